Context: an optimization exercise on an open-source flow, tuned for small area. The choices shown serve that exercise and are no tape-out recipe. RTL that was checked went through simulation tests only; none was proved equivalent to the original. The runs stand in the order in which they began. Some may have run side by side, so a run need not build on the results above it, and the first need not be the original design. Not every run is shown, and edits may drop behaviour that the tests do not exercise. The RTL of run 2 was laid out without a check of its function. No activity file was given, so power comes from the tool's default toggle rates.

File: design/flow/design.v
module pwm_trip_filter (
    input  wire       clk,
    input  wire       rst,
    input  wire       in_act,    
    input  wire       ce,        
    input  wire [9:0] n,         
    output reg        level      
);
    reg       in_q;
    reg [9:0] fcnt;
    always @(posedge clk) begin
        if (rst) begin
            in_q  <= 1'b0;
            level <= 1'b0;
            fcnt  <= 10'd0;
        end else begin
            in_q <= in_act;
            if (ce) begin
                if (in_q != level) begin
                    if (fcnt >= n) begin
                        level <= in_q;
                        fcnt  <= 10'd0;
                    end else begin
                        fcnt <= fcnt + 10'd1;
                    end
                end else begin
                    fcnt <= 10'd0;
                end
            end
        end
    end
endmodule
module pwm_leg (
    input  wire        clk,
    input  wire        rst,
    input  wire        start,       
    input  wire        cmd_en,
    input  wire        cmd_h,
    input  wire        measure,     
    input  wire        adapt_en,
    input  wire        sw_now,      
    input  wire [15:0] dt_fix,
    input  wire [15:0] dt_min,
    input  wire [15:0] dt_max,
    input  wire [11:0] margin,
    output reg         gh,          
    output reg         gl,          
    output wire [15:0] dt_rise,     
    output wire [15:0] dt_fall,     
    output reg         fb,          
    output wire        fb_enter     
);
    reg        cur_en;
    reg        cur_h;
    reg [15:0] dcnt;
    reg [15:0] dtr;
    reg [15:0] dtf;
    reg        win;
    reg        win_fall;
    reg [15:0] tm;
    reg        swq;
    reg [6:0]  miss;
    assign dt_rise = adapt_en ? dtr : dt_fix;
    assign dt_fall = adapt_en ? dtf : dt_fix;
    wire        changed  = (cmd_en != cur_en) || (cmd_en && (cmd_h != cur_h));
    wire        edge_hl  = cur_en && cmd_en && (cmd_h != cur_h);
    wire [15:0] dt_sel   = cmd_h ? dt_rise : dt_fall;
    wire        trans    = win && (win_fall ? (swq && !sw_now) : (!swq && sw_now));
    wire        seen     = !changed && trans;
    wire        missed   = !changed && win && !trans && (dcnt == 16'd0);
    wire [16:0] tm_marg  = {1'b0, tm} + {5'd0, margin};
    wire [15:0] dt_new   = (tm_marg < {1'b0, dt_min}) ? dt_min :
                           (tm_marg > {1'b0, dt_max}) ? dt_max : tm_marg[15:0];
    assign fb_enter = missed && (miss == 7'd63);
    always @(posedge clk) begin
        if (rst) begin
            cur_en <= 1'b0;
            cur_h  <= 1'b0;
            dcnt   <= 16'd0;
            gh     <= 1'b0;
            gl     <= 1'b0;
        end else begin
            cur_en <= cmd_en;
            cur_h  <= cmd_h;
            if (!cmd_en) begin
                gh   <= 1'b0;
                gl   <= 1'b0;
                dcnt <= 16'd0;
            end else if (changed) begin
                gh   <= cmd_h && (dt_sel == 16'd0);
                gl   <= !cmd_h && (dt_sel == 16'd0);
                dcnt <= dt_sel;
            end else if (dcnt != 16'd0) begin
                dcnt <= dcnt - 16'd1;
                if (dcnt == 16'd1) begin
                    gh <= cur_h;
                    gl <= !cur_h;
                end
            end
        end
    end
    always @(posedge clk) begin
        if (rst) begin
            win      <= 1'b0;
            win_fall <= 1'b0;
            tm       <= 16'd0;
            swq      <= 1'b0;
            miss     <= 7'd0;
            fb       <= 1'b0;
            dtr      <= 16'd0;
            dtf      <= 16'd0;
        end else begin
            swq <= sw_now;
            if (changed) begin
                win      <= adapt_en && measure && edge_hl;
                win_fall <= !cmd_h;
                tm       <= 16'd0;
            end else if (win) begin
                if (trans || dcnt == 16'd0)
                    win <= 1'b0;
                else
                    tm <= tm + 16'd1;
            end
            if (start) begin
                dtr  <= dt_fix;
                dtf  <= dt_fix;
                miss <= 7'd0;
                fb   <= 1'b0;
            end else if (seen) begin
                if (win_fall)
                    dtf <= dt_new;
                else
                    dtr <= dt_new;
                miss <= 7'd0;
                fb   <= 1'b0;
            end else if (missed) begin
                if (miss != 7'd64)
                    miss <= miss + 7'd1;
                if (miss == 7'd63) begin
                    fb  <= 1'b1;
                    dtr <= dt_fix;
                    dtf <= dt_fix;
                end
            end
        end
    end
endmodule
module pwm_cmp (
    input  wire [15:0] duty,
    input  wire [19:0] t_pwm,
    input  wire [7:0]  min_pulse,
    output wire [19:0] cmp
);
    wire [15:0] d    = duty[15] ? 16'h8000 : duty;
    wire [35:0] prod = d * t_pwm + 36'h4000;
    wire [20:0] raw  = prod[35:15];
    wire [20:0] p    = {9'd0, min_pulse, 4'd0};
    wire [20:0] t    = {1'b0, t_pwm};
    assign cmp = ((raw != 21'd0) && (raw < p))   ? 20'd0 :
                 ((raw < t) && (raw + p > t))    ? t_pwm :
                 raw[19:0];
endmodule
module pwm_axis (
    input  wire        clk,
    input  wire        rst,
    input  wire [19:0] t_pwm,         
    input  wire [1:0]  k_sel,         
    input  wire        inv_h,         
    input  wire        inv_l,         
    input  wire [7:0]  min_pulse,     
    input  wire [15:0] dt_min,
    input  wire [15:0] dt_max,
    input  wire [15:0] dt_fix,
    input  wire [11:0] margin,
    input  wire        adapt_en,
    input  wire        sw_inv,
    input  wire [9:0]  filt_n,        
    input  wire        filt_clk,      
    input  wire        trip_pol,      
    input  wire        trip_en,
    input  wire        trip_action,   
    input  wire [7:0]  latch_n,       
    input  wire [15:0] win,           
    input  wire [9:0]  gfilt_n,       
    input  wire        gfilt_clk,
    input  wire        gtrip_pol,
    input  wire        gtrip_en,
    input  wire        gmode,         
    input  wire        gmask,         
    input  wire        pwm_on,        
    input  wire [15:0] duty_u,        
    input  wire [15:0] duty_v,
    input  wire [15:0] duty_w,
    input  wire [2:0]  rel,           
    input  wire [2:0]  sw,            
    input  wire        trip_in,       
    input  wire        gtrip_in,      
    input  wire        sto,           
    input  wire        fault_clear,   
    input  wire        clr_fb_seen,   
    input  wire        clr_trip_total,  
    output wire [2:0]  gate_h,        
    output wire [2:0]  gate_l,        
    output wire        tick,          
    output reg         on,
    output reg         sto_now,
    output wire        trip_now,
    output wire [2:0]  fb_now,
    output reg  [2:0]  fb_seen,
    output wire        in_level,
    output wire        g_level,
    output reg         window_open,
    output reg         latched,
    output reg  [7:0]  win_count,
    output reg  [15:0] trip_total,
    output reg         ev_pwm,
    output reg  [19:0] cmp_u,
    output reg  [19:0] cmp_v,
    output reg  [19:0] cmp_w,
    output reg  [2:0]  released,
    output wire [15:0] dt_rise_u,
    output wire [15:0] dt_fall_u,
    output wire [15:0] dt_rise_v,
    output wire [15:0] dt_fall_v,
    output wire [15:0] dt_rise_w,
    output wire [15:0] dt_fall_w
);
    reg  [19:0] cnt;
    reg  [1:0]  pidx;
    wire [1:0]  kmax  = (k_sel == 2'd0) ? 2'd0 : (k_sel == 2'd1) ? 2'd1 : 2'd3;
    wire        pend  = (cnt >= t_pwm - 20'd1);    
    wire        ps    = (cnt == 20'd0);            
    assign tick = pend && (pidx >= kmax);
    always @(posedge clk) begin
        if (rst) begin
            cnt  <= 20'd0;
            pidx <= 2'd0;
        end else if (pend) begin
            cnt  <= 20'd0;
            pidx <= (pidx >= kmax) ? 2'd0 : pidx + 2'd1;
        end else begin
            cnt <= cnt + 20'd1;
        end
    end
    reg  [2:0] pre;
    always @(posedge clk) begin
        if (rst)
            pre <= 3'd0;
        else
            pre <= pre + 3'd1;
    end
    wire ax_level;
    wire gr_level;
    pwm_trip_filter u_ftrip (
        .clk    (clk),
        .rst    (rst),
        .in_act (trip_in ^ trip_pol),
        .ce     (!filt_clk || (pre == 3'd7)),
        .n      (filt_n),
        .level  (ax_level)
    );
    pwm_trip_filter u_fgtrip (
        .clk    (clk),
        .rst    (rst),
        .in_act (gtrip_in ^ gtrip_pol),
        .ce     (!gfilt_clk || (pre == 3'd7)),
        .n      (gfilt_n),
        .level  (gr_level)
    );
    assign in_level = ax_level;
    assign g_level  = gmask && gr_level;
    reg  hold_r;
    reg  counted;
    reg  [15:0] wper;
    wire trip_act = (trip_en && ax_level) || (gtrip_en && !gmode && g_level);
    wire hold     = on && !sto_now && (trip_act || (hold_r && !ps));
    assign trip_now = hold;
    wire counted_now = counted && !ps;
    wire tp_new      = hold && !counted_now;
    wire closing     = on && ps && window_open && (wper >= win);
    wire [7:0] wc_inc = win_count + 8'd1;
    wire [7:0] wc_new = (window_open) ? wc_inc : 8'd1;
    wire latch_cnt   = tp_new && (wc_new >= latch_n);
    wire latch_grp   = on && !sto_now && gtrip_en && gmode && g_level;
    wire latch_now   = latch_cnt || latch_grp;
    wire win_opens   = tp_new && !window_open;
    wire start = tick && pwm_on && !on && !sto_now && !latched;
    wire stop  = on && ((pend && !pwm_on) || sto_now || latch_now);
    always @(posedge clk) begin
        if (rst) begin
            on          <= 1'b0;
            sto_now     <= 1'b0;
            latched     <= 1'b0;
            hold_r      <= 1'b0;
            counted     <= 1'b0;
            window_open <= 1'b0;
            win_count   <= 8'd0;
            wper        <= 16'd0;
            trip_total  <= 16'd0;
        end else begin
            sto_now <= sto;
            latched <= (latched && !fault_clear) || latch_now;
            if (start)
                on <= 1'b1;
            else if (stop)
                on <= 1'b0;
            if (clr_trip_total)
                trip_total <= 16'd0;
            else if (tp_new && trip_total != 16'hFFFF)
                trip_total <= trip_total + 16'd1;
            if (!on) begin
                hold_r      <= 1'b0;
                counted     <= 1'b0;
                window_open <= 1'b0;
                win_count   <= 8'd0;
                wper        <= 16'd0;
            end else begin
                hold_r  <= hold;
                counted <= counted_now || tp_new;
                if (closing) begin
                    window_open <= 1'b0;
                    win_count   <= 8'd0;
                    wper        <= 16'd0;
                end else begin
                    if (window_open && ps)
                        wper <= wper + 16'd1;
                    if (tp_new) begin
                        win_count <= wc_new;
                        if (!window_open) begin
                            window_open <= 1'b1;
                            wper        <= 16'd1;
                        end
                    end
                end
            end
        end
    end
    wire [19:0] cmp_u_new;
    wire [19:0] cmp_v_new;
    wire [19:0] cmp_w_new;
    pwm_cmp u_cmp_u (.duty(duty_u), .t_pwm(t_pwm), .min_pulse(min_pulse), .cmp(cmp_u_new));
    pwm_cmp u_cmp_v (.duty(duty_v), .t_pwm(t_pwm), .min_pulse(min_pulse), .cmp(cmp_v_new));
    pwm_cmp u_cmp_w (.duty(duty_w), .t_pwm(t_pwm), .min_pulse(min_pulse), .cmp(cmp_w_new));
    wire load = tick && (start || (on && !stop));
    always @(posedge clk) begin
        if (rst) begin
            cmp_u    <= 20'd0;
            cmp_v    <= 20'd0;
            cmp_w    <= 20'd0;
            released <= 3'b111;
        end else if (load) begin
            cmp_u    <= cmp_u_new;
            cmp_v    <= cmp_v_new;
            cmp_w    <= cmp_w_new;
            released <= rel;
        end
    end
    wire        run    = on && !sto_now;
    wire [2:0]  cmd_en;
    wire [2:0]  cmd_h;
    wire [59:0] cmp_all = {cmp_w, cmp_v, cmp_u};
    wire [2:0]  gh;
    wire [2:0]  gl;
    wire [2:0]  fb_enter;
    wire [47:0] dtr_all;
    wire [47:0] dtf_all;
    genvar i;
    generate
        for (i = 0; i < 3; i = i + 1) begin : g_leg
            assign cmd_en[i] = run && (hold ? trip_action : !released[i]);
            assign cmd_h[i]  = !hold && (cnt < cmp_all[20*i +: 20]);
            pwm_leg u_leg (
                .clk      (clk),
                .rst      (rst),
                .start    (start),
                .cmd_en   (cmd_en[i]),
                .cmd_h    (cmd_h[i]),
                .measure  (!hold),
                .adapt_en (adapt_en),
                .sw_now   (sw[i] ^ sw_inv),
                .dt_fix   (dt_fix),
                .dt_min   (dt_min),
                .dt_max   (dt_max),
                .margin   (margin),
                .gh       (gh[i]),
                .gl       (gl[i]),
                .dt_rise  (dtr_all[16*i +: 16]),
                .dt_fall  (dtf_all[16*i +: 16]),
                .fb       (fb_now[i]),
                .fb_enter (fb_enter[i])
            );
        end
    endgenerate
    assign gate_h = gh ^ {3{inv_h}};
    assign gate_l = gl ^ {3{inv_l}};
    assign dt_rise_u = dtr_all[15:0];
    assign dt_fall_u = dtf_all[15:0];
    assign dt_rise_v = dtr_all[31:16];
    assign dt_fall_v = dtf_all[31:16];
    assign dt_rise_w = dtr_all[47:32];
    assign dt_fall_w = dtf_all[47:32];
    always @(posedge clk) begin
        if (rst) begin
            fb_seen <= 3'b000;
            ev_pwm  <= 1'b0;
        end else begin
            fb_seen <= (clr_fb_seen ? 3'b000 : fb_seen) | fb_enter;
            ev_pwm  <= (win_opens && !closing) || (latch_now && !latched) || (|fb_enter);
        end
    end
endmodule
File: design/flow/run.sh
#!/bin/bash
# synth_recipe.tcl (not shown) runs the flow's synth.tcl, then flattens the netlist and writes it again
# the make line also repeats each setting of config.mk as NAME=value (left out here)
make -C /OpenROAD-flow-scripts/flow DESIGN_CONFIG=/design/flow/config.mk WORK_HOME=/design/flow/orfs CLKGATE_MAP_FILE= SYNTH_SCRIPT=/design/flow/synth_recipe.tcl finish
File: design/flow/config.mk
export PLATFORM = sky130hd
export DESIGN_NAME = pwm_axis
export DESIGN_NICKNAME = pwm_axis
export VERILOG_FILES = /design/flow/design.v
export SDC_FILE = /design/flow/constraint.sdc
export NUM_CORES = 4
export LEC_CHECK = 0
export CAP_MARGIN = 20
export CORE_MARGIN = 2
export CORE_UTILIZATION = 35
export SLEW_MARGIN = 20
File: design/flow/constraint.sdc
create_clock -name core_clock -period 13.0 [get_ports {clk}]
set_input_delay 2.6000 -clock core_clock [delete_from_list [all_inputs] [get_ports {clk}]]
set_output_delay 2.6000 -clock core_clock [all_outputs]
set_load 0.01 [all_outputs]
==> impl_metrics.csv, run 1 <==
group,metric,value,unit
drt,wl_per_cell,20.6,um
die,initial_core_util,0.352,
critical_path,cp_data_required_time,13.53,ns
sta,layout_setup_ws,0.640,ns
layout,nFillCells,18400,
sta,rsz0062_at_grt,"no",
power_and_ir_drop,seq_power_share,0.074,
yosys,yosysSeqAreaShare,0.126,
yosys,synth_cell_types,91,
clock_tree,hold_buffers,0,
yosys,synth_compound_area_frac,0.122,
clock_tree,clk_pin_slew,0.08,ns
power_and_ir_drop,clockPowerShare,0.078,
yosys,synth_edf_count,0,
grt,top_usage_layer,"met2",
yosys,synthXorXnorAreaFrac,0.0457,
yosys,synth_area,63500,um^2
critical_path,arrival,12.89,ns
layout,layout-drive-gt1-share,0.0432,
yosys,async_reset_ff_frac,0,
grt,grt_start_max_net_pins,120,
layout,area_growth,13.8,%
grt,grt_overflow,0,
grt,use_met1,0.286,
drt,post-route-drc-count,0,
grt,grt_first_pass_wirelength,336,mm
clock_tree,clockRootBuffer,"clkbuf_16",
grt,grtUsageMet2,0.410,
placed_design,io_buffer_count,413,
sta,layout_min_cycle_time,12.36,ns
die,die_width,430,um
clock_tree,numCtsBuffers,42,
drt,route.vias.total,55300,
layout,utilization,0.401,
layout,regArea,7990,um^2
yosys,synth_seq_cells,399,
clock_tree,clkSinkCount,399,
die,core,180000,um^2
yosys,synth_top_flop_cell,"dfxtp_1",
critical_path,start_kind,"primary input",
drt,dr.first_iter.drc_count,3570,
critical_path,path_class,"in2reg",
power_and_ir_drop,switching_share,0.539,
clock_tree,htreeDepth,2,
power_and_ir_drop,combPwrFrac,0.849,
sta,worstMarginPinSlew,1.14,ns
placed_design,post_dp_cell_area,70700,um^2
grt,track_usage,0.232,
critical_path,cpPeakStageDelay,0.83,ns
placed_design,pre_cts_slack,-0.166,ns
power_and_ir_drop,ir_drop,0.000353,V
power_and_ir_drop,p_leak,34.1,nW
layout,nets,9836,
critical_path,cpMostUsedCell,"fa_1",
run_status,status,"complete, no violations",
drt,drtAntennaViolNets,0,
drt,routed_wl,216,mm
sta,hold_viol,0,
sta,holdWs,0.418,ns
yosys,yosys-top-cells-area,"fa_1, ha_1, dfxtp_1",
power_and_ir_drop,power.internal,0.00771,W
sta,fmax,80.9,MHz
critical_path,critPathCaptureType,"register",
yosys,synthAdderAreaFrac,0.397,
yosys,synth_comb_area_leader,"adder cells",
placed_design,gp_congestion,0.964,
clock_tree,worstSkewPairLatency,0.60,ns
yosys,synth.top_cell.area_share,0.239,
power_and_ir_drop,p_sw,0.00902,W
power_and_ir_drop,power.density,232,nW/um^2
die,die-area,185000,um^2
die,die_h,430,um
sta,max_slew_margin,0.241,
grt,antenna_found_initial,12,
critical_path,r2r_slack,6.73,ns
job,drv_cap,0,
yosys,synth_warnings,3,
die,io_pins,414,
yosys,yosys.area_share.simple,0.196,
min_path,min_path_type,"reg2reg",
sta,min_period_over_period,0.951,
clock_tree,cts_tree,"done",
placed_design,hpwl,177,mm
critical_path,cpMaxStageDelayCell,"xnor2_1",
sta,maxSlewViolCount,0,
layout,multi_input_area,49600,um^2
clock_tree,clockBufferDepth,3,
yosys,synth_mux_area_frac,0.0200,
critical_path,worstPathMaxFanout,19,
sta,clock_skew,0.0236,ns
grt,met3_usage,0.0214,
drt,vias_per_cell,5.28,
grt,grt_pass1_vias,56900,
yosys,synth_top_cell_by_area,"fa_1",
sta,setup-violations-final,0,
yosys,syn_area_per_cell,8.16,um^2
yosys,syn_inst,7779,
layout,stdcell_area,72200,um^2
drt,dr.pass1.iters,6,
die,row_count,156,
-- power by group through the flow --
| stage | logic [W] | registers, W | clock network, W |
|---|---|---|---|
| floorplan | 0.00952 | 0.00126 | 0 |
| global placement | 0.0137 | 0.00126 | 0 |
| detailed placement | 0.0139 | 0.00126 | 0 |
| CTS | 0.0140 | 0.00123 | 0.00132 |
| global route | 0.0158 | 0.00123 | 0.00137 |
| finish | 0.0142 | 0.00123 | 0.00130 |
-- kinds of logic after synthesis --
group	count (synthesis)
xor gates and xnor gates	330
AOI/OAI and AO/OA	1218
muxes	126
buffers and inverters	1563
and+or+nand+nor	2585
DFF	399
adders and majority gates	1558
-- cell usage after synthesis, drive strengths merged (11+ instances only) --
library cell / n
o21a: 40
o31ai: 20
nor2: 503
nand4: 110
or2: 11
nand3: 122
a22o: 11
and4: 15
o21ai: 245
and3: 48
a211oi: 125
a21oi: 382
dfxtp: 399
a221o: 14
inv: 1192
a21o: 135
xor2: 158
and2: 424
a31oi: 36
a211o: 11
a21boi: 14
nor3b: 14
ha: 802
or3: 31
nand2: 960
mux2i: 118
buf: 41
fa: 756
nand2b: 66
clkbuf: 330
o211ai: 54
o21bai: 27
nor2b: 99
nor3: 99
xnor2: 172
nor4: 50
-- worst paths after layout --
| kind | from | to | cells after the start |
|---|---|---|---|
| min | pre[0] | pre[0] | 1 |
| max | duty_w[15] | cmp_w[0] | 37 |
| max reg2reg | g_leg[1].u_leg.tm[0] | g_leg[1].u_leg.dtf[1] | 18 |
| min reg2reg | pre[0] | pre[0] | 1 |
-- metal layers --
metal  up-vias  part of all wire
met3       408             0.043
met4         2             0.049
met1     27500              0.41
met2      1601              0.50
met5         -          0.000060
li1      25900                 -
-- what timing repair did --
action                     in CTS  in global routing
resized for setup               0                  6
setup endpoints to repair       0                 38
setup buffers                   0                  7
-- state kept, by name (all words and copies together) (netlist names), 8 cells and up --
| register | flops |
|---|---|
| cnt | 20 |
| cmp_v | 20 |
| g_leg.u_leg.tm | 48 |
| g_leg.u_leg.miss | 21 |
| trip_total | 16 |
| g_leg.u_leg.dcnt | 48 |
| win_count | 8 |
| wper | 16 |
| cmp_w | 20 |
| g_leg.u_leg.dtf | 48 |
| u_ftrip.fcnt | 10 |
| u_fgtrip.fcnt | 10 |
| g_leg.u_leg.dtr | 48 |
| cmp_u | 20 |
-- cell usage in the layout, fill, tap and decap left out, types with 15 or more instances in the layout --
cell,instances
or3_1,31
and3_1,48
inv_1,1192
nor2_1,501
nor2b_1,94
and2_1,424
a211oi_1,124
nand4_1,110
buf_12,15
o21a_1,40
nand2_1,960
o21ai_0,199
mux2i_1,118
a31oi_1,36
nor4_1,48
clkbuf_16,43
nor3_1,99
o31ai_1,20
nand3_1,121
xor2_1,156
a21oi_1,379
nand2b_1,65
xnor2_1,171
o21ai_1,41
clkdlybuf4s50_1,391
and4_1,15
o211ai_1,52
fa_1,756
buf_4,190
a21o_1,135
buf_2,20
ha_1,802
dfxtp_1,399
o21bai_1,27
-- metrics by stage --
| stage | std cells | power, W | setup TNS [ns] |
|---|---|---|---|
| 6_report | 10500 | 0.0167 | 0 |
| 5_1_grt | 10500 | 0.0184 | 0 |
| 4_1_cts | 10500 | 0.0166 | 0 |
| 3_5_place_dp | 10400 | 0.0152 | -4.06 |
| 3_3_place_gp | 10400 | 0.0149 | -4.90 |
| 2_1_floorplan | 7779 | 0.0108 | 0 |
-- worst max-delay path: cells and delay by family --
kind | cells | cell delay, ns
fa+ha+maj | 9 | 4.17
simple gates | 11 | 1.85
compound gates | 6 | 1.48
buf+inv | 8 | 1.43
xor+xnor | 2 | 0.98
mux | 1 | 0.34
-- area by class of cell --
type,instances,area share
Tap cell,2370,0.0410
Multi-Input combinational cell,5817,0.687
Sequential cell,399,0.111
Antenna cell,8,0.000277
Inverter,1192,0.0619
Clock inverter,14,0.00255
Timing Repair Buffer,616,0.0795
Clock buffer,60,0.0174
==> run 2, diff against run 1 <==
--- a/design/flow/design.v
+++ b/design/flow/design.v
@@ -43,8 +43,8 @@
     input  wire [15:0] dt_min,
     input  wire [15:0] dt_max,
     input  wire [11:0] margin,
-    output reg         gh,          
-    output reg         gl,          
+    output wire        gh,          
+    output wire        gl,          
     output wire [15:0] dt_rise,     
     output wire [15:0] dt_fall,     
     output reg         fb,          
@@ -57,108 +57,513 @@
     reg [15:0] dtf;
     reg        win;
     reg        win_fall;
-    reg [15:0] tm;
     reg        swq;
-    reg [6:0]  miss;
+    reg [5:0]  miss;        
     assign dt_rise = adapt_en ? dtr : dt_fix;
     assign dt_fall = adapt_en ? dtf : dt_fix;
     wire        changed  = (cmd_en != cur_en) || (cmd_en && (cmd_h != cur_h));
     wire        edge_hl  = cur_en && cmd_en && (cmd_h != cur_h);
     wire [15:0] dt_sel   = cmd_h ? dt_rise : dt_fall;
+    wire        dz       = (dcnt == 16'd0);
+    assign gh = cur_en && cur_h && dz;
+    assign gl = cur_en && !cur_h && dz;
     wire        trans    = win && (win_fall ? (swq && !sw_now) : (!swq && sw_now));
     wire        seen     = !changed && trans;
-    wire        missed   = !changed && win && !trans && (dcnt == 16'd0);
-    wire [16:0] tm_marg  = {1'b0, tm} + {5'd0, margin};
+    wire        missed   = !changed && win && !trans && dz;
+    wire [16:0] tm_marg  = {1'b0, dt_sel} - {1'b0, dcnt} + {5'd0, margin};
     wire [15:0] dt_new   = (tm_marg < {1'b0, dt_min}) ? dt_min :
                            (tm_marg > {1'b0, dt_max}) ? dt_max : tm_marg[15:0];
-    assign fb_enter = missed && (miss == 7'd63);
+    assign fb_enter = missed && !fb && (miss == 6'd63);
     always @(posedge clk) begin
-        if (rst) begin
-            cur_en <= 1'b0;
-            cur_h  <= 1'b0;
-            dcnt   <= 16'd0;
-            gh     <= 1'b0;
-            gl     <= 1'b0;
-        end else begin
-            cur_en <= cmd_en;
-            cur_h  <= cmd_h;
-            if (!cmd_en) begin
-                gh   <= 1'b0;
-                gl   <= 1'b0;
-                dcnt <= 16'd0;
-            end else if (changed) begin
-                gh   <= cmd_h && (dt_sel == 16'd0);
-                gl   <= !cmd_h && (dt_sel == 16'd0);
-                dcnt <= dt_sel;
-            end else if (dcnt != 16'd0) begin
-                dcnt <= dcnt - 16'd1;
-                if (dcnt == 16'd1) begin
-                    gh <= cur_h;
-                    gl <= !cur_h;
-                end
-            end
-        end
+        cur_h <= cmd_h;
+        swq   <= sw_now;
+        if (changed)
+            dcnt <= dt_sel;
+        else if (!dz)
+            dcnt <= dcnt - 16'd1;
+        if (changed)
+            win_fall <= !cmd_h;
+        if (start || seen)
+            miss <= 6'd0;
+        else if (missed && !fb)
+            miss <= miss + 6'd1;
     end
     always @(posedge clk) begin
         if (rst) begin
-            win      <= 1'b0;
-            win_fall <= 1'b0;
-            tm       <= 16'd0;
-            swq      <= 1'b0;
-            miss     <= 7'd0;
-            fb       <= 1'b0;
-            dtr      <= 16'd0;
-            dtf      <= 16'd0;
+            cur_en <= 1'b0;
+            win    <= 1'b0;
+            fb     <= 1'b0;
+            dtr    <= 16'd0;
+            dtf    <= 16'd0;
         end else begin
-            swq <= sw_now;
-            if (changed) begin
-                win      <= adapt_en && measure && edge_hl;
-                win_fall <= !cmd_h;
-                tm       <= 16'd0;
-            end else if (win) begin
-                if (trans || dcnt == 16'd0)
-                    win <= 1'b0;
-                else
-                    tm <= tm + 16'd1;
-            end
+            cur_en <= cmd_en;
+            if (changed)
+                win <= adapt_en && measure && edge_hl;
+            else if (trans || dz)
+                win <= 1'b0;
             if (start) begin
-                dtr  <= dt_fix;
-                dtf  <= dt_fix;
-                miss <= 7'd0;
-                fb   <= 1'b0;
+                dtr <= dt_fix;
+                dtf <= dt_fix;
+                fb  <= 1'b0;
             end else if (seen) begin
                 if (win_fall)
                     dtf <= dt_new;
                 else
                     dtr <= dt_new;
-                miss <= 7'd0;
-                fb   <= 1'b0;
-            end else if (missed) begin
-                if (miss != 7'd64)
-                    miss <= miss + 7'd1;
-                if (miss == 7'd63) begin
-                    fb  <= 1'b1;
-                    dtr <= dt_fix;
-                    dtf <= dt_fix;
-                end
+                fb <= 1'b0;
+            end else if (fb_enter) begin
+                fb  <= 1'b1;
+                dtr <= dt_fix;
+                dtf <= dt_fix;
             end
         end
     end
 endmodule
 module pwm_cmp (
     input  wire [15:0] duty,
-    input  wire [19:0] t_pwm,
+    input  wire [19:0] t,         
+    input  wire [21:0] t3,        
+    input  wire [19:0] tmp,       
     input  wire [7:0]  min_pulse,
     output wire [19:0] cmp
 );
-    wire [15:0] d    = duty[15] ? 16'h8000 : duty;
-    wire [35:0] prod = d * t_pwm + 36'h4000;
-    wire [20:0] raw  = prod[35:15];
-    wire [20:0] p    = {9'd0, min_pulse, 4'd0};
-    wire [20:0] t    = {1'b0, t_pwm};
-    assign cmp = ((raw != 21'd0) && (raw < p))   ? 20'd0 :
-                 ((raw < t) && (raw + p > t))    ? t_pwm :
-                 raw[19:0];
+    wire [14:0] d = duty[14:0];
+    wire [6:0] s1, s2, s3;
+    genvar r;
+    generate for (r = 0; r < 7; r = r + 1) begin : g_dig
+        assign s1[r] = d[2*r] & !d[2*r+1];
+        assign s2[r] = !d[2*r] & d[2*r+1];
+        assign s3[r] = d[2*r] & d[2*r+1];
+    end endgenerate
+    wire pp0_0 = (s1[0] & t[0]) | (s3[0] & t3[0]);
+    wire pp0_1 = (s1[0] & t[1]) | (s2[0] & t[0]) | (s3[0] & t3[1]);
+    wire pp0_2 = (s1[0] & t[2]) | (s2[0] & t[1]) | (s3[0] & t3[2]);
+    wire pp0_3 = (s1[0] & t[3]) | (s2[0] & t[2]) | (s3[0] & t3[3]);
+    wire pp0_4 = (s1[0] & t[4]) | (s2[0] & t[3]) | (s3[0] & t3[4]);
+    wire pp0_5 = (s1[0] & t[5]) | (s2[0] & t[4]) | (s3[0] & t3[5]);
+    wire pp0_6 = (s1[0] & t[6]) | (s2[0] & t[5]) | (s3[0] & t3[6]);
+    wire pp0_7 = (s1[0] & t[7]) | (s2[0] & t[6]) | (s3[0] & t3[7]);
+    wire pp0_8 = (s1[0] & t[8]) | (s2[0] & t[7]) | (s3[0] & t3[8]);
+    wire pp0_9 = (s1[0] & t[9]) | (s2[0] & t[8]) | (s3[0] & t3[9]);
+    wire pp0_10 = (s1[0] & t[10]) | (s2[0] & t[9]) | (s3[0] & t3[10]);
+    wire pp0_11 = (s1[0] & t[11]) | (s2[0] & t[10]) | (s3[0] & t3[11]);
+    wire pp0_12 = (s1[0] & t[12]) | (s2[0] & t[11]) | (s3[0] & t3[12]);
+    wire pp0_13 = (s1[0] & t[13]) | (s2[0] & t[12]) | (s3[0] & t3[13]);
+    wire pp0_14 = (s1[0] & t[14]) | (s2[0] & t[13]) | (s3[0] & t3[14]);
+    wire pp0_15 = (s1[0] & t[15]) | (s2[0] & t[14]) | (s3[0] & t3[15]);
+    wire pp0_16 = (s1[0] & t[16]) | (s2[0] & t[15]) | (s3[0] & t3[16]);
+    wire pp0_17 = (s1[0] & t[17]) | (s2[0] & t[16]) | (s3[0] & t3[17]);
+    wire pp0_18 = (s1[0] & t[18]) | (s2[0] & t[17]) | (s3[0] & t3[18]);
+    wire pp0_19 = (s1[0] & t[19]) | (s2[0] & t[18]) | (s3[0] & t3[19]);
+    wire pp0_20 = (s2[0] & t[19]) | (s3[0] & t3[20]);
+    wire pp0_21 = (s3[0] & t3[21]);
+    wire pp1_0 = (s1[1] & t[0]) | (s3[1] & t3[0]);
+    wire pp1_1 = (s1[1] & t[1]) | (s2[1] & t[0]) | (s3[1] & t3[1]);
+    wire pp1_2 = (s1[1] & t[2]) | (s2[1] & t[1]) | (s3[1] & t3[2]);
+    wire pp1_3 = (s1[1] & t[3]) | (s2[1] & t[2]) | (s3[1] & t3[3]);
+    wire pp1_4 = (s1[1] & t[4]) | (s2[1] & t[3]) | (s3[1] & t3[4]);
+    wire pp1_5 = (s1[1] & t[5]) | (s2[1] & t[4]) | (s3[1] & t3[5]);
+    wire pp1_6 = (s1[1] & t[6]) | (s2[1] & t[5]) | (s3[1] & t3[6]);
+    wire pp1_7 = (s1[1] & t[7]) | (s2[1] & t[6]) | (s3[1] & t3[7]);
+    wire pp1_8 = (s1[1] & t[8]) | (s2[1] & t[7]) | (s3[1] & t3[8]);
+    wire pp1_9 = (s1[1] & t[9]) | (s2[1] & t[8]) | (s3[1] & t3[9]);
+    wire pp1_10 = (s1[1] & t[10]) | (s2[1] & t[9]) | (s3[1] & t3[10]);
+    wire pp1_11 = (s1[1] & t[11]) | (s2[1] & t[10]) | (s3[1] & t3[11]);
+    wire pp1_12 = (s1[1] & t[12]) | (s2[1] & t[11]) | (s3[1] & t3[12]);
+    wire pp1_13 = (s1[1] & t[13]) | (s2[1] & t[12]) | (s3[1] & t3[13]);
+    wire pp1_14 = (s1[1] & t[14]) | (s2[1] & t[13]) | (s3[1] & t3[14]);
+    wire pp1_15 = (s1[1] & t[15]) | (s2[1] & t[14]) | (s3[1] & t3[15]);
+    wire pp1_16 = (s1[1] & t[16]) | (s2[1] & t[15]) | (s3[1] & t3[16]);
+    wire pp1_17 = (s1[1] & t[17]) | (s2[1] & t[16]) | (s3[1] & t3[17]);
+    wire pp1_18 = (s1[1] & t[18]) | (s2[1] & t[17]) | (s3[1] & t3[18]);
+    wire pp1_19 = (s1[1] & t[19]) | (s2[1] & t[18]) | (s3[1] & t3[19]);
+    wire pp1_20 = (s2[1] & t[19]) | (s3[1] & t3[20]);
+    wire pp1_21 = (s3[1] & t3[21]);
+    wire pp2_0 = (s1[2] & t[0]) | (s3[2] & t3[0]);
+    wire pp2_1 = (s1[2] & t[1]) | (s2[2] & t[0]) | (s3[2] & t3[1]);
+    wire pp2_2 = (s1[2] & t[2]) | (s2[2] & t[1]) | (s3[2] & t3[2]);
+    wire pp2_3 = (s1[2] & t[3]) | (s2[2] & t[2]) | (s3[2] & t3[3]);
+    wire pp2_4 = (s1[2] & t[4]) | (s2[2] & t[3]) | (s3[2] & t3[4]);
+    wire pp2_5 = (s1[2] & t[5]) | (s2[2] & t[4]) | (s3[2] & t3[5]);
+    wire pp2_6 = (s1[2] & t[6]) | (s2[2] & t[5]) | (s3[2] & t3[6]);
+    wire pp2_7 = (s1[2] & t[7]) | (s2[2] & t[6]) | (s3[2] & t3[7]);
+    wire pp2_8 = (s1[2] & t[8]) | (s2[2] & t[7]) | (s3[2] & t3[8]);
+    wire pp2_9 = (s1[2] & t[9]) | (s2[2] & t[8]) | (s3[2] & t3[9]);
+    wire pp2_10 = (s1[2] & t[10]) | (s2[2] & t[9]) | (s3[2] & t3[10]);
+    wire pp2_11 = (s1[2] & t[11]) | (s2[2] & t[10]) | (s3[2] & t3[11]);
+    wire pp2_12 = (s1[2] & t[12]) | (s2[2] & t[11]) | (s3[2] & t3[12]);
+    wire pp2_13 = (s1[2] & t[13]) | (s2[2] & t[12]) | (s3[2] & t3[13]);
+    wire pp2_14 = (s1[2] & t[14]) | (s2[2] & t[13]) | (s3[2] & t3[14]);
+    wire pp2_15 = (s1[2] & t[15]) | (s2[2] & t[14]) | (s3[2] & t3[15]);
+    wire pp2_16 = (s1[2] & t[16]) | (s2[2] & t[15]) | (s3[2] & t3[16]);
+    wire pp2_17 = (s1[2] & t[17]) | (s2[2] & t[16]) | (s3[2] & t3[17]);
+    wire pp2_18 = (s1[2] & t[18]) | (s2[2] & t[17]) | (s3[2] & t3[18]);
+    wire pp2_19 = (s1[2] & t[19]) | (s2[2] & t[18]) | (s3[2] & t3[19]);
+    wire pp2_20 = (s2[2] & t[19]) | (s3[2] & t3[20]);
+    wire pp2_21 = (s3[2] & t3[21]);
+    wire pp3_0 = (s1[3] & t[0]) | (s3[3] & t3[0]);
+    wire pp3_1 = (s1[3] & t[1]) | (s2[3] & t[0]) | (s3[3] & t3[1]);
+    wire pp3_2 = (s1[3] & t[2]) | (s2[3] & t[1]) | (s3[3] & t3[2]);
+    wire pp3_3 = (s1[3] & t[3]) | (s2[3] & t[2]) | (s3[3] & t3[3]);
+    wire pp3_4 = (s1[3] & t[4]) | (s2[3] & t[3]) | (s3[3] & t3[4]);
+    wire pp3_5 = (s1[3] & t[5]) | (s2[3] & t[4]) | (s3[3] & t3[5]);
+    wire pp3_6 = (s1[3] & t[6]) | (s2[3] & t[5]) | (s3[3] & t3[6]);
+    wire pp3_7 = (s1[3] & t[7]) | (s2[3] & t[6]) | (s3[3] & t3[7]);
+    wire pp3_8 = (s1[3] & t[8]) | (s2[3] & t[7]) | (s3[3] & t3[8]);
+    wire pp3_9 = (s1[3] & t[9]) | (s2[3] & t[8]) | (s3[3] & t3[9]);
+    wire pp3_10 = (s1[3] & t[10]) | (s2[3] & t[9]) | (s3[3] & t3[10]);
+    wire pp3_11 = (s1[3] & t[11]) | (s2[3] & t[10]) | (s3[3] & t3[11]);
+    wire pp3_12 = (s1[3] & t[12]) | (s2[3] & t[11]) | (s3[3] & t3[12]);
+    wire pp3_13 = (s1[3] & t[13]) | (s2[3] & t[12]) | (s3[3] & t3[13]);
+    wire pp3_14 = (s1[3] & t[14]) | (s2[3] & t[13]) | (s3[3] & t3[14]);
+    wire pp3_15 = (s1[3] & t[15]) | (s2[3] & t[14]) | (s3[3] & t3[15]);
+    wire pp3_16 = (s1[3] & t[16]) | (s2[3] & t[15]) | (s3[3] & t3[16]);
+    wire pp3_17 = (s1[3] & t[17]) | (s2[3] & t[16]) | (s3[3] & t3[17]);
+    wire pp3_18 = (s1[3] & t[18]) | (s2[3] & t[17]) | (s3[3] & t3[18]);
+    wire pp3_19 = (s1[3] & t[19]) | (s2[3] & t[18]) | (s3[3] & t3[19]);
+    wire pp3_20 = (s2[3] & t[19]) | (s3[3] & t3[20]);
+    wire pp3_21 = (s3[3] & t3[21]);
+    wire pp4_0 = (s1[4] & t[0]) | (s3[4] & t3[0]);
+    wire pp4_1 = (s1[4] & t[1]) | (s2[4] & t[0]) | (s3[4] & t3[1]);
+    wire pp4_2 = (s1[4] & t[2]) | (s2[4] & t[1]) | (s3[4] & t3[2]);
+    wire pp4_3 = (s1[4] & t[3]) | (s2[4] & t[2]) | (s3[4] & t3[3]);
+    wire pp4_4 = (s1[4] & t[4]) | (s2[4] & t[3]) | (s3[4] & t3[4]);
+    wire pp4_5 = (s1[4] & t[5]) | (s2[4] & t[4]) | (s3[4] & t3[5]);
+    wire pp4_6 = (s1[4] & t[6]) | (s2[4] & t[5]) | (s3[4] & t3[6]);
+    wire pp4_7 = (s1[4] & t[7]) | (s2[4] & t[6]) | (s3[4] & t3[7]);
+    wire pp4_8 = (s1[4] & t[8]) | (s2[4] & t[7]) | (s3[4] & t3[8]);
+    wire pp4_9 = (s1[4] & t[9]) | (s2[4] & t[8]) | (s3[4] & t3[9]);
+    wire pp4_10 = (s1[4] & t[10]) | (s2[4] & t[9]) | (s3[4] & t3[10]);
+    wire pp4_11 = (s1[4] & t[11]) | (s2[4] & t[10]) | (s3[4] & t3[11]);
+    wire pp4_12 = (s1[4] & t[12]) | (s2[4] & t[11]) | (s3[4] & t3[12]);
+    wire pp4_13 = (s1[4] & t[13]) | (s2[4] & t[12]) | (s3[4] & t3[13]);
+    wire pp4_14 = (s1[4] & t[14]) | (s2[4] & t[13]) | (s3[4] & t3[14]);
+    wire pp4_15 = (s1[4] & t[15]) | (s2[4] & t[14]) | (s3[4] & t3[15]);
+    wire pp4_16 = (s1[4] & t[16]) | (s2[4] & t[15]) | (s3[4] & t3[16]);
+    wire pp4_17 = (s1[4] & t[17]) | (s2[4] & t[16]) | (s3[4] & t3[17]);
+    wire pp4_18 = (s1[4] & t[18]) | (s2[4] & t[17]) | (s3[4] & t3[18]);
+    wire pp4_19 = (s1[4] & t[19]) | (s2[4] & t[18]) | (s3[4] & t3[19]);
+    wire pp4_20 = (s2[4] & t[19]) | (s3[4] & t3[20]);
+    wire pp4_21 = (s3[4] & t3[21]);
+    wire pp5_0 = (s1[5] & t[0]) | (s3[5] & t3[0]);
+    wire pp5_1 = (s1[5] & t[1]) | (s2[5] & t[0]) | (s3[5] & t3[1]);
+    wire pp5_2 = (s1[5] & t[2]) | (s2[5] & t[1]) | (s3[5] & t3[2]);
+    wire pp5_3 = (s1[5] & t[3]) | (s2[5] & t[2]) | (s3[5] & t3[3]);
+    wire pp5_4 = (s1[5] & t[4]) | (s2[5] & t[3]) | (s3[5] & t3[4]);
+    wire pp5_5 = (s1[5] & t[5]) | (s2[5] & t[4]) | (s3[5] & t3[5]);
+    wire pp5_6 = (s1[5] & t[6]) | (s2[5] & t[5]) | (s3[5] & t3[6]);
+    wire pp5_7 = (s1[5] & t[7]) | (s2[5] & t[6]) | (s3[5] & t3[7]);
+    wire pp5_8 = (s1[5] & t[8]) | (s2[5] & t[7]) | (s3[5] & t3[8]);
+    wire pp5_9 = (s1[5] & t[9]) | (s2[5] & t[8]) | (s3[5] & t3[9]);
+    wire pp5_10 = (s1[5] & t[10]) | (s2[5] & t[9]) | (s3[5] & t3[10]);
+    wire pp5_11 = (s1[5] & t[11]) | (s2[5] & t[10]) | (s3[5] & t3[11]);
+    wire pp5_12 = (s1[5] & t[12]) | (s2[5] & t[11]) | (s3[5] & t3[12]);
+    wire pp5_13 = (s1[5] & t[13]) | (s2[5] & t[12]) | (s3[5] & t3[13]);
+    wire pp5_14 = (s1[5] & t[14]) | (s2[5] & t[13]) | (s3[5] & t3[14]);
+    wire pp5_15 = (s1[5] & t[15]) | (s2[5] & t[14]) | (s3[5] & t3[15]);
+    wire pp5_16 = (s1[5] & t[16]) | (s2[5] & t[15]) | (s3[5] & t3[16]);
+    wire pp5_17 = (s1[5] & t[17]) | (s2[5] & t[16]) | (s3[5] & t3[17]);
+    wire pp5_18 = (s1[5] & t[18]) | (s2[5] & t[17]) | (s3[5] & t3[18]);
+    wire pp5_19 = (s1[5] & t[19]) | (s2[5] & t[18]) | (s3[5] & t3[19]);
+    wire pp5_20 = (s2[5] & t[19]) | (s3[5] & t3[20]);
+    wire pp5_21 = (s3[5] & t3[21]);
+    wire pp6_0 = (s1[6] & t[0]) | (s3[6] & t3[0]);
+    wire pp6_1 = (s1[6] & t[1]) | (s2[6] & t[0]) | (s3[6] & t3[1]);
+    wire pp6_2 = (s1[6] & t[2]) | (s2[6] & t[1]) | (s3[6] & t3[2]);
+    wire pp6_3 = (s1[6] & t[3]) | (s2[6] & t[2]) | (s3[6] & t3[3]);
+    wire pp6_4 = (s1[6] & t[4]) | (s2[6] & t[3]) | (s3[6] & t3[4]);
+    wire pp6_5 = (s1[6] & t[5]) | (s2[6] & t[4]) | (s3[6] & t3[5]);
+    wire pp6_6 = (s1[6] & t[6]) | (s2[6] & t[5]) | (s3[6] & t3[6]);
+    wire pp6_7 = (s1[6] & t[7]) | (s2[6] & t[6]) | (s3[6] & t3[7]);
+    wire pp6_8 = (s1[6] & t[8]) | (s2[6] & t[7]) | (s3[6] & t3[8]);
+    wire pp6_9 = (s1[6] & t[9]) | (s2[6] & t[8]) | (s3[6] & t3[9]);
+    wire pp6_10 = (s1[6] & t[10]) | (s2[6] & t[9]) | (s3[6] & t3[10]);
+    wire pp6_11 = (s1[6] & t[11]) | (s2[6] & t[10]) | (s3[6] & t3[11]);
+    wire pp6_12 = (s1[6] & t[12]) | (s2[6] & t[11]) | (s3[6] & t3[12]);
+    wire pp6_13 = (s1[6] & t[13]) | (s2[6] & t[12]) | (s3[6] & t3[13]);
+    wire pp6_14 = (s1[6] & t[14]) | (s2[6] & t[13]) | (s3[6] & t3[14]);
+    wire pp6_15 = (s1[6] & t[15]) | (s2[6] & t[14]) | (s3[6] & t3[15]);
+    wire pp6_16 = (s1[6] & t[16]) | (s2[6] & t[15]) | (s3[6] & t3[16]);
+    wire pp6_17 = (s1[6] & t[17]) | (s2[6] & t[16]) | (s3[6] & t3[17]);
+    wire pp6_18 = (s1[6] & t[18]) | (s2[6] & t[17]) | (s3[6] & t3[18]);
+    wire pp6_19 = (s1[6] & t[19]) | (s2[6] & t[18]) | (s3[6] & t3[19]);
+    wire pp6_20 = (s2[6] & t[19]) | (s3[6] & t3[20]);
+    wire pp6_21 = (s3[6] & t3[21]);
+    wire pp7_0 = d[14] & t[0];
+    wire pp7_1 = d[14] & t[1];
+    wire pp7_2 = d[14] & t[2];
+    wire pp7_3 = d[14] & t[3];
+    wire pp7_4 = d[14] & t[4];
+    wire pp7_5 = d[14] & t[5];
+    wire pp7_6 = d[14] & t[6];
+    wire pp7_7 = d[14] & t[7];
+    wire pp7_8 = d[14] & t[8];
+    wire pp7_9 = d[14] & t[9];
+    wire pp7_10 = d[14] & t[10];
+    wire pp7_11 = d[14] & t[11];
+    wire pp7_12 = d[14] & t[12];
+    wire pp7_13 = d[14] & t[13];
+    wire pp7_14 = d[14] & t[14];
+    wire pp7_15 = d[14] & t[15];
+    wire pp7_16 = d[14] & t[16];
+    wire pp7_17 = d[14] & t[17];
+    wire pp7_18 = d[14] & t[18];
+    wire pp7_19 = d[14] & t[19];
+    wire hs0 = pp0_12 ^ pp1_10;
+    wire hc0 = pp0_12 & pp1_10;
+    wire fs1 = pp0_13 ^ pp1_11 ^ pp2_9;
+    wire fc1 = (pp0_13 & pp1_11) | (pp2_9 & (pp0_13 ^ pp1_11));
+    wire fs2 = pp0_14 ^ pp1_12 ^ pp2_10;
+    wire fc2 = (pp0_14 & pp1_12) | (pp2_10 & (pp0_14 ^ pp1_12));
+    wire fs3 = pp3_8 ^ pp4_6 ^ pp5_4;
+    wire fc3 = (pp3_8 & pp4_6) | (pp5_4 & (pp3_8 ^ pp4_6));
+    wire fs4 = pp0_15 ^ pp1_13 ^ pp2_11;
+    wire fc4 = (pp0_15 & pp1_13) | (pp2_11 & (pp0_15 ^ pp1_13));
+    wire fs5 = pp3_9 ^ pp4_7 ^ pp5_5;
+    wire fc5 = (pp3_9 & pp4_7) | (pp5_5 & (pp3_9 ^ pp4_7));
+    wire fs6 = pp0_16 ^ pp1_14 ^ pp2_12;
+    wire fc6 = (pp0_16 & pp1_14) | (pp2_12 & (pp0_16 ^ pp1_14));
+    wire fs7 = pp3_10 ^ pp4_8 ^ pp5_6;
+    wire fc7 = (pp3_10 & pp4_8) | (pp5_6 & (pp3_10 ^ pp4_8));
+    wire fs8 = pp0_17 ^ pp1_15 ^ pp2_13;
+    wire fc8 = (pp0_17 & pp1_15) | (pp2_13 & (pp0_17 ^ pp1_15));
+    wire fs9 = pp3_11 ^ pp4_9 ^ pp5_7;
+    wire fc9 = (pp3_11 & pp4_9) | (pp5_7 & (pp3_11 ^ pp4_9));
+    wire fs10 = pp0_18 ^ pp1_16 ^ pp2_14;
+    wire fc10 = (pp0_18 & pp1_16) | (pp2_14 & (pp0_18 ^ pp1_16));
+    wire fs11 = pp3_12 ^ pp4_10 ^ pp5_8;
+    wire fc11 = (pp3_12 & pp4_10) | (pp5_8 & (pp3_12 ^ pp4_10));
+    wire fs12 = pp0_19 ^ pp1_17 ^ pp2_15;
+    wire fc12 = (pp0_19 & pp1_17) | (pp2_15 & (pp0_19 ^ pp1_17));
+    wire fs13 = pp3_13 ^ pp4_11 ^ pp5_9;
+    wire fc13 = (pp3_13 & pp4_11) | (pp5_9 & (pp3_13 ^ pp4_11));
+    wire fs14 = pp0_20 ^ pp1_18 ^ pp2_16;
+    wire fc14 = (pp0_20 & pp1_18) | (pp2_16 & (pp0_20 ^ pp1_18));
+    wire fs15 = pp3_14 ^ pp4_12 ^ pp5_10;
+    wire fc15 = (pp3_14 & pp4_12) | (pp5_10 & (pp3_14 ^ pp4_12));
+    wire fs16 = pp0_21 ^ pp1_19 ^ pp2_17;
+    wire fc16 = (pp0_21 & pp1_19) | (pp2_17 & (pp0_21 ^ pp1_19));
+    wire fs17 = pp3_15 ^ pp4_13 ^ pp5_11;
+    wire fc17 = (pp3_15 & pp4_13) | (pp5_11 & (pp3_15 ^ pp4_13));
+    wire fs18 = pp1_20 ^ pp2_18 ^ pp3_16;
+    wire fc18 = (pp1_20 & pp2_18) | (pp3_16 & (pp1_20 ^ pp2_18));
+    wire hs19 = pp4_14 ^ pp5_12;
+    wire hc19 = pp4_14 & pp5_12;
+    wire fs20 = pp1_21 ^ pp2_19 ^ pp3_17;
+    wire fc20 = (pp1_21 & pp2_19) | (pp3_17 & (pp1_21 ^ pp2_19));
+    wire hs21 = pp4_15 ^ pp5_13;
+    wire hc21 = pp4_15 & pp5_13;
+    wire fs22 = pp2_20 ^ pp3_18 ^ pp4_16;
+    wire fc22 = (pp2_20 & pp3_18) | (pp4_16 & (pp2_20 ^ pp3_18));
+    wire hs23 = pp2_21 ^ pp3_19;
+    wire hc23 = pp2_21 & pp3_19;
+    wire hs24 = pp0_8 ^ pp1_6;
+    wire hc24 = pp0_8 & pp1_6;
+    wire fs25 = pp0_9 ^ pp1_7 ^ pp2_5;
+    wire fc25 = (pp0_9 & pp1_7) | (pp2_5 & (pp0_9 ^ pp1_7));
+    wire fs26 = pp0_10 ^ pp1_8 ^ pp2_6;
+    wire fc26 = (pp0_10 & pp1_8) | (pp2_6 & (pp0_10 ^ pp1_8));
+    wire hs27 = pp3_4 ^ pp4_2;
+    wire hc27 = pp3_4 & pp4_2;
+    wire fs28 = pp0_11 ^ pp1_9 ^ pp2_7;
+    wire fc28 = (pp0_11 & pp1_9) | (pp2_7 & (pp0_11 ^ pp1_9));
+    wire fs29 = pp3_5 ^ pp4_3 ^ pp5_1;
+    wire fc29 = (pp3_5 & pp4_3) | (pp5_1 & (pp3_5 ^ pp4_3));
+    wire fs30 = hs0 ^ pp2_8 ^ pp3_6;
+    wire fc30 = (hs0 & pp2_8) | (pp3_6 & (hs0 ^ pp2_8));
+    wire fs31 = pp4_4 ^ pp5_2 ^ pp6_0;
+    wire fc31 = (pp4_4 & pp5_2) | (pp6_0 & (pp4_4 ^ pp5_2));
+    wire fs32 = hc0 ^ fs1 ^ pp3_7;
+    wire fc32 = (hc0 & fs1) | (pp3_7 & (hc0 ^ fs1));
+    wire fs33 = pp4_5 ^ pp5_3 ^ pp6_1;
+    wire fc33 = (pp4_5 & pp5_3) | (pp6_1 & (pp4_5 ^ pp5_3));
+    wire fs34 = fc1 ^ fs2 ^ fs3;
+    wire fc34 = (fc1 & fs2) | (fs3 & (fc1 ^ fs2));
+    wire fs35 = pp6_2 ^ pp7_0 ^ 1'b1;
+    wire fc35 = (pp6_2 & pp7_0) | (1'b1 & (pp6_2 ^ pp7_0));
+    wire fs36 = fc2 ^ fc3 ^ fs4;
+    wire fc36 = (fc2 & fc3) | (fs4 & (fc2 ^ fc3));
+    wire fs37 = fs5 ^ pp6_3 ^ pp7_1;
+    wire fc37 = (fs5 & pp6_3) | (pp7_1 & (fs5 ^ pp6_3));
+    wire fs38 = fc4 ^ fc5 ^ fs6;
+    wire fc38 = (fc4 & fc5) | (fs6 & (fc4 ^ fc5));
+    wire fs39 = fs7 ^ pp6_4 ^ pp7_2;
+    wire fc39 = (fs7 & pp6_4) | (pp7_2 & (fs7 ^ pp6_4));
+    wire fs40 = fc6 ^ fc7 ^ fs8;
+    wire fc40 = (fc6 & fc7) | (fs8 & (fc6 ^ fc7));
+    wire fs41 = fs9 ^ pp6_5 ^ pp7_3;
+    wire fc41 = (fs9 & pp6_5) | (pp7_3 & (fs9 ^ pp6_5));
+    wire fs42 = fc8 ^ fc9 ^ fs10;
+    wire fc42 = (fc8 & fc9) | (fs10 & (fc8 ^ fc9));
+    wire fs43 = fs11 ^ pp6_6 ^ pp7_4;
+    wire fc43 = (fs11 & pp6_6) | (pp7_4 & (fs11 ^ pp6_6));
+    wire fs44 = fc10 ^ fc11 ^ fs12;
+    wire fc44 = (fc10 & fc11) | (fs12 & (fc10 ^ fc11));
+    wire fs45 = fs13 ^ pp6_7 ^ pp7_5;
+    wire fc45 = (fs13 & pp6_7) | (pp7_5 & (fs13 ^ pp6_7));
+    wire fs46 = fc12 ^ fc13 ^ fs14;
+    wire fc46 = (fc12 & fc13) | (fs14 & (fc12 ^ fc13));
+    wire fs47 = fs15 ^ pp6_8 ^ pp7_6;
+    wire fc47 = (fs15 & pp6_8) | (pp7_6 & (fs15 ^ pp6_8));
+    wire fs48 = fc14 ^ fc15 ^ fs16;
+    wire fc48 = (fc14 & fc15) | (fs16 & (fc14 ^ fc15));
+    wire fs49 = fs17 ^ pp6_9 ^ pp7_7;
+    wire fc49 = (fs17 & pp6_9) | (pp7_7 & (fs17 ^ pp6_9));
+    wire fs50 = fc16 ^ fc17 ^ fs18;
+    wire fc50 = (fc16 & fc17) | (fs18 & (fc16 ^ fc17));
+    wire fs51 = hs19 ^ pp6_10 ^ pp7_8;
+    wire fc51 = (hs19 & pp6_10) | (pp7_8 & (hs19 ^ pp6_10));
+    wire fs52 = fc18 ^ hc19 ^ fs20;
+    wire fc52 = (fc18 & hc19) | (fs20 & (fc18 ^ hc19));
+    wire fs53 = hs21 ^ pp6_11 ^ pp7_9;
+    wire fc53 = (hs21 & pp6_11) | (pp7_9 & (hs21 ^ pp6_11));
+    wire fs54 = fc20 ^ hc21 ^ fs22;
+    wire fc54 = (fc20 & hc21) | (fs22 & (fc20 ^ hc21));
+    wire fs55 = pp5_14 ^ pp6_12 ^ pp7_10;
+    wire fc55 = (pp5_14 & pp6_12) | (pp7_10 & (pp5_14 ^ pp6_12));
+    wire fs56 = fc22 ^ hs23 ^ pp4_17;
+    wire fc56 = (fc22 & hs23) | (pp4_17 & (fc22 ^ hs23));
+    wire fs57 = pp5_15 ^ pp6_13 ^ pp7_11;
+    wire fc57 = (pp5_15 & pp6_13) | (pp7_11 & (pp5_15 ^ pp6_13));
+    wire fs58 = hc23 ^ pp3_20 ^ pp4_18;
+    wire fc58 = (hc23 & pp3_20) | (pp4_18 & (hc23 ^ pp3_20));
+    wire fs59 = pp5_16 ^ pp6_14 ^ pp7_12;
+    wire fc59 = (pp5_16 & pp6_14) | (pp7_12 & (pp5_16 ^ pp6_14));
+    wire fs60 = pp3_21 ^ pp4_19 ^ pp5_17;
+    wire fc60 = (pp3_21 & pp4_19) | (pp5_17 & (pp3_21 ^ pp4_19));
+    wire hs61 = pp6_15 ^ pp7_13;
+    wire hc61 = pp6_15 & pp7_13;
+    wire fs62 = pp4_20 ^ pp5_18 ^ pp6_16;
+    wire fc62 = (pp4_20 & pp5_18) | (pp6_16 & (pp4_20 ^ pp5_18));
+    wire hs63 = pp4_21 ^ pp5_19;
+    wire hc63 = pp4_21 & pp5_19;
+    wire hs64 = pp0_6 ^ pp1_4;
+    wire hc64 = pp0_6 & pp1_4;
+    wire fs65 = pp0_7 ^ pp1_5 ^ pp2_3;
+    wire fc65 = (pp0_7 & pp1_5) | (pp2_3 & (pp0_7 ^ pp1_5));
+    wire fs66 = hs24 ^ pp2_4 ^ pp3_2;
+    wire fc66 = (hs24 & pp2_4) | (pp3_2 & (hs24 ^ pp2_4));
+    wire fs67 = hc24 ^ fs25 ^ pp3_3;
+    wire fc67 = (hc24 & fs25) | (pp3_3 & (hc24 ^ fs25));
+    wire fs68 = fc25 ^ fs26 ^ hs27;
+    wire fc68 = (fc25 & fs26) | (hs27 & (fc25 ^ fs26));
+    wire fs69 = fc26 ^ hc27 ^ fs28;
+    wire fc69 = (fc26 & hc27) | (fs28 & (fc26 ^ hc27));
+    wire fs70 = fc28 ^ fc29 ^ fs30;
+    wire fc70 = (fc28 & fc29) | (fs30 & (fc28 ^ fc29));
+    wire fs71 = fc30 ^ fc31 ^ fs32;
+    wire fc71 = (fc30 & fc31) | (fs32 & (fc30 ^ fc31));
+    wire fs72 = fc32 ^ fc33 ^ fs34;
+    wire fc72 = (fc32 & fc33) | (fs34 & (fc32 ^ fc33));
+    wire fs73 = fc34 ^ fc35 ^ fs36;
+    wire fc73 = (fc34 & fc35) | (fs36 & (fc34 ^ fc35));
+    wire fs74 = fc36 ^ fc37 ^ fs38;
+    wire fc74 = (fc36 & fc37) | (fs38 & (fc36 ^ fc37));
+    wire fs75 = fc38 ^ fc39 ^ fs40;
+    wire fc75 = (fc38 & fc39) | (fs40 & (fc38 ^ fc39));
+    wire fs76 = fc40 ^ fc41 ^ fs42;
+    wire fc76 = (fc40 & fc41) | (fs42 & (fc40 ^ fc41));
+    wire fs77 = fc42 ^ fc43 ^ fs44;
+    wire fc77 = (fc42 & fc43) | (fs44 & (fc42 ^ fc43));
+    wire fs78 = fc44 ^ fc45 ^ fs46;
+    wire fc78 = (fc44 & fc45) | (fs46 & (fc44 ^ fc45));
+    wire fs79 = fc46 ^ fc47 ^ fs48;
+    wire fc79 = (fc46 & fc47) | (fs48 & (fc46 ^ fc47));
+    wire fs80 = fc48 ^ fc49 ^ fs50;
+    wire fc80 = (fc48 & fc49) | (fs50 & (fc48 ^ fc49));
+    wire fs81 = fc50 ^ fc51 ^ fs52;
+    wire fc81 = (fc50 & fc51) | (fs52 & (fc50 ^ fc51));
+    wire fs82 = fc52 ^ fc53 ^ fs54;
+    wire fc82 = (fc52 & fc53) | (fs54 & (fc52 ^ fc53));
+    wire fs83 = fc54 ^ fc55 ^ fs56;
+    wire fc83 = (fc54 & fc55) | (fs56 & (fc54 ^ fc55));
+    wire fs84 = fc56 ^ fc57 ^ fs58;
+    wire fc84 = (fc56 & fc57) | (fs58 & (fc56 ^ fc57));
+    wire fs85 = fc58 ^ fc59 ^ fs60;
+    wire fc85 = (fc58 & fc59) | (fs60 & (fc58 ^ fc59));
+    wire fs86 = fc60 ^ hc61 ^ fs62;
+    wire fc86 = (fc60 & hc61) | (fs62 & (fc60 ^ hc61));
+    wire fs87 = fc62 ^ hs63 ^ pp6_17;
+    wire fc87 = (fc62 & hs63) | (pp6_17 & (fc62 ^ hs63));
+    wire fs88 = hc63 ^ pp5_20 ^ pp6_18;
+    wire fc88 = (hc63 & pp5_20) | (pp6_18 & (hc63 ^ pp5_20));
+    wire hs89 = pp5_21 ^ pp6_19;
+    wire hc89 = pp5_21 & pp6_19;
+    wire hs90 = pp0_4 ^ pp1_2;
+    wire hc90 = pp0_4 & pp1_2;
+    wire fs91 = pp0_5 ^ pp1_3 ^ pp2_1;
+    wire fc91 = (pp0_5 & pp1_3) | (pp2_1 & (pp0_5 ^ pp1_3));
+    wire fs92 = hs64 ^ pp2_2 ^ pp3_0;
+    wire fc92 = (hs64 & pp2_2) | (pp3_0 & (hs64 ^ pp2_2));
+    wire fs93 = hc64 ^ fs65 ^ pp3_1;
+    wire fc93 = (hc64 & fs65) | (pp3_1 & (hc64 ^ fs65));
+    wire fs94 = fc65 ^ fs66 ^ pp4_0;
+    wire fc94 = (fc65 & fs66) | (pp4_0 & (fc65 ^ fs66));
+    wire fs95 = fc66 ^ fs67 ^ pp4_1;
+    wire fc95 = (fc66 & fs67) | (pp4_1 & (fc66 ^ fs67));
+    wire fs96 = fc67 ^ fs68 ^ pp5_0;
+    wire fc96 = (fc67 & fs68) | (pp5_0 & (fc67 ^ fs68));
+    wire fs97 = fc68 ^ fs69 ^ fs29;
+    wire fc97 = (fc68 & fs69) | (fs29 & (fc68 ^ fs69));
+    wire fs98 = fc69 ^ fs70 ^ fs31;
+    wire fc98 = (fc69 & fs70) | (fs31 & (fc69 ^ fs70));
+    wire fs99 = fc70 ^ fs71 ^ fs33;
+    wire fc99 = (fc70 & fs71) | (fs33 & (fc70 ^ fs71));
+    wire fs100 = fc71 ^ fs72 ^ fs35;
+    wire fc100 = (fc71 & fs72) | (fs35 & (fc71 ^ fs72));
+    wire fs101 = fc72 ^ fs73 ^ fs37;
+    wire fc101 = (fc72 & fs73) | (fs37 & (fc72 ^ fs73));
+    wire fs102 = fc73 ^ fs74 ^ fs39;
+    wire fc102 = (fc73 & fs74) | (fs39 & (fc73 ^ fs74));
+    wire fs103 = fc74 ^ fs75 ^ fs41;
+    wire fc103 = (fc74 & fs75) | (fs41 & (fc74 ^ fs75));
+    wire fs104 = fc75 ^ fs76 ^ fs43;
+    wire fc104 = (fc75 & fs76) | (fs43 & (fc75 ^ fs76));
+    wire fs105 = fc76 ^ fs77 ^ fs45;
+    wire fc105 = (fc76 & fs77) | (fs45 & (fc76 ^ fs77));
+    wire fs106 = fc77 ^ fs78 ^ fs47;
+    wire fc106 = (fc77 & fs78) | (fs47 & (fc77 ^ fs78));
+    wire fs107 = fc78 ^ fs79 ^ fs49;
+    wire fc107 = (fc78 & fs79) | (fs49 & (fc78 ^ fs79));
+    wire fs108 = fc79 ^ fs80 ^ fs51;
+    wire fc108 = (fc79 & fs80) | (fs51 & (fc79 ^ fs80));
+    wire fs109 = fc80 ^ fs81 ^ fs53;
+    wire fc109 = (fc80 & fs81) | (fs53 & (fc80 ^ fs81));
+    wire fs110 = fc81 ^ fs82 ^ fs55;
+    wire fc110 = (fc81 & fs82) | (fs55 & (fc81 ^ fs82));
+    wire fs111 = fc82 ^ fs83 ^ fs57;
+    wire fc111 = (fc82 & fs83) | (fs57 & (fc82 ^ fs83));
+    wire fs112 = fc83 ^ fs84 ^ fs59;
+    wire fc112 = (fc83 & fs84) | (fs59 & (fc83 ^ fs84));
+    wire fs113 = fc84 ^ fs85 ^ hs61;
+    wire fc113 = (fc84 & fs85) | (hs61 & (fc84 ^ fs85));
+    wire fs114 = fc85 ^ fs86 ^ pp7_14;
+    wire fc114 = (fc85 & fs86) | (pp7_14 & (fc85 ^ fs86));
+    wire fs115 = fc86 ^ fs87 ^ pp7_15;
+    wire fc115 = (fc86 & fs87) | (pp7_15 & (fc86 ^ fs87));
+    wire fs116 = fc87 ^ fs88 ^ pp7_16;
+    wire fc116 = (fc87 & fs88) | (pp7_16 & (fc87 ^ fs88));
+    wire fs117 = fc88 ^ hs89 ^ pp7_17;
+    wire fc117 = (fc88 & hs89) | (pp7_17 & (fc88 ^ hs89));
+    wire fs118 = hc89 ^ pp6_20 ^ pp7_18;
+    wire fc118 = (hc89 & pp6_20) | (pp7_18 & (hc89 ^ pp6_20));
+    wire hs119 = pp6_21 ^ pp7_19;
+    wire hc119 = pp6_21 & pp7_19;
+    wire [34:0] ra = {hc119, fc118, fc117, fc116, fc115, fc114, fc113, fc112, fc111, fc110, fc109, fc108, fc107, fc106, fc105, fc104, fc103, fc102, fc101, fc100, fc99, fc98, fc97, fc96, fc95, fc94, fc93, fc92, fc91, hc90, hs90, pp0_3, pp0_2, pp0_1, pp0_0};
+    wire [34:0] rb = {1'b0, hs119, fs118, fs117, fs116, fs115, fs114, fs113, fs112, fs111, fs110, fs109, fs108, fs107, fs106, fs105, fs104, fs103, fs102, fs101, fs100, fs99, fs98, fs97, fs96, fs95, fs94, fs93, fs92, fs91, pp2_0, pp1_1, pp1_0, 1'b0, 1'b0};
+    wire [15:0] lc;
+    assign lc[0] = 1'b0;
+    genvar k;
+    generate for (k = 0; k < 15; k = k + 1) begin : g_rc
+        assign lc[k+1] = (ra[k] & rb[k]) | (lc[k] & (ra[k] ^ rb[k]));
+    end endgenerate
+    wire [19:0] hi = ra[34:15] + rb[34:15] + lc[15];
+    wire [34:0] prod = {hi, 15'd0};
+    wire [19:0] raw  = prod[34:15];
+    wire low  = !duty[15] && (raw[19:12] == 8'd0) && (raw[11:4] < min_pulse)
+                && (raw[11:0] != 12'd0);
+    wire high = duty[15] || (raw > tmp);
+    assign cmp = low ? 20'd0 : high ? t : raw;
 endmodule
 module pwm_axis (
     input  wire        clk,
@@ -227,19 +632,24 @@
 );
     reg  [19:0] cnt;
     reg  [1:0]  pidx;
-    wire [1:0]  kmax  = (k_sel == 2'd0) ? 2'd0 : (k_sel == 2'd1) ? 2'd1 : 2'd3;
-    wire        pend  = (cnt >= t_pwm - 20'd1);    
-    wire        ps    = (cnt == 20'd0);            
-    assign tick = pend && (pidx >= kmax);
+    reg         ps;                             
+    wire [20:0] cnt_inc = {1'b0, cnt} + 21'd1;
+    wire        pend    = (cnt_inc >= {1'b0, t_pwm});  
+    wire        plast   = (k_sel == 2'd0) || ((k_sel == 2'd1) ? (pidx != 2'd0) : (pidx == 2'd3));
+    assign tick = pend && plast;
     always @(posedge clk) begin
         if (rst) begin
             cnt  <= 20'd0;
             pidx <= 2'd0;
-        end else if (pend) begin
-            cnt  <= 20'd0;
-            pidx <= (pidx >= kmax) ? 2'd0 : pidx + 2'd1;
+            ps   <= 1'b1;
         end else begin
-            cnt <= cnt + 20'd1;
+            ps <= pend;
+            if (pend) begin
+                cnt  <= 20'd0;
+                pidx <= plast ? 2'd0 : pidx + 2'd1;
+            end else begin
+                cnt <= cnt_inc[19:0];
+            end
         end
     end
     reg  [2:0] pre;
@@ -271,31 +681,33 @@
     assign g_level  = gmask && gr_level;
     reg  hold_r;
     reg  counted;
-    reg  [15:0] wper;
+    reg  [15:0] wrem;       
     wire trip_act = (trip_en && ax_level) || (gtrip_en && !gmode && g_level);
     wire hold     = on && !sto_now && (trip_act || (hold_r && !ps));
     assign trip_now = hold;
-    wire counted_now = counted && !ps;
-    wire tp_new      = hold && !counted_now;
-    wire closing     = on && ps && window_open && (wper >= win);
-    wire [7:0] wc_inc = win_count + 8'd1;
-    wire [7:0] wc_new = (window_open) ? wc_inc : 8'd1;
-    wire latch_cnt   = tp_new && (wc_new >= latch_n);
+    wire tp_new      = hold && !(counted && !ps);
+    wire closing     = on && ps && window_open && (wrem == 16'd1);
+    wire [8:0] wc_inc = {1'b0, win_count} + 9'd1;
+    wire latch_cnt   = tp_new && (wc_inc >= {1'b0, latch_n});
     wire latch_grp   = on && !sto_now && gtrip_en && gmode && g_level;
     wire latch_now   = latch_cnt || latch_grp;
     wire win_opens   = tp_new && !window_open;
+    wire [16:0] tt_inc = {1'b0, trip_total} + 17'd1;
     wire start = tick && pwm_on && !on && !sto_now && !latched;
     wire stop  = on && ((pend && !pwm_on) || sto_now || latch_now);
     always @(posedge clk) begin
+        hold_r  <= hold;
+        counted <= tp_new || (counted && !ps);
+        if (win_opens)
+            wrem <= win;
+        else if (ps)
+            wrem <= wrem - 16'd1;
         if (rst) begin
             on          <= 1'b0;
             sto_now     <= 1'b0;
             latched     <= 1'b0;
-            hold_r      <= 1'b0;
-            counted     <= 1'b0;
             window_open <= 1'b0;
             win_count   <= 8'd0;
-            wper        <= 16'd0;
             trip_total  <= 16'd0;
         end else begin
             sto_now <= sto;
@@ -306,41 +718,25 @@
                 on <= 1'b0;
             if (clr_trip_total)
                 trip_total <= 16'd0;
-            else if (tp_new && trip_total != 16'hFFFF)
-                trip_total <= trip_total + 16'd1;
-            if (!on) begin
-                hold_r      <= 1'b0;
-                counted     <= 1'b0;
+            else if (tp_new && !tt_inc[16])
+                trip_total <= tt_inc[15:0];
+            if (!on || closing) begin
                 window_open <= 1'b0;
                 win_count   <= 8'd0;
-                wper        <= 16'd0;
-            end else begin
-                hold_r  <= hold;
-                counted <= counted_now || tp_new;
-                if (closing) begin
-                    window_open <= 1'b0;
-                    win_count   <= 8'd0;
-                    wper        <= 16'd0;
-                end else begin
-                    if (window_open && ps)
-                        wper <= wper + 16'd1;
-                    if (tp_new) begin
-                        win_count <= wc_new;
-                        if (!window_open) begin
-                            window_open <= 1'b1;
-                            wper        <= 16'd1;
-                        end
-                    end
-                end
+            end else if (tp_new) begin
+                window_open <= 1'b1;
+                win_count   <= wc_inc[7:0];
             end
         end
     end
     wire [19:0] cmp_u_new;
     wire [19:0] cmp_v_new;
     wire [19:0] cmp_w_new;
-    pwm_cmp u_cmp_u (.duty(duty_u), .t_pwm(t_pwm), .min_pulse(min_pulse), .cmp(cmp_u_new));
-    pwm_cmp u_cmp_v (.duty(duty_v), .t_pwm(t_pwm), .min_pulse(min_pulse), .cmp(cmp_v_new));
-    pwm_cmp u_cmp_w (.duty(duty_w), .t_pwm(t_pwm), .min_pulse(min_pulse), .cmp(cmp_w_new));
+    wire [21:0] t3  = {2'b00, t_pwm} + {1'b0, t_pwm, 1'b0};
+    wire [19:0] tmp = {t_pwm[19:4] - {8'd0, min_pulse}, t_pwm[3:0]};
+    pwm_cmp u_cmp_u (.duty(duty_u), .t(t_pwm), .t3(t3), .tmp(tmp), .min_pulse(min_pulse), .cmp(cmp_u_new));
+    pwm_cmp u_cmp_v (.duty(duty_v), .t(t_pwm), .t3(t3), .tmp(tmp), .min_pulse(min_pulse), .cmp(cmp_v_new));
+    pwm_cmp u_cmp_w (.duty(duty_w), .t(t_pwm), .t3(t3), .tmp(tmp), .min_pulse(min_pulse), .cmp(cmp_w_new));
     wire load = tick && (start || (on && !stop));
     always @(posedge clk) begin
         if (rst) begin
@@ -405,7 +801,7 @@
             ev_pwm  <= 1'b0;
         end else begin
             fb_seen <= (clr_fb_seen ? 3'b000 : fb_seen) | fb_enter;
-            ev_pwm  <= (win_opens && !closing) || (latch_now && !latched) || (|fb_enter);
+            ev_pwm  <= win_opens || (latch_now && !latched) || (|fb_enter);
         end
     end
 endmodule
--- a/design/flow/config.mk
+++ b/design/flow/config.mk
@@ -7,5 +7,5 @@
 export LEC_CHECK = 0
 export CAP_MARGIN = 20
 export CORE_MARGIN = 2
-export CORE_UTILIZATION = 35
+export CORE_UTILIZATION = 60
 export SLEW_MARGIN = 20
==> run 2 against run 1 <==
Effect of this change:
- still clean on timing, DRC and antenna
- global-route usage rose by 21 points
- sequential share of layout area grew 2.0 points
- synthesized cell count down 17%
- wire length fell by 10%
- total power shrank 21%
==> impl_metrics.csv, run 2 <==
group,metric,value,unit
sta,rsz0062_at_grt,"no",
placed_design,hpwl,150,mm
clock_tree,htreeDepth,2,
critical_path,worstPathMaxFanout,7,
yosys,async_reset_ff_frac,0,
layout,utilization,0.690,
placed_design,gp_congestion,1.06,
layout,layout-drive-gt1-share,0.0691,
layout,largestRegisters,"g_leg.u_leg.dcnt x48, g_leg.u_leg.dtf x48, g_leg.u_leg.dtr x48",
critical_path,reg2reg_from,"cmp_w[7]",
sta,hold_viol,0,
yosys,synthAdderAreaFrac,0.275,
yosys,synth_common_cells,"nand2_1, inv_1, ha_1",
clock_tree,clk_pin_slew,0.06,ns
yosys,syn_inst,6426,
clock_tree,clockRootBuffer,"clkbuf_16",
placed_design,pre_cts_slack,0.0367,ns
clock_tree,cts_tree,"done",
critical_path,cpMostUsedCell,"fa_1",
job,drv_cap,0,
yosys,synth_area,50400,um^2
drt,post-route-drc-count,0,
grt,grt_pass1_vias,48900,
yosys,synth_comb_area_leader,"adder cells",
grt,track_usage,0.439,
die,die_h,294,um
drt,route.vias.total,50500,
critical_path,start_kind,"primary input",
power_and_ir_drop,power.density,229,nW/um^2
die,die-area,86400,um^2
yosys,yosysMostFrequentCell,"nand2_1",
yosys,yosysSeqAreaShare,0.150,
yosys,synth_top_flop_cell,"dfxtp_1",
critical_path,cpPeakStageDelay,0.53,ns
die,core,83400,um^2
drt,dr.pass1.iters,9,
sta,tns,0,ns
yosys,yosys-top-cells-area,"fa_1, ha_1, dfxtp_1",
critical_path,rr_endpoint,"g_leg[2].u_leg.dtf[3]",
drt,maxUsedRoutingLayer,"met5",
power_and_ir_drop,p_leak,26.2,nW
layout,area_growth,14.2,%
sta,min_period_over_period,0.951,
yosys,synth_edf_count,67,
layout,nFillCells,7095,
layout,final_cell_mix,"nand2_1, inv_1, ha_1",
drt,drtAntennaViolNets,0,
min_path,min_path_type,"reg2reg",
sta,max_slew_margin,0.178,
layout,final_common_cell,"nand2_1",
placed_design,io_buffer_count,413,
yosys,synth.top_cell.area_share,0.145,
critical_path,setup.worst_path.end,"cmp_v[18]",
drt,dr.first_iter.drc_count,5191,
clock_tree,numCtsBuffers,42,
power_and_ir_drop,ir_drop,0.000272,V
critical_path,cpMaxStageDelayCell,"fa_1",
clock_tree,clockBufferDepth,3,
critical_path,r2r_slack,3.37,ns
critical_path,path_class,"in2reg",
grt,grt_overflow,0,
die,initial_core_util,0.604,
yosys,yosys.area_share.simple,0.178,
die,io_pins,414,
sta,fmax,80.9,MHz
drt,routed_wl,194,mm
critical_path,arrival,12.85,ns
critical_path,cp_data_required_time,13.49,ns
critical_path,crit_path_start,"t_pwm[1]",
die,row_count,106,
clock_tree,clkSinkCount,343,
sta,worstMarginPinSlew,1.22,ns
clock_tree,worstSkewPairLatency,0.61,ns
yosys,synth_seq_cells,343,
yosys,synthXorXnorAreaFrac,0.0466,
sta,layout_setup_ws,0.635,ns
drt,vias_per_cell,6.50,
yosys,synth_cell_types,93,
yosys,synth_compound_area_frac,0.221,
sta,maxSlewViolCount,0,
run_status,status,"complete, no violations",
die,die_width,294,um
grt,grt_first_pass_wirelength,293,mm
drt,met2WireLength,85.7,mm
layout,nets,7750,
yosys,synth_top_cell_by_area,"fa_1",
yosys,syn_area_per_cell,7.85,um^2
critical_path,ff2ff_path_depth,30,
sta,setup-violations-final,0,
drt,met3_length,20.8,mm
sta,layout_min_cycle_time,12.37,ns
yosys,synth_mux_area_frac,0.0505,
yosys,synth_warnings,3,
critical_path,critPathCaptureType,"register",
drt,wl_met1,69.2,mm
sta,clock_skew,0.0529,ns
drt,wl_per_cell,24.9,um
grt,antenna_found_initial,8,
grt,grt_start_max_net_pins,80,
[run 2: critical path, delay by kind of cell]
family | cells | cell delay [ns]
buffers and inverters | 5 | 0.95
and+or+nand+nor | 7 | 0.93
adders and majority gates | 9 | 3.61
AOI/OAI and AO/OA | 19 | 3.98
xor gates and xnor gates | 2 | 0.29
muxes | 2 | 0.48
[run 2: worst min path at each step]
| stage | from | to | depth (start not counted) |
|---|---|---|---|
| CTS | pre[0] | pre[0] | 1 |
| floorplan | pre[0] | pre[0] | 1 |
| global placement | pre[0] | pre[0] | 1 |
| finish | pre[0] | pre[0] | 1 |
| global route | pre[0] | pre[0] | 1 |
| detailed placement | pre[0] | pre[0] | 1 |
[run 2: stage by stage]
| step | total power (W) | std cells | hold WS, ns | area (um^2) |
|---|---|---|---|---|
| final | 0.0132 | 7770 | 0.417 | 57600 |
| after global routing | 0.0142 | 7767 | 0.432 | 57600 |
| after CTS | 0.0129 | 7760 | 0.423 | 57500 |
| after detailed placement | 0.0115 | 7682 | 0.415 | 55900 |
| after global placement | 0.0113 | 7682 | 0.407 | 55900 |
| after floorplan | 0.00816 | 6426 | 0.399 | 50400 |
[run 2: cells by family after synthesis]
logic type	after synthesis
flops	343
xor+xnor	268
compound gates	1663
mux	245
buf+inv	1048
simple gates	1969
fa+ha+maj	890
[run 2: layer usage]
metal,global-route usage,vias up
met5,0,-
met1,0.525,23600
met4,0.340,2
met3,0.0858,840
met2,0.698,3265
li1,-,22800
[run 2: power by group]
group / total, W / switching (W) / leakage (nW) / internal, W
Combinational: 0.0108 / 0.00662 / 22.6 / 0.00415
Clock: 0.00130 / 0.000528 / 0.759 / 0.000774
Sequential: 0.00110 / 0.00000891 / 2.87 / 0.00109
[run 2: final cells by class]
| class | instances | area [um^2] | share of cell area |
|---|---|---|---|
| Multi-Input combinational cell | 5035 | 39200 | 0.680 |
| Sequential cell | 343 | 7540 | 0.131 |
| Timing Repair Buffer | 626 | 5700 | 0.0991 |
| Inverter | 602 | 2260 | 0.0392 |
| Tap cell | 1080 | 1350 | 0.0235 |
| Clock buffer | 57 | 1220 | 0.0213 |
| Clock inverter | 21 | 324 | 0.00563 |
| Antenna cell | 6 | 15.0 | 0.000261 |
[run 2: timing repair]
action,4_1_cts,5_1_grt
hold buffers,0,0
setup endpoints to repair,0,22
setup buffers,0,3
gates resized for setup,0,5
==> run 3, diff against run 2 <==
==> design/flow/design.v (replaced) <==
module pwm_trip_filter (
    input  wire       clk,
    input  wire       rst,
    input  wire       in_act,    
    input  wire       ce,        
    input  wire [9:0] n,         
    output reg        level      
);
    reg       in_q;
    reg [9:0] fcnt;
    wire [9:0] fcnt_inc;
    wire       fcnt_co;
    wire       fcnt_ge;          
    pwm_inc #(.N(10)) u_inc (.a(fcnt), .y(fcnt_inc), .co(fcnt_co));
    pwm_ge  #(.N(10)) u_ge  (.a(fcnt), .b(n), .ge(fcnt_ge));
    always @(posedge clk) begin
        if (rst) begin
            in_q  <= 1'b0;
            level <= 1'b0;
            fcnt  <= 10'd0;
        end else begin
            in_q <= in_act;
            if (ce) begin
                if (in_q != level) begin
                    if (fcnt_ge) begin
                        level <= in_q;
                        fcnt  <= 10'd0;
                    end else begin
                        fcnt <= fcnt_inc;
                    end
                end else begin
                    fcnt <= 10'd0;
                end
            end
        end
    end
endmodule
module pwm_inc #(
    parameter N = 8
) (
    input  wire [N-1:0] a,
    output wire [N-1:0] y,
    output wire         co
);
    wire [N:0] c;
    assign c[1] = a[0];
    assign y[0] = !a[0];
    genvar i;
    generate
        for (i = 1; i < N; i = i + 1) begin : g_ha
            pwm_ha u_ha (.a(a[i]), .b(c[i]), .s(y[i]), .co(c[i+1]));
        end
    endgenerate
    assign co = c[N];
endmodule
module pwm_ge #(
    parameter N = 8
) (
    input  wire [N-1:0] a,
    input  wire [N-1:0] b,
    output wire         ge
);
    wire [N:0] c;
    assign c[0] = 1'b1;
    genvar i;
    generate
        for (i = 0; i < N; i = i + 1) begin : g_c
            assign c[i+1] = (a[i] & !b[i]) | (c[i] & (a[i] | !b[i]));
        end
    endgenerate
    assign ge = c[N];
endmodule
module pwm_ha (
    input  wire a,
    input  wire b,
    output wire s,
    output wire co
);
    assign s  = a ^ b;
    assign co = a & b;
endmodule
module pwm_leg (
    input  wire        clk,
    input  wire        rst,
    input  wire        start,       
    input  wire        cmd_en,
    input  wire        cmd_h,
    input  wire        measure,     
    input  wire        adapt_en,
    input  wire        sw_now,      
    input  wire [15:0] dt_fix,
    input  wire [15:0] dt_min,
    input  wire [15:0] dt_max,
    input  wire [11:0] margin,
    output wire        gh,          
    output wire        gl,          
    output wire [15:0] dt_rise,     
    output wire [15:0] dt_fall,     
    output reg         fb,          
    output wire        fb_enter     
);
    reg        cur_en;
    reg        cur_h;
    reg [15:0] ndcnt;
    reg [15:0] dtr;
    reg [15:0] dtf;
    reg        win;
    reg        win_fall;
    reg        swq;
    reg [16:0] tmm;         
    reg [5:0]  miss;        
    assign dt_rise = adapt_en ? dtr : dt_fix;
    assign dt_fall = adapt_en ? dtf : dt_fix;
    wire        changed  = (cmd_en != cur_en) || (cmd_en && (cmd_h != cur_h));
    wire        edge_hl  = cur_en && cmd_en && (cmd_h != cur_h);
    wire [15:0] dt_sel   = cmd_h ? dt_rise : dt_fall;
    wire [15:0] ndcnt_inc;
    wire        dz;         
    pwm_inc #(.N(16)) u_dinc (.a(ndcnt), .y(ndcnt_inc), .co(dz));
    assign gh = cur_en && cur_h && dz;
    assign gl = cur_en && !cur_h && dz;
    wire        trans    = win && (win_fall ? (swq && !sw_now) : (!swq && sw_now));
    wire        seen     = !changed && trans;
    wire        missed   = !changed && win && !trans && dz;
    wire [16:0] tmm_inc;
    wire        tmm_co;
    pwm_inc #(.N(17)) u_tinc (.a(tmm), .y(tmm_inc), .co(tmm_co));
    wire        lt_min;     
    wire        gt_max;     
    wire        ge_min;
    wire        ge_max1;
    pwm_ge #(.N(17)) u_gmin (.a(tmm), .b({1'b0, dt_min}), .ge(ge_min));
    pwm_gt #(.N(17)) u_gmax (.a(tmm), .b({1'b0, dt_max}), .gt(gt_max));
    assign lt_min = !ge_min;
    wire [5:0]  miss_inc;
    wire        miss_co;
    pwm_inc #(.N(6)) u_minc (.a(miss), .y(miss_inc), .co(miss_co));
    assign fb_enter = missed && !fb && miss_co;
    wire        to_fix = start || fb_enter;
    wire [15:0] dt_nv  = rst    ? 16'd0  :
                         to_fix ? dt_fix :
                         lt_min ? dt_min :
                         gt_max ? dt_max : tmm[15:0];
    wire        wr_any = rst || start || fb_enter;
    wire        wr_r   = wr_any || (seen && !win_fall);
    wire        wr_f   = wr_any || (seen && win_fall);
    always @(posedge clk) begin
        cur_h <= cmd_h;
        swq   <= sw_now;
        if (changed)
            ndcnt <= ~dt_sel;
        else
            ndcnt <= ndcnt_inc | {16{dz}};
        if (changed)
            win_fall <= !cmd_h;
        if (changed)
            tmm <= {5'd0, margin};
        else
            tmm <= tmm_inc;
        if (start || seen)
            miss <= 6'd0;
        else if (missed && !fb)
            miss <= miss_inc;
        if (wr_r)
            dtr <= dt_nv;
        if (wr_f)
            dtf <= dt_nv;
    end
    always @(posedge clk) begin
        if (rst) begin
            cur_en <= 1'b0;
            win    <= 1'b0;
            fb     <= 1'b0;
        end else begin
            cur_en <= cmd_en;
            if (changed)
                win <= adapt_en && measure && edge_hl;
            else if (trans || dz)
                win <= 1'b0;
            if (start || seen)
                fb <= 1'b0;
            else if (fb_enter)
                fb <= 1'b1;
        end
    end
endmodule
module pwm_gt #(
    parameter N = 8
) (
    input  wire [N-1:0] a,
    input  wire [N-1:0] b,
    output wire         gt
);
    wire [N:0] c;
    assign c[0] = 1'b0;
    genvar i;
    generate
        for (i = 0; i < N; i = i + 1) begin : g_c
            assign c[i+1] = (a[i] & !b[i]) | (c[i] & (a[i] | !b[i]));
        end
    endgenerate
    assign gt = c[N];
endmodule
module pwm_cmp (
    input  wire [15:0] duty,
    input  wire [19:0] t,         
    input  wire [21:0] t3,        
    input  wire [19:0] tmp,       
    input  wire [7:0]  min_pulse,
    output wire [19:0] cmp
);
    wire [14:0] d = duty[14:0];
    wire [6:0] s1, s2, s3;
    genvar r;
    generate for (r = 0; r < 7; r = r + 1) begin : g_dig
        assign s1[r] = d[2*r] & !d[2*r+1];
        assign s2[r] = !d[2*r] & d[2*r+1];
        assign s3[r] = d[2*r] & d[2*r+1];
    end endgenerate
    wire pp0_0 = !((s1[0] & t[0]) | (s3[0] & t3[0]));
    wire pp0_1;
    pwm_sel u_sel0_1 (.s1(s1[0]), .s2(s2[0]), .s3(s3[0]), .a(t[1]), .b(t[0]), .c(t3[1]), .yn(pp0_1));
    wire pp0_2;
    pwm_sel u_sel0_2 (.s1(s1[0]), .s2(s2[0]), .s3(s3[0]), .a(t[2]), .b(t[1]), .c(t3[2]), .yn(pp0_2));
    wire pp0_3;
    pwm_sel u_sel0_3 (.s1(s1[0]), .s2(s2[0]), .s3(s3[0]), .a(t[3]), .b(t[2]), .c(t3[3]), .yn(pp0_3));
    wire pp0_4;
    pwm_sel u_sel0_4 (.s1(s1[0]), .s2(s2[0]), .s3(s3[0]), .a(t[4]), .b(t[3]), .c(t3[4]), .yn(pp0_4));
    wire pp0_5;
    pwm_sel u_sel0_5 (.s1(s1[0]), .s2(s2[0]), .s3(s3[0]), .a(t[5]), .b(t[4]), .c(t3[5]), .yn(pp0_5));
    wire pp0_6;
    pwm_sel u_sel0_6 (.s1(s1[0]), .s2(s2[0]), .s3(s3[0]), .a(t[6]), .b(t[5]), .c(t3[6]), .yn(pp0_6));
    wire pp0_7;
    pwm_sel u_sel0_7 (.s1(s1[0]), .s2(s2[0]), .s3(s3[0]), .a(t[7]), .b(t[6]), .c(t3[7]), .yn(pp0_7));
    wire pp0_8;
    pwm_sel u_sel0_8 (.s1(s1[0]), .s2(s2[0]), .s3(s3[0]), .a(t[8]), .b(t[7]), .c(t3[8]), .yn(pp0_8));
    wire pp0_9;
    pwm_sel u_sel0_9 (.s1(s1[0]), .s2(s2[0]), .s3(s3[0]), .a(t[9]), .b(t[8]), .c(t3[9]), .yn(pp0_9));
    wire pp0_10;
    pwm_sel u_sel0_10 (.s1(s1[0]), .s2(s2[0]), .s3(s3[0]), .a(t[10]), .b(t[9]), .c(t3[10]), .yn(pp0_10));
    wire pp0_11;
    pwm_sel u_sel0_11 (.s1(s1[0]), .s2(s2[0]), .s3(s3[0]), .a(t[11]), .b(t[10]), .c(t3[11]), .yn(pp0_11));
    wire pp0_12;
    pwm_sel u_sel0_12 (.s1(s1[0]), .s2(s2[0]), .s3(s3[0]), .a(t[12]), .b(t[11]), .c(t3[12]), .yn(pp0_12));
    wire pp0_13;
    pwm_sel u_sel0_13 (.s1(s1[0]), .s2(s2[0]), .s3(s3[0]), .a(t[13]), .b(t[12]), .c(t3[13]), .yn(pp0_13));
    wire pp0_14;
    pwm_sel u_sel0_14 (.s1(s1[0]), .s2(s2[0]), .s3(s3[0]), .a(t[14]), .b(t[13]), .c(t3[14]), .yn(pp0_14));
    wire pp0_15;
    pwm_sel u_sel0_15 (.s1(s1[0]), .s2(s2[0]), .s3(s3[0]), .a(t[15]), .b(t[14]), .c(t3[15]), .yn(pp0_15));
    wire pp0_16;
    pwm_sel u_sel0_16 (.s1(s1[0]), .s2(s2[0]), .s3(s3[0]), .a(t[16]), .b(t[15]), .c(t3[16]), .yn(pp0_16));
    wire pp0_17;
    pwm_sel u_sel0_17 (.s1(s1[0]), .s2(s2[0]), .s3(s3[0]), .a(t[17]), .b(t[16]), .c(t3[17]), .yn(pp0_17));
    wire pp0_18;
    pwm_sel u_sel0_18 (.s1(s1[0]), .s2(s2[0]), .s3(s3[0]), .a(t[18]), .b(t[17]), .c(t3[18]), .yn(pp0_18));
    wire pp0_19;
    pwm_sel u_sel0_19 (.s1(s1[0]), .s2(s2[0]), .s3(s3[0]), .a(t[19]), .b(t[18]), .c(t3[19]), .yn(pp0_19));
    wire pp0_20 = !((s2[0] & t[19]) | (s3[0] & t3[20]));
    wire pp0_21 = !((s3[0] & t3[21]));
    wire pp1_0 = !((s1[1] & t[0]) | (s3[1] & t3[0]));
    wire pp1_1;
    pwm_sel u_sel1_1 (.s1(s1[1]), .s2(s2[1]), .s3(s3[1]), .a(t[1]), .b(t[0]), .c(t3[1]), .yn(pp1_1));
    wire pp1_2;
    pwm_sel u_sel1_2 (.s1(s1[1]), .s2(s2[1]), .s3(s3[1]), .a(t[2]), .b(t[1]), .c(t3[2]), .yn(pp1_2));
    wire pp1_3;
    pwm_sel u_sel1_3 (.s1(s1[1]), .s2(s2[1]), .s3(s3[1]), .a(t[3]), .b(t[2]), .c(t3[3]), .yn(pp1_3));
    wire pp1_4;
    pwm_sel u_sel1_4 (.s1(s1[1]), .s2(s2[1]), .s3(s3[1]), .a(t[4]), .b(t[3]), .c(t3[4]), .yn(pp1_4));
    wire pp1_5;
    pwm_sel u_sel1_5 (.s1(s1[1]), .s2(s2[1]), .s3(s3[1]), .a(t[5]), .b(t[4]), .c(t3[5]), .yn(pp1_5));
    wire pp1_6;
    pwm_sel u_sel1_6 (.s1(s1[1]), .s2(s2[1]), .s3(s3[1]), .a(t[6]), .b(t[5]), .c(t3[6]), .yn(pp1_6));
    wire pp1_7;
    pwm_sel u_sel1_7 (.s1(s1[1]), .s2(s2[1]), .s3(s3[1]), .a(t[7]), .b(t[6]), .c(t3[7]), .yn(pp1_7));
    wire pp1_8;
    pwm_sel u_sel1_8 (.s1(s1[1]), .s2(s2[1]), .s3(s3[1]), .a(t[8]), .b(t[7]), .c(t3[8]), .yn(pp1_8));
    wire pp1_9;
    pwm_sel u_sel1_9 (.s1(s1[1]), .s2(s2[1]), .s3(s3[1]), .a(t[9]), .b(t[8]), .c(t3[9]), .yn(pp1_9));
    wire pp1_10;
    pwm_sel u_sel1_10 (.s1(s1[1]), .s2(s2[1]), .s3(s3[1]), .a(t[10]), .b(t[9]), .c(t3[10]), .yn(pp1_10));
    wire pp1_11;
    pwm_sel u_sel1_11 (.s1(s1[1]), .s2(s2[1]), .s3(s3[1]), .a(t[11]), .b(t[10]), .c(t3[11]), .yn(pp1_11));
    wire pp1_12;
    pwm_sel u_sel1_12 (.s1(s1[1]), .s2(s2[1]), .s3(s3[1]), .a(t[12]), .b(t[11]), .c(t3[12]), .yn(pp1_12));
    wire pp1_13;
    pwm_sel u_sel1_13 (.s1(s1[1]), .s2(s2[1]), .s3(s3[1]), .a(t[13]), .b(t[12]), .c(t3[13]), .yn(pp1_13));
    wire pp1_14;
    pwm_sel u_sel1_14 (.s1(s1[1]), .s2(s2[1]), .s3(s3[1]), .a(t[14]), .b(t[13]), .c(t3[14]), .yn(pp1_14));
    wire pp1_15;
    pwm_sel u_sel1_15 (.s1(s1[1]), .s2(s2[1]), .s3(s3[1]), .a(t[15]), .b(t[14]), .c(t3[15]), .yn(pp1_15));
    wire pp1_16;
    pwm_sel u_sel1_16 (.s1(s1[1]), .s2(s2[1]), .s3(s3[1]), .a(t[16]), .b(t[15]), .c(t3[16]), .yn(pp1_16));
    wire pp1_17;
    pwm_sel u_sel1_17 (.s1(s1[1]), .s2(s2[1]), .s3(s3[1]), .a(t[17]), .b(t[16]), .c(t3[17]), .yn(pp1_17));
    wire pp1_18;
    pwm_sel u_sel1_18 (.s1(s1[1]), .s2(s2[1]), .s3(s3[1]), .a(t[18]), .b(t[17]), .c(t3[18]), .yn(pp1_18));
    wire pp1_19;
    pwm_sel u_sel1_19 (.s1(s1[1]), .s2(s2[1]), .s3(s3[1]), .a(t[19]), .b(t[18]), .c(t3[19]), .yn(pp1_19));
    wire pp1_20 = !((s2[1] & t[19]) | (s3[1] & t3[20]));
    wire pp1_21 = !((s3[1] & t3[21]));
    wire pp2_0 = !((s1[2] & t[0]) | (s3[2] & t3[0]));
    wire pp2_1;
    pwm_sel u_sel2_1 (.s1(s1[2]), .s2(s2[2]), .s3(s3[2]), .a(t[1]), .b(t[0]), .c(t3[1]), .yn(pp2_1));
    wire pp2_2;
    pwm_sel u_sel2_2 (.s1(s1[2]), .s2(s2[2]), .s3(s3[2]), .a(t[2]), .b(t[1]), .c(t3[2]), .yn(pp2_2));
    wire pp2_3;
    pwm_sel u_sel2_3 (.s1(s1[2]), .s2(s2[2]), .s3(s3[2]), .a(t[3]), .b(t[2]), .c(t3[3]), .yn(pp2_3));
    wire pp2_4;
    pwm_sel u_sel2_4 (.s1(s1[2]), .s2(s2[2]), .s3(s3[2]), .a(t[4]), .b(t[3]), .c(t3[4]), .yn(pp2_4));
    wire pp2_5;
    pwm_sel u_sel2_5 (.s1(s1[2]), .s2(s2[2]), .s3(s3[2]), .a(t[5]), .b(t[4]), .c(t3[5]), .yn(pp2_5));
    wire pp2_6;
    pwm_sel u_sel2_6 (.s1(s1[2]), .s2(s2[2]), .s3(s3[2]), .a(t[6]), .b(t[5]), .c(t3[6]), .yn(pp2_6));
    wire pp2_7;
    pwm_sel u_sel2_7 (.s1(s1[2]), .s2(s2[2]), .s3(s3[2]), .a(t[7]), .b(t[6]), .c(t3[7]), .yn(pp2_7));
    wire pp2_8;
    pwm_sel u_sel2_8 (.s1(s1[2]), .s2(s2[2]), .s3(s3[2]), .a(t[8]), .b(t[7]), .c(t3[8]), .yn(pp2_8));
    wire pp2_9;
    pwm_sel u_sel2_9 (.s1(s1[2]), .s2(s2[2]), .s3(s3[2]), .a(t[9]), .b(t[8]), .c(t3[9]), .yn(pp2_9));
    wire pp2_10;
    pwm_sel u_sel2_10 (.s1(s1[2]), .s2(s2[2]), .s3(s3[2]), .a(t[10]), .b(t[9]), .c(t3[10]), .yn(pp2_10));
    wire pp2_11;
    pwm_sel u_sel2_11 (.s1(s1[2]), .s2(s2[2]), .s3(s3[2]), .a(t[11]), .b(t[10]), .c(t3[11]), .yn(pp2_11));
    wire pp2_12;
    pwm_sel u_sel2_12 (.s1(s1[2]), .s2(s2[2]), .s3(s3[2]), .a(t[12]), .b(t[11]), .c(t3[12]), .yn(pp2_12));
    wire pp2_13;
    pwm_sel u_sel2_13 (.s1(s1[2]), .s2(s2[2]), .s3(s3[2]), .a(t[13]), .b(t[12]), .c(t3[13]), .yn(pp2_13));
    wire pp2_14;
    pwm_sel u_sel2_14 (.s1(s1[2]), .s2(s2[2]), .s3(s3[2]), .a(t[14]), .b(t[13]), .c(t3[14]), .yn(pp2_14));
    wire pp2_15;
    pwm_sel u_sel2_15 (.s1(s1[2]), .s2(s2[2]), .s3(s3[2]), .a(t[15]), .b(t[14]), .c(t3[15]), .yn(pp2_15));
    wire pp2_16;
    pwm_sel u_sel2_16 (.s1(s1[2]), .s2(s2[2]), .s3(s3[2]), .a(t[16]), .b(t[15]), .c(t3[16]), .yn(pp2_16));
    wire pp2_17;
    pwm_sel u_sel2_17 (.s1(s1[2]), .s2(s2[2]), .s3(s3[2]), .a(t[17]), .b(t[16]), .c(t3[17]), .yn(pp2_17));
    wire pp2_18;
    pwm_sel u_sel2_18 (.s1(s1[2]), .s2(s2[2]), .s3(s3[2]), .a(t[18]), .b(t[17]), .c(t3[18]), .yn(pp2_18));
    wire pp2_19;
    pwm_sel u_sel2_19 (.s1(s1[2]), .s2(s2[2]), .s3(s3[2]), .a(t[19]), .b(t[18]), .c(t3[19]), .yn(pp2_19));
    wire pp2_20 = !((s2[2] & t[19]) | (s3[2] & t3[20]));
    wire pp2_21 = !((s3[2] & t3[21]));
    wire pp3_0 = !((s1[3] & t[0]) | (s3[3] & t3[0]));
    wire pp3_1;
    pwm_sel u_sel3_1 (.s1(s1[3]), .s2(s2[3]), .s3(s3[3]), .a(t[1]), .b(t[0]), .c(t3[1]), .yn(pp3_1));
    wire pp3_2;
    pwm_sel u_sel3_2 (.s1(s1[3]), .s2(s2[3]), .s3(s3[3]), .a(t[2]), .b(t[1]), .c(t3[2]), .yn(pp3_2));
    wire pp3_3;
    pwm_sel u_sel3_3 (.s1(s1[3]), .s2(s2[3]), .s3(s3[3]), .a(t[3]), .b(t[2]), .c(t3[3]), .yn(pp3_3));
    wire pp3_4;
    pwm_sel u_sel3_4 (.s1(s1[3]), .s2(s2[3]), .s3(s3[3]), .a(t[4]), .b(t[3]), .c(t3[4]), .yn(pp3_4));
    wire pp3_5;
    pwm_sel u_sel3_5 (.s1(s1[3]), .s2(s2[3]), .s3(s3[3]), .a(t[5]), .b(t[4]), .c(t3[5]), .yn(pp3_5));
    wire pp3_6;
    pwm_sel u_sel3_6 (.s1(s1[3]), .s2(s2[3]), .s3(s3[3]), .a(t[6]), .b(t[5]), .c(t3[6]), .yn(pp3_6));
    wire pp3_7;
    pwm_sel u_sel3_7 (.s1(s1[3]), .s2(s2[3]), .s3(s3[3]), .a(t[7]), .b(t[6]), .c(t3[7]), .yn(pp3_7));
    wire pp3_8;
    pwm_sel u_sel3_8 (.s1(s1[3]), .s2(s2[3]), .s3(s3[3]), .a(t[8]), .b(t[7]), .c(t3[8]), .yn(pp3_8));
    wire pp3_9;
    pwm_sel u_sel3_9 (.s1(s1[3]), .s2(s2[3]), .s3(s3[3]), .a(t[9]), .b(t[8]), .c(t3[9]), .yn(pp3_9));
    wire pp3_10;
    pwm_sel u_sel3_10 (.s1(s1[3]), .s2(s2[3]), .s3(s3[3]), .a(t[10]), .b(t[9]), .c(t3[10]), .yn(pp3_10));
    wire pp3_11;
    pwm_sel u_sel3_11 (.s1(s1[3]), .s2(s2[3]), .s3(s3[3]), .a(t[11]), .b(t[10]), .c(t3[11]), .yn(pp3_11));
    wire pp3_12;
    pwm_sel u_sel3_12 (.s1(s1[3]), .s2(s2[3]), .s3(s3[3]), .a(t[12]), .b(t[11]), .c(t3[12]), .yn(pp3_12));
    wire pp3_13;
    pwm_sel u_sel3_13 (.s1(s1[3]), .s2(s2[3]), .s3(s3[3]), .a(t[13]), .b(t[12]), .c(t3[13]), .yn(pp3_13));
    wire pp3_14;
    pwm_sel u_sel3_14 (.s1(s1[3]), .s2(s2[3]), .s3(s3[3]), .a(t[14]), .b(t[13]), .c(t3[14]), .yn(pp3_14));
    wire pp3_15;
    pwm_sel u_sel3_15 (.s1(s1[3]), .s2(s2[3]), .s3(s3[3]), .a(t[15]), .b(t[14]), .c(t3[15]), .yn(pp3_15));
    wire pp3_16;
    pwm_sel u_sel3_16 (.s1(s1[3]), .s2(s2[3]), .s3(s3[3]), .a(t[16]), .b(t[15]), .c(t3[16]), .yn(pp3_16));
    wire pp3_17;
    pwm_sel u_sel3_17 (.s1(s1[3]), .s2(s2[3]), .s3(s3[3]), .a(t[17]), .b(t[16]), .c(t3[17]), .yn(pp3_17));
    wire pp3_18;
    pwm_sel u_sel3_18 (.s1(s1[3]), .s2(s2[3]), .s3(s3[3]), .a(t[18]), .b(t[17]), .c(t3[18]), .yn(pp3_18));
    wire pp3_19;
    pwm_sel u_sel3_19 (.s1(s1[3]), .s2(s2[3]), .s3(s3[3]), .a(t[19]), .b(t[18]), .c(t3[19]), .yn(pp3_19));
    wire pp3_20 = !((s2[3] & t[19]) | (s3[3] & t3[20]));
    wire pp3_21 = !((s3[3] & t3[21]));
    wire pp4_0 = !((s1[4] & t[0]) | (s3[4] & t3[0]));
    wire pp4_1;
    pwm_sel u_sel4_1 (.s1(s1[4]), .s2(s2[4]), .s3(s3[4]), .a(t[1]), .b(t[0]), .c(t3[1]), .yn(pp4_1));
    wire pp4_2;
    pwm_sel u_sel4_2 (.s1(s1[4]), .s2(s2[4]), .s3(s3[4]), .a(t[2]), .b(t[1]), .c(t3[2]), .yn(pp4_2));
    wire pp4_3;
    pwm_sel u_sel4_3 (.s1(s1[4]), .s2(s2[4]), .s3(s3[4]), .a(t[3]), .b(t[2]), .c(t3[3]), .yn(pp4_3));
    wire pp4_4;
    pwm_sel u_sel4_4 (.s1(s1[4]), .s2(s2[4]), .s3(s3[4]), .a(t[4]), .b(t[3]), .c(t3[4]), .yn(pp4_4));
    wire pp4_5;
    pwm_sel u_sel4_5 (.s1(s1[4]), .s2(s2[4]), .s3(s3[4]), .a(t[5]), .b(t[4]), .c(t3[5]), .yn(pp4_5));
    wire pp4_6;
    pwm_sel u_sel4_6 (.s1(s1[4]), .s2(s2[4]), .s3(s3[4]), .a(t[6]), .b(t[5]), .c(t3[6]), .yn(pp4_6));
    wire pp4_7;
    pwm_sel u_sel4_7 (.s1(s1[4]), .s2(s2[4]), .s3(s3[4]), .a(t[7]), .b(t[6]), .c(t3[7]), .yn(pp4_7));
    wire pp4_8;
    pwm_sel u_sel4_8 (.s1(s1[4]), .s2(s2[4]), .s3(s3[4]), .a(t[8]), .b(t[7]), .c(t3[8]), .yn(pp4_8));
    wire pp4_9;
    pwm_sel u_sel4_9 (.s1(s1[4]), .s2(s2[4]), .s3(s3[4]), .a(t[9]), .b(t[8]), .c(t3[9]), .yn(pp4_9));
    wire pp4_10;
    pwm_sel u_sel4_10 (.s1(s1[4]), .s2(s2[4]), .s3(s3[4]), .a(t[10]), .b(t[9]), .c(t3[10]), .yn(pp4_10));
    wire pp4_11;
    pwm_sel u_sel4_11 (.s1(s1[4]), .s2(s2[4]), .s3(s3[4]), .a(t[11]), .b(t[10]), .c(t3[11]), .yn(pp4_11));
    wire pp4_12;
    pwm_sel u_sel4_12 (.s1(s1[4]), .s2(s2[4]), .s3(s3[4]), .a(t[12]), .b(t[11]), .c(t3[12]), .yn(pp4_12));
    wire pp4_13;
    pwm_sel u_sel4_13 (.s1(s1[4]), .s2(s2[4]), .s3(s3[4]), .a(t[13]), .b(t[12]), .c(t3[13]), .yn(pp4_13));
    wire pp4_14;
    pwm_sel u_sel4_14 (.s1(s1[4]), .s2(s2[4]), .s3(s3[4]), .a(t[14]), .b(t[13]), .c(t3[14]), .yn(pp4_14));
    wire pp4_15;
    pwm_sel u_sel4_15 (.s1(s1[4]), .s2(s2[4]), .s3(s3[4]), .a(t[15]), .b(t[14]), .c(t3[15]), .yn(pp4_15));
    wire pp4_16;
    pwm_sel u_sel4_16 (.s1(s1[4]), .s2(s2[4]), .s3(s3[4]), .a(t[16]), .b(t[15]), .c(t3[16]), .yn(pp4_16));
    wire pp4_17;
    pwm_sel u_sel4_17 (.s1(s1[4]), .s2(s2[4]), .s3(s3[4]), .a(t[17]), .b(t[16]), .c(t3[17]), .yn(pp4_17));
    wire pp4_18;
    pwm_sel u_sel4_18 (.s1(s1[4]), .s2(s2[4]), .s3(s3[4]), .a(t[18]), .b(t[17]), .c(t3[18]), .yn(pp4_18));
    wire pp4_19;
    pwm_sel u_sel4_19 (.s1(s1[4]), .s2(s2[4]), .s3(s3[4]), .a(t[19]), .b(t[18]), .c(t3[19]), .yn(pp4_19));
    wire pp4_20 = !((s2[4] & t[19]) | (s3[4] & t3[20]));
    wire pp4_21 = !((s3[4] & t3[21]));
    wire pp5_0 = !((s1[5] & t[0]) | (s3[5] & t3[0]));
    wire pp5_1;
    pwm_sel u_sel5_1 (.s1(s1[5]), .s2(s2[5]), .s3(s3[5]), .a(t[1]), .b(t[0]), .c(t3[1]), .yn(pp5_1));
    wire pp5_2;
    pwm_sel u_sel5_2 (.s1(s1[5]), .s2(s2[5]), .s3(s3[5]), .a(t[2]), .b(t[1]), .c(t3[2]), .yn(pp5_2));
    wire pp5_3;
    pwm_sel u_sel5_3 (.s1(s1[5]), .s2(s2[5]), .s3(s3[5]), .a(t[3]), .b(t[2]), .c(t3[3]), .yn(pp5_3));
    wire pp5_4;
    pwm_sel u_sel5_4 (.s1(s1[5]), .s2(s2[5]), .s3(s3[5]), .a(t[4]), .b(t[3]), .c(t3[4]), .yn(pp5_4));
    wire pp5_5;
    pwm_sel u_sel5_5 (.s1(s1[5]), .s2(s2[5]), .s3(s3[5]), .a(t[5]), .b(t[4]), .c(t3[5]), .yn(pp5_5));
    wire pp5_6;
    pwm_sel u_sel5_6 (.s1(s1[5]), .s2(s2[5]), .s3(s3[5]), .a(t[6]), .b(t[5]), .c(t3[6]), .yn(pp5_6));
    wire pp5_7;
    pwm_sel u_sel5_7 (.s1(s1[5]), .s2(s2[5]), .s3(s3[5]), .a(t[7]), .b(t[6]), .c(t3[7]), .yn(pp5_7));
    wire pp5_8;
    pwm_sel u_sel5_8 (.s1(s1[5]), .s2(s2[5]), .s3(s3[5]), .a(t[8]), .b(t[7]), .c(t3[8]), .yn(pp5_8));
    wire pp5_9;
    pwm_sel u_sel5_9 (.s1(s1[5]), .s2(s2[5]), .s3(s3[5]), .a(t[9]), .b(t[8]), .c(t3[9]), .yn(pp5_9));
    wire pp5_10;
    pwm_sel u_sel5_10 (.s1(s1[5]), .s2(s2[5]), .s3(s3[5]), .a(t[10]), .b(t[9]), .c(t3[10]), .yn(pp5_10));
    wire pp5_11;
    pwm_sel u_sel5_11 (.s1(s1[5]), .s2(s2[5]), .s3(s3[5]), .a(t[11]), .b(t[10]), .c(t3[11]), .yn(pp5_11));
    wire pp5_12;
    pwm_sel u_sel5_12 (.s1(s1[5]), .s2(s2[5]), .s3(s3[5]), .a(t[12]), .b(t[11]), .c(t3[12]), .yn(pp5_12));
    wire pp5_13;
    pwm_sel u_sel5_13 (.s1(s1[5]), .s2(s2[5]), .s3(s3[5]), .a(t[13]), .b(t[12]), .c(t3[13]), .yn(pp5_13));
    wire pp5_14;
    pwm_sel u_sel5_14 (.s1(s1[5]), .s2(s2[5]), .s3(s3[5]), .a(t[14]), .b(t[13]), .c(t3[14]), .yn(pp5_14));
    wire pp5_15;
    pwm_sel u_sel5_15 (.s1(s1[5]), .s2(s2[5]), .s3(s3[5]), .a(t[15]), .b(t[14]), .c(t3[15]), .yn(pp5_15));
    wire pp5_16;
    pwm_sel u_sel5_16 (.s1(s1[5]), .s2(s2[5]), .s3(s3[5]), .a(t[16]), .b(t[15]), .c(t3[16]), .yn(pp5_16));
    wire pp5_17;
    pwm_sel u_sel5_17 (.s1(s1[5]), .s2(s2[5]), .s3(s3[5]), .a(t[17]), .b(t[16]), .c(t3[17]), .yn(pp5_17));
    wire pp5_18;
    pwm_sel u_sel5_18 (.s1(s1[5]), .s2(s2[5]), .s3(s3[5]), .a(t[18]), .b(t[17]), .c(t3[18]), .yn(pp5_18));
    wire pp5_19;
    pwm_sel u_sel5_19 (.s1(s1[5]), .s2(s2[5]), .s3(s3[5]), .a(t[19]), .b(t[18]), .c(t3[19]), .yn(pp5_19));
    wire pp5_20 = !((s2[5] & t[19]) | (s3[5] & t3[20]));
    wire pp5_21 = !((s3[5] & t3[21]));
    wire pp6_0 = !((s1[6] & t[0]) | (s3[6] & t3[0]));
    wire pp6_1;
    pwm_sel u_sel6_1 (.s1(s1[6]), .s2(s2[6]), .s3(s3[6]), .a(t[1]), .b(t[0]), .c(t3[1]), .yn(pp6_1));
    wire pp6_2;
    pwm_sel u_sel6_2 (.s1(s1[6]), .s2(s2[6]), .s3(s3[6]), .a(t[2]), .b(t[1]), .c(t3[2]), .yn(pp6_2));
    wire pp6_3;
    pwm_sel u_sel6_3 (.s1(s1[6]), .s2(s2[6]), .s3(s3[6]), .a(t[3]), .b(t[2]), .c(t3[3]), .yn(pp6_3));
    wire pp6_4;
    pwm_sel u_sel6_4 (.s1(s1[6]), .s2(s2[6]), .s3(s3[6]), .a(t[4]), .b(t[3]), .c(t3[4]), .yn(pp6_4));
    wire pp6_5;
    pwm_sel u_sel6_5 (.s1(s1[6]), .s2(s2[6]), .s3(s3[6]), .a(t[5]), .b(t[4]), .c(t3[5]), .yn(pp6_5));
    wire pp6_6;
    pwm_sel u_sel6_6 (.s1(s1[6]), .s2(s2[6]), .s3(s3[6]), .a(t[6]), .b(t[5]), .c(t3[6]), .yn(pp6_6));
    wire pp6_7;
    pwm_sel u_sel6_7 (.s1(s1[6]), .s2(s2[6]), .s3(s3[6]), .a(t[7]), .b(t[6]), .c(t3[7]), .yn(pp6_7));
    wire pp6_8;
    pwm_sel u_sel6_8 (.s1(s1[6]), .s2(s2[6]), .s3(s3[6]), .a(t[8]), .b(t[7]), .c(t3[8]), .yn(pp6_8));
    wire pp6_9;
    pwm_sel u_sel6_9 (.s1(s1[6]), .s2(s2[6]), .s3(s3[6]), .a(t[9]), .b(t[8]), .c(t3[9]), .yn(pp6_9));
    wire pp6_10;
    pwm_sel u_sel6_10 (.s1(s1[6]), .s2(s2[6]), .s3(s3[6]), .a(t[10]), .b(t[9]), .c(t3[10]), .yn(pp6_10));
    wire pp6_11;
    pwm_sel u_sel6_11 (.s1(s1[6]), .s2(s2[6]), .s3(s3[6]), .a(t[11]), .b(t[10]), .c(t3[11]), .yn(pp6_11));
    wire pp6_12;
    pwm_sel u_sel6_12 (.s1(s1[6]), .s2(s2[6]), .s3(s3[6]), .a(t[12]), .b(t[11]), .c(t3[12]), .yn(pp6_12));
    wire pp6_13;
    pwm_sel u_sel6_13 (.s1(s1[6]), .s2(s2[6]), .s3(s3[6]), .a(t[13]), .b(t[12]), .c(t3[13]), .yn(pp6_13));
    wire pp6_14;
    pwm_sel u_sel6_14 (.s1(s1[6]), .s2(s2[6]), .s3(s3[6]), .a(t[14]), .b(t[13]), .c(t3[14]), .yn(pp6_14));
    wire pp6_15;
    pwm_sel u_sel6_15 (.s1(s1[6]), .s2(s2[6]), .s3(s3[6]), .a(t[15]), .b(t[14]), .c(t3[15]), .yn(pp6_15));
    wire pp6_16;
    pwm_sel u_sel6_16 (.s1(s1[6]), .s2(s2[6]), .s3(s3[6]), .a(t[16]), .b(t[15]), .c(t3[16]), .yn(pp6_16));
    wire pp6_17;
    pwm_sel u_sel6_17 (.s1(s1[6]), .s2(s2[6]), .s3(s3[6]), .a(t[17]), .b(t[16]), .c(t3[17]), .yn(pp6_17));
    wire pp6_18;
    pwm_sel u_sel6_18 (.s1(s1[6]), .s2(s2[6]), .s3(s3[6]), .a(t[18]), .b(t[17]), .c(t3[18]), .yn(pp6_18));
    wire pp6_19;
    pwm_sel u_sel6_19 (.s1(s1[6]), .s2(s2[6]), .s3(s3[6]), .a(t[19]), .b(t[18]), .c(t3[19]), .yn(pp6_19));
    wire pp6_20 = !((s2[6] & t[19]) | (s3[6] & t3[20]));
    wire pp6_21 = !((s3[6] & t3[21]));
    wire pp7_0 = !(d[14] & t[0]);
    wire pp7_1 = !(d[14] & t[1]);
    wire pp7_2 = !(d[14] & t[2]);
    wire pp7_3 = !(d[14] & t[3]);
    wire pp7_4 = !(d[14] & t[4]);
    wire pp7_5 = !(d[14] & t[5]);
    wire pp7_6 = !(d[14] & t[6]);
    wire pp7_7 = !(d[14] & t[7]);
    wire pp7_8 = !(d[14] & t[8]);
    wire pp7_9 = !(d[14] & t[9]);
    wire pp7_10 = !(d[14] & t[10]);
    wire pp7_11 = !(d[14] & t[11]);
    wire pp7_12 = !(d[14] & t[12]);
    wire pp7_13 = !(d[14] & t[13]);
    wire pp7_14 = !(d[14] & t[14]);
    wire pp7_15 = !(d[14] & t[15]);
    wire pp7_16 = !(d[14] & t[16]);
    wire pp7_17 = !(d[14] & t[17]);
    wire pp7_18 = !(d[14] & t[18]);
    wire pp7_19 = !(d[14] & t[19]);
    wire rnd_s = !pp7_0;
    wire hs0, hc0;
    pwm_fa u_ha0 (.a(pp0_12), .b(pp1_10), .c(1'b1), .s(hs0), .co(hc0));
    wire fs1, fc1;
    pwm_fa u_fa1 (.a(pp0_13), .b(pp1_11), .c(pp2_9), .s(fs1), .co(fc1));
    wire fs2, fc2;
    pwm_fa u_fa2 (.a(pp0_14), .b(pp1_12), .c(pp2_10), .s(fs2), .co(fc2));
    wire hs3, hc3;
    pwm_fa u_ha3 (.a(pp3_8), .b(pp4_6), .c(1'b1), .s(hs3), .co(hc3));
    wire fs4, fc4;
    pwm_fa u_fa4 (.a(pp0_15), .b(pp1_13), .c(pp2_11), .s(fs4), .co(fc4));
    wire fs5, fc5;
    pwm_fa u_fa5 (.a(pp3_9), .b(pp4_7), .c(pp5_5), .s(fs5), .co(fc5));
    wire hs6, hc6;
    pwm_fa u_ha6 (.a(pp6_3), .b(pp7_1), .c(1'b1), .s(hs6), .co(hc6));
    wire fs7, fc7;
    pwm_fa u_fa7 (.a(pp0_16), .b(pp1_14), .c(pp2_12), .s(fs7), .co(fc7));
    wire fs8, fc8;
    pwm_fa u_fa8 (.a(pp3_10), .b(pp4_8), .c(pp5_6), .s(fs8), .co(fc8));
    wire hs9, hc9;
    pwm_fa u_ha9 (.a(pp6_4), .b(pp7_2), .c(1'b1), .s(hs9), .co(hc9));
    wire fs10, fc10;
    pwm_fa u_fa10 (.a(pp0_17), .b(pp1_15), .c(pp2_13), .s(fs10), .co(fc10));
    wire fs11, fc11;
    pwm_fa u_fa11 (.a(pp3_11), .b(pp4_9), .c(pp5_7), .s(fs11), .co(fc11));
    wire hs12, hc12;
    pwm_fa u_ha12 (.a(pp6_5), .b(pp7_3), .c(1'b1), .s(hs12), .co(hc12));
    wire fs13, fc13;
    pwm_fa u_fa13 (.a(pp0_18), .b(pp1_16), .c(pp2_14), .s(fs13), .co(fc13));
    wire fs14, fc14;
    pwm_fa u_fa14 (.a(pp3_12), .b(pp4_10), .c(pp5_8), .s(fs14), .co(fc14));
    wire hs15, hc15;
    pwm_fa u_ha15 (.a(pp6_6), .b(pp7_4), .c(1'b1), .s(hs15), .co(hc15));
    wire fs16, fc16;
    pwm_fa u_fa16 (.a(pp0_19), .b(pp1_17), .c(pp2_15), .s(fs16), .co(fc16));
    wire fs17, fc17;
    pwm_fa u_fa17 (.a(pp3_13), .b(pp4_11), .c(pp5_9), .s(fs17), .co(fc17));
    wire hs18, hc18;
    pwm_fa u_ha18 (.a(pp6_7), .b(pp7_5), .c(1'b1), .s(hs18), .co(hc18));
    wire fs19, fc19;
    pwm_fa u_fa19 (.a(pp0_20), .b(pp1_18), .c(pp2_16), .s(fs19), .co(fc19));
    wire fs20, fc20;
    pwm_fa u_fa20 (.a(pp3_14), .b(pp4_12), .c(pp5_10), .s(fs20), .co(fc20));
    wire hs21, hc21;
    pwm_fa u_ha21 (.a(pp6_8), .b(pp7_6), .c(1'b1), .s(hs21), .co(hc21));
    wire fs22, fc22;
    pwm_fa u_fa22 (.a(pp0_21), .b(pp1_19), .c(pp2_17), .s(fs22), .co(fc22));
    wire fs23, fc23;
    pwm_fa u_fa23 (.a(pp3_15), .b(pp4_13), .c(pp5_11), .s(fs23), .co(fc23));
    wire hs24, hc24;
    pwm_fa u_ha24 (.a(pp6_9), .b(pp7_7), .c(1'b1), .s(hs24), .co(hc24));
    wire fs25, fc25;
    pwm_fa u_fa25 (.a(pp1_20), .b(pp2_18), .c(pp3_16), .s(fs25), .co(fc25));
    wire fs26, fc26;
    pwm_fa u_fa26 (.a(pp4_14), .b(pp5_12), .c(pp6_10), .s(fs26), .co(fc26));
    wire fs27, fc27;
    pwm_fa u_fa27 (.a(pp1_21), .b(pp2_19), .c(pp3_17), .s(fs27), .co(fc27));
    wire hs28, hc28;
    pwm_fa u_ha28 (.a(pp4_15), .b(pp5_13), .c(1'b1), .s(hs28), .co(hc28));
    wire fs29, fc29;
    pwm_fa u_fa29 (.a(pp2_20), .b(pp3_18), .c(pp4_16), .s(fs29), .co(fc29));
    wire hs30, hc30;
    pwm_fa u_ha30 (.a(pp2_21), .b(pp3_19), .c(1'b1), .s(hs30), .co(hc30));
    wire hs31, hc31;
    pwm_fa u_ha31 (.a(pp0_8), .b(pp1_6), .c(1'b1), .s(hs31), .co(hc31));
    wire fs32, fc32;
    pwm_fa u_fa32 (.a(pp0_9), .b(pp1_7), .c(pp2_5), .s(fs32), .co(fc32));
    wire fs33, fc33;
    pwm_fa u_fa33 (.a(pp0_10), .b(pp1_8), .c(pp2_6), .s(fs33), .co(fc33));
    wire hs34, hc34;
    pwm_fa u_ha34 (.a(pp3_4), .b(pp4_2), .c(1'b1), .s(hs34), .co(hc34));
    wire fs35, fc35;
    pwm_fa u_fa35 (.a(pp0_11), .b(pp1_9), .c(pp2_7), .s(fs35), .co(fc35));
    wire fs36, fc36;
    pwm_fa u_fa36 (.a(pp3_5), .b(pp4_3), .c(pp5_1), .s(fs36), .co(fc36));
    wire fs37, fc37;
    pwm_fa u_fa37 (.a(hs0), .b(pp2_8), .c(pp3_6), .s(fs37), .co(fc37));
    wire fs38, fc38;
    pwm_fa u_fa38 (.a(pp4_4), .b(pp5_2), .c(pp6_0), .s(fs38), .co(fc38));
    wire fs39, fc39;
    pwm_fa u_fa39 (.a(hc0), .b(fs1), .c(pp3_7), .s(fs39), .co(fc39));
    wire fs40, fc40;
    pwm_fa u_fa40 (.a(pp4_5), .b(pp5_3), .c(pp6_1), .s(fs40), .co(fc40));
    wire fs41, fc41;
    pwm_fa u_fa41 (.a(fc1), .b(fs2), .c(hs3), .s(fs41), .co(fc41));
    wire fs42, fc42;
    pwm_fa u_fa42 (.a(pp5_4), .b(pp6_2), .c(rnd_s), .s(fs42), .co(fc42));
    wire fs43, fc43;
    pwm_fa u_fa43 (.a(fc2), .b(hc3), .c(fs4), .s(fs43), .co(fc43));
    wire fs44, fc44;
    pwm_fa u_fa44 (.a(fs5), .b(hs6), .c(pp7_0), .s(fs44), .co(fc44));
    wire fs45, fc45;
    pwm_fa u_fa45 (.a(fc4), .b(fc5), .c(hc6), .s(fs45), .co(fc45));
    wire fs46, fc46;
    pwm_fa u_fa46 (.a(fs7), .b(fs8), .c(hs9), .s(fs46), .co(fc46));
    wire fs47, fc47;
    pwm_fa u_fa47 (.a(fc7), .b(fc8), .c(hc9), .s(fs47), .co(fc47));
    wire fs48, fc48;
    pwm_fa u_fa48 (.a(fs10), .b(fs11), .c(hs12), .s(fs48), .co(fc48));
    wire fs49, fc49;
    pwm_fa u_fa49 (.a(fc10), .b(fc11), .c(hc12), .s(fs49), .co(fc49));
    wire fs50, fc50;
    pwm_fa u_fa50 (.a(fs13), .b(fs14), .c(hs15), .s(fs50), .co(fc50));
    wire fs51, fc51;
    pwm_fa u_fa51 (.a(fc13), .b(fc14), .c(hc15), .s(fs51), .co(fc51));
    wire fs52, fc52;
    pwm_fa u_fa52 (.a(fs16), .b(fs17), .c(hs18), .s(fs52), .co(fc52));
    wire fs53, fc53;
    pwm_fa u_fa53 (.a(fc16), .b(fc17), .c(hc18), .s(fs53), .co(fc53));
    wire fs54, fc54;
    pwm_fa u_fa54 (.a(fs19), .b(fs20), .c(hs21), .s(fs54), .co(fc54));
    wire fs55, fc55;
    pwm_fa u_fa55 (.a(fc19), .b(fc20), .c(hc21), .s(fs55), .co(fc55));
    wire fs56, fc56;
    pwm_fa u_fa56 (.a(fs22), .b(fs23), .c(hs24), .s(fs56), .co(fc56));
    wire fs57, fc57;
    pwm_fa u_fa57 (.a(fc22), .b(fc23), .c(hc24), .s(fs57), .co(fc57));
    wire fs58, fc58;
    pwm_fa u_fa58 (.a(fs25), .b(fs26), .c(pp7_8), .s(fs58), .co(fc58));
    wire fs59, fc59;
    pwm_fa u_fa59 (.a(fc25), .b(fc26), .c(fs27), .s(fs59), .co(fc59));
    wire fs60, fc60;
    pwm_fa u_fa60 (.a(hs28), .b(pp6_11), .c(pp7_9), .s(fs60), .co(fc60));
    wire fs61, fc61;
    pwm_fa u_fa61 (.a(fc27), .b(hc28), .c(fs29), .s(fs61), .co(fc61));
    wire fs62, fc62;
    pwm_fa u_fa62 (.a(pp5_14), .b(pp6_12), .c(pp7_10), .s(fs62), .co(fc62));
    wire fs63, fc63;
    pwm_fa u_fa63 (.a(fc29), .b(hs30), .c(pp4_17), .s(fs63), .co(fc63));
    wire fs64, fc64;
    pwm_fa u_fa64 (.a(pp5_15), .b(pp6_13), .c(pp7_11), .s(fs64), .co(fc64));
    wire fs65, fc65;
    pwm_fa u_fa65 (.a(hc30), .b(pp3_20), .c(pp4_18), .s(fs65), .co(fc65));
    wire fs66, fc66;
    pwm_fa u_fa66 (.a(pp5_16), .b(pp6_14), .c(pp7_12), .s(fs66), .co(fc66));
    wire fs67, fc67;
    pwm_fa u_fa67 (.a(pp3_21), .b(pp4_19), .c(pp5_17), .s(fs67), .co(fc67));
    wire hs68, hc68;
    pwm_fa u_ha68 (.a(pp6_15), .b(pp7_13), .c(1'b1), .s(hs68), .co(hc68));
    wire fs69, fc69;
    pwm_fa u_fa69 (.a(pp4_20), .b(pp5_18), .c(pp6_16), .s(fs69), .co(fc69));
    wire hs70, hc70;
    pwm_fa u_ha70 (.a(pp4_21), .b(pp5_19), .c(1'b1), .s(hs70), .co(hc70));
    wire hs71, hc71;
    pwm_fa u_ha71 (.a(pp0_6), .b(pp1_4), .c(1'b1), .s(hs71), .co(hc71));
    wire fs72, fc72;
    pwm_fa u_fa72 (.a(pp0_7), .b(pp1_5), .c(pp2_3), .s(fs72), .co(fc72));
    wire fs73, fc73;
    pwm_fa u_fa73 (.a(hs31), .b(pp2_4), .c(pp3_2), .s(fs73), .co(fc73));
    wire fs74, fc74;
    pwm_fa u_fa74 (.a(hc31), .b(fs32), .c(pp3_3), .s(fs74), .co(fc74));
    wire fs75, fc75;
    pwm_fa u_fa75 (.a(fc32), .b(fs33), .c(hs34), .s(fs75), .co(fc75));
    wire fs76, fc76;
    pwm_fa u_fa76 (.a(fc33), .b(hc34), .c(fs35), .s(fs76), .co(fc76));
    wire fs77, fc77;
    pwm_fa u_fa77 (.a(fc35), .b(fc36), .c(fs37), .s(fs77), .co(fc77));
    wire fs78, fc78;
    pwm_fa u_fa78 (.a(fc37), .b(fc38), .c(fs39), .s(fs78), .co(fc78));
    wire fs79, fc79;
    pwm_fa u_fa79 (.a(fc39), .b(fc40), .c(fs41), .s(fs79), .co(fc79));
    wire fs80, fc80;
    pwm_fa u_fa80 (.a(fc41), .b(fc42), .c(fs43), .s(fs80), .co(fc80));
    wire fs81, fc81;
    pwm_fa u_fa81 (.a(fc43), .b(fc44), .c(fs45), .s(fs81), .co(fc81));
    wire fs82, fc82;
    pwm_fa u_fa82 (.a(fc45), .b(fc46), .c(fs47), .s(fs82), .co(fc82));
    wire fs83, fc83;
    pwm_fa u_fa83 (.a(fc47), .b(fc48), .c(fs49), .s(fs83), .co(fc83));
    wire fs84, fc84;
    pwm_fa u_fa84 (.a(fc49), .b(fc50), .c(fs51), .s(fs84), .co(fc84));
    wire fs85, fc85;
    pwm_fa u_fa85 (.a(fc51), .b(fc52), .c(fs53), .s(fs85), .co(fc85));
    wire fs86, fc86;
    pwm_fa u_fa86 (.a(fc53), .b(fc54), .c(fs55), .s(fs86), .co(fc86));
    wire fs87, fc87;
    pwm_fa u_fa87 (.a(fc55), .b(fc56), .c(fs57), .s(fs87), .co(fc87));
    wire fs88, fc88;
    pwm_fa u_fa88 (.a(fc57), .b(fc58), .c(fs59), .s(fs88), .co(fc88));
    wire fs89, fc89;
    pwm_fa u_fa89 (.a(fc59), .b(fc60), .c(fs61), .s(fs89), .co(fc89));
    wire fs90, fc90;
    pwm_fa u_fa90 (.a(fc61), .b(fc62), .c(fs63), .s(fs90), .co(fc90));
    wire fs91, fc91;
    pwm_fa u_fa91 (.a(fc63), .b(fc64), .c(fs65), .s(fs91), .co(fc91));
    wire fs92, fc92;
    pwm_fa u_fa92 (.a(fc65), .b(fc66), .c(fs67), .s(fs92), .co(fc92));
    wire fs93, fc93;
    pwm_fa u_fa93 (.a(fc67), .b(hc68), .c(fs69), .s(fs93), .co(fc93));
    wire fs94, fc94;
    pwm_fa u_fa94 (.a(fc69), .b(hs70), .c(pp6_17), .s(fs94), .co(fc94));
    wire fs95, fc95;
    pwm_fa u_fa95 (.a(hc70), .b(pp5_20), .c(pp6_18), .s(fs95), .co(fc95));
    wire hs96, hc96;
    pwm_fa u_ha96 (.a(pp5_21), .b(pp6_19), .c(1'b1), .s(hs96), .co(hc96));
    wire hs97, hc97;
    pwm_fa u_ha97 (.a(pp0_4), .b(pp1_2), .c(1'b1), .s(hs97), .co(hc97));
    wire fs98, fc98;
    pwm_fa u_fa98 (.a(pp0_5), .b(pp1_3), .c(pp2_1), .s(fs98), .co(fc98));
    wire fs99, fc99;
    pwm_fa u_fa99 (.a(hs71), .b(pp2_2), .c(pp3_0), .s(fs99), .co(fc99));
    wire fs100, fc100;
    pwm_fa u_fa100 (.a(hc71), .b(fs72), .c(pp3_1), .s(fs100), .co(fc100));
    wire fs101, fc101;
    pwm_fa u_fa101 (.a(fc72), .b(fs73), .c(pp4_0), .s(fs101), .co(fc101));
    wire fs102, fc102;
    pwm_fa u_fa102 (.a(fc73), .b(fs74), .c(pp4_1), .s(fs102), .co(fc102));
    wire fs103, fc103;
    pwm_fa u_fa103 (.a(fc74), .b(fs75), .c(pp5_0), .s(fs103), .co(fc103));
    wire fs104, fc104;
    pwm_fa u_fa104 (.a(fc75), .b(fs76), .c(fs36), .s(fs104), .co(fc104));
    wire fs105, fc105;
    pwm_fa u_fa105 (.a(fc76), .b(fs77), .c(fs38), .s(fs105), .co(fc105));
    wire fs106, fc106;
    pwm_fa u_fa106 (.a(fc77), .b(fs78), .c(fs40), .s(fs106), .co(fc106));
    wire fs107, fc107;
    pwm_fa u_fa107 (.a(fc78), .b(fs79), .c(fs42), .s(fs107), .co(fc107));
    wire fs108, fc108;
    pwm_fa u_fa108 (.a(fc79), .b(fs80), .c(fs44), .s(fs108), .co(fc108));
    wire fs109, fc109;
    pwm_fa u_fa109 (.a(fc80), .b(fs81), .c(fs46), .s(fs109), .co(fc109));
    wire fs110, fc110;
    pwm_fa u_fa110 (.a(fc81), .b(fs82), .c(fs48), .s(fs110), .co(fc110));
    wire fs111, fc111;
    pwm_fa u_fa111 (.a(fc82), .b(fs83), .c(fs50), .s(fs111), .co(fc111));
    wire fs112, fc112;
    pwm_fa u_fa112 (.a(fc83), .b(fs84), .c(fs52), .s(fs112), .co(fc112));
    wire fs113, fc113;
    pwm_fa u_fa113 (.a(fc84), .b(fs85), .c(fs54), .s(fs113), .co(fc113));
    wire fs114, fc114;
    pwm_fa u_fa114 (.a(fc85), .b(fs86), .c(fs56), .s(fs114), .co(fc114));
    wire fs115, fc115;
    pwm_fa u_fa115 (.a(fc86), .b(fs87), .c(fs58), .s(fs115), .co(fc115));
    wire fs116, fc116;
    pwm_fa u_fa116 (.a(fc87), .b(fs88), .c(fs60), .s(fs116), .co(fc116));
    wire fs117, fc117;
    pwm_fa u_fa117 (.a(fc88), .b(fs89), .c(fs62), .s(fs117), .co(fc117));
    wire fs118, fc118;
    pwm_fa u_fa118 (.a(fc89), .b(fs90), .c(fs64), .s(fs118), .co(fc118));
    wire fs119, fc119;
    pwm_fa u_fa119 (.a(fc90), .b(fs91), .c(fs66), .s(fs119), .co(fc119));
    wire fs120, fc120;
    pwm_fa u_fa120 (.a(fc91), .b(fs92), .c(hs68), .s(fs120), .co(fc120));
    wire fs121, fc121;
    pwm_fa u_fa121 (.a(fc92), .b(fs93), .c(pp7_14), .s(fs121), .co(fc121));
    wire fs122, fc122;
    pwm_fa u_fa122 (.a(fc93), .b(fs94), .c(pp7_15), .s(fs122), .co(fc122));
    wire fs123, fc123;
    pwm_fa u_fa123 (.a(fc94), .b(fs95), .c(pp7_16), .s(fs123), .co(fc123));
    wire fs124, fc124;
    pwm_fa u_fa124 (.a(fc95), .b(hs96), .c(pp7_17), .s(fs124), .co(fc124));
    wire fs125, fc125;
    pwm_fa u_fa125 (.a(hc96), .b(pp6_20), .c(pp7_18), .s(fs125), .co(fc125));
    wire hs126, hc126;
    pwm_fa u_ha126 (.a(pp6_21), .b(pp7_19), .c(1'b1), .s(hs126), .co(hc126));
    wire [34:0] ra_n = {hc126, fc125, fc124, fc123, fc122, fc121, fc120, fc119, fc118, fc117, fc116, fc115, fc114, fc113, fc112, fc111, fc110, fc109, fc108, fc107, fc106, fc105, fc104, fc103, fc102, fc101, fc100, fc99, fc98, hc97, hs97, pp0_3, pp0_2, pp0_1, pp0_0};
    wire [34:0] rb_n = {1'b1, hs126, fs125, fs124, fs123, fs122, fs121, fs120, fs119, fs118, fs117, fs116, fs115, fs114, fs113, fs112, fs111, fs110, fs109, fs108, fs107, fs106, fs105, fs104, fs103, fs102, fs101, fs100, fs99, fs98, pp2_0, pp1_1, pp1_0, 1'b1, 1'b1};
    wire [34:0] ra = ~ra_n;
    wire [34:0] rb = ~rb_n;
    wire [14:0] lg = ra[14:0] & rb[14:0];
    wire [14:0] lp = ra[14:0] | rb[14:0];
    wire lgg0_0 = lg[1] | (lp[1] & lg[0]);
    wire lgg0_2 = lg[3] | (lp[3] & lg[2]);
    wire lgp0_2 = lp[3] & lp[2];
    wire lgg0_4 = lg[5] | (lp[5] & lg[4]);
    wire lgp0_4 = lp[5] & lp[4];
    wire lgg0_6 = lg[7] | (lp[7] & lg[6]);
    wire lgp0_6 = lp[7] & lp[6];
    wire lgg0_8 = lg[9] | (lp[9] & lg[8]);
    wire lgp0_8 = lp[9] & lp[8];
    wire lgg0_10 = lg[11] | (lp[11] & lg[10]);
    wire lgp0_10 = lp[11] & lp[10];
    wire lgg0_12 = lg[13] | (lp[13] & lg[12]);
    wire lgp0_12 = lp[13] & lp[12];
    wire lgg1_0 = lgg0_2 | (lgp0_2 & lgg0_0);
    wire lgg1_2 = lgg0_6 | (lgp0_6 & lgg0_4);
    wire lgp1_2 = lgp0_6 & lgp0_4;
    wire lgg1_4 = lgg0_10 | (lgp0_10 & lgg0_8);
    wire lgp1_4 = lgp0_10 & lgp0_8;
    wire lgg1_6 = lg[14] | (lp[14] & lgg0_12);
    wire lgp1_6 = lp[14] & lgp0_12;
    wire lgg2_0 = lgg1_2 | (lgp1_2 & lgg1_0);
    wire lgg2_2 = lgg1_6 | (lgp1_6 & lgg1_4);
    wire lgp2_2 = lgp1_6 & lgp1_4;
    wire lgg3_0 = lgg2_2 | (lgp2_2 & lgg2_0);
    wire cin15 = lgg3_0;
    wire [19:0] ha_ = ra[34:15];
    wire [19:0] hb_ = rb[34:15];
    wire [19:0] hg = ha_ & hb_;
    wire [19:0] hp = ha_ ^ hb_;
    wire hg0c = hg[0] | (hp[0] & cin15);
    wire bg0 = hg[1] | (hp[1] & hg0c);
    wire bg1 = hg[3] | (hp[3] & hg[2]);
    wire bp1 = hp[3] & hp[2];
    wire bg2 = hg[5] | (hp[5] & hg[4]);
    wire bp2 = hp[5] & hp[4];
    wire bg3 = hg[7] | (hp[7] & hg[6]);
    wire bp3 = hp[7] & hp[6];
    wire bg4 = hg[9] | (hp[9] & hg[8]);
    wire bp4 = hp[9] & hp[8];
    wire bg5 = hg[11] | (hp[11] & hg[10]);
    wire bp5 = hp[11] & hp[10];
    wire bg6 = hg[13] | (hp[13] & hg[12]);
    wire bp6 = hp[13] & hp[12];
    wire bg7 = hg[15] | (hp[15] & hg[14]);
    wire bp7 = hp[15] & hp[14];
    wire bg8 = hg[17] | (hp[17] & hg[16]);
    wire bp8 = hp[17] & hp[16];
    wire bg9 = hg[19] | (hp[19] & hg[18]);
    wire bp9 = hp[19] & hp[18];
    wire bg10 = bg1 | (bp1 & bg0);
    wire bg11 = bg3 | (bp3 & bg2);
    wire bp11 = bp3 & bp2;
    wire bg12 = bg5 | (bp5 & bg4);
    wire bp12 = bp5 & bp4;
    wire bg13 = bg7 | (bp7 & bg6);
    wire bp13 = bp7 & bp6;
    wire bg14 = bg9 | (bp9 & bg8);
    wire bp14 = bp9 & bp8;
    wire bg15 = bg11 | (bp11 & bg10);
    wire bg16 = bg13 | (bp13 & bg12);
    wire bp16 = bp13 & bp12;
    wire bg17 = bg16 | (bp16 & bg15);
    wire bg18 = bg12 | (bp12 & bg15);
    wire bg19 = bg14 | (bp14 & bg17);
    wire bg20 = bg2 | (bp2 & bg10);
    wire bg21 = bg4 | (bp4 & bg15);
    wire bg22 = bg6 | (bp6 & bg18);
    wire bg23 = bg8 | (bp8 & bg17);
    wire bg24 = hg[2] | (hp[2] & bg0);
    wire bg25 = hg[4] | (hp[4] & bg10);
    wire bg26 = hg[6] | (hp[6] & bg20);
    wire bg27 = hg[8] | (hp[8] & bg15);
    wire bg28 = hg[10] | (hp[10] & bg21);
    wire bg29 = hg[12] | (hp[12] & bg18);
    wire bg30 = hg[14] | (hp[14] & bg22);
    wire bg31 = hg[16] | (hp[16] & bg17);
    wire bg32 = hg[18] | (hp[18] & bg23);
    wire [19:0] raw;
    assign raw[0] = hp[0] ^ cin15;
    assign raw[1] = hp[1] ^ hg0c;
    assign raw[2] = hp[2] ^ bg0;
    assign raw[3] = hp[3] ^ bg24;
    assign raw[4] = hp[4] ^ bg10;
    assign raw[5] = hp[5] ^ bg25;
    assign raw[6] = hp[6] ^ bg20;
    assign raw[7] = hp[7] ^ bg26;
    assign raw[8] = hp[8] ^ bg15;
    assign raw[9] = hp[9] ^ bg27;
    assign raw[10] = hp[10] ^ bg21;
    assign raw[11] = hp[11] ^ bg28;
    assign raw[12] = hp[12] ^ bg18;
    assign raw[13] = hp[13] ^ bg29;
    assign raw[14] = hp[14] ^ bg22;
    assign raw[15] = hp[15] ^ bg30;
    assign raw[16] = hp[16] ^ bg17;
    assign raw[17] = hp[17] ^ bg31;
    assign raw[18] = hp[18] ^ bg23;
    assign raw[19] = hp[19] ^ bg32;
    wire low  = !duty[15] && (raw[19:12] == 8'd0) && (raw[11:4] < min_pulse)
                && (raw[11:0] != 12'd0);
    wire high = duty[15] || (raw > tmp);
    assign cmp = low ? 20'd0 : high ? t : raw;
endmodule
module pwm_fa (
    input  wire a,
    input  wire b,
    input  wire c,
    output wire s,
    output wire co
);
    assign s  = a ^ b ^ c;
    assign co = (a & b) | (c & (a ^ b));
endmodule
module pwm_sel (
    input  wire s1,
    input  wire s2,
    input  wire s3,
    input  wire a,
    input  wire b,
    input  wire c,
    output wire yn
);
    assign yn = !((s1 & a) | (s2 & b) | (s3 & c));
endmodule
module pwm_axis (
    input  wire        clk,
    input  wire        rst,
    input  wire [19:0] t_pwm,         
    input  wire [1:0]  k_sel,         
    input  wire        inv_h,         
    input  wire        inv_l,         
    input  wire [7:0]  min_pulse,     
    input  wire [15:0] dt_min,
    input  wire [15:0] dt_max,
    input  wire [15:0] dt_fix,
    input  wire [11:0] margin,
    input  wire        adapt_en,
    input  wire        sw_inv,
    input  wire [9:0]  filt_n,        
    input  wire        filt_clk,      
    input  wire        trip_pol,      
    input  wire        trip_en,
    input  wire        trip_action,   
    input  wire [7:0]  latch_n,       
    input  wire [15:0] win,           
    input  wire [9:0]  gfilt_n,       
    input  wire        gfilt_clk,
    input  wire        gtrip_pol,
    input  wire        gtrip_en,
    input  wire        gmode,         
    input  wire        gmask,         
    input  wire        pwm_on,        
    input  wire [15:0] duty_u,        
    input  wire [15:0] duty_v,
    input  wire [15:0] duty_w,
    input  wire [2:0]  rel,           
    input  wire [2:0]  sw,            
    input  wire        trip_in,       
    input  wire        gtrip_in,      
    input  wire        sto,           
    input  wire        fault_clear,   
    input  wire        clr_fb_seen,   
    input  wire        clr_trip_total,  
    output wire [2:0]  gate_h,        
    output wire [2:0]  gate_l,        
    output wire        tick,          
    output reg         on,
    output reg         sto_now,
    output wire        trip_now,
    output wire [2:0]  fb_now,
    output reg  [2:0]  fb_seen,
    output wire        in_level,
    output wire        g_level,
    output reg         window_open,
    output reg         latched,
    output reg  [7:0]  win_count,
    output reg  [15:0] trip_total,
    output reg         ev_pwm,
    output reg  [19:0] cmp_u,
    output reg  [19:0] cmp_v,
    output reg  [19:0] cmp_w,
    output reg  [2:0]  released,
    output wire [15:0] dt_rise_u,
    output wire [15:0] dt_fall_u,
    output wire [15:0] dt_rise_v,
    output wire [15:0] dt_fall_v,
    output wire [15:0] dt_rise_w,
    output wire [15:0] dt_fall_w
);
    reg  [19:0] cnt;
    reg  [1:0]  pidx;
    reg         ps;                             
    wire [19:0] cnt_inc;
    wire        cnt_co;
    wire        pend;                           
    pwm_inc #(.N(20)) u_cinc (.a(cnt), .y(cnt_inc), .co(cnt_co));
    pwm_ge  #(.N(21)) u_pend (.a({cnt_co, cnt_inc}), .b({1'b0, t_pwm}), .ge(pend));
    wire        plast = (k_sel == 2'd0) || ((k_sel == 2'd1) ? (pidx != 2'd0) : (pidx == 2'd3));
    assign tick = pend && plast;
    always @(posedge clk) begin
        if (rst) begin
            cnt  <= 20'd0;
            pidx <= 2'd0;
            ps   <= 1'b1;
        end else begin
            ps <= pend;
            if (pend) begin
                cnt  <= 20'd0;
                pidx <= plast ? 2'd0 : pidx + 2'd1;
            end else begin
                cnt <= cnt_inc;
            end
        end
    end
    reg  [2:0] pre;
    always @(posedge clk) begin
        if (rst)
            pre <= 3'd0;
        else
            pre <= pre + 3'd1;
    end
    wire ax_level;
    wire gr_level;
    pwm_trip_filter u_ftrip (
        .clk    (clk),
        .rst    (rst),
        .in_act (trip_in ^ trip_pol),
        .ce     (!filt_clk || (pre == 3'd7)),
        .n      (filt_n),
        .level  (ax_level)
    );
    pwm_trip_filter u_fgtrip (
        .clk    (clk),
        .rst    (rst),
        .in_act (gtrip_in ^ gtrip_pol),
        .ce     (!gfilt_clk || (pre == 3'd7)),
        .n      (gfilt_n),
        .level  (gr_level)
    );
    assign in_level = ax_level;
    assign g_level  = gmask && gr_level;
    reg  hold_r;
    reg  counted;
    reg  [15:0] nrem;       
    wire trip_act = (trip_en && ax_level) || (gtrip_en && !gmode && g_level);
    wire hold     = on && !sto_now && (trip_act || (hold_r && !ps));
    assign trip_now = hold;
    wire [15:0] nrem_inc;
    wire        nrem_co;
    pwm_inc #(.N(16)) u_rinc (.a(nrem), .y(nrem_inc), .co(nrem_co));
    wire tp_new      = hold && !(counted && !ps);
    wire closing     = on && ps && window_open && (nrem == 16'hFFFE);
    wire [7:0] wc_inc;
    wire       wc_co;
    wire       wc_ge;
    pwm_inc #(.N(8)) u_winc (.a(win_count), .y(wc_inc), .co(wc_co));
    pwm_ge  #(.N(9)) u_wge  (.a({wc_co, wc_inc}), .b({1'b0, latch_n}), .ge(wc_ge));
    wire latch_cnt   = tp_new && wc_ge;
    wire latch_grp   = on && !sto_now && gtrip_en && gmode && g_level;
    wire latch_now   = latch_cnt || latch_grp;
    wire win_opens   = tp_new && !window_open;
    wire [15:0] tt_inc;
    wire        tt_co;
    pwm_inc #(.N(16)) u_tinc (.a(trip_total), .y(tt_inc), .co(tt_co));
    wire start = tick && pwm_on && !on && !sto_now && !latched;
    wire stop  = on && ((pend && !pwm_on) || sto_now || latch_now);
    always @(posedge clk) begin
        hold_r  <= hold;
        counted <= tp_new || (counted && !ps);
        if (win_opens)
            nrem <= ~win;
        else if (ps)
            nrem <= nrem_inc;
        if (rst) begin
            on          <= 1'b0;
            sto_now     <= 1'b0;
            latched     <= 1'b0;
            window_open <= 1'b0;
            win_count   <= 8'd0;
            trip_total  <= 16'd0;
        end else begin
            sto_now <= sto;
            latched <= (latched && !fault_clear) || latch_now;
            if (start)
                on <= 1'b1;
            else if (stop)
                on <= 1'b0;
            if (clr_trip_total)
                trip_total <= 16'd0;
            else if (tp_new && !tt_co)
                trip_total <= tt_inc;
            if (!on || closing) begin
                window_open <= 1'b0;
                win_count   <= 8'd0;
            end else if (tp_new) begin
                window_open <= 1'b1;
                win_count   <= wc_inc;
            end
        end
    end
    wire [19:0] cmp_u_new;
    wire [19:0] cmp_v_new;
    wire [19:0] cmp_w_new;
    wire [21:0] t3  = {2'b00, t_pwm} + {1'b0, t_pwm, 1'b0};
    wire [19:0] tmp = {t_pwm[19:4] - {8'd0, min_pulse}, t_pwm[3:0]};
    pwm_cmp u_cmp_u (.duty(duty_u), .t(t_pwm), .t3(t3), .tmp(tmp), .min_pulse(min_pulse), .cmp(cmp_u_new));
    pwm_cmp u_cmp_v (.duty(duty_v), .t(t_pwm), .t3(t3), .tmp(tmp), .min_pulse(min_pulse), .cmp(cmp_v_new));
    pwm_cmp u_cmp_w (.duty(duty_w), .t(t_pwm), .t3(t3), .tmp(tmp), .min_pulse(min_pulse), .cmp(cmp_w_new));
    wire load = tick && (start || (on && !stop));
    always @(posedge clk) begin
        if (rst) begin
            cmp_u    <= 20'd0;
            cmp_v    <= 20'd0;
            cmp_w    <= 20'd0;
            released <= 3'b111;
        end else if (load) begin
            cmp_u    <= cmp_u_new;
            cmp_v    <= cmp_v_new;
            cmp_w    <= cmp_w_new;
            released <= rel;
        end
    end
    wire        run    = on && !sto_now;
    wire [2:0]  cmd_en;
    wire [2:0]  cmd_h;
    wire [59:0] cmp_all = {cmp_w, cmp_v, cmp_u};
    wire [2:0]  gh;
    wire [2:0]  gl;
    wire [2:0]  fb_enter;
    wire [47:0] dtr_all;
    wire [47:0] dtf_all;
    genvar i;
    generate
        for (i = 0; i < 3; i = i + 1) begin : g_leg
            wire ge_cmp;     
            pwm_ge #(.N(20)) u_hcmp (.a(cnt), .b(cmp_all[20*i +: 20]), .ge(ge_cmp));
            assign cmd_en[i] = run && (hold ? trip_action : !released[i]);
            assign cmd_h[i]  = !hold && !ge_cmp;
            pwm_leg u_leg (
                .clk      (clk),
                .rst      (rst),
                .start    (start),
                .cmd_en   (cmd_en[i]),
                .cmd_h    (cmd_h[i]),
                .measure  (!hold),
                .adapt_en (adapt_en),
                .sw_now   (sw[i] ^ sw_inv),
                .dt_fix   (dt_fix),
                .dt_min   (dt_min),
                .dt_max   (dt_max),
                .margin   (margin),
                .gh       (gh[i]),
                .gl       (gl[i]),
                .dt_rise  (dtr_all[16*i +: 16]),
                .dt_fall  (dtf_all[16*i +: 16]),
                .fb       (fb_now[i]),
                .fb_enter (fb_enter[i])
            );
        end
    endgenerate
    assign gate_h = gh ^ {3{inv_h}};
    assign gate_l = gl ^ {3{inv_l}};
    assign dt_rise_u = dtr_all[15:0];
    assign dt_fall_u = dtf_all[15:0];
    assign dt_rise_v = dtr_all[31:16];
    assign dt_fall_v = dtf_all[31:16];
    assign dt_rise_w = dtr_all[47:32];
    assign dt_fall_w = dtf_all[47:32];
    always @(posedge clk) begin
        if (rst) begin
            fb_seen <= 3'b000;
            ev_pwm  <= 1'b0;
        end else begin
            fb_seen <= (clr_fb_seen ? 3'b000 : fb_seen) | fb_enter;
            ev_pwm  <= win_opens || (latch_now && !latched) || (|fb_enter);
        end
    end
endmodule
--- a/design/flow/config.mk
+++ b/design/flow/config.mk
@@ -7,5 +7,6 @@
 export LEC_CHECK = 0
 export CAP_MARGIN = 20
 export CORE_MARGIN = 2
-export CORE_UTILIZATION = 60
+export CORE_UTILIZATION = 45
 export SLEW_MARGIN = 20
+export SYNTH_HIERARCHICAL = 1
==> run 3 against run 2 <==
Effect of this change:
- largest power group unchanged
- synthesized area shrank 10%
- clock skew decreased by 0.035 ns
- critical path type unchanged
- setup slack got worse by 0.19 ns
- total power grew 2.6%
- register-to-register slack improved by 1.6 ns
- non-clock buffer count is 22 lower
- count of clock-buffer cells in the layout down 1
- still clean on timing, DRC and antenna
- utilization shrank 16 points
- worst hold slack gained 0.0066 ns
- die area up 19%
- sequential power is 38% higher
==> impl_metrics.csv, run 3 <==
group,metric,value,unit
run_status,status,"complete, no violations",
drt,post-route-drc-count,0,
die,row_count,116,
sta,fmax,79.7,MHz
clock_tree,clockBufferDepth,3,
yosys,synth_comb_area_leader,"adder cells",
min_path,hold_start,"pre[0]",
layout,layout-drive-gt1-share,0.0995,
drt,route.vias.total,42700,
min_path,min_path_type,"reg2reg",
clock_tree,cts_tree,"done",
sta,layout_setup_ws,0.446,ns
job,drv_cap,0,
sta,layout_min_cycle_time,12.55,ns
yosys,yosysSeqAreaShare,0.200,
sta,setup-violations-final,0,
critical_path,cpMaxStageDelayCell,"a222oi_1",
die,die-area,103000,um^2
placed_design,dp.cells,6692,
yosys,synth_top_flop_cell,"dfxtp_1",
layout,top_register,"g_leg.u_leg.tmm",
drt,dr.pass1.iters,17,
critical_path,arrival,13.03,ns
yosys,yosysMostFrequentCell,"nand2_1",
yosys,synth_seq_cells,394,
sta,tns,0,ns
yosys,synth_warnings,9,
min_path,min_to,"pre[0]",
layout,final_common_cell,"nand2_1",
clock_tree,hold_buffers,0,
grt,grt_start_max_net_pins,114,
grt,grt_overflow,0,
drt,vias_per_cell,6.31,
power_and_ir_drop,power,0.0135,W
clock_tree,htreeDepth,2,
sta,rsz0062_at_grt,"no",
yosys,synth_mux_area_frac,0.0457,
sta,worstMarginPinSlew,1.18,ns
yosys,syn_area_per_cell,9.24,um^2
yosys,synth.top_cell.area_share,0.185,
clock_tree,clk_pin_slew,0.06,ns
die,initial_core_util,0.453,
layout,finalNonFillerCells,6766,
die,die_h,321,um
layout,nFillCells,9273,
critical_path,path_class,"in2reg",
die,die_width,321,um
layout,largest_register_ff_count,51,
yosys,synth_common_cells,"nand2_1, inv_1, fa_1",
yosys,synth_cell_types,106,
placed_design,gp_congestion,0.961,
layout,stdcell_area,53200,um^2
critical_path,cpPeakStageDelay,0.68,ns
power_and_ir_drop,p_leak,21.8,nW
sta,maxSlewViolCount,0,
placed_design,hpwl,126,mm
drt,routed_wl,171,mm
yosys,async_reset_ff_frac,0,
min_path,whs_path_depth,1,
critical_path,ff2ff_path_depth,30,
die,core,99700,um^2
yosys,synth_compound_area_frac,0.209,
grt,grt_first_pass_wirelength,253,mm
critical_path,cp_data_required_time,13.47,ns
drt,drtAntennaViolNets,0,
sta,clock_skew,0.0181,ns
critical_path,worstPathMaxFanout,10,
critical_path,reg2reg_from,"cnt[1]",
sta,max_slew_margin,0.205,
clock_tree,clkSinkCount,394,
yosys,syn_inst,4884,
placed_design,io_buffer_count,413,
critical_path,start_kind,"primary input",
power_and_ir_drop,ir_drop,0.000363,V
layout,final_cell_mix,"nand2_1, inv_1, fa_1",
drt,dr.first_iter.drc_count,6638,
grt,track_usage,0.319,
clock_tree,worstSkewPairLatency,0.57,ns
placed_design,pre_cts_slack,-0.324,ns
critical_path,rr_endpoint,"g_leg[2].u_leg.dtf[0]",
layout,area_growth,18.0,%
yosys,yosys.area_share.simple,0.171,
yosys,synth_edf_count,115,
critical_path,cpMostUsedCell,"fa_1",
critical_path,critPathCaptureType,"register",
yosys,synth_top_cell_by_area,"fa_1",
yosys,yosys-top-cells-area,"fa_1, dfxtp_1, ha_1",
placed_design,post_dp_cell_area,51800,um^2
yosys,synthAdderAreaFrac,0.298,
drt,wl_per_cell,25.2,um
die,io_pins,414,
yosys,synthXorXnorAreaFrac,0.0151,
clock_tree,clockRootBuffer,"clkbuf_16",
grt,grt_pass1_vias,41000,
critical_path,r2r_slack,4.95,ns
sta,hold_viol,0,
layout,nets,6417,
layout,regArea,9040,um^2
layout,multi_input_area,33900,um^2
sta,min_period_over_period,0.966,
power_and_ir_drop,power.density,254,nW/um^2
clock_tree,numCtsBuffers,41,
yosys,synth_area,45100,um^2
grt,antenna_found_initial,4,
==> run 3: changes by cell type in the layout (fill, tap and decap cells not counted), sizes merged, moves of 66 or more <==
cell	before	now
a22o	279	4
o21ai	517	156
conb	0	72
nor2b	80	157
a222oi	10	401
maj3	0	66
xnor2	168	39
ha	525	353
nand2	929	700
nor2	372	138
inv	606	462
nand2b	58	165
==> run 3: how the worst max path moves through the flow <==
| stage | start | end | slack (ns) | cells past startpoint |
|---|---|---|---|---|
| after floorplan | t_pwm[0] | cmp_u[0] | 0.82 | 38 |
| after global placement | t_pwm[1] | cmp_u[11] | -0.17 | 41 |
| after detailed placement | t_pwm[1] | cmp_u[15] | -0.32 | 39 |
| after CTS | t_pwm[1] | cmp_u[11] | 0.21 | 41 |
| after global routing | t_pwm[1] | cmp_v[14] | 0.005 | 38 |
| final | t_pwm[4] | cmp_u[11] | 0.45 | 40 |
==> run 3: layer usage <==
metal  GRT usage  share of wire  vias to the layer above  wire, um
met3      0.0586           0.10                      470     17100
met4       0.139          0.046                        2      7930
met2       0.513           0.45                     2626     76900
met5           0       0.000070                        -        12
li1            -              -                    19200         -
met1       0.419           0.40                    20400     68600
==> run 3: cells by family (layout without fill, tap and decap cells) <==
kind of cell | Yosys count | after routing
buf+inv | 623 | 1141
compound gates | 1207 | 1207
simple gates | 1547 | 1547
mux | 195 | 195
flops | 394 | 394
other cells | 7 | 73
fa+ha+maj | 835 | 835
xor+xnor | 76 | 76
==> run 3: what timing repair did <==
action / in CTS / in global routing
resized for setup: 0 / 16
endpoints found under the setup margin: 0 / 60
setup buffers: 0 / 0
==> run 3: layout make-up <==
type | count | share of cell area
clock inverter | 16 | 0.00315
multi-input combinational | 3932 | 0.637
inverter | 465 | 0.0344
antenna | 1 | 0.0000470
sequential | 394 | 0.170
tap | 1298 | 0.0305
clock buffer | 56 | 0.0222
timing repair buffer | 604 | 0.103
==> run 3: Yosys stat by module, one instance, submodules excluded, a selection <==
module / area [um^2] / times used / flip-flops and latches
pwm_axis: 6750 / 1 / 139
pwm_leg: 3800 / 3 / 77
pwm_sel: 10.0 / 396 / 0
pwm_fa: 20.0 / 381 / 0
pwm_trip_filter: 468 / 2 / 12
pwm_ha: 12.5 / 182 / 0
pwm_cmp: 2660 / 3 / 0
==> run 3: through the flow <==
stage / hold WS (ns) / util
floorplan: 0.399 / -
global placement: 0.413 / 0.519
detailed placement: 0.415 / 0.519
CTS: 0.424 / 0.533
global route: 0.435 / 0.534
finish: 0.424 / 0.534
==> run 3: report_power, final <==
| group | switching [W] | internal [W] | total [W] |
|---|---|---|---|
| logic | 0.00641 | 0.00436 | 0.0108 |
| registers | 0.000114 | 0.00141 | 0.00152 |
| clock network | 0.000519 | 0.000697 | 0.00122 |
==> run 3: worst max-delay path: cells and delay by family <==
family | cells | cell delay, ns
AOI/OAI and AO/OA | 19 | 4.17
xor gates and xnor gates | 1 | 0.16
adders and majority gates | 9 | 4.34
buffers and inverters | 5 | 0.77
and+or+nand+nor | 6 | 1.00
==> run 4, diff against run 3 <==
--- a/design/flow/design.v
+++ b/design/flow/design.v
@@ -883,9 +883,13 @@
     assign raw[17] = hp[17] ^ bg31;
     assign raw[18] = hp[18] ^ bg23;
     assign raw[19] = hp[19] ^ bg32;
-    wire low  = !duty[15] && (raw[19:12] == 8'd0) && (raw[11:4] < min_pulse)
+    wire gt_tmp;    
+    pwm_gt #(.N(20)) u_gtmp (.a(raw), .b(tmp), .gt(gt_tmp));
+    wire ge_mp;     
+    pwm_ge #(.N(8)) u_gmp (.a(raw[11:4]), .b(min_pulse), .ge(ge_mp));
+    wire low  = !duty[15] && (raw[19:12] == 8'd0) && !ge_mp
                 && (raw[11:0] != 12'd0);
-    wire high = duty[15] || (raw > tmp);
+    wire high = duty[15] || gt_tmp;
     assign cmp = low ? 20'd0 : high ? t : raw;
 endmodule
 module pwm_fa (
==> design/flow/flow/run.sh (new file) <==
#!/bin/bash
# The standard layout, with one change: buffer_ports puts the smallest
# buffer cell (buf_1) on every input and output port instead of the default
# delay buffer; repair_design still resizes any port buffer that needs it.
set -euo pipefail
export BUFFER_PORTS_ARGS="-buffer_cell sky130_fd_sc_hd__buf_1"
bash standard.sh 2>&1 | tee standard_flow.log
==> design/flow/standard.sh (new file) <==
#!/bin/bash
# synth_recipe.tcl (not shown) runs the flow's synth.tcl, then flattens the netlist and writes it again
# the make line also repeats each setting of config.mk as NAME=value (left out here)
make -C /OpenROAD-flow-scripts/flow DESIGN_CONFIG=/design/flow/config.mk WORK_HOME=/design/flow/orfs CLKGATE_MAP_FILE= SYNTH_SCRIPT=/design/flow/synth_recipe.tcl "${@:-finish}"
--- a/design/flow/config.mk
+++ b/design/flow/config.mk
@@ -8,5 +8,6 @@
 export CAP_MARGIN = 20
 export CORE_MARGIN = 2
 export CORE_UTILIZATION = 45
+export CTS_BUF_LIST = sky130_fd_sc_hd__clkbuf_4 sky130_fd_sc_hd__clkbuf_8
 export SLEW_MARGIN = 20
 export SYNTH_HIERARCHICAL = 1
removed: design/flow/run.sh
==> run 4 against run 3 <==
Effect of this change:
- final area down 6.9%
- global-route usage rose by 0.59 points
- largest cell class unchanged
- sequential share of layout area is 1.3 points higher
- fmax rose by 4.7%
- non-clock buffer count down 42
- die area fell by 2.5%
- worst hold slack worse by 0.0026 ns
- sequential cell count stayed put
- still clean on timing, DRC and antenna
- critical path depth decreased by 1
- via count down 0.62%
- utilization fell by 2.2 points
==> impl_metrics.csv, run 4 <==
group,metric,value,unit
run_status,status,"complete, no violations",
layout,stdcell_area,49600,um^2
clock_tree,htreeDepth,3,
grt,grt_overflow,0,
power_and_ir_drop,clockPowerShare,0.093,
yosys,yosys-top-cells-area,"fa_1, dfxtp_1, a222oi_1",
power_and_ir_drop,power.density,263,nW/um^2
critical_path,cpMaxStageDelayCell,"nor2_1",
sta,min_period_over_period,0.922,
drt,wl_per_cell,25.1,um
sta,maxSlewViolCount,0,
die,die_width,317,um
yosys,synth_top_cell_by_area,"fa_1",
sta,rsz0062_at_grt,"no",
yosys,synth_cell_types,101,
yosys,synth_area,44000,um^2
clock_tree,post_cts_buffers,0,
yosys,async_reset_ff_frac,0,
drt,dr.first_iter.drc_count,7279,
layout,largest_register_ff_count,51,
critical_path,cp_top_family,"adder cells",
power_and_ir_drop,combPwrFrac,0.789,
drt,vias_per_cell,6.31,
clock_tree,clkSinkCount,394,
critical_path,path_class,"in2reg",
die,core,96700,um^2
layout,final_common_cell,"nand2_1",
yosys,syn_inst,4838,
clock_tree,numCtsBuffers,69,
layout,nFillCells,9288,
yosys,yosysSeqAreaShare,0.206,
grt,grt_start_max_net_pins,138,
critical_path,critPathCaptureType,"register",
clock_tree,worstSkewPairLatency,0.68,ns
critical_path,worstPathMaxFanout,13,
yosys,syn_area_per_cell,9.09,um^2
yosys,synth_seq_cells,394,
placed_design,post_dp_cell_area,48100,um^2
critical_path,cp_data_required_time,13.55,ns
sta,worstMarginPinSlew,1.14,ns
grt,antenna_found_initial,3,
placed_design,gp_congestion,0.949,
sta,tns,0,ns
drt,drtAntennaViolNets,0,
layout,layout-drive-gt1-share,0.105,
clock_tree,hold_buffers,0,
grt,track_usage,0.325,
clock_tree,clockRootBuffer,"clkbuf_8",
sta,max_slew_margin,0.239,
power_and_ir_drop,seq_power_share,0.118,
placed_design,hpwl,123,mm
yosys,synth_common_cells,"nand2_1, fa_1, inv_1",
power_and_ir_drop,p_sw,0.00694,W
critical_path,critPathBufInv,3,
clock_tree,clockBufferDepth,3,
layout,top_register,"g_leg.u_leg.tmm",
drt,routed_wl,169,mm
clock_tree,clk_pin_slew,0.05,ns
yosys,synth_warnings,9,
yosys,synth.top_cell.area_share,0.189,
min_path,min_path_type,"reg2reg",
layout,final_cell_mix,"nand2_1, fa_1, inv_1",
drt,route.vias.total,42400,
job,drv_cap,0,
critical_path,cpMostUsedCell,"fa_1",
power_and_ir_drop,switching_share,0.534,
power_and_ir_drop,power.internal,0.00607,W
drt,dr.pass1.iters,22,
die,row_count,114,
power_and_ir_drop,p_leak,19.9,nW
critical_path,cpPeakStageDelay,0.69,ns
sta,hold_viol,0,
grt,grt_pass1_vias,40800,
yosys,yosysMostFrequentCell,"nand2_1",
drt,post-route-drc-count,0,
yosys,synth_top_flop_cell,"dfxtp_1",
sta,setup-violations-final,0,
sta,clock_skew,0.0607,ns
power_and_ir_drop,ir_drop,0.000281,V
die,io_pins,414,
critical_path,arrival,12.54,ns
placed_design,io_buffer_count,413,
die,die_h,317,um
yosys,synth_edf_count,115,
sta,layout_min_cycle_time,11.99,ns
clock_tree,cts_tree,"done",
layout,nets,6285,
clock_tree,cts_resized,0,
sta,fmax,83.4,MHz
die,die-area,100000,um^2
die,initial_core_util,0.455,
layout,area_growth,12.7,%
critical_path,start_kind,"primary input",
grt,grt_first_pass_wirelength,250,mm
-- run 4: metal layers --
layer / up-vias / share of wire / GRT usage
met1: 20100 / 0.40 / 0.435
met2: 2834 / 0.44 / 0.512
li1: 18900 / - / -
met3: 506 / 0.11 / 0.0697
met5: - / 0.000071 / 0
met4: 2 / 0.045 / 0.132
-- run 4: power by group through the flow --
stage          Sequential [W]  Combinational [W]  Clock [W]
4_1_cts               0.00154             0.0101    0.00124
2_1_floorplan         0.00152            0.00715          0
3_5_place_dp          0.00156             0.0100          0
6_report              0.00154             0.0103    0.00121
3_3_place_gp          0.00156            0.00997          0
5_1_grt               0.00156             0.0112    0.00129
-- run 4: logic make-up after synthesis --
| family | after synthesis | share of synthesized area |
|---|---|---|
| AOI/OAI and AO/OA | 1182 | 0.213 |
| xor gates and xnor gates | 73 | 0.0149 |
| adders and majority gates | 766 | 0.286 |
| buffers and inverters | 586 | 0.0544 |
| DFF | 394 | 0.206 |
| muxes | 184 | 0.0443 |
| other | 7 | 0.000598 |
| and+or+nand+nor | 1646 | 0.182 |
-- run 4: path summary, 6_finish.rpt --
path	from	slack, ns	depth (start not counted)	to
max reg2reg	cnt[1]	5.15	31	g_leg[2].u_leg.dtr[3]
min	pre[0]	0.42	1	pre[0]
max	t_pwm[3]	1.01	39	cmp_w[14]
min reg2reg	pre[0]	0.42	1	pre[0]
-- run 4: final cells by class --
| class | instances | area (um^2) | area share |
|---|---|---|---|
| clock inverter | 28 | 215 | 0.00434 |
| tap | 1276 | 1600 | 0.0322 |
| sequential | 394 | 9040 | 0.182 |
| inverter | 437 | 1730 | 0.0348 |
| clock buffer | 96 | 1230 | 0.0249 |
| antenna | 2 | 5.00 | 0.000101 |
| timing repair buffer | 562 | 2710 | 0.0546 |
| multi-input combinational | 3923 | 33000 | 0.667 |
-- run 4: worst reg2reg max path, delay by kind of cell (launching register included) --
kind	cells	cell delay [ns]
adder cells (fa/ha/maj)	18	3.41
AO/OA/AOI/OAI	6	2.45
buffers and inverters	4	0.53
flip-flops	1	0.41
AND/OR/NAND/NOR	3	0.67
-- run 4: metrics by stage --
step | utilization | setup WS, ns | cells | hold slack [ns] | total power (W)
2_1_floorplan | - | 1.19 | 4903 | 0.399 | 0.00867
3_3_place_gp | 0.497 | 0.640 | 6592 | 0.413 | 0.0115
3_5_place_dp | 0.497 | 0.457 | 6592 | 0.420 | 0.0116
4_1_cts | 0.512 | 1.16 | 6716 | 0.428 | 0.0128
5_1_grt | 0.512 | 0.367 | 6718 | 0.457 | 0.0141
6_report | 0.512 | 1.01 | 6718 | 0.421 | 0.0130
-- run 4: per-module statistics from Yosys (local to each module, per instance), a selection --
module | flip-flops and latches | copies in the design | cells
pwm_axis | 139 | 1 | 787
pwm_fa | 0 | 381 | 1
pwm_ha | 0 | 182 | 1
pwm_trip_filter | 12 | 2 | 41
pwm_leg | 77 | 3 | 408
pwm_sel | 0 | 396 | 1
pwm_cmp | 0 | 3 | 299
==> run 5, diff against run 4 <==
--- a/design/flow/design.v
+++ b/design/flow/design.v
@@ -12,7 +12,7 @@
     wire       fcnt_co;
     wire       fcnt_ge;          
     pwm_inc #(.N(10)) u_inc (.a(fcnt), .y(fcnt_inc), .co(fcnt_co));
-    pwm_ge  #(.N(10)) u_ge  (.a(fcnt), .b(n), .ge(fcnt_ge));
+    pwm_carry #(.N(10)) u_ge (.a(fcnt), .bn(~n), .ci(1'b1), .co(fcnt_ge));
     always @(posedge clk) begin
         if (rst) begin
             in_q  <= 1'b0;
@@ -79,6 +79,32 @@
     assign s  = a ^ b;
     assign co = a & b;
 endmodule
+module pwm_carry #(
+    parameter N = 8
+) (
+    input  wire [N-1:0] a,
+    input  wire [N-1:0] bn,
+    input  wire         ci,
+    output wire         co
+);
+    wire [N:0] c;
+    assign c[0] = ci;
+    genvar i;
+    generate
+        for (i = 0; i < N; i = i + 1) begin : g_c
+            pwm_maj u_m (.a(a[i]), .b(bn[i]), .c(c[i]), .y(c[i+1]));
+        end
+    endgenerate
+    assign co = c[N];
+endmodule
+module pwm_maj (
+    input  wire a,
+    input  wire b,
+    input  wire c,
+    output wire y
+);
+    assign y = (a & b) | (c & (a | b));
+endmodule
 module pwm_leg (
     input  wire        clk,
     input  wire        rst,
@@ -91,6 +117,8 @@
     input  wire [15:0] dt_fix,
     input  wire [15:0] dt_min,
     input  wire [15:0] dt_max,
+    input  wire [15:0] ndt_min,     
+    input  wire [15:0] ndt_max,     
     input  wire [11:0] margin,
     output wire        gh,          
     output wire        gl,          
@@ -105,7 +133,6 @@
     reg [15:0] dtr;
     reg [15:0] dtf;
     reg        win;
-    reg        win_fall;
     reg        swq;
     reg [16:0] tmm;         
     reg [5:0]  miss;        
@@ -119,19 +146,19 @@
     pwm_inc #(.N(16)) u_dinc (.a(ndcnt), .y(ndcnt_inc), .co(dz));
     assign gh = cur_en && cur_h && dz;
     assign gl = cur_en && !cur_h && dz;
+    wire        win_fall = !cur_h;
     wire        trans    = win && (win_fall ? (swq && !sw_now) : (!swq && sw_now));
     wire        seen     = !changed && trans;
     wire        missed   = !changed && win && !trans && dz;
     wire [16:0] tmm_inc;
     wire        tmm_co;
     pwm_inc #(.N(17)) u_tinc (.a(tmm), .y(tmm_inc), .co(tmm_co));
-    wire        lt_min;     
-    wire        gt_max;     
-    wire        ge_min;
-    wire        ge_max1;
-    pwm_ge #(.N(17)) u_gmin (.a(tmm), .b({1'b0, dt_min}), .ge(ge_min));
-    pwm_gt #(.N(17)) u_gmax (.a(tmm), .b({1'b0, dt_max}), .gt(gt_max));
-    assign lt_min = !ge_min;
+    wire        c_min;      
+    wire        c_max;      
+    pwm_carry #(.N(16)) u_gmin (.a(tmm[15:0]), .bn(ndt_min), .ci(1'b1), .co(c_min));
+    pwm_carry #(.N(16)) u_gmax (.a(tmm[15:0]), .bn(ndt_max), .ci(1'b0), .co(c_max));
+    wire        lt_min = !tmm[16] && !c_min;    
+    wire        gt_max = tmm[16] || c_max;      
     wire [5:0]  miss_inc;
     wire        miss_co;
     pwm_inc #(.N(6)) u_minc (.a(miss), .y(miss_inc), .co(miss_co));
@@ -152,8 +179,6 @@
         else
             ndcnt <= ndcnt_inc | {16{dz}};
         if (changed)
-            win_fall <= !cmd_h;
-        if (changed)
             tmm <= {5'd0, margin};
         else
             tmm <= tmm_inc;
@@ -1045,7 +1070,9 @@
     wire       wc_co;
     wire       wc_ge;
     pwm_inc #(.N(8)) u_winc (.a(win_count), .y(wc_inc), .co(wc_co));
-    pwm_ge  #(.N(9)) u_wge  (.a({wc_co, wc_inc}), .b({1'b0, latch_n}), .ge(wc_ge));
+    wire       wc_c;        
+    pwm_carry #(.N(8)) u_wge (.a(wc_inc), .bn(~latch_n), .ci(1'b1), .co(wc_c));
+    assign wc_ge = wc_co || wc_c;
     wire latch_cnt   = tp_new && wc_ge;
     wire latch_grp   = on && !sto_now && gtrip_en && gmode && g_level;
     wire latch_now   = latch_cnt || latch_grp;
@@ -1120,13 +1147,16 @@
     wire [2:0]  fb_enter;
     wire [47:0] dtr_all;
     wire [47:0] dtf_all;
+    reg  [2:0]  lt_r;
     genvar i;
     generate
         for (i = 0; i < 3; i = i + 1) begin : g_leg
-            wire ge_cmp;     
-            pwm_ge #(.N(20)) u_hcmp (.a(cnt), .b(cmp_all[20*i +: 20]), .ge(ge_cmp));
+            wire [19:0] cmp_i = cmp_all[20*i +: 20];
+            wire lt_cmp = ps ? (cmp_i != 20'd0) : lt_r[i];
+            always @(posedge clk)
+                lt_r[i] <= lt_cmp && (cnt_inc != cmp_i);
             assign cmd_en[i] = run && (hold ? trip_action : !released[i]);
-            assign cmd_h[i]  = !hold && !ge_cmp;
+            assign cmd_h[i]  = !hold && lt_cmp;
             pwm_leg u_leg (
                 .clk      (clk),
                 .rst      (rst),
@@ -1139,6 +1169,8 @@
                 .dt_fix   (dt_fix),
                 .dt_min   (dt_min),
                 .dt_max   (dt_max),
+                .ndt_min  (~dt_min),
+                .ndt_max  (~dt_max),
                 .margin   (margin),
                 .gh       (gh[i]),
                 .gl       (gl[i]),
--- a/design/flow/config.mk
+++ b/design/flow/config.mk
@@ -6,8 +6,11 @@
 export NUM_CORES = 4
 export LEC_CHECK = 0
 export CAP_MARGIN = 20
+export CELL_PAD_IN_SITES_DETAIL_PLACEMENT = 1
+export CELL_PAD_IN_SITES_GLOBAL_PLACEMENT = 1
 export CORE_MARGIN = 2
-export CORE_UTILIZATION = 45
+export CORE_UTILIZATION = 35
 export CTS_BUF_LIST = sky130_fd_sc_hd__clkbuf_4 sky130_fd_sc_hd__clkbuf_8
+export PLACE_DENSITY = 0.5
 export SLEW_MARGIN = 20
 export SYNTH_HIERARCHICAL = 1
==> run 5 against run 4 <==
Effect of this change:
- critical path depth is the same
- wire length grew 12%
- clock power is essentially flat
- count of clock-buffer cells in the layout grew 18
- sequential share of layout area is essentially flat
- critical endpoint is now cmp_v[3]
- largest cell class unchanged
==> impl_metrics.csv, run 5 <==
group,metric,value,unit
run_status,status,"complete, no violations",
placed_design,post_dp_cell_area,47800,um^2
clock_tree,clockRootBuffer,"clkbuf_8",
power_and_ir_drop,p_sw,0.00723,W
clock_tree,numCtsBuffers,70,
power_and_ir_drop,power.internal,0.00652,W
yosys,yosys-top-cells-area,"fa_1, dfxtp_1, a222oi_1",
yosys,yosysSeqAreaShare,0.209,
power_and_ir_drop,clockPowerShare,0.089,
clock_tree,hold_buffers,0,
die,initial_core_util,0.353,
clock_tree,worstSkewPairLatency,0.68,ns
placed_design,hpwl,142,mm
drt,route.vias.total,40700,
die,core,122000,um^2
yosys,synth_seq_cells,394,
layout,stdcell_area,49300,um^2
clock_tree,post_cts_buffers,0,
clock_tree,clk_pin_slew,0.06,ns
grt,grt_first_pass_wirelength,279,mm
die,row_count,128,
placed_design,gp_congestion,0.894,
yosys,synth_top_flop_cell,"dfxtp_1",
grt,track_usage,0.293,
critical_path,rr_endpoint,"g_leg[2].u_leg.dtf[10]",
min_path,hold_start,"pre[0]",
die,die-area,126000,um^2
critical_path,critPathCaptureType,"register",
grt,grt_start_max_net_pins,100,
sta,fmax,82.4,MHz
sta,holdWs,0.429,ns
layout,nFillCells,14200,
layout,top_register,"g_leg.u_leg.tmm",
clock_tree,cts_resized,0,
sta,setup-violations-final,0,
sta,maxSlewViolCount,0,
drt,routed_wl,190,mm
min_path,whs_path_depth,1,
power_and_ir_drop,ir_drop,0.000278,V
layout,layout-drive-gt1-share,0.127,
critical_path,cpPeakStageDelay,0.72,ns
yosys,synth_edf_count,112,
clock_tree,clockBufferDepth,3,
yosys,syn_area_per_cell,9.39,um^2
power_and_ir_drop,combPwrFrac,0.801,
yosys,synth_common_cells,"nand2_1, fa_1, a222oi_1",
critical_path,cp_data_required_time,13.51,ns
critical_path,ff2ff_path_depth,30,
placed_design,io_buffer_count,413,
min_path,min_to,"pre[0]",
sta,hold_viol,0,
yosys,synth_cell_types,91,
critical_path,arrival,12.65,ns
die,die_h,355,um
clock_tree,cts_tree,"done",
critical_path,cpMaxStageDelayCell,"xnor2_2",
yosys,yosysMostFrequentCell,"nand2_1",
layout,largest_register_ff_count,51,
grt,grt_overflow,0,
drt,vias_per_cell,5.95,
sta,tns,0,ns
sta,layout_min_cycle_time,12.14,ns
drt,wl_per_cell,27.7,um
yosys,synth.top_cell.area_share,0.194,
drt,post-route-drc-count,0,
drt,dr.pass1.iters,13,
drt,drtAntennaViolNets,0,
grt,grt_pass1_vias,41600,
yosys,synth_top_cell_by_area,"fa_1",
layout,final_common_cell,"nand2_1",
clock_tree,htreeDepth,3,
power_and_ir_drop,power.density,279,nW/um^2
critical_path,start_kind,"primary input",
critical_path,r2r_slack,5.02,ns
power_and_ir_drop,switching_share,0.526,
min_path,min_path_type,"reg2reg",
critical_path,worstPathMaxFanout,27,
layout,final_cell_mix,"nand2_1, fa_1, a222oi_1",
sta,clock_skew,0.0279,ns
job,drv_cap,0,
die,io_pins,414,
sta,rsz0062_at_grt,"no",
yosys,async_reset_ff_frac,0,
critical_path,reg2reg_from,"cnt[0]",
layout,area_growth,14.6,%
sta,max_slew_margin,0.233,
layout,nets,6063,
critical_path,path_class,"in2reg",
yosys,syn_inst,4584,
power_and_ir_drop,seq_power_share,0.111,
sta,worstMarginPinSlew,1.15,ns
drt,dr.first_iter.drc_count,4654,
grt,antenna_found_initial,5,
sta,min_period_over_period,0.934,
yosys,synth_area,43000,um^2
power_and_ir_drop,p_leak,20.4,nW
yosys,synth_warnings,9,
die,die_width,355,um
clock_tree,clkSinkCount,394,
critical_path,cpMostUsedCell,"fa_1",
-- run 5: per-module statistics from Yosys (local to each module, per instance), a selection --
module           cells inside  times used  flops+latches  area, um^2
pwm_leg                   428           3             76        3800
pwm_maj                     1         124              0        11.3
pwm_trip_filter            52           2             12         509
pwm_ha                      1         182              0        12.5
pwm_fa                      1         381              0        20.0
pwm_axis                  889           1            142        7790
pwm_sel                     1         396              0        10.0
pwm_cmp                   299           3              0        1810
-- run 5: worst max-delay path by stage --
stage               cells after the start        end     start  slack, ns
CTS                                    38  cmp_w[17]  t_pwm[2]       0.74
finish                                 39   cmp_v[3]  t_pwm[1]       0.86
global placement                       39   cmp_w[5]  t_pwm[2]       0.30
detailed placement                     38  cmp_w[17]  t_pwm[2]       0.02
global route                           39   cmp_w[5]  t_pwm[2]       0.15
floorplan                              40   cmp_u[2]  t_pwm[0]       0.15
-- run 5: cell type report --
cell class              instances  area [um^2]  share of cell area
flip-flops and latches        394         9010               0.183
clock inverters                 8         48.8            0.000990
diodes                          1         2.50           0.0000508
inverters                     348         1310              0.0265
repair buffers                608         3080              0.0626
well taps                    1625         2030              0.0412
multi-input cells            3743        32400               0.658
clock buffers                 114         1400              0.0284
-- run 5: power groups by stage --
stage / clock network, W / logic (W) / registers, W
detailed placement: 0 / 0.0110 / 0.00155
finish: 0.00122 / 0.0110 / 0.00152
global placement: 0 / 0.0109 / 0.00154
floorplan: 0 / 0.00721 / 0.00150
CTS: 0.00127 / 0.0110 / 0.00152
global route: 0.00132 / 0.0122 / 0.00154
-- run 5: metal layers --
layer,track usage,routed length [um],part of all wire,vias up
met3,0.0451,13700,0.072,288
met4,0.0937,5780,0.030,4
met5,0,32,0.00017,-
li1,-,-,-,18100
met2,0.490,89400,0.47,1793
met1,0.387,80800,0.43,20500
-- run 5: metrics by stage --
stage          setup WS [ns]  total power (W)  utilization  std cells
3_5_place_dp          0.0151           0.0125        0.393       6718
2_1_floorplan          0.154          0.00872            -       4639
6_report               0.857           0.0138        0.405       6841
4_1_cts                0.735           0.0138        0.404       6840
3_3_place_gp           0.304           0.0124        0.393       6718
5_1_grt                0.148           0.0150        0.405       6841
-- run 5: logic make-up after synthesis --
kind of cell               after synthesis  share of synthesized area
DFF                                    394                      0.209
buffers and inverters                  502                     0.0482
adders and majority gates              834                      0.311
AOI/OAI and AO/OA                     1024                      0.192
other                                   13                    0.00113
xor gates and xnor gates               133                     0.0274
muxes                                  204                     0.0499
and+or+nand+nor                       1480                      0.161
-- run 5: worst max-delay path: cells and delay by family --
family,cells,cell delay [ns]
AO/OA/AOI/OAI,15,3.38
XOR/XNOR,1,0.72
multiplexers,1,0.13
AND/OR/NAND/NOR,11,2.14
buffers and inverters,4,0.51
adder cells (fa/ha/maj),7,3.16
==> run 6, diff against run 5 <==
--- a/design/flow/design.v
+++ b/design/flow/design.v
@@ -12,7 +12,7 @@
     wire       fcnt_co;
     wire       fcnt_ge;          
     pwm_inc #(.N(10)) u_inc (.a(fcnt), .y(fcnt_inc), .co(fcnt_co));
-    pwm_carry #(.N(10)) u_ge (.a(fcnt), .bn(~n), .ci(1'b1), .co(fcnt_ge));
+    pwm_carry #(.N(10), .CI(1)) u_ge (.a(fcnt), .bn(~n), .co(fcnt_ge));
     always @(posedge clk) begin
         if (rst) begin
             in_q  <= 1'b0;
@@ -80,18 +80,18 @@
     assign co = a & b;
 endmodule
 module pwm_carry #(
-    parameter N = 8
+    parameter N  = 8,
+    parameter CI = 1
 ) (
     input  wire [N-1:0] a,
     input  wire [N-1:0] bn,
-    input  wire         ci,
     output wire         co
 );
     wire [N:0] c;
-    assign c[0] = ci;
+    assign c[1] = CI ? (a[0] | bn[0]) : (a[0] & bn[0]);
     genvar i;
     generate
-        for (i = 0; i < N; i = i + 1) begin : g_c
+        for (i = 1; i < N; i = i + 1) begin : g_c
             pwm_maj u_m (.a(a[i]), .b(bn[i]), .c(c[i]), .y(c[i+1]));
         end
     endgenerate
@@ -155,8 +155,8 @@
     pwm_inc #(.N(17)) u_tinc (.a(tmm), .y(tmm_inc), .co(tmm_co));
     wire        c_min;      
     wire        c_max;      
-    pwm_carry #(.N(16)) u_gmin (.a(tmm[15:0]), .bn(ndt_min), .ci(1'b1), .co(c_min));
-    pwm_carry #(.N(16)) u_gmax (.a(tmm[15:0]), .bn(ndt_max), .ci(1'b0), .co(c_max));
+    pwm_carry #(.N(16), .CI(1)) u_gmin (.a(tmm[15:0]), .bn(ndt_min), .co(c_min));
+    pwm_carry #(.N(16), .CI(0)) u_gmax (.a(tmm[15:0]), .bn(ndt_max), .co(c_max));
     wire        lt_min = !tmm[16] && !c_min;    
     wire        gt_max = tmm[16] || c_max;      
     wire [5:0]  miss_inc;
@@ -551,55 +551,64 @@
     wire pp7_19 = !(d[14] & t[19]);
     wire rnd_s = !pp7_0;
     wire hs0, hc0;
-    pwm_fa u_ha0 (.a(pp0_12), .b(pp1_10), .c(1'b1), .s(hs0), .co(hc0));
+    pwm_xn u_hs0 (.a(pp0_12), .b(pp1_10), .y(hs0));
+    pwm_or u_hc0 (.a(pp0_12), .b(pp1_10), .y(hc0));
     wire fs1, fc1;
     pwm_fa u_fa1 (.a(pp0_13), .b(pp1_11), .c(pp2_9), .s(fs1), .co(fc1));
     wire fs2, fc2;
     pwm_fa u_fa2 (.a(pp0_14), .b(pp1_12), .c(pp2_10), .s(fs2), .co(fc2));
     wire hs3, hc3;
-    pwm_fa u_ha3 (.a(pp3_8), .b(pp4_6), .c(1'b1), .s(hs3), .co(hc3));
+    pwm_xn u_hs3 (.a(pp3_8), .b(pp4_6), .y(hs3));
+    pwm_or u_hc3 (.a(pp3_8), .b(pp4_6), .y(hc3));
     wire fs4, fc4;
     pwm_fa u_fa4 (.a(pp0_15), .b(pp1_13), .c(pp2_11), .s(fs4), .co(fc4));
     wire fs5, fc5;
     pwm_fa u_fa5 (.a(pp3_9), .b(pp4_7), .c(pp5_5), .s(fs5), .co(fc5));
     wire hs6, hc6;
-    pwm_fa u_ha6 (.a(pp6_3), .b(pp7_1), .c(1'b1), .s(hs6), .co(hc6));
+    pwm_xn u_hs6 (.a(pp6_3), .b(pp7_1), .y(hs6));
+    pwm_or u_hc6 (.a(pp6_3), .b(pp7_1), .y(hc6));
     wire fs7, fc7;
     pwm_fa u_fa7 (.a(pp0_16), .b(pp1_14), .c(pp2_12), .s(fs7), .co(fc7));
     wire fs8, fc8;
     pwm_fa u_fa8 (.a(pp3_10), .b(pp4_8), .c(pp5_6), .s(fs8), .co(fc8));
     wire hs9, hc9;
-    pwm_fa u_ha9 (.a(pp6_4), .b(pp7_2), .c(1'b1), .s(hs9), .co(hc9));
+    pwm_xn u_hs9 (.a(pp6_4), .b(pp7_2), .y(hs9));
+    pwm_or u_hc9 (.a(pp6_4), .b(pp7_2), .y(hc9));
     wire fs10, fc10;
     pwm_fa u_fa10 (.a(pp0_17), .b(pp1_15), .c(pp2_13), .s(fs10), .co(fc10));
     wire fs11, fc11;
     pwm_fa u_fa11 (.a(pp3_11), .b(pp4_9), .c(pp5_7), .s(fs11), .co(fc11));
     wire hs12, hc12;
-    pwm_fa u_ha12 (.a(pp6_5), .b(pp7_3), .c(1'b1), .s(hs12), .co(hc12));
+    pwm_xn u_hs12 (.a(pp6_5), .b(pp7_3), .y(hs12));
+    pwm_or u_hc12 (.a(pp6_5), .b(pp7_3), .y(hc12));
     wire fs13, fc13;
     pwm_fa u_fa13 (.a(pp0_18), .b(pp1_16), .c(pp2_14), .s(fs13), .co(fc13));
     wire fs14, fc14;
     pwm_fa u_fa14 (.a(pp3_12), .b(pp4_10), .c(pp5_8), .s(fs14), .co(fc14));
     wire hs15, hc15;
-    pwm_fa u_ha15 (.a(pp6_6), .b(pp7_4), .c(1'b1), .s(hs15), .co(hc15));
+    pwm_xn u_hs15 (.a(pp6_6), .b(pp7_4), .y(hs15));
+    pwm_or u_hc15 (.a(pp6_6), .b(pp7_4), .y(hc15));
     wire fs16, fc16;
     pwm_fa u_fa16 (.a(pp0_19), .b(pp1_17), .c(pp2_15), .s(fs16), .co(fc16));
     wire fs17, fc17;
     pwm_fa u_fa17 (.a(pp3_13), .b(pp4_11), .c(pp5_9), .s(fs17), .co(fc17));
     wire hs18, hc18;
-    pwm_fa u_ha18 (.a(pp6_7), .b(pp7_5), .c(1'b1), .s(hs18), .co(hc18));
+    pwm_xn u_hs18 (.a(pp6_7), .b(pp7_5), .y(hs18));
+    pwm_or u_hc18 (.a(pp6_7), .b(pp7_5), .y(hc18));
     wire fs19, fc19;
     pwm_fa u_fa19 (.a(pp0_20), .b(pp1_18), .c(pp2_16), .s(fs19), .co(fc19));
     wire fs20, fc20;
     pwm_fa u_fa20 (.a(pp3_14), .b(pp4_12), .c(pp5_10), .s(fs20), .co(fc20));
     wire hs21, hc21;
-    pwm_fa u_ha21 (.a(pp6_8), .b(pp7_6), .c(1'b1), .s(hs21), .co(hc21));
+    pwm_xn u_hs21 (.a(pp6_8), .b(pp7_6), .y(hs21));
+    pwm_or u_hc21 (.a(pp6_8), .b(pp7_6), .y(hc21));
     wire fs22, fc22;
     pwm_fa u_fa22 (.a(pp0_21), .b(pp1_19), .c(pp2_17), .s(fs22), .co(fc22));
     wire fs23, fc23;
     pwm_fa u_fa23 (.a(pp3_15), .b(pp4_13), .c(pp5_11), .s(fs23), .co(fc23));
     wire hs24, hc24;
-    pwm_fa u_ha24 (.a(pp6_9), .b(pp7_7), .c(1'b1), .s(hs24), .co(hc24));
+    pwm_xn u_hs24 (.a(pp6_9), .b(pp7_7), .y(hs24));
+    pwm_or u_hc24 (.a(pp6_9), .b(pp7_7), .y(hc24));
     wire fs25, fc25;
     pwm_fa u_fa25 (.a(pp1_20), .b(pp2_18), .c(pp3_16), .s(fs25), .co(fc25));
     wire fs26, fc26;
@@ -607,19 +616,23 @@
     wire fs27, fc27;
     pwm_fa u_fa27 (.a(pp1_21), .b(pp2_19), .c(pp3_17), .s(fs27), .co(fc27));
     wire hs28, hc28;
-    pwm_fa u_ha28 (.a(pp4_15), .b(pp5_13), .c(1'b1), .s(hs28), .co(hc28));
+    pwm_xn u_hs28 (.a(pp4_15), .b(pp5_13), .y(hs28));
+    pwm_or u_hc28 (.a(pp4_15), .b(pp5_13), .y(hc28));
     wire fs29, fc29;
     pwm_fa u_fa29 (.a(pp2_20), .b(pp3_18), .c(pp4_16), .s(fs29), .co(fc29));
     wire hs30, hc30;
-    pwm_fa u_ha30 (.a(pp2_21), .b(pp3_19), .c(1'b1), .s(hs30), .co(hc30));
+    pwm_xn u_hs30 (.a(pp2_21), .b(pp3_19), .y(hs30));
+    pwm_or u_hc30 (.a(pp2_21), .b(pp3_19), .y(hc30));
     wire hs31, hc31;
-    pwm_fa u_ha31 (.a(pp0_8), .b(pp1_6), .c(1'b1), .s(hs31), .co(hc31));
+    pwm_xn u_hs31 (.a(pp0_8), .b(pp1_6), .y(hs31));
+    pwm_or u_hc31 (.a(pp0_8), .b(pp1_6), .y(hc31));
     wire fs32, fc32;
     pwm_fa u_fa32 (.a(pp0_9), .b(pp1_7), .c(pp2_5), .s(fs32), .co(fc32));
     wire fs33, fc33;
     pwm_fa u_fa33 (.a(pp0_10), .b(pp1_8), .c(pp2_6), .s(fs33), .co(fc33));
     wire hs34, hc34;
-    pwm_fa u_ha34 (.a(pp3_4), .b(pp4_2), .c(1'b1), .s(hs34), .co(hc34));
+    pwm_xn u_hs34 (.a(pp3_4), .b(pp4_2), .y(hs34));
+    pwm_or u_hc34 (.a(pp3_4), .b(pp4_2), .y(hc34));
     wire fs35, fc35;
     pwm_fa u_fa35 (.a(pp0_11), .b(pp1_9), .c(pp2_7), .s(fs35), .co(fc35));
     wire fs36, fc36;
@@ -687,13 +700,16 @@
     wire fs67, fc67;
     pwm_fa u_fa67 (.a(pp3_21), .b(pp4_19), .c(pp5_17), .s(fs67), .co(fc67));
     wire hs68, hc68;
-    pwm_fa u_ha68 (.a(pp6_15), .b(pp7_13), .c(1'b1), .s(hs68), .co(hc68));
+    pwm_xn u_hs68 (.a(pp6_15), .b(pp7_13), .y(hs68));
+    pwm_or u_hc68 (.a(pp6_15), .b(pp7_13), .y(hc68));
     wire fs69, fc69;
     pwm_fa u_fa69 (.a(pp4_20), .b(pp5_18), .c(pp6_16), .s(fs69), .co(fc69));
     wire hs70, hc70;
-    pwm_fa u_ha70 (.a(pp4_21), .b(pp5_19), .c(1'b1), .s(hs70), .co(hc70));
+    pwm_xn u_hs70 (.a(pp4_21), .b(pp5_19), .y(hs70));
+    pwm_or u_hc70 (.a(pp4_21), .b(pp5_19), .y(hc70));
     wire hs71, hc71;
-    pwm_fa u_ha71 (.a(pp0_6), .b(pp1_4), .c(1'b1), .s(hs71), .co(hc71));
+    pwm_xn u_hs71 (.a(pp0_6), .b(pp1_4), .y(hs71));
+    pwm_or u_hc71 (.a(pp0_6), .b(pp1_4), .y(hc71));
     wire fs72, fc72;
     pwm_fa u_fa72 (.a(pp0_7), .b(pp1_5), .c(pp2_3), .s(fs72), .co(fc72));
     wire fs73, fc73;
@@ -743,9 +759,11 @@
     wire fs95, fc95;
     pwm_fa u_fa95 (.a(hc70), .b(pp5_20), .c(pp6_18), .s(fs95), .co(fc95));
     wire hs96, hc96;
-    pwm_fa u_ha96 (.a(pp5_21), .b(pp6_19), .c(1'b1), .s(hs96), .co(hc96));
+    pwm_xn u_hs96 (.a(pp5_21), .b(pp6_19), .y(hs96));
+    pwm_or u_hc96 (.a(pp5_21), .b(pp6_19), .y(hc96));
     wire hs97, hc97;
-    pwm_fa u_ha97 (.a(pp0_4), .b(pp1_2), .c(1'b1), .s(hs97), .co(hc97));
+    pwm_xn u_hs97 (.a(pp0_4), .b(pp1_2), .y(hs97));
+    pwm_or u_hc97 (.a(pp0_4), .b(pp1_2), .y(hc97));
     wire fs98, fc98;
     pwm_fa u_fa98 (.a(pp0_5), .b(pp1_3), .c(pp2_1), .s(fs98), .co(fc98));
     wire fs99, fc99;
@@ -803,7 +821,8 @@
     wire fs125, fc125;
     pwm_fa u_fa125 (.a(hc96), .b(pp6_20), .c(pp7_18), .s(fs125), .co(fc125));
     wire hs126, hc126;
-    pwm_fa u_ha126 (.a(pp6_21), .b(pp7_19), .c(1'b1), .s(hs126), .co(hc126));
+    pwm_xn u_hs126 (.a(pp6_21), .b(pp7_19), .y(hs126));
+    pwm_or u_hc126 (.a(pp6_21), .b(pp7_19), .y(hc126));
     wire [34:0] ra_n = {hc126, fc125, fc124, fc123, fc122, fc121, fc120, fc119, fc118, fc117, fc116, fc115, fc114, fc113, fc112, fc111, fc110, fc109, fc108, fc107, fc106, fc105, fc104, fc103, fc102, fc101, fc100, fc99, fc98, hc97, hs97, pp0_3, pp0_2, pp0_1, pp0_0};
     wire [34:0] rb_n = {1'b1, hs126, fs125, fs124, fs123, fs122, fs121, fs120, fs119, fs118, fs117, fs116, fs115, fs114, fs113, fs112, fs111, fs110, fs109, fs108, fs107, fs106, fs105, fs104, fs103, fs102, fs101, fs100, fs99, fs98, pp2_0, pp1_1, pp1_0, 1'b1, 1'b1};
     wire [34:0] ra = ~ra_n;
@@ -927,6 +946,20 @@
     assign s  = a ^ b ^ c;
     assign co = (a & b) | (c & (a ^ b));
 endmodule
+module pwm_xn (
+    input  wire a,
+    input  wire b,
+    output wire y
+);
+    assign y = !(a ^ b);
+endmodule
+module pwm_or (
+    input  wire a,
+    input  wire b,
+    output wire y
+);
+    assign y = a | b;
+endmodule
 module pwm_sel (
     input  wire s1,
     input  wire s2,
@@ -1071,7 +1104,7 @@
     wire       wc_ge;
     pwm_inc #(.N(8)) u_winc (.a(win_count), .y(wc_inc), .co(wc_co));
     wire       wc_c;        
-    pwm_carry #(.N(8)) u_wge (.a(wc_inc), .bn(~latch_n), .ci(1'b1), .co(wc_c));
+    pwm_carry #(.N(8), .CI(1)) u_wge (.a(wc_inc), .bn(~latch_n), .co(wc_c));
     assign wc_ge = wc_co || wc_c;
     wire latch_cnt   = tp_new && wc_ge;
     wire latch_grp   = on && !sto_now && gtrip_en && gmode && g_level;
--- a/design/flow/config.mk
+++ b/design/flow/config.mk
@@ -9,8 +9,10 @@
 export CELL_PAD_IN_SITES_DETAIL_PLACEMENT = 1
 export CELL_PAD_IN_SITES_GLOBAL_PLACEMENT = 1
 export CORE_MARGIN = 2
-export CORE_UTILIZATION = 35
-export CTS_BUF_LIST = sky130_fd_sc_hd__clkbuf_4 sky130_fd_sc_hd__clkbuf_8
-export PLACE_DENSITY = 0.5
+export CORE_UTILIZATION = 40
+export CTS_BUF_LIST = sky130_fd_sc_hd__clkbuf_16
+export CTS_CLUSTER_DIAMETER = 80
+export CTS_CLUSTER_SIZE = 15
+export PLACE_DENSITY = 0.6
 export SLEW_MARGIN = 20
 export SYNTH_HIERARCHICAL = 1
==> run 6 against run 5 <==
Effect of this change:
- critical path type unchanged
- largest power group unchanged
- highest routed layer unchanged
- via count decreased by 0.54%
- utilization up 4.6 points
- global-route usage rose by 2.3 points
- synthesized cell count rose by 0.98%
- combinational power down 17%
- still clean on timing, DRC and antenna
==> impl_metrics.csv, run 6 <==
group,metric,value,unit
drt,vias_per_cell,6.24,
critical_path,arrival,12.71,ns
yosys,yosys-top-cells-area,"fa_1, dfxtp_1, a222oi_1",
yosys,yosysSeqAreaShare,0.211,
drt,wl_per_cell,27.6,um
placed_design,hpwl,135,mm
die,core,106000,um^2
sta,fmax,81.7,MHz
drt,routed_wl,179,mm
layout,nFillCells,12400,
clock_tree,clk_pin_slew,0.07,ns
placed_design,io_buffer_count,413,
grt,grt_pass1_vias,40800,
layout,largest_register_ff_count,51,
critical_path,r2r_slack,4.88,ns
sta,clock_skew,0.0190,ns
layout,final_cell_mix,"nand2_1, a222oi_1, buf_1",
die,io_pins,414,
yosys,yosysMostFrequentCell,"nand2_1",
die,initial_core_util,0.404,
clock_tree,hold_buffers,0,
layout,utilization,0.451,
yosys,synth_warnings,9,
clock_tree,clkSinkCount,394,
layout,final_common_cell,"nand2_1",
yosys,synth_common_cells,"nand2_1, a222oi_1, fa_1",
drt,dr.first_iter.drc_count,5173,
layout,area_growth,11.5,%
sta,rsz0062_at_grt,"no",
yosys,syn_area_per_cell,9.21,um^2
sta,hold_viol,0,
layout,layout-drive-gt1-share,0.105,
power_and_ir_drop,power,0.0116,W
drt,dr.pass1.iters,13,
critical_path,rr_endpoint,"g_leg[1].u_leg.dtf[5]",
layout,multi_input_area,31900,um^2
die,row_count,119,
yosys,synth_top_cell_by_area,"fa_1",
die,die-area,109000,um^2
sta,max_slew_margin,0.220,
clock_tree,worstSkewPairLatency,0.61,ns
yosys,synth.top_cell.area_share,0.169,
yosys,synth_top_flop_cell,"dfxtp_1",
yosys,syn_inst,4629,
critical_path,critPathCaptureType,"register",
power_and_ir_drop,p_leak,19.6,nW
sta,worstMarginPinSlew,1.16,ns
yosys,synth_edf_count,112,
drt,post-route-drc-count,0,
clock_tree,clockRootBuffer,"clkbuf_16",
yosys,synth_seq_cells,394,
critical_path,ff2ff_path_depth,30,
power_and_ir_drop,ir_drop,0.000217,V
yosys,synth_cell_types,92,
critical_path,crit_path_start,"t_pwm[1]",
clock_tree,htreeDepth,1,
clock_tree,clockBufferDepth,3,
clock_tree,post_cts_buffers,0,
grt,grt_first_pass_wirelength,264,mm
drt,drtAntennaViolNets,0,
sta,layout_min_cycle_time,12.23,ns
grt,grt_start_max_net_pins,120,
sta,setup-violations-final,0,
die,die_h,331,um
min_path,min_path_type,"reg2reg",
clock_tree,cts_tree,"done",
drt,route.vias.total,40500,
critical_path,path_class,"in2reg",
critical_path,reg2reg_from,"cnt[0]",
layout,top_register,"g_leg.u_leg.tmm",
clock_tree,numCtsBuffers,30,
sta,maxSlewViolCount,0,
critical_path,cpMaxStageDelayCell,"o311ai_4",
placed_design,gp_congestion,0.906,
grt,track_usage,0.316,
grt,antenna_found_initial,2,
sta,tns,0,ns
grt,grt_overflow,0,
critical_path,setup.worst_path.end,"cmp_w[9]",
job,drv_cap,0,
layout,regArea,9010,um^2
critical_path,cpMostUsedCell,"fa_1",
critical_path,start_kind,"primary input",
critical_path,worstPathMaxFanout,27,
yosys,synth_area,42600,um^2
power_and_ir_drop,power.density,244,nW/um^2
yosys,async_reset_ff_frac,0,
sta,min_period_over_period,0.941,
layout,nets,5920,
run_status,status,"complete, no violations",
die,die_width,331,um
critical_path,cp_data_required_time,13.48,ns
critical_path,cpPeakStageDelay,0.70,ns
## run 6: cell count changes after synthesis, sizes merged
cell	previous run	this run
and2	59	62
conb	13	1
xnor2	67	124
maj3	146	137
fa	416	359
or2	10	73
## run 6: timing repair
item	CTS	global route
endpoints found under the hold margin	0	0
gates resized for setup	0	1
endpoints found under the setup margin	0	2
## run 6: cells by family (layout without fill, tap and decap cells)
logic type | after synthesis | after routing | share of synthesized area
AOI/OAI and AO/OA | 1024 | 1024 | 0.193
xor gates and xnor gates | 190 | 190 | 0.0394
adders and majority gates | 768 | 768 | 0.284
buffers and inverters | 502 | 970 | 0.0486
DFF | 394 | 394 | 0.211
muxes | 204 | 204 | 0.0503
other | 1 | 3 | 0.0000879
and+or+nand+nor | 1546 | 1546 | 0.173
## run 6: power breakdown
| part | internal, W | leakage (nW) | switching [W] |
|---|---|---|---|
| logic | 0.00359 | 15.6 | 0.00559 |
| clock network | 0.000427 | 0.481 | 0.000471 |
| registers | 0.00141 | 3.44 | 0.000102 |
## run 6: worst max-delay path: cells and delay by family
family	cells	cell delay [ns]
xor+xnor	1	0.18
mux	1	0.15
buf+inv	3	0.36
simple gates	9	1.61
fa+ha+maj	9	4.05
compound gates	16	3.72
## run 6: per-module statistics from Yosys (local to each module, per instance), excerpt
| module | flops+latches | cell area (um^2) | cells inside |
|---|---|---|---|
| pwm_sel | 0 | 10.0 | 1 |
| pwm_leg | 76 | 3790 | 426 |
| pwm_or | 0 | 6.26 | 1 |
| pwm_axis | 142 | 7780 | 888 |
| pwm_xn | 0 | 8.76 | 1 |
| pwm_cmp | 0 | 1810 | 298 |
| pwm_fa | 0 | 20.0 | 1 |
## run 6: through the flow
stage	setup WS [ns]	hold slack, ns	std cells	cell area, um^2
2_1_floorplan	0.154	0.399	4630	42600
3_3_place_gp	0.0752	0.416	6437	46700
3_5_place_dp	0.0735	0.421	6437	46700
4_1_cts	0.710	0.432	6488	47500
5_1_grt	0.0886	0.470	6490	47600
6_report	0.766	0.422	6490	47600
## run 6: layout make-up
cell class	instances	area share
well taps	1391	0.0366
clock buffers	31	0.0163
multi-input cells	3734	0.670
inverters	348	0.0275
clock inverters	20	0.00171
flip-flops and latches	394	0.189
diodes	1	0.0000526
repair buffers	571	0.0585
## run 6: routing by layer
metal	vias up	wire, um	track usage
li1	18000	-	-
met5	-	13	0
met4	2	6420	0.110
met2	1922	83900	0.528
met3	284	13400	0.0432
met1	20200	75600	0.419
## run 6: worst min-delay path by stage
stage | slack (ns) | cells past startpoint | end | from
2_1_floorplan | 0.40 | 1 | pre[0] | pre[0]
3_3_place_gp | 0.42 | 1 | pre[0] | pre[0]
3_5_place_dp | 0.42 | 1 | pre[0] | pre[0]
4_1_cts | 0.43 | 1 | pre[0] | pre[0]
5_1_grt | 0.47 | 1 | pre[0] | pre[0]
6_report | 0.42 | 1 | pre[0] | pre[0]
==> run 7, diff against run 6 <==
==> design/flow/run.sh (new file) <==
#!/bin/bash
# synth_recipe.tcl (not shown) runs the flow's synth.tcl, then flattens the netlist and writes it again
# the make line also repeats each setting of config.mk as NAME=value (left out here)
make -C /OpenROAD-flow-scripts/flow DESIGN_CONFIG=/design/flow/config.mk WORK_HOME=/design/flow/orfs CLKGATE_MAP_FILE= SYNTH_SCRIPT=/design/flow/synth_recipe.tcl finish
removed: design/flow/flow/run.sh
removed: design/flow/standard.sh
==> run 7 against run 6 <==
Effect of this change:
- still clean
- clock power barely moved
- count of clock-buffer cells in the layout is the same
- non-clock buffer count up 32
- final cell count rose by 0.49%
- total power increased by 5.7%
- die area stayed put
- final area grew 5.7%
- worst hold slack better by 0.0086 ns
- synthesized cell count did not move
- largest cell class unchanged
- largest power group unchanged
==> impl_metrics.csv, run 7 <==
group,metric,value,unit
layout,layout-drive-gt1-share,0.109,
drt,vias_per_cell,6.25,
placed_design,io_buffer_count,413,
die,initial_core_util,0.404,
drt,dr.pass1.iters,13,
yosys,synth_edf_count,112,
sta,max_slew_margin,0.0915,
yosys,yosys-top-cells-area,"fa_1, dfxtp_1, a222oi_1",
drt,post-route-drc-count,0,
layout,top_register,"g_leg.u_leg.tmm",
layout,n_antenna_cell,0,
yosys,synth_common_cells,"nand2_1, a222oi_1, fa_1",
yosys,synth_top_flop_cell,"dfxtp_1",
min_path,whs_path_depth,1,
critical_path,worstPathMaxFanout,19,
layout,stdcell_area,50300,um^2
die,core,106000,um^2
grt,track_usage,0.325,
critical_path,arrival,12.73,ns
critical_path,cp_data_required_time,13.54,ns
sta,hold_viol,0,
sta,worstMarginPinSlew,1.36,ns
critical_path,r2r_slack,4.71,ns
run_status,status,"complete, no violations",
placed_design,hpwl,138,mm
job,drv_cap,0,
drt,route.vias.total,40700,
yosys,async_reset_ff_frac,0,
critical_path,ff2ff_path_depth,29,
yosys,yosysMostFrequentCell,"nand2_1",
critical_path,cpMaxStageDelayCell,"nor2_1",
yosys,synth_top_cell_by_area,"fa_1",
sta,fmax,82.0,MHz
critical_path,cpPeakStageDelay,0.68,ns
yosys,synth_seq_cells,394,
die,die_width,331,um
layout,finalNonFillerCells,6522,
grt,grt_pass1_vias,41800,
clock_tree,clockBufferDepth,3,
clock_tree,cts_tree,"done",
drt,wl_per_cell,28.1,um
placed_design,post_dp_cell_area,49400,um^2
sta,tns,0,ns
drt,drtAntennaViolNets,0,
power_and_ir_drop,power,0.0122,W
layout,area_growth,17.9,%
yosys,syn_inst,4629,
grt,antenna_found_initial,1,
min_path,min_to,"pre[0]",
sta,min_period_over_period,0.938,
die,row_count,119,
grt,grt_start_max_net_pins,103,
layout,nets,5953,
yosys,syn_area_per_cell,9.21,um^2
sta,maxSlewViolCount,0,
layout,final_cell_mix,"nand2_1, a222oi_1, clkdlybuf4s50_1",
min_path,min_path_type,"reg2reg",
critical_path,start_kind,"primary input",
placed_design,dp.cells,6466,
sta,setup-violations-final,0,
die,die_h,331,um
sta,holdWs,0.431,ns
grt,grt_first_pass_wirelength,270,mm
layout,largest_register_ff_count,51,
yosys,yosysSeqAreaShare,0.211,
placed_design,gp_congestion,0.929,
die,io_pins,414,
min_path,hold_start,"pre[0]",
sta,clock_skew,0.0162,ns
layout,final_common_cell,"nand2_1",
grt,grt_overflow,0,
yosys,synth.top_cell.area_share,0.169,
clock_tree,clkSinkCount,394,
die,die-area,109000,um^2
sta,rsz0062_at_grt,"no",
yosys,synth_warnings,9,
sta,layout_min_cycle_time,12.19,ns
drt,dr.first_iter.drc_count,5543,
clock_tree,numCtsBuffers,31,
critical_path,critPathCaptureType,"register",
yosys,synth_cell_types,92,
power_and_ir_drop,power.density,244,nW/um^2
clock_tree,clk_pin_slew,0.07,ns
critical_path,reg2reg_from,"cnt[0]",
clock_tree,clockRootBuffer,"clkbuf_16",
clock_tree,htreeDepth,1,
critical_path,cpMostUsedCell,"fa_1",
yosys,synth_area,42600,um^2
critical_path,rr_endpoint,"g_leg[2].u_leg.dtf[9]",
clock_tree,worstSkewPairLatency,0.61,ns
critical_path,path_class,"in2reg",
power_and_ir_drop,p_leak,20.7,nW
power_and_ir_drop,ir_drop,0.000228,V
drt,routed_wl,183,mm
==> run 7: area by class of cell <==
class                           instances  area (um^2)
Sequential cell                       394         9010
Tap cell                             1391         1740
Clock buffer                           31          776
Multi-Input combinational cell       3734        31800
Clock inverter                         21         91.3
Timing Repair Buffer                  603         5530
Fill cell                           12200        55300
Inverter                              348         1310
==> run 7: how the worst max path moves through the flow <==
stage / startpoint / end / slack (ns) / depth (start not counted)
floorplan: t_pwm[0] / cmp_u[2] / 0.15 / 40
global placement: t_pwm[2] / cmp_w[7] / 0.38 / 37
detailed placement: t_pwm[2] / cmp_w[17] / 0.20 / 37
CTS: t_pwm[2] / cmp_w[17] / 0.85 / 37
global route: t_pwm[2] / cmp_v[0] / 0.1 / 36
finish: t_pwm[2] / cmp_v[17] / 0.81 / 37
==> run 7: per-stage QoR <==
stage | setup WS, ns | util
final | 0.812 | 0.476
after global routing | 0.0987 | 0.476
after CTS | 0.849 | 0.476
after detailed placement | 0.199 | 0.468
after global placement | 0.380 | 0.468
after floorplan | 0.154 | -
==> run 7: power breakdown <==
group,internal [W],switching [W]
registers,0.00141,0.000101
logic,0.00406,0.00577
clock network,0.000429,0.000472
total,0.00590,0.00635
==> run 7: layer usage <==
layer	GRT usage	vias to the layer above	routed length, um
met3	0.0428	388	13400
met4	0.131	0	7940
met5	0	-	0
met1	0.426	20200	76600
li1	-	18100	-
met2	0.542	2013	85500
==> run 7: kinds of logic after synthesis <==
family,count (synthesis),share of synthesized area
AO/OA/AOI/OAI,1024,0.193
buffers and inverters,502,0.0486
other,1,0.0000879
multiplexers,204,0.0503
flip-flops,394,0.211
adder cells (fa/ha/maj),768,0.284
XOR/XNOR,190,0.0394
AND/OR/NAND/NOR,1546,0.173
==> run 7: repair_timing <==
action / 4_1_cts / 5_1_grt
hold buffers: 0 / 0
endpoints found under the setup margin: 0 / 13
endpoints found under the hold margin: 0 / 0
setup buffers: 0 / 3
resized for setup: 0 / 1
==> run 7: critical path: cells and delay by family <==
family,cells,cell delay [ns]
adder cells (fa/ha/maj),8,3.64
AO/OA/AOI/OAI,15,3.53
AND/OR/NAND/NOR,9,1.94
buffers and inverters,3,0.65
XOR/XNOR,1,0.25
multiplexers,1,0.10
==> run 7: modules after synthesis (local to each module, per instance), a selection <==
module | area [um^2] | cells
pwm_axis | 7780 | 888
pwm_cmp | 1810 | 298
pwm_trip_filter | 505 | 51
pwm_fa | 20.0 | 1
pwm_maj | 11.3 | 1
pwm_sel | 10.0 | 1
pwm_xn | 8.76 | 1
pwm_or | 6.26 | 1

[afterwards: timing with drivers on the ports]
The results above use ideal ports. As a check the final layouts listed here were re-extracted and re-timed, cells and wires unchanged. Step 1 assumes that a clkbuf_16 drives the clock port and a buf_2 every other input. Step 2 times the ports against the registers' clock, not the clock port: input delays grow and output delays shrink by t, the midpoint of the rising clock arrivals with the driver on. Slacks: ideal / step 1 / step 2; pairs: ideal / step 1.
run	t (ns)	setup WS [ns]	worst setup path at the end	worst data-port slew with drivers (ns)
run 1	0.656	0.640 / 0.686 / 0.030	input to register	0.18
run 2	0.664	0.635 / 0.688 / 0.024	input to register	0.14
run 3	0.623	0.446 / 0.490 / -0.133	input to register	0.10
run 4	0.718	1.013 / 1.030 / 0.311	input to register	0.18
run 5	0.720	0.857 / 0.891 / 0.171	input to register	0.16
run 6	0.669	0.766 / 0.812 / 0.142	input to register	0.13
run 7	0.669	0.812 / 0.857 / 0.188	input to register	0.08
Met with ideal ports but missed after step 2: setup timing in run 3. For run 4, which loses most, drivers alone change the setup slack by +0.017 ns; drivers and shift together by -0.702 ns.
